Context: an optimization exercise on an open-source flow, tuned for small area, a short achievable clock period and few clock cycles per item. The choices shown serve that exercise and are no tape-out recipe. Only simulation tests tie the RTL to the original design; equivalence was not proved. The runs stand in the order in which they began. Some may have run side by side, so a run need not build on the results above it, and the first need not be the original design. Some runs may be left out. An edit can pass the tests and still lose a function that they never use. Power and IR drop assume default switching activity.

[config.mk]
export PLATFORM = sky130hd
export DESIGN_NAME = ftn_addr_hash
export DESIGN_NICKNAME = ftn_addr_hash
export VERILOG_FILES = /design/flow/design.v
export SDC_FILE = /design/flow/constraint.sdc
export NUM_CORES = 4
export LEC_CHECK = 0
export CAP_MARGIN = 20
export CORE_MARGIN = 2
export CORE_UTILIZATION = 40
export SLEW_MARGIN = 20
[constraint.sdc]
create_clock -name core_clock -period 11.0 [get_ports {clk}]
set_input_delay 2.2000 -clock core_clock [delete_from_list [all_inputs] [get_ports {clk}]]
set_output_delay 2.2000 -clock core_clock [all_outputs]
set_load 0.01 [all_outputs]
[design.v]
module ftn_addr_hash (
    input  wire         clk,
    input  wire         rst,         
    input  wire [127:0] key,         
    input  wire         in_valid,
    output wire         in_ready,
    input  wire [127:0] addr,        
    input  wire         is_v6,
    input  wire         v6_pfx,
    output wire         out_valid,
    input  wire         out_ready,
    output wire [63:0]  h,
    output wire [19:0]  index,       
    output wire [15:0]  tag          
);
    localparam [1:0] S_IDLE = 2'd0, S_RUN = 2'd1, S_DONE = 2'd2;
    function [63:0] bswap64(input [63:0] x);
        integer i;
        begin
            for (i = 0; i < 8; i = i + 1)
                bswap64[8*i +: 8] = x[63-8*i -: 8];
        end
    endfunction
    function [31:0] bswap32(input [31:0] x);
        bswap32 = {x[7:0], x[15:8], x[23:16], x[31:24]};
    endfunction
    function [63:0] rotl(input [63:0] x, input integer b);
        rotl = (x << b) | (x >> (64 - b));
    endfunction
    reg [1:0]   state;
    reg [3:0]   rcnt;        
    reg [3:0]   rlast;       
    reg [1:0]   nblk;        
    reg [127:0] a_q;
    reg         v6_q, pfx_q;
    reg [63:0]  v0, v1, v2, v3;
    function [63:0] mblk(input [1:0] j);
        begin
            if (!v6_q)
                mblk = {8'd4, 24'd0, bswap32(a_q[31:0])};
            else if (pfx_q)
                mblk = (j == 2'd0) ? bswap64(a_q[127:64]) : {8'd8, 56'd0};
            else if (j == 2'd0)
                mblk = bswap64(a_q[127:64]);
            else if (j == 2'd1)
                mblk = bswap64(a_q[63:0]);
            else
                mblk = {8'd16, 56'd0};
        end
    endfunction
    wire [1:0]  blk      = rcnt[2:1];
    wire        compress = (rcnt[3:1] < {1'b0, nblk});
    reg  [63:0] p0, p1, p2, p3;
    always @* begin
        p0 = v0; p1 = v1; p2 = v2; p3 = v3;
        if (compress && !rcnt[0]) begin
            if (blk != 2'd0) p0 = p0 ^ mblk(blk - 2'd1);
            p3 = p3 ^ mblk(blk);
        end else if (rcnt == {nblk, 1'b0}) begin
            p0 = p0 ^ mblk(nblk - 2'd1);
            p2 = p2 ^ 64'hff;
        end
    end
    reg [63:0] r0, r1, r2, r3;
    always @* begin
        r0 = p0; r1 = p1; r2 = p2; r3 = p3;
        r0 = r0 + r1; r1 = rotl(r1, 13); r1 = r1 ^ r0; r0 = rotl(r0, 32);
        r2 = r2 + r3; r3 = rotl(r3, 16); r3 = r3 ^ r2;
        r0 = r0 + r3; r3 = rotl(r3, 21); r3 = r3 ^ r0;
        r2 = r2 + r1; r1 = rotl(r1, 17); r1 = r1 ^ r2; r2 = rotl(r2, 32);
    end
    wire [63:0] k0 = bswap64(key[127:64]);
    wire [63:0] k1 = bswap64(key[63:0]);
    always @(posedge clk) begin
        if (rst) begin
            state <= S_IDLE;
        end else begin
            case (state)
                S_IDLE: if (in_valid) begin
                    a_q   <= addr;
                    v6_q  <= is_v6;
                    pfx_q <= v6_pfx;
                    nblk  <= !is_v6 ? 2'd1 : (v6_pfx ? 2'd2 : 2'd3);
                    rlast <= !is_v6 ? 4'd5 : (v6_pfx ? 4'd7 : 4'd9);
                    rcnt  <= 4'd0;
                    v0    <= k0 ^ 64'h736f6d6570736575;
                    v1    <= k1 ^ 64'h646f72616e646f6d;
                    v2    <= k0 ^ 64'h6c7967656e657261;
                    v3    <= k1 ^ 64'h7465646279746573;
                    state <= S_RUN;
                end
                S_RUN: begin
                    v0   <= r0;
                    v1   <= r1;
                    v2   <= r2;
                    v3   <= r3;
                    rcnt <= rcnt + 4'd1;
                    if (rcnt == rlast) state <= S_DONE;
                end
                S_DONE: if (out_ready) state <= S_IDLE;
                default: state <= S_IDLE;
            endcase
        end
    end
    assign in_ready  = (state == S_IDLE);
    assign out_valid = (state == S_DONE);
    assign h         = v0 ^ v1 ^ v2 ^ v3;
    assign index     = h[19:0];
    assign tag       = h[35:20];
endmodule
[run.sh]
#!/bin/bash
# synth_recipe.tcl (not shown) runs the flow's synth.tcl, then flattens the netlist and writes it again
# the make line also repeats each setting of config.mk as NAME=value (left out here)
make -C /OpenROAD-flow-scripts/flow DESIGN_CONFIG=/design/flow/config.mk WORK_HOME=/design/flow/orfs CLKGATE_MAP_FILE= SYNTH_SCRIPT=/design/flow/synth_recipe.tcl finish
==> flow_metrics.env, run 1 <==
export IMPL_holdBufCountCts=0
export IMPL_vias=38560
export IMPL_grt_pass1_wl_um=309200
export IMPL_finalSetupTns_ns=0
export IMPL_syn_area_um2=39010
export IMPL_critical_path_class="flop to flop"
export IMPL_drtIter0Drc=6177
export IMPL_fin_area_um2=45860
export IMPL_final_nets=5170
export IMPL_synth_area_leaders="edfxtp_1 30%, xnor2_1 9.9%, ha_1 8.4%"
export IMPL_cts_setup_buffers=0
export IMPL_period_needed_ns=10.05
export IMPL_drt_first_pass_iters=6
export IMPL_postRouteAntennaNets=0
export IMPL_synth_area_leader_cell="edfxtp_1"
export IMPL_fillers=9519
export IMPL_grt_pass1_vias=35450
export IMPL_ys_warn_count=1
export IMPL_cap_violations=0
export IMPL_crit_slowest_cell="xnor2_1"
export IMPL_hp_class="flop to flop"
export IMPL_slew_viol_final=0
export IMPL_final_common_cell="xnor2_1"
export IMPL_dp_worst_setup_slack_ns=1.466
export IMPL_cts_sinks=397
export IMPL_grt_max_degree=140
export IMPL_place_area_um2=44170
export IMPL_cts_buffer_depth=3
export IMPL_port_buffer_count=363
export IMPL_antenna_found_initial=12
export IMPL_final_layout_size_suffix_gt1_share_pct=5.276
export IMPL_ys_ff_latch=397
export IMPL_cp_end_kind="flop"
export IMPL_core_area_um2=96710
export IMPL_ys_flop_type="edfxtp_1"
export IMPL_setup_violations=0
export IMPL_tightest_slew_ns=1.368
export IMPL_path_buf_inv=3
export IMPL_io_pins=364
export IMPL_overflow=0
export IMPL_critPathMostFrequentCell="o21ai_0"
export IMPL_cts_buffers=51
export IMPL_fin_crit_sh_pct=91.36
export IMPL_htree_num_levels=2
export IMPL_slew_headroom_pct=8.465
export IMPL_multi_input_area_um2=25610
export IMPL_ys_types=89
export IMPL_final_cell_mix="432 x xnor2_1, 395 x edfxtp_1, 391 x nand2_1"
export IMPL_drc_errors=0
export IMPL_die_h_um=316.3
export IMPL_die_area_um2=100000
export IMPL_vias_per_cell=6.464
export IMPL_cp_arrival_ns=10.44
export IMPL_insertion_delay_ns=0.69
export IMPL_grt_use_total_pct=46.39
export IMPL_cts_tree="built"
export IMPL_clkTransAtPathRegs_ns=0.06
export IMPL_cts_root_buf="clkbuf_16"
export IMPL_hold_violations=0
export IMPL_rows=114
export IMPL_start_util_pct=40.34
export IMPL_synth_cells=4365
export IMPL_wire_per_inst_um=40.03
export IMPL_syn_num_nets=4894
export IMPL_fin_ws_ns=0.9508
export IMPL_synth_async_reset_ratio_pct=0
export IMPL_cts_resized=0
export IMPL_status="timing/DRC/antenna clean"
export IMPL_syn_to_final_growth_pct=17.56
export IMPL_synth_edff_count=395
export IMPL_wirelength_um=238800
export IMPL_max_freq_mhz=99.51
export IMPL_crit_fanout=31
export IMPL_die_x_um=316.3
export IMPL_max_stage_delay_ns=0.95
export IMPL_postSynthAreaPerCell_um2=8.937
export IMPL_fin_skew_ns=0.04029
export IMPL_grt_setup_unrepaired="false"
export IMPL_dpl_hpwl_um=204000
export IMPL_cp_required_ns=11.39
export IMPL_yosys_area_top_type_share_pct=30.41
export IMPL_crit_family="compound AO/OA/AOI/OAI gates"
export IMPL_synth_seq_area_share_pct=30.51
export IMPL_gp_congestion=1.115
export IMPL_seq_area_um2=11900
export IMPL_startpoint_type="flop"
## cell type report
cell class / count / area share [%]
antenna: 7 / 0.03820
inverter: 163 / 1.334
sequential: 397 / 25.95
timing repair buffer: 467 / 9.789
clock inverter: 31 / 0.6739
tap: 1276 / 3.481
clock buffer: 63 / 2.881
multi-input combinational: 3561 / 55.85
## cells in the mapped netlist (all sizes together) (33+ instances only)
master  count
a21o      146
a21oi     349
edfxtp    395
a211oi     33
nand4      72
o21bai     69
buf        74
nor2      294
nand3      59
nand2b     37
nand2     393
o21ai     273
mux2i      89
xor2      365
o21a       57
ha        263
a21boi     37
a221oi     39
nor2b      60
a22oi      58
xnor2     443
inv       163
nor3       44
o22ai      66
clkbuf    170
## tightest hold or removal path: cells and delay by family, from the launching register on
family,cells,cell delay (ns)
AOI/OAI and AO/OA,1,0.13
DFF,1,0.35
and+or+nand+nor,1,0.10
xor gates and xnor gates,1,0.07
## path summary, 6_finish.rpt
| path | from | to | slack [ns] | depth (start not counted) |
|---|---|---|---|---|
| min | rlast[2] | state[0] | 0.68 | 3 |
| max | nblk[1] | v3[52] | 0.95 | 29 |
| min reg2reg | rlast[2] | state[0] | 0.68 | 3 |
| max reg2reg | nblk[1] | v3[52] | 0.95 | 29 |
## routing by layer
metal	wire [um]	track usage, %	vias to the layer above
met5	184	0	-
met4	23170	37.81	12
met3	29000	13.41	566
met2	93320	63.34	2695
met1	93090	60.45	18990
li1	-	-	16300
## kinds of logic (layout without fill, tap and decap cells)
logic type,after synthesis,count (layout),synth area share (%)
adders and majority gates,267,267,8.641
AOI/OAI and AO/OA,1296,1296,21.43
muxes,89,89,2.284
DFF,397,397,30.51
buffers and inverters,407,724,4.356
xor gates and xnor gates,845,845,20.31
other,0,7,0
and+or+nand+nor,1064,1064,12.48
## sequential cells by signal (all words and copies together) (netlist names)
signal and cells:
a_q 128, v0 64, v1 64, v2 64
v3 64, rcnt 4, rlast 3, nblk 2
state 2, pfx_q 1, v6_q 1
## through the flow
stage          utilization, %  hold WS [ns]  cells
3_3_place_gp            45.66        0.6697   5864
2_1_floorplan               -        0.5647   4365
6_report                47.42        0.6773   5965
4_1_cts                 47.36        0.6781   5958
3_5_place_dp            45.67        0.6477   5864
5_1_grt                 47.40        0.7428   5958
Testbench counts, summed over its fixed seeds: cycles 23,946, items 2,400.
Power of run 1 is left out: the tool's default activity adds up to more than one toggle a clock period on the data nets, which glitch-free logic cannot reach.
==> inputs of run 2 (changes only) <==
==> design.v (replaced) <==
module ftn_addr_hash (
    input  wire         clk,
    input  wire         rst,         
    input  wire [127:0] key,         
    input  wire         in_valid,
    output wire         in_ready,
    input  wire [127:0] addr,        
    input  wire         is_v6,
    input  wire         v6_pfx,
    output wire         out_valid,
    input  wire         out_ready,
    output wire [63:0]  h,
    output wire [19:0]  index,       
    output wire [15:0]  tag          
);
    function [63:0] bswap64(input [63:0] x);
        integer i;
        begin
            for (i = 0; i < 8; i = i + 1)
                bswap64[8*i +: 8] = x[63-8*i -: 8];
        end
    endfunction
    function [31:0] bswap32(input [31:0] x);
        bswap32 = {x[7:0], x[15:8], x[23:16], x[31:24]};
    endfunction
    function [63:0] rotl(input [63:0] x, input integer b);
        rotl = (x << b) | (x >> (64 - b));
    endfunction
    reg         run;         
    reg  [3:0]  cnt;         
    reg         t6, tp;      
    reg  [63:0] m0_q;        
    reg  [63:0] lo_q;        
    reg  [63:0] v0, v1, v2, v3;
    reg         ov;          
    reg  [63:0] h_q;
    wire last  = t6 ? (cnt == 4'd9) : tp ? (cnt == 4'd7) : (cnt == 4'd5);
    wire fin_ok = last && (!ov || out_ready);           
    wire replay = run && last && !fin_ok;               
    assign in_ready = !run || (last && !ov);
    wire acc = !rst && in_valid && in_ready;
    wire init = acc || replay;
    wire [63:0] m0_in = !is_v6 ? {8'd4, 24'd0, bswap32(addr[31:0])} : bswap64(addr[127:64]);
    wire [63:0] m0    = acc ? m0_in : m0_q;
    wire [63:0] k0 = bswap64(key[127:64]);
    wire [63:0] k1 = bswap64(key[63:0]);
    wire [63:0] a  = v0 + v1;
    wire [63:0] b  = rotl(v1, 13) ^ a;
    wire [63:0] c  = v2 + v3;
    wire [63:0] d  = rotl(v3, 16) ^ c;
    wire [63:0] a2 = rotl(a, 32) + d;
    wire [63:0] c2 = c + b;
    wire b1 = (cnt == 4'd1);
    wire b3 = (cnt == 4'd3);
    wire b5 = (cnt == 4'd5);
    wire [63:0] inj0 = (b1 ? m0_q : 64'd0)
                     | ((b3 && t6) ? lo_q : 64'd0)
                     | ((b3 && tp) ? {8'd8, 56'd0} : 64'd0)
                     | ((b5 && t6) ? {8'd16, 56'd0} : 64'd0);
    wire [63:0] inj3 = ((b1 && t6) ? lo_q : 64'd0)
                     | ((b1 && tp) ? {8'd8, 56'd0} : 64'd0)
                     | ((b3 && t6) ? {8'd16, 56'd0} : 64'd0);
    wire        fin  = (b1 && !t6 && !tp) || (b3 && tp) || (b5 && t6);
    wire [63:0] n0 = a2 ^ inj0;
    wire [63:0] n1 = rotl(b, 17) ^ c2;
    wire [63:0] n2 = rotl(c2, 32) ^ {56'd0, {8{fin}}};
    wire [63:0] n3 = (rotl(d, 21) ^ inj3) ^ a2;
    wire [63:0] hf = (rotl(b, 17) ^ rotl(d, 21)) ^ c2 ^ rotl(c2, 32);
    always @(posedge clk) begin
        if (acc) begin
            m0_q <= m0_in;
            lo_q <= bswap64(addr[63:0]);
            t6   <= is_v6 && !v6_pfx;
            tp   <= is_v6 && v6_pfx;
        end
        if (init) begin
            v0  <= k0 ^ 64'h736f6d6570736575;
            v1  <= k1 ^ 64'h646f72616e646f6d;
            v2  <= k0 ^ 64'h6c7967656e657261;
            v3  <= k1 ^ 64'h7465646279746573 ^ m0;
            cnt <= 4'd0;
        end else begin
            v0  <= n0;
            v1  <= n1;
            v2  <= n2;
            v3  <= n3;
            cnt <= cnt + 4'd1;
        end
        if (run && fin_ok)
            h_q <= hf;
        if (rst) begin
            run <= 1'b0;
            ov  <= 1'b0;
        end else begin
            if (init)
                run <= 1'b1;
            else if (last)
                run <= 1'b0;
            if (run && fin_ok)
                ov <= 1'b1;
            else if (out_ready)
                ov <= 1'b0;
        end
    end
    assign out_valid = ov;
    assign h         = h_q;
    assign index     = h_q[19:0];
    assign tag       = h_q[35:20];
endmodule
==> run 2 against run 1 <==
Synthesized area shrank 8.9%. Worst hold slack lost 0.20 ns. Wire length shrank 7.1%. Still clean on timing, DRC and antenna. Critical endpoint is now v3[61].
==> flow_metrics.env, run 2 <==
export IMPL_status="timing/DRC/antenna clean"
export IMPL_postSynthAreaPerCell_um2=8.678
export IMPL_final_nets=4954
export IMPL_critPathMostFrequentCell="o21ai_0"
export IMPL_core_area_um2=88240
export IMPL_tightest_slew_ns=1.301
export IMPL_startpoint_type="flop"
export IMPL_dpl_cell_count=5540
export IMPL_die_h_um=302.0
export IMPL_synth_cells=4094
export IMPL_drc_errors=0
export IMPL_final_util_pct=48.50
export IMPL_crit_fanout=8
export IMPL_setup_violations=0
export IMPL_ys_flop_type="dfxtp_1"
export IMPL_slew_viol_final=0
export IMPL_syn_num_nets=4613
export IMPL_crit_slowest_cell="a21boi_0"
export IMPL_cp_arrival_ns=10.14
export IMPL_ys_warn_count=1
export IMPL_grt_use_total_pct=47.64
export IMPL_port_buffer_count=363
export IMPL_cp_required_ns=11.56
export IMPL_slew_headroom_pct=12.61
export IMPL_cts_root_buf="clkbuf_16"
export IMPL_synth_edff_count=130
export IMPL_postRouteAntennaNets=0
export IMPL_cts_tree="built"
export IMPL_wirelength_um=221900
export IMPL_syn_area_um2=35530
export IMPL_drt_first_pass_iters=6
export IMPL_die_x_um=302.0
export IMPL_fin_cells=5660
export IMPL_io_pins=364
export IMPL_synth_comb_area_leader="XOR/XNOR gates"
export IMPL_insertion_delay_ns=0.70
export IMPL_ys_types=96
export IMPL_synthAdderAreaFrac_pct=9.191
export IMPL_start_util_pct=40.26
export IMPL_grt_setup_unrepaired="false"
export IMPL_holdBufCountCts=0
export IMPL_gp_congestion=1.167
export IMPL_cts_buffers=56
export IMPL_synth_compound_area_share_pct=20.25
export IMPL_cts_setup_buffers=0
export IMPL_drtIter0Drc=4689
export IMPL_finalSetupTns_ns=0
export IMPL_cp_end_kind="flop"
export IMPL_overflow=0
export IMPL_grt_max_degree=145
export IMPL_die_area_um2=91220
export IMPL_cts_sinks=456
export IMPL_syn_to_final_growth_pct=20.46
export IMPL_final_layout_size_suffix_gt1_share_pct=6.316
export IMPL_synth_area_leaders="dfxtp_1 18%, xnor2_1 12%, edfxtp_1 11%"
export IMPL_max_freq_mhz=104.4
export IMPL_whs_ns=0.4736
export IMPL_synth_seq_area_share_pct=29.36
export IMPL_wire_per_inst_um=39.20
export IMPL_synthMuxAreaShare_pct=1.789
export IMPL_hold_violations=0
export IMPL_synth_simple_gate_area_share_pct=13.12
export IMPL_fin_skew_ns=0.04290
export IMPL_vias=35350
export IMPL_yosys_area_top_type_share_pct=18.37
export IMPL_period_needed_ns=9.581
export IMPL_antenna_found_initial=23
export IMPL_synth_commonest_cells="495 x xnor2_1, 470 x nand2_1, 355 x a21oi_1"
export IMPL_synth_async_reset_ratio_pct=0
export IMPL_max_stage_delay_ns=0.98
export IMPL_grt_pass1_vias=32690
export IMPL_cap_violations=0
export IMPL_clkTransAtPathRegs_ns=0.06
export IMPL_rows=109
export IMPL_htree_num_levels=2
export IMPL_dpl_hpwl_um=187800
export IMPL_cts_buffer_depth=3
export IMPL_ys_ff_latch=456
export IMPL_fin_crit_sh_pct=87.10
export IMPL_vias_per_cell=6.245
export IMPL_hp_class="flop to flop"
export IMPL_synth_xor_area_share_pct=22.83
export IMPL_yosysMostFrequentCell="xnor2_1"
export IMPL_final_common_cell="xnor2_1"
export IMPL_critical_path_class="flop to flop"
export IMPL_grt_pass1_wl_um=287600
export IMPL_synth_area_leader_cell="dfxtp_1"
export IMPL_final_cell_mix="484 x xnor2_1, 470 x nand2_1, 362 x clkdlybuf4s50_1"
export IMPL_cts_resized=0
export IMPL_fillers=8579
run 2: final timing paths:
check	to	cells after the start	slack, ns	start
max reg2reg	v3[61]	31	1.42	v1[32]
min reg2reg	cnt[0]	1	0.47	cnt[0]
min	cnt[0]	1	0.47	cnt[0]
max	v3[61]	31	1.42	v1[32]
run 2: layer usage:
metal	up-vias	GRT usage [%]	routed length, um
met5	-	0	60
met4	10	37.32	21160
met3	583	17.86	30040
met2	2597	65.12	86070
met1	17010	59.92	84520
li1	15150	-	-
run 2: area by class of cell:
cell class | count | area (um^2) | area share, %
multi-input cells | 3353 | 24120 | 56.35
flip-flops and latches | 456 | 10430 | 24.37
repair buffers | 476 | 4516 | 10.55
clock buffers | 69 | 1501 | 3.508
well taps | 1165 | 1458 | 3.406
clock inverters | 35 | 394.1 | 0.9209
inverters | 92 | 347.8 | 0.8127
diodes | 14 | 35.03 | 0.08186
run 2: stage by stage:
| step | setup WS [ns] | instance area (um^2) |
|---|---|---|
| global placement | 1.817 | 40770 |
| detailed placement | 1.758 | 40780 |
| floorplan | 4.159 | 35530 |
| finish | 1.419 | 42800 |
| CTS | 1.703 | 42680 |
| global route | 1.241 | 42780 |
run 2: kinds of logic (layout without fill, tap and decap cells):
kind of cell | Yosys count | after routing
AOI/OAI and AO/OA | 1136 | 1136
and+or+nand+nor | 1026 | 1026
xor gates and xnor gates | 869 | 869
DFF | 456 | 456
buffers and inverters | 285 | 672
adders and majority gates | 259 | 259
muxes | 63 | 63
other | 0 | 14
run 2: critical path, delay by kind of cell (launching register included):
family                   cells  cell delay [ns]
multiplexers                 1             0.27
flip-flops                   1             0.34
AND/OR/NAND/NOR              2             0.35
AO/OA/AOI/OAI               24             6.58
adder cells (fa/ha/maj)      2             0.96
XOR/XNOR                     2             0.95
Testbench counts for the RTL of run 2, summed over its fixed seeds: cycles 19,162, items 2,400.
Power of run 2 is left out for the same reason.
==> inputs of run 3 (changes only) <==
==> design.v (replaced) <==
module ftn_addr_hash (
    input  wire         clk,
    input  wire         rst,         
    input  wire [127:0] key,         
    input  wire         in_valid,
    output wire         in_ready,
    input  wire [127:0] addr,        
    input  wire         is_v6,
    input  wire         v6_pfx,
    output wire         out_valid,
    input  wire         out_ready,
    output wire [63:0]  h,
    output wire [19:0]  index,       
    output wire [15:0]  tag          
);
    function [63:0] bswap64(input [63:0] x);
        integer i;
        begin
            for (i = 0; i < 8; i = i + 1)
                bswap64[8*i +: 8] = x[63-8*i -: 8];
        end
    endfunction
    function [31:0] bswap32(input [31:0] x);
        bswap32 = {x[7:0], x[15:8], x[23:16], x[31:24]};
    endfunction
    function [63:0] rotl(input [63:0] x, input integer b);
        rotl = (x << b) | (x >> (64 - b));
    endfunction
    reg         run;         
    reg  [4:0]  cnt;         
    reg         t6, tp;      
    reg  [63:0] m0_q;        
    reg  [63:0] lo_q;        
    reg  [63:0] x0, x1, y0, y1;
    reg         ov;          
    reg  [63:0] h_q;
    reg         last;        
    reg         rdy;         
    reg         init;        
    reg         f_m0, f_lo0, f_8_0, f_16_0, f_lo3, f_8_3, f_16_3, fin;   
    wire ph     = cnt[0];    
    wire done   = last && !ov;                          
    wire replay = last && ov;                           
    assign in_ready = rdy;
    wire acc = !rst && in_valid && rdy;
    wire       run_n  = !rst && (acc || replay || (run && !last));
    wire       ov_n   = !rst && (done || (ov && !out_ready));
    wire [4:0] cn     = cnt + 5'd1;
    wire       step   = !rst && !init;                  
    wire       last_n = step && (t6 ? (cn == 5'd19) : tp ? (cn == 5'd15) : (cn == 5'd11));
    wire [63:0] m0_in = !is_v6 ? {8'd4, 24'd0, bswap32(addr[31:0])} : bswap64(addr[127:64]);
    wire [63:0] m0    = in_ready ? m0_in : m0_q;
    wire [63:0] k0 = bswap64(key[127:64]);
    wire [63:0] k1 = bswap64(key[63:0]);
    wire [63:0] s  = x0 + y0;
    wire [63:0] t  = x1 + y1;
    wire [63:0] ry0 = ph ? rotl(y0, 17) : rotl(y0, 13);
    wire [63:0] ry1 = ph ? rotl(y1, 21) : rotl(y1, 16);
    wire [63:0] inj0 = (f_m0 ? m0_q : 64'd0) | (f_lo0 ? lo_q : 64'd0)
                     | {3'd0, f_16_0, f_8_0, 59'd0};
    wire [63:0] inj3 = (f_lo3 ? lo_q : 64'd0) | {3'd0, f_16_3, f_8_3, 59'd0};
    wire [63:0] nx0 = t ^ inj0;
    wire [63:0] nx1 = rotl(s, 32) ^ {56'd0, {8{fin}}};
    wire [63:0] ny0 = ry0 ^ s;
    wire [63:0] ny1 = (ry1 ^ inj3) ^ t;
    wire [63:0] hf  = ny0 ^ rotl(s, 32) ^ ry1;           
    always @(posedge clk) begin
        if (in_ready) begin
            m0_q <= m0_in;
            lo_q <= bswap64(addr[63:0]);
            t6   <= is_v6 && !v6_pfx;
            tp   <= is_v6 && v6_pfx;
        end
        if (init) begin
            x0  <= k0 ^ 64'h736f6d6570736575;
            y0  <= k1 ^ 64'h646f72616e646f6d;
            x1  <= k0 ^ 64'h6c7967656e657261;
            y1  <= k1 ^ 64'h7465646279746573 ^ m0;
            cnt <= 5'd0;
        end else begin
            x0  <= nx0;
            x1  <= nx1;
            y0  <= ny0;
            y1  <= ny1;
            cnt <= cnt + 5'd1;
        end
        if (done)
            h_q <= hf;
        run    <= run_n;
        ov     <= ov_n;
        last   <= last_n;
        rdy    <= !run_n || (last_n && !ov_n);
        init   <= !run_n || last_n;
        f_m0   <= step && cn == 5'd3;
        f_lo0  <= step && cn == 5'd7 && t6;
        f_8_0  <= step && cn == 5'd7 && tp;
        f_16_0 <= step && cn == 5'd11 && t6;
        f_lo3  <= step && cn == 5'd3 && t6;
        f_8_3  <= step && cn == 5'd3 && tp;
        f_16_3 <= step && cn == 5'd7 && t6;
        fin    <= step && (t6 ? cn == 5'd11 : tp ? cn == 5'd7 : cn == 5'd3);
    end
    assign out_valid = ov;
    assign h         = h_q;
    assign index     = h_q[19:0];
    assign tag       = h_q[35:20];
endmodule
==> run 3 against run 2 <==
Still clean on timing, DRC and antenna. Non-clock buffer count shrank 78. Fmax grew 110%. Wire length shrank 34%. Register-to-register slack gained 5.0 ns. Critical endpoint is now h_q[20]. Highest routed layer unchanged.
==> flow_metrics.env, run 3 <==
export IMPL_tightest_slew_ns=1.286
export IMPL_synth_xor_area_share_pct=19.75
export IMPL_synth_comb_area_leader="XOR/XNOR gates"
export IMPL_final_common_cell="xnor2_1"
export IMPL_holdCritStartpoint="m0_q[18]"
export IMPL_r2r_start="y0[0]"
export IMPL_port_buffer_count=363
export IMPL_hp_class="flop to flop"
export IMPL_cts_root_buf="clkbuf_16"
export IMPL_crit_slowest_cell="xor2_1"
export IMPL_wire_per_inst_um=31.72
export IMPL_period_needed_ns=4.558
export IMPL_slew_headroom_pct=13.68
export IMPL_final_nets=4006
export IMPL_slew_viol_final=0
export IMPL_cp_required_ns=11.36
export IMPL_whs_endpoint="m0_q[18]"
export IMPL_synth_edff_count=130
export IMPL_fin_skew_ns=0.02891
export IMPL_max_freq_mhz=219.4
export IMPL_die_x_um=279.5
export IMPL_max_stage_delay_ns=0.78
export IMPL_grt_max_degree=129
export IMPL_insertion_delay_ns=0.63
export IMPL_critical_path_class="flop to flop"
export IMPL_cp_end_kind="flop"
export IMPL_cts_resized=0
export IMPL_synth_area_leaders="dfxtp_1 22%, edfxtp_1 13%, xnor2_1 11%"
export IMPL_synth_area_leader_cell="dfxtp_1"
export IMPL_yosysMostFrequentCell="xnor2_1"
export IMPL_whs_path_depth=2
export IMPL_cp_arrival_ns=4.91
export IMPL_htree_num_levels=2
export IMPL_crit_family="compound AO/OA/AOI/OAI gates"
export IMPL_synth_cells=3372
export IMPL_syn_area_um2=30350
export IMPL_startpoint_type="flop"
export IMPL_syn_num_nets=3764
export IMPL_die_area_um2=78090
export IMPL_holdBufCountCts=0
export IMPL_cap_violations=0
export IMPL_cts_tree="built"
export IMPL_synth_commonest_cells="373 x xnor2_1, 344 x nand2_1, 337 x dfxtp_1"
export IMPL_startpoint="y0[0]"
export IMPL_synthAdderAreaFrac_pct=5.409
export IMPL_rows=101
export IMPL_critPathMostFrequentCell="xnor2_1"
export IMPL_drtIter0Drc=3669
export IMPL_gp_congestion=1.092
export IMPL_fin_crit_sh_pct=41.44
export IMPL_final_layout_size_suffix_gt1_share_pct=4.594
export IMPL_cts_buffer_depth=3
export IMPL_final_cell_mix="373 x xnor2_1, 362 x clkdlybuf4s50_1, 344 x nand2_1"
export IMPL_grt_setup_unrepaired="false"
export IMPL_postSynthAreaPerCell_um2=9.000
export IMPL_synth_compound_area_share_pct=17.05
export IMPL_dpl_hpwl_um=119200
export IMPL_cts_setup_buffers=0
export IMPL_syn_to_final_growth_pct=19.72
export IMPL_antenna_found_initial=6
export IMPL_drt_first_pass_iters=6
export IMPL_cts_buffers=52
export IMPL_drc_errors=0
export IMPL_ff2ff_path_depth=13
export IMPL_grt_pass1_wl_um=198800
export IMPL_reg2reg_to="h_q[20]"
export IMPL_ys_flop_type="dfxtp_1"
export IMPL_wirelength_um=147100
export IMPL_postRouteAntennaNets=0
export IMPL_ys_types=88
export IMPL_core_area_um2=75570
export IMPL_synth_simple_gate_area_share_pct=10.76
export IMPL_hold_violations=0
export IMPL_crit_fanout=6
export IMPL_clkTransAtPathRegs_ns=0.07
export IMPL_vias_per_cell=5.901
export IMPL_synthMuxAreaShare_pct=7.747
export IMPL_yosys_area_top_type_share_pct=22.23
export IMPL_io_pins=364
export IMPL_grt_use_total_pct=36.64
export IMPL_overflow=0
export IMPL_grt_pass1_vias=25360
export IMPL_start_util_pct=40.16
export IMPL_setup_violations=0
export IMPL_ys_warn_count=1
export IMPL_finalSetupTns_ns=0
export IMPL_status="timing/DRC/antenna clean"
export IMPL_ys_ff_latch=467
export IMPL_r2r_slack_ns=6.44
export IMPL_fin_area_um2=36330
export IMPL_vias=27360
export IMPL_synth_async_reset_ratio_pct=0
export IMPL_path_buf_inv=1
export IMPL_synth_seq_area_share_pct=35.09
export IMPL_path_cells="ha_1 > inv_1 > fa_1 > nor2b_1 > o31a_1 > o211ai_2 > a2111oi_4 > o21ai_2 > o2111a_1 > o31ai_1 > xor2_1 > xnor2_1 > xnor2_1"
export IMPL_place_area_um2=34570
export IMPL_die_h_um=279.5
export IMPL_cts_sinks=467
-- run 3: cell count changes in the layout (fill, tap and decap cells not counted), sizes merged, moves of 17 or more --
| cell | before | now |
|---|---|---|
| xor2 | 338 | 271 |
| nand3 | 80 | 27 |
| a21boi | 29 | 9 |
| nor2 | 222 | 192 |
| xnor2 | 496 | 374 |
| ha | 253 | 128 |
| buf | 114 | 36 |
| o21a | 40 | 15 |
| mux2i | 59 | 227 |
| a21oi | 358 | 268 |
| nand2 | 470 | 344 |
| a21o | 128 | 70 |
| and2 | 30 | 10 |
| nor2b | 28 | 11 |
-- run 3: stage by stage --
stage / worst slack (ns) / utilization (%) / instances / hold slack [ns]
floorplan: 7.008 / - / 3372 / 0.4754
detailed placement: 6.563 / 45.75 / 4538 / 0.4932
CTS: 6.531 / 48.07 / 4635 / 0.5053
global placement: 6.653 / 45.75 / 4538 / 0.4902
finish: 6.442 / 48.08 / 4637 / 0.5084
global route: 6.328 / 48.07 / 4635 / 0.5195
-- run 3: how the worst max path moves through the flow --
stage,end,slack (ns),cells after the start
after global routing,h_q[52],6.33,13
final,h_q[20],6.44,13
after global placement,y1[58],6.65,13
after CTS,h_q[20],6.53,13
after floorplan,in_ready,7.01,0
after detailed placement,h_q[20],6.56,13
-- run 3: final cells by class --
class / instances / area (um^2)
fillers: 7351 / 39240
multi-input cells: 2605 / 18430
flip-flops and latches: 467 / 10670
repair buffers: 398 / 3904
clock buffers: 71 / 1518
well taps: 978 / 1224
inverters: 90 / 342.8
clock inverters: 26 / 239.0
diodes: 2 / 5.005
-- run 3: cells by family after synthesis --
family	count (synthesis)
adders and majority gates	130
buffers and inverters	300
xor gates and xnor gates	659
DFF	467
muxes	234
and+or+nand+nor	740
AOI/OAI and AO/OA	842
-- run 3: worst register-to-register path, delay by kind of cell, from the launching register on --
| kind | cells | cell delay, ns |
|---|---|---|
| AO/OA/AOI/OAI | 6 | 1.72 |
| XOR/XNOR | 3 | 1.23 |
| adder cells (fa/ha/maj) | 2 | 0.65 |
| buffers and inverters | 1 | 0.07 |
| flip-flops | 1 | 0.43 |
| AND/OR/NAND/NOR | 1 | 0.18 |
-- run 3: metal layers --
layer  up-vias  share of wire (%)  track usage (%)
li1      12260                  -                -
met1     13030                 43            51.96
met2      1767                 39            51.01
met3       304                 11            8.048
met4         2                6.9            20.62
met5         -              0.012                0
Testbench counts for the RTL of run 3, summed over its fixed seeds: cycles 38,308, items 2,400.
Power of run 3 is left out for the same reason.
==> inputs of run 4 (changes only) <==
--- a/design.v
+++ b/design.v
@@ -52,8 +52,9 @@
     wire [63:0] m0    = in_ready ? m0_in : m0_q;
     wire [63:0] k0 = bswap64(key[127:64]);
     wire [63:0] k1 = bswap64(key[63:0]);
-    wire [63:0] s  = x0 + y0;
-    wire [63:0] t  = x1 + y1;
+    wire [63:0] s, t;
+    sip_add64 add_s (.a(x0), .b(y0), .s(s));
+    sip_add64 add_t (.a(x1), .b(y1), .s(t));
     wire [63:0] ry0 = ph ? rotl(y0, 17) : rotl(y0, 13);
     wire [63:0] ry1 = ph ? rotl(y1, 21) : rotl(y1, 16);
     wire [63:0] inj0 = (f_m0 ? m0_q : 64'd0) | (f_lo0 ? lo_q : 64'd0)
@@ -105,3 +106,330 @@
     assign index     = h_q[19:0];
     assign tag       = h_q[35:20];
 endmodule
+module sip_add64 (input wire [63:0] a, input wire [63:0] b, output wire [63:0] s);
+    wire [63:0] p0 = a ^ b;
+    wire [63:0] g0 = a & b;
+    wire g_0_1 = g0[1] | (p0[1] & g0[0]);
+    wire g_0_3 = g0[3] | (p0[3] & g0[2]);
+    wire p_0_3 = p0[3] & p0[2];
+    wire g_0_5 = g0[5] | (p0[5] & g0[4]);
+    wire p_0_5 = p0[5] & p0[4];
+    wire g_0_7 = g0[7] | (p0[7] & g0[6]);
+    wire p_0_7 = p0[7] & p0[6];
+    wire g_0_9 = g0[9] | (p0[9] & g0[8]);
+    wire p_0_9 = p0[9] & p0[8];
+    wire g_0_11 = g0[11] | (p0[11] & g0[10]);
+    wire p_0_11 = p0[11] & p0[10];
+    wire g_0_13 = g0[13] | (p0[13] & g0[12]);
+    wire p_0_13 = p0[13] & p0[12];
+    wire g_0_15 = g0[15] | (p0[15] & g0[14]);
+    wire p_0_15 = p0[15] & p0[14];
+    wire g_0_17 = g0[17] | (p0[17] & g0[16]);
+    wire p_0_17 = p0[17] & p0[16];
+    wire g_0_19 = g0[19] | (p0[19] & g0[18]);
+    wire p_0_19 = p0[19] & p0[18];
+    wire g_0_21 = g0[21] | (p0[21] & g0[20]);
+    wire p_0_21 = p0[21] & p0[20];
+    wire g_0_23 = g0[23] | (p0[23] & g0[22]);
+    wire p_0_23 = p0[23] & p0[22];
+    wire g_0_25 = g0[25] | (p0[25] & g0[24]);
+    wire p_0_25 = p0[25] & p0[24];
+    wire g_0_27 = g0[27] | (p0[27] & g0[26]);
+    wire p_0_27 = p0[27] & p0[26];
+    wire g_0_29 = g0[29] | (p0[29] & g0[28]);
+    wire p_0_29 = p0[29] & p0[28];
+    wire g_0_31 = g0[31] | (p0[31] & g0[30]);
+    wire p_0_31 = p0[31] & p0[30];
+    wire g_0_33 = g0[33] | (p0[33] & g0[32]);
+    wire p_0_33 = p0[33] & p0[32];
+    wire g_0_35 = g0[35] | (p0[35] & g0[34]);
+    wire p_0_35 = p0[35] & p0[34];
+    wire g_0_37 = g0[37] | (p0[37] & g0[36]);
+    wire p_0_37 = p0[37] & p0[36];
+    wire g_0_39 = g0[39] | (p0[39] & g0[38]);
+    wire p_0_39 = p0[39] & p0[38];
+    wire g_0_41 = g0[41] | (p0[41] & g0[40]);
+    wire p_0_41 = p0[41] & p0[40];
+    wire g_0_43 = g0[43] | (p0[43] & g0[42]);
+    wire p_0_43 = p0[43] & p0[42];
+    wire g_0_45 = g0[45] | (p0[45] & g0[44]);
+    wire p_0_45 = p0[45] & p0[44];
+    wire g_0_47 = g0[47] | (p0[47] & g0[46]);
+    wire p_0_47 = p0[47] & p0[46];
+    wire g_0_49 = g0[49] | (p0[49] & g0[48]);
+    wire p_0_49 = p0[49] & p0[48];
+    wire g_0_51 = g0[51] | (p0[51] & g0[50]);
+    wire p_0_51 = p0[51] & p0[50];
+    wire g_0_53 = g0[53] | (p0[53] & g0[52]);
+    wire p_0_53 = p0[53] & p0[52];
+    wire g_0_55 = g0[55] | (p0[55] & g0[54]);
+    wire p_0_55 = p0[55] & p0[54];
+    wire g_0_57 = g0[57] | (p0[57] & g0[56]);
+    wire p_0_57 = p0[57] & p0[56];
+    wire g_0_59 = g0[59] | (p0[59] & g0[58]);
+    wire p_0_59 = p0[59] & p0[58];
+    wire g_0_61 = g0[61] | (p0[61] & g0[60]);
+    wire p_0_61 = p0[61] & p0[60];
+    wire g_0_63 = g0[63] | (p0[63] & g0[62]);
+    wire p_0_63 = p0[63] & p0[62];
+    wire g_1_3 = g_0_3 | (p_0_3 & g_0_1);
+    wire g_1_5 = g_0_5 | (p_0_5 & g_0_3);
+    wire p_1_5 = p_0_5 & p_0_3;
+    wire g_1_7 = g_0_7 | (p_0_7 & g_0_5);
+    wire p_1_7 = p_0_7 & p_0_5;
+    wire g_1_9 = g_0_9 | (p_0_9 & g_0_7);
+    wire p_1_9 = p_0_9 & p_0_7;
+    wire g_1_11 = g_0_11 | (p_0_11 & g_0_9);
+    wire p_1_11 = p_0_11 & p_0_9;
+    wire g_1_13 = g_0_13 | (p_0_13 & g_0_11);
+    wire p_1_13 = p_0_13 & p_0_11;
+    wire g_1_15 = g_0_15 | (p_0_15 & g_0_13);
+    wire p_1_15 = p_0_15 & p_0_13;
+    wire g_1_17 = g_0_17 | (p_0_17 & g_0_15);
+    wire p_1_17 = p_0_17 & p_0_15;
+    wire g_1_19 = g_0_19 | (p_0_19 & g_0_17);
+    wire p_1_19 = p_0_19 & p_0_17;
+    wire g_1_21 = g_0_21 | (p_0_21 & g_0_19);
+    wire p_1_21 = p_0_21 & p_0_19;
+    wire g_1_23 = g_0_23 | (p_0_23 & g_0_21);
+    wire p_1_23 = p_0_23 & p_0_21;
+    wire g_1_25 = g_0_25 | (p_0_25 & g_0_23);
+    wire p_1_25 = p_0_25 & p_0_23;
+    wire g_1_27 = g_0_27 | (p_0_27 & g_0_25);
+    wire p_1_27 = p_0_27 & p_0_25;
+    wire g_1_29 = g_0_29 | (p_0_29 & g_0_27);
+    wire p_1_29 = p_0_29 & p_0_27;
+    wire g_1_31 = g_0_31 | (p_0_31 & g_0_29);
+    wire p_1_31 = p_0_31 & p_0_29;
+    wire g_1_33 = g_0_33 | (p_0_33 & g_0_31);
+    wire p_1_33 = p_0_33 & p_0_31;
+    wire g_1_35 = g_0_35 | (p_0_35 & g_0_33);
+    wire p_1_35 = p_0_35 & p_0_33;
+    wire g_1_37 = g_0_37 | (p_0_37 & g_0_35);
+    wire p_1_37 = p_0_37 & p_0_35;
+    wire g_1_39 = g_0_39 | (p_0_39 & g_0_37);
+    wire p_1_39 = p_0_39 & p_0_37;
+    wire g_1_41 = g_0_41 | (p_0_41 & g_0_39);
+    wire p_1_41 = p_0_41 & p_0_39;
+    wire g_1_43 = g_0_43 | (p_0_43 & g_0_41);
+    wire p_1_43 = p_0_43 & p_0_41;
+    wire g_1_45 = g_0_45 | (p_0_45 & g_0_43);
+    wire p_1_45 = p_0_45 & p_0_43;
+    wire g_1_47 = g_0_47 | (p_0_47 & g_0_45);
+    wire p_1_47 = p_0_47 & p_0_45;
+    wire g_1_49 = g_0_49 | (p_0_49 & g_0_47);
+    wire p_1_49 = p_0_49 & p_0_47;
+    wire g_1_51 = g_0_51 | (p_0_51 & g_0_49);
+    wire p_1_51 = p_0_51 & p_0_49;
+    wire g_1_53 = g_0_53 | (p_0_53 & g_0_51);
+    wire p_1_53 = p_0_53 & p_0_51;
+    wire g_1_55 = g_0_55 | (p_0_55 & g_0_53);
+    wire p_1_55 = p_0_55 & p_0_53;
+    wire g_1_57 = g_0_57 | (p_0_57 & g_0_55);
+    wire p_1_57 = p_0_57 & p_0_55;
+    wire g_1_59 = g_0_59 | (p_0_59 & g_0_57);
+    wire p_1_59 = p_0_59 & p_0_57;
+    wire g_1_61 = g_0_61 | (p_0_61 & g_0_59);
+    wire p_1_61 = p_0_61 & p_0_59;
+    wire g_1_63 = g_0_63 | (p_0_63 & g_0_61);
+    wire p_1_63 = p_0_63 & p_0_61;
+    wire g_2_5 = g_1_5 | (p_1_5 & g_0_1);
+    wire g_2_7 = g_1_7 | (p_1_7 & g_1_3);
+    wire g_2_9 = g_1_9 | (p_1_9 & g_1_5);
+    wire p_2_9 = p_1_9 & p_1_5;
+    wire g_2_11 = g_1_11 | (p_1_11 & g_1_7);
+    wire p_2_11 = p_1_11 & p_1_7;
+    wire g_2_13 = g_1_13 | (p_1_13 & g_1_9);
+    wire p_2_13 = p_1_13 & p_1_9;
+    wire g_2_15 = g_1_15 | (p_1_15 & g_1_11);
+    wire p_2_15 = p_1_15 & p_1_11;
+    wire g_2_17 = g_1_17 | (p_1_17 & g_1_13);
+    wire p_2_17 = p_1_17 & p_1_13;
+    wire g_2_19 = g_1_19 | (p_1_19 & g_1_15);
+    wire p_2_19 = p_1_19 & p_1_15;
+    wire g_2_21 = g_1_21 | (p_1_21 & g_1_17);
+    wire p_2_21 = p_1_21 & p_1_17;
+    wire g_2_23 = g_1_23 | (p_1_23 & g_1_19);
+    wire p_2_23 = p_1_23 & p_1_19;
+    wire g_2_25 = g_1_25 | (p_1_25 & g_1_21);
+    wire p_2_25 = p_1_25 & p_1_21;
+    wire g_2_27 = g_1_27 | (p_1_27 & g_1_23);
+    wire p_2_27 = p_1_27 & p_1_23;
+    wire g_2_29 = g_1_29 | (p_1_29 & g_1_25);
+    wire p_2_29 = p_1_29 & p_1_25;
+    wire g_2_31 = g_1_31 | (p_1_31 & g_1_27);
+    wire p_2_31 = p_1_31 & p_1_27;
+    wire g_2_33 = g_1_33 | (p_1_33 & g_1_29);
+    wire p_2_33 = p_1_33 & p_1_29;
+    wire g_2_35 = g_1_35 | (p_1_35 & g_1_31);
+    wire p_2_35 = p_1_35 & p_1_31;
+    wire g_2_37 = g_1_37 | (p_1_37 & g_1_33);
+    wire p_2_37 = p_1_37 & p_1_33;
+    wire g_2_39 = g_1_39 | (p_1_39 & g_1_35);
+    wire p_2_39 = p_1_39 & p_1_35;
+    wire g_2_41 = g_1_41 | (p_1_41 & g_1_37);
+    wire p_2_41 = p_1_41 & p_1_37;
+    wire g_2_43 = g_1_43 | (p_1_43 & g_1_39);
+    wire p_2_43 = p_1_43 & p_1_39;
+    wire g_2_45 = g_1_45 | (p_1_45 & g_1_41);
+    wire p_2_45 = p_1_45 & p_1_41;
+    wire g_2_47 = g_1_47 | (p_1_47 & g_1_43);
+    wire p_2_47 = p_1_47 & p_1_43;
+    wire g_2_49 = g_1_49 | (p_1_49 & g_1_45);
+    wire p_2_49 = p_1_49 & p_1_45;
+    wire g_2_51 = g_1_51 | (p_1_51 & g_1_47);
+    wire p_2_51 = p_1_51 & p_1_47;
+    wire g_2_53 = g_1_53 | (p_1_53 & g_1_49);
+    wire p_2_53 = p_1_53 & p_1_49;
+    wire g_2_55 = g_1_55 | (p_1_55 & g_1_51);
+    wire p_2_55 = p_1_55 & p_1_51;
+    wire g_2_57 = g_1_57 | (p_1_57 & g_1_53);
+    wire p_2_57 = p_1_57 & p_1_53;
+    wire g_2_59 = g_1_59 | (p_1_59 & g_1_55);
+    wire p_2_59 = p_1_59 & p_1_55;
+    wire g_2_61 = g_1_61 | (p_1_61 & g_1_57);
+    wire p_2_61 = p_1_61 & p_1_57;
+    wire g_2_63 = g_1_63 | (p_1_63 & g_1_59);
+    wire p_2_63 = p_1_63 & p_1_59;
+    wire g_3_9 = g_2_9 | (p_2_9 & g_0_1);
+    wire g_3_11 = g_2_11 | (p_2_11 & g_1_3);
+    wire g_3_13 = g_2_13 | (p_2_13 & g_2_5);
+    wire g_3_15 = g_2_15 | (p_2_15 & g_2_7);
+    wire g_3_17 = g_2_17 | (p_2_17 & g_2_9);
+    wire p_3_17 = p_2_17 & p_2_9;
+    wire g_3_19 = g_2_19 | (p_2_19 & g_2_11);
+    wire p_3_19 = p_2_19 & p_2_11;
+    wire g_3_21 = g_2_21 | (p_2_21 & g_2_13);
+    wire p_3_21 = p_2_21 & p_2_13;
+    wire g_3_23 = g_2_23 | (p_2_23 & g_2_15);
+    wire p_3_23 = p_2_23 & p_2_15;
+    wire g_3_25 = g_2_25 | (p_2_25 & g_2_17);
+    wire p_3_25 = p_2_25 & p_2_17;
+    wire g_3_27 = g_2_27 | (p_2_27 & g_2_19);
+    wire p_3_27 = p_2_27 & p_2_19;
+    wire g_3_29 = g_2_29 | (p_2_29 & g_2_21);
+    wire p_3_29 = p_2_29 & p_2_21;
+    wire g_3_31 = g_2_31 | (p_2_31 & g_2_23);
+    wire p_3_31 = p_2_31 & p_2_23;
+    wire g_3_33 = g_2_33 | (p_2_33 & g_2_25);
+    wire p_3_33 = p_2_33 & p_2_25;
+    wire g_3_35 = g_2_35 | (p_2_35 & g_2_27);
+    wire p_3_35 = p_2_35 & p_2_27;
+    wire g_3_37 = g_2_37 | (p_2_37 & g_2_29);
+    wire p_3_37 = p_2_37 & p_2_29;
+    wire g_3_39 = g_2_39 | (p_2_39 & g_2_31);
+    wire p_3_39 = p_2_39 & p_2_31;
+    wire g_3_41 = g_2_41 | (p_2_41 & g_2_33);
+    wire p_3_41 = p_2_41 & p_2_33;
+    wire g_3_43 = g_2_43 | (p_2_43 & g_2_35);
+    wire p_3_43 = p_2_43 & p_2_35;
+    wire g_3_45 = g_2_45 | (p_2_45 & g_2_37);
+    wire p_3_45 = p_2_45 & p_2_37;
+    wire g_3_47 = g_2_47 | (p_2_47 & g_2_39);
+    wire p_3_47 = p_2_47 & p_2_39;
+    wire g_3_49 = g_2_49 | (p_2_49 & g_2_41);
+    wire p_3_49 = p_2_49 & p_2_41;
+    wire g_3_51 = g_2_51 | (p_2_51 & g_2_43);
+    wire p_3_51 = p_2_51 & p_2_43;
+    wire g_3_53 = g_2_53 | (p_2_53 & g_2_45);
+    wire p_3_53 = p_2_53 & p_2_45;
+    wire g_3_55 = g_2_55 | (p_2_55 & g_2_47);
+    wire p_3_55 = p_2_55 & p_2_47;
+    wire g_3_57 = g_2_57 | (p_2_57 & g_2_49);
+    wire p_3_57 = p_2_57 & p_2_49;
+    wire g_3_59 = g_2_59 | (p_2_59 & g_2_51);
+    wire p_3_59 = p_2_59 & p_2_51;
+    wire g_3_61 = g_2_61 | (p_2_61 & g_2_53);
+    wire p_3_61 = p_2_61 & p_2_53;
+    wire g_3_63 = g_2_63 | (p_2_63 & g_2_55);
+    wire p_3_63 = p_2_63 & p_2_55;
+    wire g_4_17 = g_3_17 | (p_3_17 & g_0_1);
+    wire g_4_19 = g_3_19 | (p_3_19 & g_1_3);
+    wire g_4_21 = g_3_21 | (p_3_21 & g_2_5);
+    wire g_4_23 = g_3_23 | (p_3_23 & g_2_7);
+    wire g_4_25 = g_3_25 | (p_3_25 & g_3_9);
+    wire g_4_27 = g_3_27 | (p_3_27 & g_3_11);
+    wire g_4_29 = g_3_29 | (p_3_29 & g_3_13);
+    wire g_4_31 = g_3_31 | (p_3_31 & g_3_15);
+    wire g_4_33 = g_3_33 | (p_3_33 & g_3_17);
+    wire p_4_33 = p_3_33 & p_3_17;
+    wire g_4_35 = g_3_35 | (p_3_35 & g_3_19);
+    wire p_4_35 = p_3_35 & p_3_19;
+    wire g_4_37 = g_3_37 | (p_3_37 & g_3_21);
+    wire p_4_37 = p_3_37 & p_3_21;
+    wire g_4_39 = g_3_39 | (p_3_39 & g_3_23);
+    wire p_4_39 = p_3_39 & p_3_23;
+    wire g_4_41 = g_3_41 | (p_3_41 & g_3_25);
+    wire p_4_41 = p_3_41 & p_3_25;
+    wire g_4_43 = g_3_43 | (p_3_43 & g_3_27);
+    wire p_4_43 = p_3_43 & p_3_27;
+    wire g_4_45 = g_3_45 | (p_3_45 & g_3_29);
+    wire p_4_45 = p_3_45 & p_3_29;
+    wire g_4_47 = g_3_47 | (p_3_47 & g_3_31);
+    wire p_4_47 = p_3_47 & p_3_31;
+    wire g_4_49 = g_3_49 | (p_3_49 & g_3_33);
+    wire p_4_49 = p_3_49 & p_3_33;
+    wire g_4_51 = g_3_51 | (p_3_51 & g_3_35);
+    wire p_4_51 = p_3_51 & p_3_35;
+    wire g_4_53 = g_3_53 | (p_3_53 & g_3_37);
+    wire p_4_53 = p_3_53 & p_3_37;
+    wire g_4_55 = g_3_55 | (p_3_55 & g_3_39);
+    wire p_4_55 = p_3_55 & p_3_39;
+    wire g_4_57 = g_3_57 | (p_3_57 & g_3_41);
+    wire p_4_57 = p_3_57 & p_3_41;
+    wire g_4_59 = g_3_59 | (p_3_59 & g_3_43);
+    wire p_4_59 = p_3_59 & p_3_43;
+    wire g_4_61 = g_3_61 | (p_3_61 & g_3_45);
+    wire p_4_61 = p_3_61 & p_3_45;
+    wire g_4_63 = g_3_63 | (p_3_63 & g_3_47);
+    wire p_4_63 = p_3_63 & p_3_47;
+    wire g_5_33 = g_4_33 | (p_4_33 & g_0_1);
+    wire g_5_35 = g_4_35 | (p_4_35 & g_1_3);
+    wire g_5_37 = g_4_37 | (p_4_37 & g_2_5);
+    wire g_5_39 = g_4_39 | (p_4_39 & g_2_7);
+    wire g_5_41 = g_4_41 | (p_4_41 & g_3_9);
+    wire g_5_43 = g_4_43 | (p_4_43 & g_3_11);
+    wire g_5_45 = g_4_45 | (p_4_45 & g_3_13);
+    wire g_5_47 = g_4_47 | (p_4_47 & g_3_15);
+    wire g_5_49 = g_4_49 | (p_4_49 & g_4_17);
+    wire g_5_51 = g_4_51 | (p_4_51 & g_4_19);
+    wire g_5_53 = g_4_53 | (p_4_53 & g_4_21);
+    wire g_5_55 = g_4_55 | (p_4_55 & g_4_23);
+    wire g_5_57 = g_4_57 | (p_4_57 & g_4_25);
+    wire g_5_59 = g_4_59 | (p_4_59 & g_4_27);
+    wire g_5_61 = g_4_61 | (p_4_61 & g_4_29);
+    wire g_5_63 = g_4_63 | (p_4_63 & g_4_31);
+    wire g_6_2 = g0[2] | (p0[2] & g_0_1);
+    wire g_6_4 = g0[4] | (p0[4] & g_1_3);
+    wire g_6_6 = g0[6] | (p0[6] & g_2_5);
+    wire g_6_8 = g0[8] | (p0[8] & g_2_7);
+    wire g_6_10 = g0[10] | (p0[10] & g_3_9);
+    wire g_6_12 = g0[12] | (p0[12] & g_3_11);
+    wire g_6_14 = g0[14] | (p0[14] & g_3_13);
+    wire g_6_16 = g0[16] | (p0[16] & g_3_15);
+    wire g_6_18 = g0[18] | (p0[18] & g_4_17);
+    wire g_6_20 = g0[20] | (p0[20] & g_4_19);
+    wire g_6_22 = g0[22] | (p0[22] & g_4_21);
+    wire g_6_24 = g0[24] | (p0[24] & g_4_23);
+    wire g_6_26 = g0[26] | (p0[26] & g_4_25);
+    wire g_6_28 = g0[28] | (p0[28] & g_4_27);
+    wire g_6_30 = g0[30] | (p0[30] & g_4_29);
+    wire g_6_32 = g0[32] | (p0[32] & g_4_31);
+    wire g_6_34 = g0[34] | (p0[34] & g_5_33);
+    wire g_6_36 = g0[36] | (p0[36] & g_5_35);
+    wire g_6_38 = g0[38] | (p0[38] & g_5_37);
+    wire g_6_40 = g0[40] | (p0[40] & g_5_39);
+    wire g_6_42 = g0[42] | (p0[42] & g_5_41);
+    wire g_6_44 = g0[44] | (p0[44] & g_5_43);
+    wire g_6_46 = g0[46] | (p0[46] & g_5_45);
+    wire g_6_48 = g0[48] | (p0[48] & g_5_47);
+    wire g_6_50 = g0[50] | (p0[50] & g_5_49);
+    wire g_6_52 = g0[52] | (p0[52] & g_5_51);
+    wire g_6_54 = g0[54] | (p0[54] & g_5_53);
+    wire g_6_56 = g0[56] | (p0[56] & g_5_55);
+    wire g_6_58 = g0[58] | (p0[58] & g_5_57);
+    wire g_6_60 = g0[60] | (p0[60] & g_5_59);
+    wire g_6_62 = g0[62] | (p0[62] & g_5_61);
+    wire [63:0] c = {g_6_62, g_5_61, g_6_60, g_5_59, g_6_58, g_5_57, g_6_56, g_5_55, g_6_54, g_5_53, g_6_52, g_5_51, g_6_50, g_5_49, g_6_48, g_5_47, g_6_46, g_5_45, g_6_44, g_5_43, g_6_42, g_5_41, g_6_40, g_5_39, g_6_38, g_5_37, g_6_36, g_5_35, g_6_34, g_5_33, g_6_32, g_4_31, g_6_30, g_4_29, g_6_28, g_4_27, g_6_26, g_4_25, g_6_24, g_4_23, g_6_22, g_4_21, g_6_20, g_4_19, g_6_18, g_4_17, g_6_16, g_3_15, g_6_14, g_3_13, g_6_12, g_3_11, g_6_10, g_3_9, g_6_8, g_2_7, g_6_6, g_2_5, g_6_4, g_1_3, g_6_2, g_0_1, g0[0], 1'b0};
+    assign s = p0 ^ c;
+endmodule
==> run 4 against run 3 <==
Sequential share of layout area up 2.8 points. Die area is 11% lower. Clock skew is 0.011 ns lower. Wire length down 11%. First-iteration DRC count is 23% lower. Critical path depth increased by 2. Utilization is 1.4 points higher. Synthesized cell count shrank 18%. Critical endpoint is now x0[61]. Highest routed layer unchanged.
==> flow_metrics.env, run 4 <==
export IMPL_syn_to_final_growth_pct=22.84
export IMPL_die_area_um2=69650
export IMPL_postSynthAreaPerCell_um2=9.820
export IMPL_vias_per_cell=5.645
export IMPL_seq_area_um2=10670
export IMPL_synth_seq_area_share_pct=39.41
export IMPL_grt_pass1_vias=21350
export IMPL_drc_errors=0
export IMPL_die_h_um=263.9
export IMPL_postRouteAntennaNets=0
export IMPL_r2r_start="y1[0]"
export IMPL_wl_met1_um=57970
export IMPL_synth_cells=2752
export IMPL_cts_buffer_depth=3
export IMPL_whs_path_depth=2
export IMPL_dpl_hpwl_um=109000
export IMPL_cp_arrival_ns=5.45
export IMPL_critical_path_class="flop to flop"
export IMPL_grt_setup_unrepaired="false"
export IMPL_max_freq_mhz=200.7
export IMPL_yosys_area_top_type_share_pct=24.97
export IMPL_cts_root_buf="clkbuf_16"
export IMPL_fin_crit_sh_pct=45.29
export IMPL_die_x_um=263.9
export IMPL_wire_per_inst_um=33.11
export IMPL_final_nets=3497
export IMPL_period_needed_ns=4.982
export IMPL_gp_congestion=1.033
export IMPL_cts_resized=0
export IMPL_synth_commonest_cells="337 x dfxtp_1, 313 x xnor2_1, 234 x nand2_1"
export IMPL_fin_skew_ns=0.01798
export IMPL_ys_warn_count=1
export IMPL_ys_types=65
export IMPL_crit_slowest_cell="o31ai_1"
export IMPL_slew_viol_final=0
export IMPL_holdBufCountCts=0
export IMPL_rows=95
export IMPL_path_cells="ha_1 > inv_1 > fa_1 > nand2b_1 > a21o_1 > a21oi_1 > o2111ai_1 > nand3_1 > a31oi_1 > o31ai_1 > a31oi_1 > fa_1 > xor2_1 > xnor2_1 > o21ai_0"
export IMPL_ff2ff_path_depth=15
export IMPL_status="timing/DRC/antenna clean"
export IMPL_io_pins=364
export IMPL_fillers=6343
export IMPL_grt_pass1_wl_um=175700
export IMPL_hp_class="flop to flop"
export IMPL_synth_edff_count=130
export IMPL_finalSetupTns_ns=0
export IMPL_htree_num_levels=2
export IMPL_cts_buffers=54
export IMPL_wirelength_um=131300
export IMPL_slew_headroom_pct=18.78
export IMPL_final_layout_size_suffix_gt1_share_pct=5.399
export IMPL_cts_sinks=467
export IMPL_vias=22390
export IMPL_final_common_cell="clkdlybuf4s50_1"
export IMPL_ys_flop_type="dfxtp_1"
export IMPL_final_cell_mix="362 x clkdlybuf4s50_1, 331 x dfxtp_1, 313 x xnor2_1"
export IMPL_synth_area_leaders="dfxtp_1 25%, edfxtp_1 14%, xnor2_1 10%"
export IMPL_synth_async_reset_ratio_pct=0
export IMPL_tightest_slew_ns=1.184
export IMPL_cts_tree="built"
export IMPL_hold_violations=0
export IMPL_multi_input_area_um2=15080
export IMPL_whs_endpoint="m0_q[30]"
export IMPL_core_area_um2=67040
export IMPL_cts_setup_buffers=0
export IMPL_cp_required_ns=11.46
export IMPL_crit_fanout=4
export IMPL_drt_first_pass_iters=7
export IMPL_drtIter0Drc=2818
export IMPL_clkTransAtPathRegs_ns=0.06
export IMPL_max_stage_delay_ns=0.69
export IMPL_startpoint="y1[0]"
export IMPL_yosysMostFrequentCell="dfxtp_1"
export IMPL_grt_use_total_pct=36.87
export IMPL_reg2reg_to="x0[61]"
export IMPL_r2r_slack_ns=6.02
export IMPL_setup_violations=0
export IMPL_synth_area_leader_cell="dfxtp_1"
export IMPL_holdCritStartpoint="m0_q[30]"
export IMPL_port_buffer_count=363
export IMPL_cap_violations=0
export IMPL_ys_ff_latch=467
export IMPL_overflow=0
export IMPL_highest_layer="met5"
export IMPL_grt_max_degree=91
export IMPL_path_buf_inv=1
export IMPL_insertion_delay_ns=0.63
export IMPL_syn_area_um2=27020
export IMPL_dr_wl_met3_um=13850
export IMPL_antenna_found_initial=8
export IMPL_syn_num_nets=3202
export IMPL_startpoint_type="flop"
export IMPL_start_util_pct=40.31
export IMPL_cp_end_kind="flop"
export IMPL_crit_family="compound AO/OA/AOI/OAI gates"
export IMPL_met2_wirelength_um=54590
==> run 4: changes by cell type after synthesis, moves of 62 or more <==
cell	change
a21oi_1	-77
clkbuf_1	-74
fa_1	+62
inv_1	+78
nand2_1	-110
o21ai_0	-90
==> run 4: logic make-up (layout without fill, tap and decap cells) <==
kind of cell / after synthesis / after routing / share of synthesized area (%)
and+or+nand+nor: 490 / 490 / 7.542
other: 0 / 1 / 0
buffers and inverters: 310 / 651 / 4.875
DFF: 467 / 467 / 39.41
xor gates and xnor gates: 525 / 525 / 17.02
adders and majority gates: 188 / 188 / 10.48
AOI/OAI and AO/OA: 543 / 543 / 12.04
muxes: 229 / 229 / 8.635
==> run 4: per-stage QoR <==
step | worst slack, ns | hold WS, ns | utilization (%) | cells | cell area [um^2]
2_1_floorplan | 7.008 | 0.4771 | - | 2752 | 27020
3_3_place_gp | 6.227 | 0.4901 | 46.58 | 3864 | 31230
3_5_place_dp | 6.175 | 0.4943 | 46.59 | 3864 | 31240
4_1_cts | 6.145 | 0.5064 | 49.50 | 3966 | 33180
5_1_grt | 5.968 | 0.5293 | 49.51 | 3966 | 33190
6_report | 6.018 | 0.5046 | 49.51 | 3967 | 33190
==> run 4: layout make-up <==
cell class / count / share of cell area (%)
inverter: 167 / 1.896
clock inverter: 35 / 1.300
timing repair buffer: 382 / 11.36
tap: 873 / 3.291
sequential: 467 / 32.15
clock buffer: 67 / 4.568
antenna: 1 / 0.007539
multi-input combinational: 1975 / 45.42
==> run 4: worst max-delay path by stage <==
stage	end	slack, ns	depth (start not counted)
finish	x0[61]	6.02	15
floorplan	in_ready	7.01	0
global route	h_q[57]	5.97	14
detailed placement	h_q[57]	6.18	14
global placement	x0[61]	6.23	15
CTS	h_q[57]	6.15	14
==> run 4: worst reg2reg max path, cell delays in order (launching register included) <==
cell	delay (ns)
dfxtp_1	0.36
ha_1	0.16
inv_1	0.05
fa_1	0.42
nand2b_1	0.20
a21o_1	0.20
a21oi_1	0.32
o2111ai_1	0.20
nand3_1	0.26
a31oi_1	0.33
o31ai_1	0.69
a31oi_1	0.21
fa_1	0.42
xor2_1	0.34
xnor2_1	0.19
o21ai_0	0.48
==> run 4: routing by layer <==
layer / up-vias / track usage, %
li1: 9909 / -
met1: 11090 / 53.62
met2: 1211 / 53.25
met3: 182 / 9.060
met4: 4 / 12.04
met5: - / 0
Testbench counts for the RTL of run 4, summed over its fixed seeds: cycles 38,308, items 2,400.
Power of run 4 is left out for the same reason.
==> inputs of run 5 (changes only) <==
==> flow/run.sh (new file) <==
#!/bin/bash
# Layout: the standard flow, with repair_timing asked to leave 7 ns of
# setup slack at the 11 ns clock (a 4 ns target) so that it sizes the
# datapath for speed. The clock, constraints and all other settings are the
# standard ones.
set -euo pipefail
bash standard.sh SETUP_SLACK_MARGIN=7 finish > standard_flow.log 2>&1
==> standard.sh (new file) <==
#!/bin/bash
# synth_recipe.tcl (not shown) runs the flow's synth.tcl, then flattens the netlist and writes it again
# the make line also repeats each setting of config.mk as NAME=value (left out here)
make -C /OpenROAD-flow-scripts/flow DESIGN_CONFIG=/design/flow/config.mk WORK_HOME=/design/flow/orfs CLKGATE_MAP_FILE= SYNTH_SCRIPT=/design/flow/synth_recipe.tcl "${@:-finish}"
removed: run.sh
==> run 5 against run 4 <==
Still clean. Setup slack gained 0.96 ns. Register-to-register slack gained 0.96 ns. Synthesized cell count is the same. Synthesized area unchanged. Critical path type unchanged.
==> flow_metrics.env, run 5 <==
export IMPL_final_common_cell="clkdlybuf4s50_1"
export IMPL_synth_area_leaders="dfxtp_1 25%, edfxtp_1 14%, xnor2_1 10%"
export IMPL_max_freq_mhz=248.4
export IMPL_tightest_slew_ns=1.181
export IMPL_postSynthAreaPerCell_um2=9.820
export IMPL_drtIter0Drc=2840
export IMPL_grt_max_degree=91
export IMPL_grt_setup_unrepaired="true"
export IMPL_syn_to_final_growth_pct=26.04
export IMPL_final_util_pct=50.81
export IMPL_fin_crit_sh_pct=36.60
export IMPL_final_cell_mix="362 x clkdlybuf4s50_1, 326 x dfxtp_1, 293 x xnor2_1"
export IMPL_final_layout_size_suffix_gt1_share_pct=8.749
export IMPL_port_buffer_count=363
export IMPL_ys_warn_count=1
export IMPL_highest_layer="met5"
export IMPL_ys_types=65
export IMPL_syn_num_nets=3202
export IMPL_setup_violations=0
export IMPL_synth_seq_area_share_pct=39.41
export IMPL_core_area_um2=67040
export IMPL_grt_use_total_pct=37.18
export IMPL_htree_num_levels=2
export IMPL_crit_family="compound AO/OA/AOI/OAI gates"
export IMPL_wl_met1_um=58380
export IMPL_hold_violations=0
export IMPL_dr_wl_met3_um=13660
export IMPL_synth_commonest_cells="337 x dfxtp_1, 313 x xnor2_1, 234 x nand2_1"
export IMPL_finalSetupTns_ns=0
export IMPL_cp_required_ns=11.49
export IMPL_rows=95
export IMPL_path_cells="ha_1 > inv_1 > fa_1 > nand2b_1 > a21o_1 > a21oi_2 > o21a_2 > a211o_4 > a21oi_1 > o21bai_1 > a21oi_1 > fa_1 > xor2_2 > xor2_2 > nand2_1 > o21ai_0"
export IMPL_vias=22560
export IMPL_ys_flop_type="dfxtp_1"
export IMPL_synth_edff_count=130
export IMPL_syn_area_um2=27020
export IMPL_cap_violations=0
export IMPL_final_nets=3513
export IMPL_met2_wirelength_um=54110
export IMPL_overflow=0
export IMPL_startpoint_type="flop"
export IMPL_slew_headroom_pct=19.03
export IMPL_antenna_found_initial=9
export IMPL_dpl_hpwl_um=109000
export IMPL_io_pins=364
export IMPL_postRouteAntennaNets=0
export IMPL_holdBufCountCts=0
export IMPL_start_util_pct=40.31
export IMPL_period_needed_ns=4.026
export IMPL_cts_sinks=467
export IMPL_synth_async_reset_ratio_pct=0
export IMPL_synth_area_leader_cell="dfxtp_1"
export IMPL_yosys_area_top_type_share_pct=24.97
export IMPL_synth_compound_area_share_pct=12.04
export IMPL_crit_slowest_cell="fa_1"
export IMPL_fillers=6260
export IMPL_slew_viol_final=0
export IMPL_synth_simple_gate_area_share_pct=7.542
export IMPL_cts_buffer_depth=3
export IMPL_hp_class="flop to flop"
export IMPL_status="timing/DRC/antenna clean"
export IMPL_cp_arrival_ns=4.52
export IMPL_yosysMostFrequentCell="dfxtp_1"
export IMPL_max_stage_delay_ns=0.43
export IMPL_synthMuxAreaShare_pct=8.635
export IMPL_critical_path_class="flop to flop"
export IMPL_crit_fanout=4
export IMPL_fin_skew_ns=0.01322
export IMPL_cts_root_buf="clkbuf_16"
export IMPL_grt_pass1_vias=21590
export IMPL_cts_buffers=54
export IMPL_cp_end_kind="flop"
export IMPL_cts_tree="built"
export IMPL_whs_ns=0.5048
export IMPL_insertion_delay_ns=0.63
export IMPL_synth_cells=2752
export IMPL_path_buf_inv=1
export IMPL_drc_errors=0
export IMPL_vias_per_cell=5.662
export IMPL_die_x_um=263.9
export IMPL_die_h_um=263.9
export IMPL_die_area_um2=69650
export IMPL_synth_xor_area_share_pct=17.02
export IMPL_grt_pass1_wl_um=177000
export IMPL_synthAdderAreaFrac_pct=10.48
export IMPL_ys_ff_latch=467
export IMPL_gp_congestion=1.033
export IMPL_synth_comb_area_leader="XOR/XNOR gates"
export IMPL_wirelength_um=132300
export IMPL_wire_per_inst_um=33.20
export IMPL_clkTransAtPathRegs_ns=0.07
export IMPL_drt_first_pass_iters=6
==> run 5: logic make-up after synthesis <==
family | count (synthesis)
flops | 467
buf+inv | 310
xor+xnor | 525
simple gates | 490
compound gates | 543
mux | 229
fa+ha+maj | 188
==> run 5: what timing repair did <==
item,CTS,global route
setup endpoints to repair,148,78
pin swaps,27,23
gates resized for setup,83,37
hold endpoints to repair,0,0
gates cloned,0,0
setup buffers,9,7
==> run 5: layer usage <==
metal	track usage, %	vias up
met5	0	-
met4	14.76	4
met3	8.343	192
met2	52.75	1269
met1	54.37	11170
li1	-	9924
==> run 5: layout make-up <==
class / instances / area, um^2 / share of cell area [%]
Timing Repair Buffer: 398 / 3911 / 11.48
Sequential cell: 467 / 10680 / 31.35
Inverter: 167 / 636.9 / 1.870
Clock buffer: 67 / 1516 / 4.452
Antenna cell: 2 / 5.005 / 0.01469
Clock inverter: 35 / 431.7 / 1.267
Multi-Input combinational cell: 1975 / 15790 / 46.35
Tap cell: 873 / 1092 / 3.207
==> run 5: worst paths after layout <==
check | startpoint | end | slack, ns | depth (start not counted)
worst min register to register | m0_q[27] | m0_q[27] | 0.50 | 2
worst min-delay path | m0_q[27] | m0_q[27] | 0.50 | 2
worst max-delay path | y1[0] | x0[43] | 6.97 | 16
worst max register to register | y1[0] | x0[43] | 6.97 | 16
==> run 5: through the flow <==
step                      setup slack [ns]  instance area, um^2  cells
after CTS                            6.963                33760   3975
after floorplan                      7.008                27020   2752
after global placement               6.227                31230   3864
after global routing                 6.892                34060   3982
final                                6.974                34060   3984
after detailed placement             6.175                31240   3864
==> run 5: worst reg2reg max path: stages, from the launching register on <==
cell and delay [ns]:
dfxtp_1 0.36, ha_1 0.16, inv_1 0.05, fa_1 0.42, nand2b_1 0.20, a21o_1 0.23, a21oi_2 0.20, o21a_2 0.24
a211o_4 0.22, a21oi_1 0.13, o21bai_1 0.25, a21oi_1 0.15, fa_1 0.43, xor2_2 0.30, xor2_2 0.28, nand2_1 0.10
o21ai_0 0.18
Power of run 5 is left out for the same reason.
==> inputs of run 6 (changes only) <==
==> flow/run.sh (replaced) <==
#!/bin/bash
# Layout: the standard flow (standard.sh) with these changes:
#  - repair_timing is asked to leave 7 ns of setup slack at the 11 ns clock
#    (a 4 ns target), so that it sizes the datapath for speed;
#  - ports are buffered with buf_1 cells instead of the default choice;
#  - clock tree: clkbuf_8 buffers, clusters of at most 16 sinks within 45 um,
#    no dummy loads.
# The clock, the constraints and everything else are the standard ones.
set -euo pipefail
bash standard.sh \
  SETUP_SLACK_MARGIN=7 \
  "BUFFER_PORTS_ARGS=-buffer_cell sky130_fd_sc_hd__buf_1" \
  "CTS_ARGS=-sink_clustering_enable -repair_clock_nets -dont_use_dummy_load -buf_list {sky130_fd_sc_hd__clkbuf_8} -sink_clustering_size 16 -sink_clustering_max_diameter 45" \
  finish > standard_flow.log 2>&1
--- a/config.mk
+++ b/config.mk
@@ -7,5 +7,5 @@
 export LEC_CHECK = 0
 export CAP_MARGIN = 20
 export CORE_MARGIN = 2
-export CORE_UTILIZATION = 40
+export CORE_UTILIZATION = 50
 export SLEW_MARGIN = 20
==> run 6 against run 5 <==
Design area shrank 11%. Via count increased by 0.83%. First-iteration DRC count rose by 12%. Global-route usage increased by 6.2 points. Cell count down 5.4%. Fmax down 0.65%. Wire length is 7.3% lower. Die area decreased by 20%. Highest routed layer is now met4.
==> flow_metrics.env, run 6 <==
export IMPL_start_util_pct=50.42
export IMPL_cts_tree="built"
export IMPL_postRouteAntennaNets=0
export IMPL_ys_ff_latch=467
export IMPL_hp_class="flop to flop"
export IMPL_gp_congestion=1.109
export IMPL_synth_cells=2752
export IMPL_fin_crit_sh_pct=36.84
export IMPL_final_nets=3519
export IMPL_clkTransAtPathRegs_ns=0.05
export IMPL_drc_errors=0
export IMPL_whs_ns=0.5055
export IMPL_max_freq_mhz=246.8
export IMPL_cp_depth=13
export IMPL_drtIter0Drc=3175
export IMPL_path_cells="ha_4 > fa_2 > a211oi_2 > o21ai_2 > a211oi_4 > o41ai_4 > nand3b_1 > a31oi_4 > o21ai_1 > inv_1 > fa_1 > xor2_1 > xnor2_1"
export IMPL_ys_warn_count=1
export IMPL_critical_path_class="flop to flop"
export IMPL_slew_headroom_pct=18.53
export IMPL_grt_use_met1_pct=60.89
export IMPL_startpoint_type="flop"
export IMPL_wirelength_um=122600
export IMPL_wire_per_inst_um=32.53
export IMPL_die_h_um=236.5
export IMPL_final_common_cell="buf_1"
export IMPL_final_layout_size_suffix_gt1_share_pct=7.727
export IMPL_postSynthAreaPerCell_um2=9.820
export IMPL_hold_violations=0
export IMPL_port_buffer_count=363
export IMPL_path_buf_inv=1
export IMPL_critical_path_endpoint="h_q[40]"
export IMPL_fillers=4807
export IMPL_ys_flop_type="dfxtp_1"
export IMPL_grt_pass1_wl_um=167000
export IMPL_met2_usage_pct=60.18
export IMPL_cts_root_buf="clkbuf_8"
export IMPL_period_needed_ns=4.053
export IMPL_cap_violations=0
export IMPL_crit_family="compound AO/OA/AOI/OAI gates"
export IMPL_cts_buffer_depth=3
export IMPL_yosysMostFrequentCell="dfxtp_1"
export IMPL_ff2ff_path_depth=13
export IMPL_grt_setup_unrepaired="true"
export IMPL_grt_max_degree=81
export IMPL_crit_fanout=3
export IMPL_dpl_hpwl_um=100600
export IMPL_synth_area_leader_cell="dfxtp_1"
export IMPL_slew_viol_final=0
export IMPL_top_usage_layer="met1"
export IMPL_r2r_start="y0[0]"
export IMPL_die_x_um=236.5
export IMPL_io_pins=364
export IMPL_syn_to_final_growth_pct=12.36
export IMPL_final_cell_mix="362 x buf_1, 321 x dfxtp_1, 301 x xnor2_1"
export IMPL_die_area_um2=55920
export IMPL_finalSetupTns_ns=0
export IMPL_vias=22750
export IMPL_drt_first_pass_iters=6
export IMPL_setup_violations=0
export IMPL_syn_num_nets=3202
export IMPL_grt_pass1_vias=21640
export IMPL_synth_seq_area_share_pct=39.41
export IMPL_yosys_area_top_type_share_pct=24.97
export IMPL_synth_area_leaders="dfxtp_1 25%, edfxtp_1 14%, xnor2_1 10%"
export IMPL_fin_area_um2=30360
export IMPL_grt_use_total_pct=43.40
export IMPL_vias_per_cell=6.037
export IMPL_rows=85
export IMPL_htree_num_levels=3
export IMPL_cp_required_ns=11.41
export IMPL_synth_edff_count=130
export IMPL_cp_end_kind="flop"
export IMPL_antenna_found_initial=3
export IMPL_r2r_slack_ns=6.95
export IMPL_max_stage_delay_ns=0.77
export IMPL_crit_slowest_cell="fa_1"
export IMPL_insertion_delay_ns=0.69
export IMPL_startpoint="y0[0]"
export IMPL_cp_arrival_ns=4.46
export IMPL_use_met3_pct=13.64
export IMPL_status="timing/DRC/antenna clean"
export IMPL_core_area_um2=53600
export IMPL_ys_types=65
export IMPL_cts_buffers=70
export IMPL_tightest_slew_ns=1.188
export IMPL_cts_sinks=467
export IMPL_synth_commonest_cells="337 x dfxtp_1, 313 x xnor2_1, 234 x nand2_1"
export IMPL_synth_async_reset_ratio_pct=0
export IMPL_reg2reg_to="h_q[40]"
export IMPL_overflow=0
export IMPL_fin_skew_ns=0.08709
export IMPL_place_area_um2=28710
export IMPL_syn_area_um2=27020
==> run 6: metal layers <==
metal | up-vias | part of all wire [%]
met2 | 1513 | 40
met5 | - | 0
met4 | 0 | 5.5
li1 | 9869 | -
met1 | 11130 | 42
met3 | 235 | 13
==> run 6: cells by family (layout without fill, tap and decap cells) <==
logic type | count (synthesis) | count (layout) | share of synthesized area [%]
fa+ha+maj | 188 | 188 | 10.48
compound gates | 543 | 543 | 12.04
xor+xnor | 525 | 525 | 17.02
other cells | 0 | 5 | 0
mux | 229 | 229 | 8.635
simple gates | 490 | 490 | 7.542
flops | 467 | 467 | 39.41
buf+inv | 310 | 625 | 4.875
==> run 6: layout make-up <==
type,count,area [um^2],share of cell area (%)
Sequential cell,467,10690,35.19
Tap cell,696,870.8,2.868
Inverter,167,629.4,2.073
Timing Repair Buffer,388,1551,5.110
Clock buffer,70,963.4,3.173
Antenna cell,5,12.51,0.04121
Multi-Input combinational cell,1975,15650,51.55
==> run 6: timing repair <==
item                       CTS  global route
hold buffers                 0             0
resized for setup           67            41
setup endpoints to repair  134            68
pin swaps                   22            23
setup buffers                6             4
==> run 6: tightest hold or removal path: stages (launching register included) <==
cell	delay, ns
dfxtp_1	0.31
nor2_1	0.08
a21oi_1	0.06
==> run 6: worst min-delay path by stage <==
| stage | from | end | slack, ns | cells after the start |
|---|---|---|---|---|
| 3_3_place_gp | m0_q[23] | m0_q[23] | 0.49 | 2 |
| 2_1_floorplan | m0_q[0] | m0_q[0] | 0.48 | 2 |
| 3_5_place_dp | m0_q[26] | m0_q[26] | 0.49 | 2 |
| 5_1_grt | m0_q[20] | m0_q[20] | 0.52 | 2 |
| 4_1_cts | m0_q[26] | m0_q[26] | 0.50 | 2 |
| 6_report | m0_q[26] | m0_q[26] | 0.51 | 2 |
==> run 6: per-stage QoR <==
stage          setup WS (ns)  util [%]  instances
2_1_floorplan          7.008         -       2752
3_3_place_gp           6.350     53.56       3683
3_5_place_dp           6.337     53.56       3683
4_1_cts                6.993     56.23       3759
5_1_grt                6.990     56.63       3765
6_report               6.947     56.65       3768
Power of run 6 is left out for the same reason.
==> inputs of run 7 (changes only) <==
==> flow/run.sh (replaced) <==
#!/bin/bash
# Layout: the standard flow (standard.sh) with these changes:
#  - repair_timing is asked to leave 7 ns of setup slack at the 11 ns clock
#    (a 4 ns target), so that it sizes the datapath for speed;
#  - the full-adder cells are added to the platform's don't-use list, so
#    synthesis extracts only half adders and leaves the 3-input XORs and
#    majorities of the adders to abc (faster than the fa cell's sum output);
#  - ports are buffered with buf_1 cells instead of the default choice;
#  - clock tree: clkbuf_8 buffers, clusters of at most 16 sinks within 45 um,
#    no dummy loads.
# The clock, the constraints and everything else are the standard ones.
set -euo pipefail
DONT_USE="sky130_fd_sc_hd__probe_p_8 sky130_fd_sc_hd__probec_p_8 sky130_fd_sc_hd__lpflow_bleeder_1 sky130_fd_sc_hd__lpflow_clkbufkapwr_1 sky130_fd_sc_hd__lpflow_clkbufkapwr_16 sky130_fd_sc_hd__lpflow_clkbufkapwr_2 sky130_fd_sc_hd__lpflow_clkbufkapwr_4 sky130_fd_sc_hd__lpflow_clkbufkapwr_8 sky130_fd_sc_hd__lpflow_clkinvkapwr_1 sky130_fd_sc_hd__lpflow_clkinvkapwr_16 sky130_fd_sc_hd__lpflow_clkinvkapwr_2 sky130_fd_sc_hd__lpflow_clkinvkapwr_4 sky130_fd_sc_hd__lpflow_clkinvkapwr_8 sky130_fd_sc_hd__lpflow_decapkapwr_12 sky130_fd_sc_hd__lpflow_decapkapwr_3 sky130_fd_sc_hd__lpflow_decapkapwr_4 sky130_fd_sc_hd__lpflow_decapkapwr_6 sky130_fd_sc_hd__lpflow_decapkapwr_8 sky130_fd_sc_hd__lpflow_inputiso0n_1 sky130_fd_sc_hd__lpflow_inputiso0p_1 sky130_fd_sc_hd__lpflow_inputiso1n_1 sky130_fd_sc_hd__lpflow_inputiso1p_1 sky130_fd_sc_hd__lpflow_inputisolatch_1 sky130_fd_sc_hd__lpflow_isobufsrc_1 sky130_fd_sc_hd__lpflow_isobufsrc_16 sky130_fd_sc_hd__lpflow_isobufsrc_2 sky130_fd_sc_hd__lpflow_isobufsrc_4 sky130_fd_sc_hd__lpflow_isobufsrc_8 sky130_fd_sc_hd__lpflow_isobufsrckapwr_16 sky130_fd_sc_hd__lpflow_lsbuf_lh_hl_isowell_tap_1 sky130_fd_sc_hd__lpflow_lsbuf_lh_hl_isowell_tap_2 sky130_fd_sc_hd__lpflow_lsbuf_lh_hl_isowell_tap_4 sky130_fd_sc_hd__lpflow_lsbuf_lh_isowell_4 sky130_fd_sc_hd__lpflow_lsbuf_lh_isowell_tap_1 sky130_fd_sc_hd__lpflow_lsbuf_lh_isowell_tap_2 sky130_fd_sc_hd__lpflow_lsbuf_lh_isowell_tap_4  sky130_fd_sc_hd__fa_1 sky130_fd_sc_hd__fa_2 sky130_fd_sc_hd__fa_4"
bash standard.sh \
  SETUP_SLACK_MARGIN=7 \
  "DONT_USE_CELLS=$DONT_USE" \
  "BUFFER_PORTS_ARGS=-buffer_cell sky130_fd_sc_hd__buf_1" \
  "CTS_ARGS=-sink_clustering_enable -repair_clock_nets -dont_use_dummy_load -buf_list {sky130_fd_sc_hd__clkbuf_8} -sink_clustering_size 16 -sink_clustering_max_diameter 45" \
  finish > standard_flow.log 2>&1
==> run 7 against run 6 <==
Still clean on timing, DRC and antenna. Via count down 3.8%. Worst hold slack about the same. Cell count down 1.8%. Setup slack better by 0.063 ns. Fmax up 1.6%. Clock-buffer cell count up 2. Die area down 2.6%. Synthesized cell count down 2.4%. Global-route usage down 0.91 points. Flip-flop and latch count unchanged. Design area down 1.7%. Clock skew down 0.012 ns.
==> flow_metrics.env, run 7 <==
export IMPL_synth_cells=2686
export IMPL_synth_async_reset_ratio_pct=0
export IMPL_grt_max_degree=196
export IMPL_gp_congestion=1.051
export IMPL_cts_buffer_depth=3
export IMPL_synth_comb_area_leader="XOR/XNOR gates"
export IMPL_ys_types=56
export IMPL_synth_xor_area_share_pct=17.45
export IMPL_synth_edff_count=130
export IMPL_cp_required_ns=11.52
export IMPL_vias_per_cell=5.914
export IMPL_die_h_um=233.4
export IMPL_io_pins=364
export IMPL_tightest_slew_ns=1.307
export IMPL_clkTransAtPathRegs_ns=0.07
export IMPL_insertion_delay_ns=0.69
export IMPL_grt_use_total_pct=42.49
export IMPL_synth_commonest_cells="380 x xnor2_1, 337 x dfxtp_1, 233 x nand2_1"
export IMPL_synthMuxAreaShare_pct=9.275
export IMPL_cap_violations=0
export IMPL_drtIter0Drc=2693
export IMPL_critPathMostFrequentCell="o21ai_0"
export IMPL_final_nets=3468
export IMPL_grt_pass1_wl_um=156100
export IMPL_cts_root_buf="clkbuf_8"
export IMPL_yosysMostFrequentCell="xnor2_1"
export IMPL_slew_viol_final=0
export IMPL_holdBufCountCts=0
export IMPL_drc_errors=0
export IMPL_syn_num_nets=3140
export IMPL_overflow=0
export IMPL_holdCritStartpoint="m0_q[17]"
export IMPL_wire_per_inst_um=31.64
export IMPL_final_layout_size_suffix_gt1_share_pct=7.869
export IMPL_fin_crit_sh_pct=36.27
export IMPL_wirelength_um=117100
export IMPL_ys_flop_type="dfxtp_1"
export IMPL_setup_violations=0
export IMPL_core_area_um2=52240
export IMPL_cp_end_kind="flop"
export IMPL_hp_class="flop to flop"
export IMPL_postSynthAreaPerCell_um2=9.794
export IMPL_grt_use_met1_pct=58.89
export IMPL_max_stage_delay_ns=0.50
export IMPL_drt_first_pass_iters=6
export IMPL_ff2ff_path_depth=14
export IMPL_startpoint_type="flop"
export IMPL_synthAdderAreaFrac_pct=9.132
export IMPL_ys_warn_count=1
export IMPL_critical_path_endpoint="x0[61]"
export IMPL_cp_depth=14
export IMPL_use_met3_pct=10.79
export IMPL_r2r_start="y1[41]"
export IMPL_grt_pass1_vias=20490
export IMPL_die_x_um=233.4
export IMPL_final_cell_mix="362 x buf_1, 356 x xnor2_1, 325 x dfxtp_1"
export IMPL_finalSetupTns_ns=0
export IMPL_cts_sinks=467
export IMPL_slew_headroom_pct=12.24
export IMPL_met2_usage_pct=58.94
export IMPL_syn_area_um2=26310
export IMPL_num_antenna_cells=0
export IMPL_period_needed_ns=3.989
export IMPL_crit_family="compound AO/OA/AOI/OAI gates"
export IMPL_path_cells="ha_1 > nand4_1 > or2_2 > nor4_1 > o21ai_0 > o21ai_0 > a31o_4 > a41oi_4 > o31ai_2 > ha_1 > nor2_1 > xnor2_1 > xor2_1 > o21ai_0"
export IMPL_reg2reg_to="x0[61]"
export IMPL_postRouteAntennaNets=0
export IMPL_synth_compound_area_share_pct=11.60
export IMPL_cts_buffers=72
export IMPL_grt_setup_unrepaired="true"
export IMPL_vias=21880
export IMPL_crit_fanout=5
export IMPL_r2r_slack_ns=7.01
export IMPL_startpoint="y1[41]"
export IMPL_hold_violations=0
export IMPL_top_usage_layer="met2"
export IMPL_synth_area_leaders="dfxtp_1 26%, edfxtp_1 15%, xnor2_1 13%"
export IMPL_yosys_area_top_type_share_pct=25.65
export IMPL_cp_arrival_ns=4.51
export IMPL_synth_seq_area_share_pct=40.49
export IMPL_port_buffer_count=363
export IMPL_crit_slowest_cell="nor4_1"
export IMPL_antenna_found_initial=7
export IMPL_final_common_cell="buf_1"
export IMPL_htree_num_levels=3
export IMPL_critical_path_class="flop to flop"
export IMPL_max_freq_mhz=250.7
export IMPL_dpl_hpwl_um=96680
export IMPL_synth_simple_gate_area_share_pct=8.138
export IMPL_start_util_pct=50.36
export IMPL_syn_to_final_growth_pct=13.43
export IMPL_rows=84
export IMPL_status="timing/DRC/antenna clean"
export IMPL_die_area_um2=54460
export IMPL_cts_tree="built"
export IMPL_ys_ff_latch=467
export IMPL_synth_area_leader_cell="dfxtp_1"
export IMPL_fin_skew_ns=0.07523
export IMPL_path_buf_inv=0
[run 7: cell types whose count changed in the layout (fill, tap and decap cells not counted), moves of 11 or more]
cell      before  now
ha_1         120  184
inv_1        164  102
fa_1          58    0
xnor2_1      301  356
xor2_1       188  133
a21oi_1      183  144
o21ai_0      157  194
mux2i_1      195  216
mux2_2        33   22
nand2b_1      15   26
[run 7: per-layer routing]
| metal | vias up | routed length, um |
|---|---|---|
| met3 | 228 | 13680 |
| li1 | 9788 | - |
| met2 | 1385 | 46430 |
| met4 | 2 | 8304 |
| met5 | - | 13 |
| met1 | 10480 | 48650 |
[run 7: logic make-up (layout without fill, tap and decap cells)]
logic type | after synthesis | in the layout
AO/OA/AOI/OAI | 514 | 514
multiplexers | 241 | 241
buffers and inverters | 239 | 565
AND/OR/NAND/NOR | 509 | 509
flip-flops | 467 | 467
XOR/XNOR | 524 | 524
adder cells (fa/ha/maj) | 192 | 192
[run 7: worst min-delay path by stage]
stage               cells past startpoint        to
global route                            2   m0_q[5]
CTS                                     2  m0_q[17]
finish                                  2  m0_q[17]
floorplan                               2  m0_q[58]
detailed placement                      2   m0_q[5]
global placement                        2  m0_q[58]
[run 7: through the flow]
step	hold slack (ns)	util, %	setup slack [ns]	cells	cell area, um^2
final	0.5053	57.12	7.011	3700	29840
after global routing	0.5290	57.12	6.919	3700	29840
after detailed placement	0.4961	53.64	6.205	3612	28020
after CTS	0.5089	56.44	6.947	3696	29480
after global placement	0.4878	53.63	6.323	3612	28010
after floorplan	0.4754	-	7.008	2686	26310
[run 7: worst min-delay path: cells and delay by family, from the launching register on]
kind	cells	cell delay, ns
DFF	1	0.30
AOI/OAI and AO/OA	1	0.06
and+or+nand+nor	1	0.08
[run 7: what timing repair did]
action	CTS	global route
hold endpoints to repair	0	0
setup buffers	12	4
resized for setup	62	58
endpoints found under the setup margin	132	81
pin swaps	29	29
[run 7: cell type report]
cell class | count | area, um^2
flip-flops and latches | 467 | 10680
repair buffers | 391 | 1602
multi-input cells | 1980 | 15320
well taps | 688 | 860.8
clock buffers | 72 | 991.0
fillers | 4702 | 22400
inverters | 102 | 382.9
Power of run 7 is left out for the same reason.
==> inputs of run 8 (changes only) <==
==> design.v (replaced) <==
module ftn_addr_hash (
    input  wire         clk,
    input  wire         rst,         
    input  wire [127:0] key,         
    input  wire         in_valid,
    output wire         in_ready,
    input  wire [127:0] addr,        
    input  wire         is_v6,
    input  wire         v6_pfx,
    output wire         out_valid,
    input  wire         out_ready,
    output wire [63:0]  h,
    output wire [19:0]  index,       
    output wire [15:0]  tag          
);
    function [63:0] bswap64(input [63:0] x);
        integer i;
        begin
            for (i = 0; i < 8; i = i + 1)
                bswap64[8*i +: 8] = x[63-8*i -: 8];
        end
    endfunction
    function [31:0] bswap32(input [31:0] x);
        bswap32 = {x[7:0], x[15:8], x[23:16], x[31:24]};
    endfunction
    function [63:0] rotl(input [63:0] x, input integer b);
        rotl = (x << b) | (x >> (64 - b));
    endfunction
    reg         run;         
    reg  [4:0]  cnt;         
    reg         t6, tp;      
    reg  [63:0] m0_q;        
    reg  [63:0] lo_q;        
    reg  [63:0] x0, x1, y0, y1;
    reg         ov;          
    reg  [63:0] h_q;
    reg         last;        
    reg         rdy;         
    reg         init;        
    reg         f_m0, f_lo0, f_8_0, f_16_0, f_lo3, f_8_3, f_16_3, fin;   
    wire ph     = cnt[0];    
    wire done   = last && !ov;                          
    wire replay = last && ov;                           
    assign in_ready = rdy;
    wire acc = !rst && in_valid && rdy;
    wire       run_n  = !rst && (acc || replay || (run && !last));
    wire       ov_n   = !rst && (done || (ov && !out_ready));
    wire [4:0] cn     = cnt + 5'd1;
    wire       step   = !rst && !init;                  
    wire       last_n = step && (t6 ? (cn == 5'd19) : tp ? (cn == 5'd15) : (cn == 5'd11));
    wire [63:0] m0_in = !is_v6 ? {8'd4, 24'd0, bswap32(addr[31:0])} : bswap64(addr[127:64]);
    wire [63:0] m0    = in_ready ? m0_in : m0_q;
    wire [63:0] k0 = bswap64(key[127:64]);
    wire [63:0] k1 = bswap64(key[63:0]);
    wire [63:0] s, t;
    sip_add64 add_s (.a(x0), .b(y0), .s(s));
    sip_add64 add_t (.a(x1), .b(y1), .s(t));
    wire [63:0] ry0 = ph ? rotl(y0, 17) : rotl(y0, 13);
    wire [63:0] ry1 = ph ? rotl(y1, 21) : rotl(y1, 16);
    wire [63:0] inj0 = (f_m0 ? m0_q : 64'd0) | (f_lo0 ? lo_q : 64'd0)
                     | {3'd0, f_16_0, f_8_0, 59'd0};
    wire [63:0] inj3 = (f_lo3 ? lo_q : 64'd0) | {3'd0, f_16_3, f_8_3, 59'd0};
    wire [63:0] nx0 = t ^ inj0;
    wire [63:0] nx1 = rotl(s, 32) ^ {56'd0, {8{fin}}};
    wire [63:0] ny0 = ry0 ^ s;
    wire [63:0] ny1 = (ry1 ^ inj3) ^ t;
    wire [63:0] hf  = ny0 ^ rotl(s, 32) ^ ry1;           
    always @(posedge clk) begin
        if (in_ready) begin
            m0_q <= m0_in;
            lo_q <= bswap64(addr[63:0]);
            t6   <= is_v6 && !v6_pfx;
            tp   <= is_v6 && v6_pfx;
        end
        if (init) begin
            x0  <= k0 ^ 64'h736f6d6570736575;
            y0  <= k1 ^ 64'h646f72616e646f6d;
            x1  <= k0 ^ 64'h6c7967656e657261;
            y1  <= k1 ^ 64'h7465646279746573 ^ m0;
            cnt <= 5'd0;
        end else begin
            x0  <= nx0;
            x1  <= nx1;
            y0  <= ny0;
            y1  <= ny1;
            cnt <= cnt + 5'd1;
        end
        if (done)
            h_q <= hf;
        run    <= run_n;
        ov     <= ov_n;
        last   <= last_n;
        rdy    <= !run_n || (last_n && !ov_n);
        init   <= !run_n || last_n;
        f_m0   <= step && cn == 5'd3;
        f_lo0  <= step && cn == 5'd7 && t6;
        f_8_0  <= step && cn == 5'd7 && tp;
        f_16_0 <= step && cn == 5'd11 && t6;
        f_lo3  <= step && cn == 5'd3 && t6;
        f_8_3  <= step && cn == 5'd3 && tp;
        f_16_3 <= step && cn == 5'd7 && t6;
        fin    <= step && (t6 ? cn == 5'd11 : tp ? cn == 5'd7 : cn == 5'd3);
    end
    assign out_valid = ov;
    assign h         = h_q;
    assign index     = h_q[19:0];
    assign tag       = h_q[35:20];
endmodule
module sip_add64 (input wire [63:0] a, input wire [63:0] b, output wire [63:0] s);
    wire [63:0] p0 = a ^ b;
    wire [63:0] g0 = a & b;
    wire g_0_1 = g0[1] | (p0[1] & g0[0]);
    wire g_0_3 = g0[3] | (p0[3] & g0[2]);
    wire p_0_3 = p0[3] & p0[2];
    wire g_0_5 = g0[5] | (p0[5] & g0[4]);
    wire p_0_5 = p0[5] & p0[4];
    wire g_0_7 = g0[7] | (p0[7] & g0[6]);
    wire p_0_7 = p0[7] & p0[6];
    wire g_0_9 = g0[9] | (p0[9] & g0[8]);
    wire p_0_9 = p0[9] & p0[8];
    wire g_0_11 = g0[11] | (p0[11] & g0[10]);
    wire p_0_11 = p0[11] & p0[10];
    wire g_0_13 = g0[13] | (p0[13] & g0[12]);
    wire p_0_13 = p0[13] & p0[12];
    wire g_0_15 = g0[15] | (p0[15] & g0[14]);
    wire p_0_15 = p0[15] & p0[14];
    wire g_0_17 = g0[17] | (p0[17] & g0[16]);
    wire p_0_17 = p0[17] & p0[16];
    wire g_0_19 = g0[19] | (p0[19] & g0[18]);
    wire p_0_19 = p0[19] & p0[18];
    wire g_0_21 = g0[21] | (p0[21] & g0[20]);
    wire p_0_21 = p0[21] & p0[20];
    wire g_0_23 = g0[23] | (p0[23] & g0[22]);
    wire p_0_23 = p0[23] & p0[22];
    wire g_0_25 = g0[25] | (p0[25] & g0[24]);
    wire p_0_25 = p0[25] & p0[24];
    wire g_0_27 = g0[27] | (p0[27] & g0[26]);
    wire p_0_27 = p0[27] & p0[26];
    wire g_0_29 = g0[29] | (p0[29] & g0[28]);
    wire p_0_29 = p0[29] & p0[28];
    wire g_0_31 = g0[31] | (p0[31] & g0[30]);
    wire p_0_31 = p0[31] & p0[30];
    wire g_0_33 = g0[33] | (p0[33] & g0[32]);
    wire p_0_33 = p0[33] & p0[32];
    wire g_0_35 = g0[35] | (p0[35] & g0[34]);
    wire p_0_35 = p0[35] & p0[34];
    wire g_0_37 = g0[37] | (p0[37] & g0[36]);
    wire p_0_37 = p0[37] & p0[36];
    wire g_0_39 = g0[39] | (p0[39] & g0[38]);
    wire p_0_39 = p0[39] & p0[38];
    wire g_0_41 = g0[41] | (p0[41] & g0[40]);
    wire p_0_41 = p0[41] & p0[40];
    wire g_0_43 = g0[43] | (p0[43] & g0[42]);
    wire p_0_43 = p0[43] & p0[42];
    wire g_0_45 = g0[45] | (p0[45] & g0[44]);
    wire p_0_45 = p0[45] & p0[44];
    wire g_0_47 = g0[47] | (p0[47] & g0[46]);
    wire p_0_47 = p0[47] & p0[46];
    wire g_0_49 = g0[49] | (p0[49] & g0[48]);
    wire p_0_49 = p0[49] & p0[48];
    wire g_0_51 = g0[51] | (p0[51] & g0[50]);
    wire p_0_51 = p0[51] & p0[50];
    wire g_0_53 = g0[53] | (p0[53] & g0[52]);
    wire p_0_53 = p0[53] & p0[52];
    wire g_0_55 = g0[55] | (p0[55] & g0[54]);
    wire p_0_55 = p0[55] & p0[54];
    wire g_0_57 = g0[57] | (p0[57] & g0[56]);
    wire p_0_57 = p0[57] & p0[56];
    wire g_0_59 = g0[59] | (p0[59] & g0[58]);
    wire p_0_59 = p0[59] & p0[58];
    wire g_0_61 = g0[61] | (p0[61] & g0[60]);
    wire p_0_61 = p0[61] & p0[60];
    wire g_0_63 = g0[63] | (p0[63] & g0[62]);
    wire p_0_63 = p0[63] & p0[62];
    wire g_1_3 = g_0_3 | (p_0_3 & g_0_1);
    wire g_1_7 = g_0_7 | (p_0_7 & g_0_5);
    wire p_1_7 = p_0_7 & p_0_5;
    wire g_1_11 = g_0_11 | (p_0_11 & g_0_9);
    wire p_1_11 = p_0_11 & p_0_9;
    wire g_1_15 = g_0_15 | (p_0_15 & g_0_13);
    wire p_1_15 = p_0_15 & p_0_13;
    wire g_1_19 = g_0_19 | (p_0_19 & g_0_17);
    wire p_1_19 = p_0_19 & p_0_17;
    wire g_1_23 = g_0_23 | (p_0_23 & g_0_21);
    wire p_1_23 = p_0_23 & p_0_21;
    wire g_1_27 = g_0_27 | (p_0_27 & g_0_25);
    wire p_1_27 = p_0_27 & p_0_25;
    wire g_1_31 = g_0_31 | (p_0_31 & g_0_29);
    wire p_1_31 = p_0_31 & p_0_29;
    wire g_1_35 = g_0_35 | (p_0_35 & g_0_33);
    wire p_1_35 = p_0_35 & p_0_33;
    wire g_1_39 = g_0_39 | (p_0_39 & g_0_37);
    wire p_1_39 = p_0_39 & p_0_37;
    wire g_1_43 = g_0_43 | (p_0_43 & g_0_41);
    wire p_1_43 = p_0_43 & p_0_41;
    wire g_1_47 = g_0_47 | (p_0_47 & g_0_45);
    wire p_1_47 = p_0_47 & p_0_45;
    wire g_1_51 = g_0_51 | (p_0_51 & g_0_49);
    wire p_1_51 = p_0_51 & p_0_49;
    wire g_1_55 = g_0_55 | (p_0_55 & g_0_53);
    wire p_1_55 = p_0_55 & p_0_53;
    wire g_1_59 = g_0_59 | (p_0_59 & g_0_57);
    wire p_1_59 = p_0_59 & p_0_57;
    wire g_1_63 = g_0_63 | (p_0_63 & g_0_61);
    wire p_1_63 = p_0_63 & p_0_61;
    wire g_2_7 = g_1_7 | (p_1_7 & g_1_3);
    wire g_2_15 = g_1_15 | (p_1_15 & g_1_11);
    wire p_2_15 = p_1_15 & p_1_11;
    wire g_2_23 = g_1_23 | (p_1_23 & g_1_19);
    wire p_2_23 = p_1_23 & p_1_19;
    wire g_2_31 = g_1_31 | (p_1_31 & g_1_27);
    wire p_2_31 = p_1_31 & p_1_27;
    wire g_2_39 = g_1_39 | (p_1_39 & g_1_35);
    wire p_2_39 = p_1_39 & p_1_35;
    wire g_2_47 = g_1_47 | (p_1_47 & g_1_43);
    wire p_2_47 = p_1_47 & p_1_43;
    wire g_2_55 = g_1_55 | (p_1_55 & g_1_51);
    wire p_2_55 = p_1_55 & p_1_51;
    wire g_2_63 = g_1_63 | (p_1_63 & g_1_59);
    wire p_2_63 = p_1_63 & p_1_59;
    wire g_3_15 = g_2_15 | (p_2_15 & g_2_7);
    wire g_3_31 = g_2_31 | (p_2_31 & g_2_23);
    wire p_3_31 = p_2_31 & p_2_23;
    wire g_3_47 = g_2_47 | (p_2_47 & g_2_39);
    wire p_3_47 = p_2_47 & p_2_39;
    wire g_3_63 = g_2_63 | (p_2_63 & g_2_55);
    wire p_3_63 = p_2_63 & p_2_55;
    wire g_4_31 = g_3_31 | (p_3_31 & g_3_15);
    wire g_4_63 = g_3_63 | (p_3_63 & g_3_47);
    wire p_4_63 = p_3_63 & p_3_47;
    wire g_5_63 = g_4_63 | (p_4_63 & g_4_31);
    wire g_6_47 = g_3_47 | (p_3_47 & g_4_31);
    wire g_7_23 = g_2_23 | (p_2_23 & g_3_15);
    wire g_7_39 = g_2_39 | (p_2_39 & g_4_31);
    wire g_7_55 = g_2_55 | (p_2_55 & g_6_47);
    wire g_8_11 = g_1_11 | (p_1_11 & g_2_7);
    wire g_8_19 = g_1_19 | (p_1_19 & g_3_15);
    wire g_8_27 = g_1_27 | (p_1_27 & g_7_23);
    wire g_8_35 = g_1_35 | (p_1_35 & g_4_31);
    wire g_8_43 = g_1_43 | (p_1_43 & g_7_39);
    wire g_8_51 = g_1_51 | (p_1_51 & g_6_47);
    wire g_8_59 = g_1_59 | (p_1_59 & g_7_55);
    wire g_9_5 = g_0_5 | (p_0_5 & g_1_3);
    wire g_9_9 = g_0_9 | (p_0_9 & g_2_7);
    wire g_9_13 = g_0_13 | (p_0_13 & g_8_11);
    wire g_9_17 = g_0_17 | (p_0_17 & g_3_15);
    wire g_9_21 = g_0_21 | (p_0_21 & g_8_19);
    wire g_9_25 = g_0_25 | (p_0_25 & g_7_23);
    wire g_9_29 = g_0_29 | (p_0_29 & g_8_27);
    wire g_9_33 = g_0_33 | (p_0_33 & g_4_31);
    wire g_9_37 = g_0_37 | (p_0_37 & g_8_35);
    wire g_9_41 = g_0_41 | (p_0_41 & g_7_39);
    wire g_9_45 = g_0_45 | (p_0_45 & g_8_43);
    wire g_9_49 = g_0_49 | (p_0_49 & g_6_47);
    wire g_9_53 = g_0_53 | (p_0_53 & g_8_51);
    wire g_9_57 = g_0_57 | (p_0_57 & g_7_55);
    wire g_9_61 = g_0_61 | (p_0_61 & g_8_59);
    wire g_10_2 = g0[2] | (p0[2] & g_0_1);
    wire g_10_4 = g0[4] | (p0[4] & g_1_3);
    wire g_10_6 = g0[6] | (p0[6] & g_9_5);
    wire g_10_8 = g0[8] | (p0[8] & g_2_7);
    wire g_10_10 = g0[10] | (p0[10] & g_9_9);
    wire g_10_12 = g0[12] | (p0[12] & g_8_11);
    wire g_10_14 = g0[14] | (p0[14] & g_9_13);
    wire g_10_16 = g0[16] | (p0[16] & g_3_15);
    wire g_10_18 = g0[18] | (p0[18] & g_9_17);
    wire g_10_20 = g0[20] | (p0[20] & g_8_19);
    wire g_10_22 = g0[22] | (p0[22] & g_9_21);
    wire g_10_24 = g0[24] | (p0[24] & g_7_23);
    wire g_10_26 = g0[26] | (p0[26] & g_9_25);
    wire g_10_28 = g0[28] | (p0[28] & g_8_27);
    wire g_10_30 = g0[30] | (p0[30] & g_9_29);
    wire g_10_32 = g0[32] | (p0[32] & g_4_31);
    wire g_10_34 = g0[34] | (p0[34] & g_9_33);
    wire g_10_36 = g0[36] | (p0[36] & g_8_35);
    wire g_10_38 = g0[38] | (p0[38] & g_9_37);
    wire g_10_40 = g0[40] | (p0[40] & g_7_39);
    wire g_10_42 = g0[42] | (p0[42] & g_9_41);
    wire g_10_44 = g0[44] | (p0[44] & g_8_43);
    wire g_10_46 = g0[46] | (p0[46] & g_9_45);
    wire g_10_48 = g0[48] | (p0[48] & g_6_47);
    wire g_10_50 = g0[50] | (p0[50] & g_9_49);
    wire g_10_52 = g0[52] | (p0[52] & g_8_51);
    wire g_10_54 = g0[54] | (p0[54] & g_9_53);
    wire g_10_56 = g0[56] | (p0[56] & g_7_55);
    wire g_10_58 = g0[58] | (p0[58] & g_9_57);
    wire g_10_60 = g0[60] | (p0[60] & g_8_59);
    wire g_10_62 = g0[62] | (p0[62] & g_9_61);
    wire [63:0] c = {g_10_62, g_9_61, g_10_60, g_8_59, g_10_58, g_9_57, g_10_56, g_7_55, g_10_54, g_9_53, g_10_52, g_8_51, g_10_50, g_9_49, g_10_48, g_6_47, g_10_46, g_9_45, g_10_44, g_8_43, g_10_42, g_9_41, g_10_40, g_7_39, g_10_38, g_9_37, g_10_36, g_8_35, g_10_34, g_9_33, g_10_32, g_4_31, g_10_30, g_9_29, g_10_28, g_8_27, g_10_26, g_9_25, g_10_24, g_7_23, g_10_22, g_9_21, g_10_20, g_8_19, g_10_18, g_9_17, g_10_16, g_3_15, g_10_14, g_9_13, g_10_12, g_8_11, g_10_10, g_9_9, g_10_8, g_2_7, g_10_6, g_9_5, g_10_4, g_1_3, g_10_2, g_0_1, g0[0], 1'b0};
    assign s = p0 ^ c;
endmodule
==> run 8 against run 7 <==
First-iteration DRC count up 7.5%. Sequential share of layout area rose by 0.90 points. Die area decreased by 0.84%. Critical endpoint is now h_q[58]. Largest cell class unchanged.
==> flow_metrics.env, run 8 <==
export IMPL_status="timing/DRC/antenna clean"
export IMPL_hold_violations=0
export IMPL_synth_area_leader_cell="dfxtp_1"
export IMPL_postSynthAreaPerCell_um2=10.03
export IMPL_dpl_hpwl_um=94600
export IMPL_synth_commonest_cells="381 x xnor2_1, 337 x dfxtp_1, 220 x mux2i_1"
export IMPL_synth_edff_count=130
export IMPL_multi_input_area_um2=14890
export IMPL_cap_violations=0
export IMPL_cts_root_buf="clkbuf_8"
export IMPL_final_cell_mix="362 x buf_1, 348 x xnor2_1, 330 x dfxtp_1"
export IMPL_cts_buffer_depth=3
export IMPL_antenna_found_initial=3
export IMPL_cts_tree="built"
export IMPL_cp_arrival_ns=4.47
export IMPL_port_buffer_count=363
export IMPL_cp_required_ns=11.46
export IMPL_yosys_area_top_type_share_pct=25.87
export IMPL_grt_pass1_wl_um=153000
export IMPL_postRouteAntennaNets=0
export IMPL_yosysMostFrequentCell="xnor2_1"
export IMPL_core_area_um2=51410
export IMPL_io_pins=364
export IMPL_critical_path_class="flop to flop"
export IMPL_die_h_um=232.4
export IMPL_final_common_cell="buf_1"
export IMPL_slew_headroom_pct=24.81
export IMPL_clkTransAtPathRegs_ns=0.09
export IMPL_cts_sinks=467
export IMPL_wirelength_um=114600
export IMPL_htree_num_levels=2
export IMPL_fin_crit_sh_pct=36.43
export IMPL_ys_warn_count=1
export IMPL_period_needed_ns=4.007
export IMPL_gp_congestion=1.048
export IMPL_drc_errors=0
export IMPL_syn_to_final_growth_pct=11.57
export IMPL_synth_cells=2601
export IMPL_cts_buffers=59
export IMPL_synth_seq_area_share_pct=40.83
export IMPL_tightest_slew_ns=1.097
export IMPL_slew_viol_final=0
export IMPL_drt_first_pass_iters=5
export IMPL_final_layout_size_suffix_gt1_share_pct=6.621
export IMPL_synth_area_leaders="dfxtp_1 26%, edfxtp_1 15%, xnor2_1 13%"
export IMPL_start_util_pct=50.74
export IMPL_die_x_um=232.4
export IMPL_whs_ns=0.5108
export IMPL_final_nets=3356
export IMPL_ys_types=64
export IMPL_setup_violations=0
export IMPL_drtIter0Drc=2896
export IMPL_cp_end_kind="flop"
export IMPL_grt_use_total_pct=41.86
export IMPL_synth_async_reset_ratio_pct=0
export IMPL_grt_max_degree=92
export IMPL_ys_flop_type="dfxtp_1"
export IMPL_rows=83
export IMPL_startpoint_type="flop"
export IMPL_overflow=0
export IMPL_grt_pass1_vias=19700
export IMPL_grt_setup_unrepaired="true"
export IMPL_final_util_pct=56.61
export IMPL_die_area_um2=54010
export IMPL_wire_per_inst_um=31.99
export IMPL_insertion_delay_ns=0.72
export IMPL_max_freq_mhz=249.5
export IMPL_seq_area_um2=10670
export IMPL_vias=21170
export IMPL_syn_num_nets=3055
export IMPL_ys_ff_latch=467
export IMPL_crit_fanout=5
export IMPL_fillers=4657
export IMPL_fin_skew_ns=0.06101
export IMPL_syn_area_um2=26080
export IMPL_finalSetupTns_ns=0
export IMPL_vias_per_cell=5.911
export IMPL_hp_class="flop to flop"
run 8: cell count changes after synthesis, moves of 6 or more:
| cell | before | now |
|---|---|---|
| o21a_1 | 6 | 0 |
| inv_1 | 102 | 95 |
| nor3_1 | 14 | 2 |
| a21oi_1 | 147 | 120 |
| a21o_1 | 30 | 67 |
| o21bai_1 | 17 | 5 |
| buf_1 | 29 | 20 |
| or2_2 | 7 | 1 |
| buf_2 | 0 | 17 |
| nand2_1 | 233 | 196 |
| o21ai_0 | 202 | 176 |
run 8: path summary, 6_finish.rpt:
kind         cells after the start    start      end  slack (ns)
min reg2reg                      2  m0_q[5]  m0_q[5]        0.51
min                              2  m0_q[5]  m0_q[5]        0.51
max reg2reg                     13   y0[31]  h_q[58]        6.99
max                             13   y0[31]  h_q[58]        6.99
run 8: what timing repair did:
| action | in CTS | in global routing |
|---|---|---|
| setup buffers | 0 | 5 |
| pin swaps | 3 | 26 |
| setup endpoints to repair | 64 | 67 |
| hold buffers | 0 | 0 |
| resized for setup | 29 | 49 |
run 8: worst max-delay path, stage by stage, from the launching register on:
cell and delay, ns:
dfxtp_1 0.36, ha_4 0.33, nand4_1 0.14, or2_1 0.28, or3_1 0.36, a211oi_2 0.35, o211ai_2 0.20, o21ai_4 0.29
a31oi_4 0.15, o21bai_1 0.16, ha_1 0.35, inv_1 0.43, xnor2_2 0.19, xnor2_1 0.19
run 8: through the flow:
stage	area, um^2	setup slack, ns	instances
after CTS	28750	6.918	3575
after floorplan	26080	7.008	2601
after global placement	27730	6.438	3516
after global routing	29100	6.931	3580
after detailed placement	27740	6.699	3516
final	29100	6.993	3581
run 8: final cells by class:
type	count	area share [%]
Inverter	96	1.238
Sequential cell	467	36.68
Multi-Input combinational cell	1898	51.18
Timing Repair Buffer	380	5.177
Antenna cell	1	0.008600
Tap cell	680	2.924
Clock buffer	59	2.791
run 8: logic make-up (layout without fill, tap and decap cells):
logic type / after synthesis / in the layout / share of synthesized area (%)
xor gates and xnor gates: 525 / 525 / 17.63
DFF: 467 / 467 / 40.83
adders and majority gates: 192 / 192 / 9.211
AOI/OAI and AO/OA: 484 / 484 / 11.56
other: 0 / 1 / 0
buffers and inverters: 236 / 535 / 3.996
muxes: 242 / 242 / 9.393
and+or+nand+nor: 455 / 455 / 7.378
run 8: per-layer routing:
layer	share of wire, %	track usage (%)
met1	41	57.20
met3	11	11.27
met2	41	60.36
met4	6.4	21.65
met5	0	0
Testbench counts for the RTL of run 8, summed over its fixed seeds: cycles 38,308, items 2,400.
Power of run 8 is left out for the same reason.
==> inputs of run 9 (changes only) <==
--- a/flow/run.sh
+++ b/flow/run.sh
@@ -1,7 +1,7 @@
 #!/bin/bash
 # Layout: the standard flow (standard.sh) with these changes:
-#  - repair_timing is asked to leave 7 ns of setup slack at the 11 ns clock
-#    (a 4 ns target), so that it sizes the datapath for speed;
+#  - repair_timing is asked to leave 7.3 ns of setup slack at the 11 ns clock
+#    (a 3.7 ns target), so that it sizes the datapath for speed;
 #  - the full-adder cells are added to the platform's don't-use list, so
 #    synthesis extracts only half adders and leaves the 3-input XORs and
 #    majorities of the adders to abc (faster than the fa cell's sum output);
@@ -12,7 +12,7 @@
 set -euo pipefail
 DONT_USE="sky130_fd_sc_hd__probe_p_8 sky130_fd_sc_hd__probec_p_8 sky130_fd_sc_hd__lpflow_bleeder_1 sky130_fd_sc_hd__lpflow_clkbufkapwr_1 sky130_fd_sc_hd__lpflow_clkbufkapwr_16 sky130_fd_sc_hd__lpflow_clkbufkapwr_2 sky130_fd_sc_hd__lpflow_clkbufkapwr_4 sky130_fd_sc_hd__lpflow_clkbufkapwr_8 sky130_fd_sc_hd__lpflow_clkinvkapwr_1 sky130_fd_sc_hd__lpflow_clkinvkapwr_16 sky130_fd_sc_hd__lpflow_clkinvkapwr_2 sky130_fd_sc_hd__lpflow_clkinvkapwr_4 sky130_fd_sc_hd__lpflow_clkinvkapwr_8 sky130_fd_sc_hd__lpflow_decapkapwr_12 sky130_fd_sc_hd__lpflow_decapkapwr_3 sky130_fd_sc_hd__lpflow_decapkapwr_4 sky130_fd_sc_hd__lpflow_decapkapwr_6 sky130_fd_sc_hd__lpflow_decapkapwr_8 sky130_fd_sc_hd__lpflow_inputiso0n_1 sky130_fd_sc_hd__lpflow_inputiso0p_1 sky130_fd_sc_hd__lpflow_inputiso1n_1 sky130_fd_sc_hd__lpflow_inputiso1p_1 sky130_fd_sc_hd__lpflow_inputisolatch_1 sky130_fd_sc_hd__lpflow_isobufsrc_1 sky130_fd_sc_hd__lpflow_isobufsrc_16 sky130_fd_sc_hd__lpflow_isobufsrc_2 sky130_fd_sc_hd__lpflow_isobufsrc_4 sky130_fd_sc_hd__lpflow_isobufsrc_8 sky130_fd_sc_hd__lpflow_isobufsrckapwr_16 sky130_fd_sc_hd__lpflow_lsbuf_lh_hl_isowell_tap_1 sky130_fd_sc_hd__lpflow_lsbuf_lh_hl_isowell_tap_2 sky130_fd_sc_hd__lpflow_lsbuf_lh_hl_isowell_tap_4 sky130_fd_sc_hd__lpflow_lsbuf_lh_isowell_4 sky130_fd_sc_hd__lpflow_lsbuf_lh_isowell_tap_1 sky130_fd_sc_hd__lpflow_lsbuf_lh_isowell_tap_2 sky130_fd_sc_hd__lpflow_lsbuf_lh_isowell_tap_4  sky130_fd_sc_hd__fa_1 sky130_fd_sc_hd__fa_2 sky130_fd_sc_hd__fa_4"
 bash standard.sh \
-  SETUP_SLACK_MARGIN=7 \
+  SETUP_SLACK_MARGIN=7.3 \
   "DONT_USE_CELLS=$DONT_USE" \
   "BUFFER_PORTS_ARGS=-buffer_cell sky130_fd_sc_hd__buf_1" \
   "CTS_ARGS=-sink_clustering_enable -repair_clock_nets -dont_use_dummy_load -buf_list {sky130_fd_sc_hd__clkbuf_8} -sink_clustering_size 16 -sink_clustering_max_diameter 45" \
==> run 9 against run 8 <==
Still clean. Synthesized area unchanged. Die area unchanged. Sequential share of layout area is 1.9 points lower. Synthesized cell count did not move. Global-route usage increased by 0.73 points. Utilization grew 3.5 points. Critical endpoint is now h_q[63]. Largest cell class unchanged.
==> flow_metrics.env, run 9 <==
export IMPL_whs_ns=0.5095
export IMPL_synth_area_leader_cell="dfxtp_1"
export IMPL_status="timing/DRC/antenna clean"
export IMPL_wire_per_inst_um=32.10
export IMPL_synth_area_leaders="dfxtp_1 26%, edfxtp_1 15%, xnor2_1 13%"
export IMPL_fin_cells=3633
export IMPL_synth_edff_count=130
export IMPL_antenna_found_initial=11
export IMPL_tightest_slew_ns=1.237
export IMPL_cp_end_kind="flop"
export IMPL_drt_first_pass_iters=6
export IMPL_final_cell_mix="362 x buf_1, 311 x xnor2_1, 301 x dfxtp_1"
export IMPL_io_pins=364
export IMPL_cp_required_ns=11.38
export IMPL_grt_use_total_pct=42.59
export IMPL_vias=21570
export IMPL_insertion_delay_ns=0.68
export IMPL_grt_max_degree=173
export IMPL_ys_types=64
export IMPL_drtIter0Drc=3051
export IMPL_dpl_hpwl_um=95840
export IMPL_synth_compound_area_share_pct=11.56
export IMPL_final_layout_size_suffix_gt1_share_pct=13.50
export IMPL_synth_commonest_cells="381 x xnor2_1, 337 x dfxtp_1, 220 x mux2i_1"
export IMPL_syn_to_final_growth_pct=18.39
export IMPL_grt_pass1_wl_um=155800
export IMPL_clkTransAtPathRegs_ns=0.08
export IMPL_cp_arrival_ns=4.21
export IMPL_rows=83
export IMPL_cts_tree="built"
export IMPL_max_freq_mhz=261.4
export IMPL_ys_warn_count=1
export IMPL_postSynthAreaPerCell_um2=10.03
export IMPL_synth_simple_gate_area_share_pct=7.378
export IMPL_final_common_cell="buf_1"
export IMPL_ys_ff_latch=467
export IMPL_ys_flop_type="dfxtp_1"
export IMPL_htree_num_levels=3
export IMPL_overflow=0
export IMPL_synth_cells=2601
export IMPL_startpoint_type="flop"
export IMPL_grt_pass1_vias=20040
export IMPL_syn_num_nets=3055
export IMPL_gp_congestion=1.052
export IMPL_start_util_pct=50.74
export IMPL_synth_xor_area_share_pct=17.63
export IMPL_yosysMostFrequentCell="xnor2_1"
export IMPL_grt_setup_unrepaired="true"
export IMPL_setup_violations=0
export IMPL_slew_viol_final=0
export IMPL_final_nets=3404
export IMPL_cts_buffers=70
export IMPL_synthAdderAreaFrac_pct=9.211
export IMPL_core_area_um2=51410
export IMPL_hp_class="flop to flop"
export IMPL_synth_comb_area_leader="XOR/XNOR gates"
export IMPL_yosys_area_top_type_share_pct=25.87
export IMPL_critical_path_class="flop to flop"
export IMPL_postRouteAntennaNets=0
export IMPL_wirelength_um=116600
export IMPL_synthMuxAreaShare_pct=9.393
export IMPL_cap_violations=0
export IMPL_cts_buffer_depth=3
export IMPL_dpl_cell_count=3518
export IMPL_hold_violations=0
export IMPL_die_area_um2=54010
export IMPL_synth_async_reset_ratio_pct=0
export IMPL_die_h_um=232.4
export IMPL_fin_crit_sh_pct=34.77
export IMPL_vias_per_cell=5.938
export IMPL_slew_headroom_pct=15.14
export IMPL_crit_fanout=3
export IMPL_final_util_pct=60.07
export IMPL_port_buffer_count=363
export IMPL_fillers=4522
export IMPL_period_needed_ns=3.825
export IMPL_synth_seq_area_share_pct=40.83
export IMPL_finalSetupTns_ns=0
export IMPL_cts_sinks=467
export IMPL_die_x_um=232.4
export IMPL_cts_root_buf="clkbuf_8"
export IMPL_fin_skew_ns=0.05605
export IMPL_drc_errors=0
export IMPL_syn_area_um2=26080
## run 9: final timing paths
check	startpoint	to	slack [ns]	depth (start not counted)
worst min-delay path	m0_q[28]	m0_q[28]	0.51	2
worst max register to register	y0[18]	h_q[63]	7.18	16
worst max-delay path	y0[18]	h_q[63]	7.18	16
worst min register to register	m0_q[28]	m0_q[28]	0.51	2
## run 9: cell families (layout without fill, tap and decap cells)
| family | count (synthesis) | after routing |
|---|---|---|
| adder cells (fa/ha/maj) | 192 | 192 |
| AND/OR/NAND/NOR | 455 | 455 |
| AO/OA/AOI/OAI | 484 | 484 |
| multiplexers | 242 | 242 |
| buffers and inverters | 236 | 583 |
| flip-flops | 467 | 467 |
| XOR/XNOR | 525 | 525 |
| other | 0 | 5 |
## run 9: layer usage
metal / part of all wire (%) / global-route usage, % / vias up
met1: 41 / 59.03 / 10360
met5: 0.031 / 0 / -
met3: 11 / 10.21 / 274
met4: 6.9 / 26.26 / 6
li1: - / - / 9543
met2: 41 / 59.46 / 1388
## run 9: metrics by stage
step | cell area (um^2) | setup slack [ns]
2_1_floorplan | 26090 | 7.541
3_3_place_gp | 27760 | 6.482
3_5_place_dp | 27790 | 6.485
4_1_cts | 29740 | 7.167
5_1_grt | 30870 | 7.095
6_report | 30880 | 7.175
## run 9: critical path, cell delays in order (launching register included)
cell      delay (ns)
dfxtp_2         0.36
ha_1            0.33
nand2_2         0.11
o21ai_1         0.13
a221oi_4        0.34
o221ai_2        0.19
o211ai_2        0.31
o21ai_4         0.13
a31oi_4         0.27
o21ai_4         0.11
o41a_1          0.37
ha_4            0.19
nor2_4          0.13
xnor2_2         0.14
buf_6           0.18
xnor2_4         0.09
xnor2_2         0.16
## run 9: final cells by class
cell class / instances / area (um^2) / share of cell area, %
multi-input combinational: 1898 / 16110 / 52.16
sequential: 467 / 10730 / 34.73
timing repair buffer: 417 / 1859 / 6.021
clock buffer: 70 / 963.4 / 3.120
tap: 680 / 850.8 / 2.755
inverter: 96 / 360.3 / 1.167
antenna: 5 / 12.51 / 0.04052
## run 9: timing repair
action | 4_1_cts | 5_1_grt
hold buffers | 0 | 0
setup buffers | 13 | 27
gates resized for setup | 142 | 147
setup endpoints to repair | 157 | 116
pin swaps | 53 | 72
Power of run 9 is left out for the same reason.
==> inputs of run 10 (changes only) <==
--- a/config.mk
+++ b/config.mk
@@ -7,5 +7,5 @@
 export LEC_CHECK = 0
 export CAP_MARGIN = 20
 export CORE_MARGIN = 2
-export CORE_UTILIZATION = 50
+export CORE_UTILIZATION = 60
 export SLEW_MARGIN = 20
==> run 10 against run 9 <==
Via count increased by 0.82%. Wire length is 7.1% lower. Utilization grew 9.8 points. Register-to-register slack better by 0.05 ns. Synthesized area is the same. Sequential share of layout area rose by 0.94 points. Worst hold slack got worse by 0.00069 ns. Non-clock buffer count is 14 lower. Design area down 2.7%. Clock skew increased by 0.020 ns. Flip-flop and latch count stayed put. Critical path type unchanged. Still clean.
==> flow_metrics.env, run 10 <==
export IMPL_critical_path_class="flop to flop"
export IMPL_setup_violations=0
export IMPL_slew_headroom_pct=20.95
export IMPL_wirelength_um=108400
export IMPL_die_area_um2=45150
export IMPL_synth_area_leaders="dfxtp_1 26%, edfxtp_1 15%, xnor2_1 13%"
export IMPL_gp_congestion=1.087
export IMPL_startpoint_type="flop"
export IMPL_htree_num_levels=2
export IMPL_finalSetupTns_ns=0
export IMPL_synth_seq_area_share_pct=40.83
export IMPL_cp_required_ns=11.42
export IMPL_port_buffer_count=363
export IMPL_overflow=0
export IMPL_ys_ff_latch=467
export IMPL_syn_area_um2=26080
export IMPL_wire_per_inst_um=30.93
export IMPL_drc_errors=0
export IMPL_cap_violations=0
export IMPL_ys_types=64
export IMPL_cts_buffer_depth=3
export IMPL_grt_max_degree=161
export IMPL_cts_buffers=54
export IMPL_dpl_hpwl_um=87770
export IMPL_insertion_delay_ns=0.71
export IMPL_vias=21750
export IMPL_antenna_found_initial=9
export IMPL_max_freq_mhz=265.0
export IMPL_grt_pass1_wl_um=145900
export IMPL_drtIter0Drc=3050
export IMPL_die_h_um=212.5
export IMPL_reg2reg_to="h_q[25]"
export IMPL_cp_end_kind="flop"
export IMPL_yosys_area_top_type_share_pct=25.87
export IMPL_grt_use_total_pct=47.40
export IMPL_status="timing/DRC/antenna clean"
export IMPL_cts_root_buf="clkbuf_8"
export IMPL_drt_first_pass_iters=6
export IMPL_whs_endpoint="m0_q[58]"
export IMPL_final_util_pct=69.88
export IMPL_fin_skew_ns=0.07612
export IMPL_final_cell_mix="362 x buf_1, 328 x xnor2_1, 304 x dfxtp_1"
export IMPL_postRouteAntennaNets=0
export IMPL_period_needed_ns=3.773
export IMPL_yosysMostFrequentCell="xnor2_1"
export IMPL_cp_arrival_ns=4.19
export IMPL_synth_area_leader_cell="dfxtp_1"
export IMPL_r2r_start="y0[15]"
export IMPL_final_common_cell="buf_1"
export IMPL_cts_tree="built"
export IMPL_grt_pass1_vias=20030
export IMPL_core_area_um2=42980
export IMPL_synth_async_reset_ratio_pct=0
export IMPL_synth_commonest_cells="381 x xnor2_1, 337 x dfxtp_1, 220 x mux2i_1"
export IMPL_grt_setup_unrepaired="true"
export IMPL_ys_flop_type="dfxtp_1"
export IMPL_fin_crit_sh_pct=34.30
export IMPL_vias_per_cell=6.209
export IMPL_syn_to_final_growth_pct=15.16
export IMPL_crit_fanout=3
export IMPL_rows=76
export IMPL_die_x_um=212.5
export IMPL_hold_violations=0
export IMPL_syn_num_nets=3055
export IMPL_whs_path_depth=2
export IMPL_synth_cells=2601
export IMPL_final_layout_size_suffix_gt1_share_pct=11.48
export IMPL_num_antenna_cells=0
export IMPL_postSynthAreaPerCell_um2=10.03
export IMPL_cts_sinks=467
export IMPL_ys_warn_count=1
export IMPL_holdCritStartpoint="m0_q[58]"
export IMPL_io_pins=364
export IMPL_synth_edff_count=130
export IMPL_whs_ns=0.5088
export IMPL_start_util_pct=60.68
export IMPL_clkTransAtPathRegs_ns=0.09
export IMPL_startpoint="y0[15]"
export IMPL_hp_class="flop to flop"
export IMPL_tightest_slew_ns=1.153
export IMPL_r2r_slack_ns=7.23
export IMPL_slew_viol_final=0
export IMPL_final_nets=3374
export IMPL_ff2ff_path_depth=13
## run 10: worst max-delay path, stage by stage, from the launching register on
cell and delay (ns):
dfxtp_2 0.36, ha_4 0.30, nand4_1 0.21, buf_4 0.20, nor2_1 0.12, o21ai_2 0.11, nand2_1 0.11, nand3_1 0.15
o31ai_2 0.35, ha_1 0.21, nor2_1 0.05, xnor2_1 0.90, xor2_1 0.24, xnor2_1 0.21
## run 10: cell families (layout without fill, tap and decap cells)
kind of cell	count (synthesis)	in the layout	synth area share [%]
XOR/XNOR	525	525	17.63
multiplexers	242	242	9.393
buffers and inverters	236	553	3.996
adder cells (fa/ha/maj)	192	192	9.211
flip-flops	467	467	40.83
AND/OR/NAND/NOR	455	455	7.378
AO/OA/AOI/OAI	484	484	11.56
## run 10: layer usage
layer,part of all wire (%),track usage (%),wire length (um),up-vias
met5,0.067,0,73,-
met4,8.2,32.02,8841,12
met3,14,15.16,15570,320
met2,40,65.10,42910,1721
met1,38,63.30,40960,10190
li1,-,-,-,9507
## run 10: worst max path at each step
stage                     endpoint  slack [ns]  cells after the start
after floorplan             y1[62]        7.54                      8
after global placement      y1[48]        6.70                      8
after detailed placement    y1[57]        6.66                      8
after CTS                   x0[55]        7.27                     15
after global routing       h_q[25]        7.14                     13
final                      h_q[25]        7.23                     13
## run 10: repair_timing
| item | in CTS | in global routing |
|---|---|---|
| setup buffers | 16 | 13 |
| resized for setup | 131 | 106 |
| setup endpoints to repair | 146 | 113 |
| pin swaps | 50 | 43 |
| hold buffers | 0 | 0 |
## run 10: area by class of cell
cell class,instances,area (um^2)
well taps,585,732.0
multi-input cells,1898,15760
clock buffers,54,743.2
repair buffers,403,1725
inverters,96,360.3
fillers,3318,12940
flip-flops and latches,467,10710
## run 10: through the flow
stage	area, um^2	setup WS (ns)	instances
2_1_floorplan	26090	7.541	2601
3_3_place_gp	27620	6.701	3420
3_5_place_dp	27620	6.657	3420
4_1_cts	29370	7.269	3490
5_1_grt	30040	7.136	3503
6_report	30040	7.227	3503
Power of run 10 is left out for the same reason.
==> inputs of run 11 (changes only) <==
--- a/config.mk
+++ b/config.mk
@@ -7,5 +7,5 @@
 export LEC_CHECK = 0
 export CAP_MARGIN = 20
 export CORE_MARGIN = 2
-export CORE_UTILIZATION = 60
+export CORE_UTILIZATION = 70
 export SLEW_MARGIN = 20
==> run 11 against run 10 <==
Still clean on timing, DRC and antenna. Die area down 14%. Cell count down 3.3%. Setup slack worse by 0.095 ns. Flip-flop and latch count unchanged. Utilization up 11 points. Register-to-register slack worse by 0.095 ns. Global-route usage up 5.2 points. Via count up 2.8%. First-iteration DRC count up 28%. Worst hold slack better by 0.0095 ns. Clock-buffer cell count down 4. Synthesized cell count unchanged. Critical path type unchanged. Critical endpoint is now x1[59].
==> flow_metrics.env, run 11 <==
export IMPL_crit_fanout=3
export IMPL_antenna_found_initial=6
export IMPL_die_h_um=197.0
export IMPL_tightest_slew_ns=1.350
export IMPL_vias=22370
export IMPL_core_area_um2=36610
export IMPL_final_cell_mix="362 x buf_1, 328 x xnor2_1, 305 x dfxtp_1"
export IMPL_final_layout_size_suffix_gt1_share_pct=10.91
export IMPL_final_common_cell="buf_1"
export IMPL_grt_use_total_pct=52.58
export IMPL_synth_cells=2601
export IMPL_cts_root_buf="clkbuf_8"
export IMPL_grt_max_degree=103
export IMPL_startpoint_type="flop"
export IMPL_reg2reg_to="x1[59]"
export IMPL_finalSetupTns_ns=0
export IMPL_drtIter0Drc=3899
export IMPL_slew_headroom_pct=7.424
export IMPL_setup_violations=0
export IMPL_cts_tree="built"
export IMPL_critical_path_class="flop to flop"
export IMPL_yosysMostFrequentCell="xnor2_1"
export IMPL_grt_pass1_wl_um=142200
export IMPL_grt_pass1_vias=20730
export IMPL_overflow=0
export IMPL_dpl_hpwl_um=82830
export IMPL_fin_cells=3389
export IMPL_drc_errors=0
export IMPL_syn_to_final_growth_pct=13.65
export IMPL_die_x_um=197.0
export IMPL_synth_area_leaders="dfxtp_1 26%, edfxtp_1 15%, xnor2_1 13%"
export IMPL_postRouteAntennaNets=0
export IMPL_ys_types=64
export IMPL_synth_async_reset_ratio_pct=0
export IMPL_r2r_start="x0[1]"
export IMPL_cts_buffer_depth=3
export IMPL_wire_per_inst_um=31.00
export IMPL_synth_area_leader_cell="dfxtp_1"
export IMPL_gp_congestion=1.154
export IMPL_period_needed_ns=3.869
export IMPL_slew_viol_final=0
export IMPL_ys_ff_latch=467
export IMPL_drt_first_pass_iters=8
export IMPL_fin_area_um2=29640
export IMPL_cap_violations=0
export IMPL_cp_required_ns=11.51
export IMPL_max_freq_mhz=258.5
export IMPL_yosys_area_top_type_share_pct=25.87
export IMPL_htree_num_levels=2
export IMPL_die_area_um2=38820
export IMPL_clkTransAtPathRegs_ns=0.11
export IMPL_fin_skew_ns=0.07830
export IMPL_syn_num_nets=3055
export IMPL_rows=70
export IMPL_cp_end_kind="flop"
export IMPL_startpoint="x0[1]"
export IMPL_fin_crit_sh_pct=35.17
export IMPL_synth_commonest_cells="381 x xnor2_1, 337 x dfxtp_1, 220 x mux2i_1"
export IMPL_port_buffer_count=363
export IMPL_ys_flop_type="dfxtp_1"
export IMPL_syn_area_um2=26080
export IMPL_status="timing/DRC/antenna clean"
export IMPL_ys_warn_count=1
export IMPL_critical_path_endpoint="x1[59]"
export IMPL_fillers=2253
export IMPL_cts_buffers=50
export IMPL_r2r_slack_ns=7.13
export IMPL_start_util_pct=71.24
export IMPL_wirelength_um=105000
export IMPL_grt_setup_unrepaired="true"
export IMPL_insertion_delay_ns=0.69
export IMPL_hp_class="flop to flop"
export IMPL_vias_per_cell=6.599
export IMPL_dpl_cell_count=3306
export IMPL_ff2ff_path_depth=15
export IMPL_cts_sinks=467
export IMPL_hold_violations=0
export IMPL_final_nets=3372
export IMPL_synth_edff_count=130
export IMPL_postSynthAreaPerCell_um2=10.03
export IMPL_io_pins=364
export IMPL_place_area_um2=27480
export IMPL_synth_seq_area_share_pct=40.83
export IMPL_cp_arrival_ns=4.38
## run 11: repair_timing
item                                    4_1_cts  5_1_grt
hold endpoints to repair                      0        0
setup buffers                                15       13
hold buffers                                  0        0
pin swaps                                    27       46
endpoints found under the setup margin      105      117
resized for setup                            71      140
## run 11: cell type report
type / count / area [um^2] / area share (%)
diodes: 5 / 12.51 / 0.04221
clock buffers: 50 / 688.2 / 2.322
inverters: 96 / 360.3 / 1.216
multi-input cells: 1898 / 15550 / 52.46
flip-flops and latches: 467 / 10720 / 36.15
well taps: 468 / 585.6 / 1.976
repair buffers: 405 / 1730 / 5.838
## run 11: stage by stage
step	hold slack [ns]	worst slack (ns)	util, %
global route	0.5402	7.079	80.93
detailed placement	0.4977	6.608	75.05
finish	0.5183	7.131	80.96
floorplan	0.4754	7.541	-
global placement	0.4892	6.713	75.05
CTS	0.5123	7.164	78.53
## run 11: worst min path at each step
stage	from	to	slack, ns	cells past startpoint
finish	m0_q[13]	m0_q[13]	0.52	2
global route	m0_q[2]	m0_q[2]	0.54	2
CTS	m0_q[13]	m0_q[13]	0.51	2
detailed placement	m0_q[24]	m0_q[24]	0.50	2
global placement	m0_q[58]	m0_q[58]	0.49	2
floorplan	m0_q[58]	m0_q[58]	0.48	2
## run 11: per-layer routing
metal  GRT usage, %  routed length, um  up-vias
met5              0                 27        -
li1               -                  -     9483
met4          36.84               9296        4
met3          20.54              17370      416
met1          67.39              37100    10400
met2          72.50              41250     2065
## run 11: logic make-up (layout without fill, tap and decap cells)
logic type | count (synthesis) | in the layout | share of synthesized area [%]
fa+ha+maj | 192 | 192 | 9.211
xor+xnor | 525 | 525 | 17.63
other cells | 0 | 5 | 0
mux | 242 | 242 | 9.393
buf+inv | 236 | 551 | 3.996
simple gates | 455 | 455 | 7.378
flops | 467 | 467 | 40.83
compound gates | 484 | 484 | 11.56
## run 11: worst max-delay path: stages (launching register included)
cell and delay (ns):
dfxtp_2 0.35, ha_4 0.25, ha_2 0.17, o211ai_1 0.11, a21oi_2 0.24, o21ai_2 0.11, nand2_1 0.11, nand3_1 0.20
o31ai_2 0.39, a21o_1 0.19, a21o_1 0.12, ha_2 0.17, nor2_1 0.07, xnor2_2 0.65, inv_1 0.11, mux2i_1 0.43
Power of run 11 is left out for the same reason.
==> inputs of run 12 (changes only) <==
==> flow/run.sh: back to that of run 7 <==
--- a/config.mk
+++ b/config.mk
@@ -7,5 +7,5 @@
 export LEC_CHECK = 0
 export CAP_MARGIN = 20
 export CORE_MARGIN = 2
-export CORE_UTILIZATION = 70
+export CORE_UTILIZATION = 65
 export SLEW_MARGIN = 20
==> run 12 against run 11 <==
Flip-flop and latch count unchanged. Clock-buffer cell count up 4. Utilization down 8.0 points. Still clean on timing, DRC and antenna. Global-route usage down 2.7 points. Fmax down 4.2%. Synthesized cell count unchanged. Synthesized area unchanged. Die area up 7.5%. Highest routed layer is now met4. Critical path type unchanged.
==> flow_metrics.env, run 12 <==
export IMPL_grt_pass1_vias=20020
export IMPL_fin_crit_sh_pct=36.72
export IMPL_cts_buffers=54
export IMPL_syn_to_final_growth_pct=10.86
export IMPL_yosysMostFrequentCell="xnor2_1"
export IMPL_dpl_hpwl_um=85360
export IMPL_insertion_delay_ns=0.71
export IMPL_synth_area_leader_cell="dfxtp_1"
export IMPL_grt_max_degree=204
export IMPL_die_x_um=204.3
export IMPL_hold_violations=0
export IMPL_core_area_um2=39640
export IMPL_period_needed_ns=4.039
export IMPL_tightest_slew_ns=1.281
export IMPL_synth_commonest_cells="381 x xnor2_1, 337 x dfxtp_1, 220 x mux2i_1"
export IMPL_cp_required_ns=11.37
export IMPL_cts_tree="built"
export IMPL_synth_async_reset_ratio_pct=0
export IMPL_vias=21610
export IMPL_final_cell_mix="362 x buf_1, 344 x xnor2_1, 329 x dfxtp_1"
export IMPL_fin_area_um2=28910
export IMPL_drt_first_pass_iters=7
export IMPL_ys_ff_latch=467
export IMPL_cp_arrival_ns=4.41
export IMPL_drtIter0Drc=2973
export IMPL_htree_num_levels=2
export IMPL_yosys_area_top_type_share_pct=25.87
export IMPL_die_h_um=204.3
export IMPL_final_nets=3354
export IMPL_final_layout_size_suffix_gt1_share_pct=7.039
export IMPL_startpoint_type="flop"
export IMPL_ys_flop_type="dfxtp_1"
export IMPL_synth_cells=2601
export IMPL_ys_types=64
export IMPL_synth_edff_count=130
export IMPL_syn_area_um2=26080
export IMPL_setup_violations=0
export IMPL_synth_area_leaders="dfxtp_1 26%, edfxtp_1 15%, xnor2_1 13%"
export IMPL_grt_setup_unrepaired="true"
export IMPL_io_pins=364
export IMPL_hp_class="flop to flop"
export IMPL_cts_sinks=467
export IMPL_cap_violations=0
export IMPL_drc_errors=0
export IMPL_slew_headroom_pct=13.97
export IMPL_r2r_slack_ns=6.96
export IMPL_grt_pass1_wl_um=143500
export IMPL_finalSetupTns_ns=0
export IMPL_vias_per_cell=6.311
export IMPL_postRouteAntennaNets=0
export IMPL_holdCritStartpoint="m0_q[11]"
export IMPL_crit_fanout=5
export IMPL_antenna_found_initial=1
export IMPL_gp_congestion=1.106
export IMPL_rows=73
export IMPL_start_util_pct=65.79
export IMPL_grt_use_total_pct=49.93
export IMPL_place_area_um2=27550
export IMPL_clkTransAtPathRegs_ns=0.08
export IMPL_whs_path_depth=2
export IMPL_ff2ff_path_depth=14
export IMPL_critical_path_class="flop to flop"
export IMPL_cts_root_buf="clkbuf_8"
export IMPL_postSynthAreaPerCell_um2=10.03
export IMPL_reg2reg_to="h_q[62]"
export IMPL_wirelength_um=105000
export IMPL_final_common_cell="buf_1"
export IMPL_synth_seq_area_share_pct=40.83
export IMPL_cts_buffer_depth=3
export IMPL_overflow=0
export IMPL_die_area_um2=41740
export IMPL_fin_skew_ns=0.07740
export IMPL_cp_end_kind="flop"
export IMPL_max_freq_mhz=247.6
export IMPL_wire_per_inst_um=30.67
export IMPL_status="timing/DRC/antenna clean"
export IMPL_slew_viol_final=0
export IMPL_holdBufCountCts=0
export IMPL_r2r_start="y0[25]"
export IMPL_ys_warn_count=1
export IMPL_syn_num_nets=3055
export IMPL_whs_endpoint="m0_q[11]"
export IMPL_port_buffer_count=363
## run 12: cell counts after synthesis
No cell type changed its count.
## run 12: cells by family after synthesis
group           Yosys count  synth area share, %
buf+inv                 236                3.996
mux                     242                9.393
simple gates            455                7.378
xor+xnor                525                17.63
compound gates          484                11.56
fa+ha+maj               192                9.211
flops                   467                40.83
## run 12: timing repair
item / 4_1_cts / 5_1_grt
setup buffers: 0 / 7
pin swaps: 1 / 16
resized for setup: 20 / 70
cloned: 0 / 0
endpoints found under the setup margin: 43 / 82
## run 12: layout make-up
class	count	area, um^2
multi-input combinational	1898	14940
sequential	467	10670
inverter	96	360.3
timing repair buffer	383	1541
fill	2977	10730
antenna	1	2.502
clock buffer	54	743.2
tap	525	656.9
## run 12: critical path, cell delays in order (launching register included)
cell and delay [ns]:
dfxtp_1 0.33, ha_1 0.38, a21oi_1 0.18, nor2_1 0.07, a211oi_1 0.44, o221ai_2 0.20, o211ai_2 0.32, o21ai_4 0.16
a31oi_4 0.22, o21ai_2 0.09, o41a_1 0.31, ha_2 0.42, inv_1 0.19, xnor2_2 0.28, xnor2_2 0.15
## run 12: worst max-delay path by stage
stage	start	endpoint	slack (ns)
global route	y0[25]	h_q[62]	6.85
CTS	y0[30]	h_q[61]	6.91
finish	y0[25]	h_q[62]	6.96
floorplan	rdy	in_ready	7.01
detailed placement	is_v6	y1[59]	6.29
global placement	is_v6	y1[63]	6.41
## run 12: through the flow
stage | util [%] | cells | hold WS, ns | worst slack (ns)
6_report | 72.94 | 3424 | 0.5140 | 6.961
5_1_grt | 72.93 | 3423 | 0.5309 | 6.847
4_1_cts | 71.71 | 3416 | 0.5088 | 6.910
3_5_place_dp | 69.51 | 3362 | 0.4939 | 6.294
3_3_place_gp | 69.51 | 3362 | 0.4901 | 6.412
2_1_floorplan | - | 2601 | 0.4754 | 7.008
## run 12: routing by layer
metal	wire (um)	up-vias	global-route usage (%)
met3	16130	343	17.65
li1	-	9437	-
met5	0	-	0
met2	40870	1712	68.57
met1	39320	10120	66.26
met4	8692	0	32.12
Power of run 12 is left out for the same reason.
==> inputs of run 13 (changes only) <==
==> flow/run.sh: back to that of run 9 <==
--- a/config.mk
+++ b/config.mk
@@ -5,7 +5,8 @@
 export SDC_FILE = /design/flow/constraint.sdc
 export NUM_CORES = 4
 export LEC_CHECK = 0
+export ABC_AREA = 1
 export CAP_MARGIN = 20
 export CORE_MARGIN = 2
-export CORE_UTILIZATION = 65
+export CORE_UTILIZATION = 60
 export SLEW_MARGIN = 20
==> run 13 against run 12 <==
Sequential share of layout area fell by 0.29 points. Clock skew fell by 0.018 ns. Highest routed layer is now met5. Worst hold slack got worse by 0.016 ns. First-iteration DRC count rose by 16%. Synthesized cell count rose by 25%. Wire length fell by 1.8%. Cell count rose by 21%.
==> flow_metrics.env, run 13 <==
export IMPL_status="timing/DRC/antenna clean"
export IMPL_syn_num_nets=3717
export IMPL_seq_area_um2=10670
export IMPL_synth_area_leader_cell="dfxtp_1"
export IMPL_rows=77
export IMPL_clkTransAtPathRegs_ns=0.08
export IMPL_cp_end_kind="flop"
export IMPL_grt_pass1_vias=22050
export IMPL_ys_types=45
export IMPL_synth_async_reset_ratio_pct=0
export IMPL_fillers=3859
export IMPL_whs_ns=0.4981
export IMPL_period_needed_ns=3.656
export IMPL_overflow=0
export IMPL_die_x_um=215.4
export IMPL_fin_cells=4139
export IMPL_synth_seq_area_share_pct=39.73
export IMPL_finalSetupTns_ns=0
export IMPL_start_util_pct=60.75
export IMPL_cp_arrival_ns=4.06
export IMPL_path_cells="ha_1 > ha_1 > inv_1 > nand2_1 > nand2_1 > nand2_2 > nand2_2 > nand2_4 > nand2_2 > nand2_4 > nand2_4 > nand2_4 > nand2_4 > nand2_4 > a31o_2 > ha_1 > nor2_1 > xor2_2 > xor2_1 > xnor2_1 > inv_1"
export IMPL_multi_input_area_um2=14200
export IMPL_hp_class="flop to flop"
export IMPL_path_buf_inv=2
export IMPL_vias_per_cell=5.889
export IMPL_critPathMostFrequentCell="nand2_4"
export IMPL_yosys_area_top_type_share_pct=25.17
export IMPL_cap_violations=0
export IMPL_fin_skew_ns=0.05969
export IMPL_wire_per_inst_um=24.91
export IMPL_synthAdderAreaFrac_pct=8.962
export IMPL_final_cell_mix="639 x nand2_1, 390 x o21ai_0, 362 x buf_1"
export IMPL_startpoint_type="flop"
export IMPL_final_nets=4001
export IMPL_cts_resized=0
export IMPL_cts_tree="built"
export IMPL_grt_max_degree=187
export IMPL_vias=24370
export IMPL_fin_ws_ns=7.344
export IMPL_tightest_slew_ns=1.343
export IMPL_crit_slowest_cell="dfxtp_1"
export IMPL_wirelength_um=103100
export IMPL_die_area_um2=46380
export IMPL_fin_crit_sh_pct=33.23
export IMPL_synth_edff_count=130
export IMPL_gp_congestion=1.069
export IMPL_insertion_delay_ns=0.70
export IMPL_synth_simple_gate_area_share_pct=15.44
export IMPL_synth_comb_area_leader="simple AND/OR/NAND/NOR gates"
export IMPL_hold_violations=0
export IMPL_synth_area_leaders="dfxtp_1 25%, edfxtp_1 15%, ha_1 9.0%"
export IMPL_synthMuxAreaShare_pct=0.6721
export IMPL_cp_required_ns=11.40
export IMPL_dpl_hpwl_um=82140
export IMPL_yosysMostFrequentCell="nand2_1"
export IMPL_max_stage_delay_ns=0.35
export IMPL_cts_sinks=467
export IMPL_drtIter0Drc=3438
export IMPL_synth_compound_area_share_pct=14.37
export IMPL_crit_fanout=5
export IMPL_port_buffer_count=363
export IMPL_slew_viol_final=0
export IMPL_htree_num_levels=2
export IMPL_setup_violations=0
export IMPL_critical_path_class="flop to flop"
export IMPL_postRouteAntennaNets=0
export IMPL_final_layout_size_suffix_gt1_share_pct=5.867
export IMPL_ys_warn_count=1
export IMPL_dp_worst_setup_slack_ns=6.838
export IMPL_ys_flop_type="dfxtp_1"
export IMPL_crit_family="simple AND/OR/NAND/NOR gates"
export IMPL_core_area_um2=44120
export IMPL_max_freq_mhz=273.5
export IMPL_die_h_um=215.4
export IMPL_final_common_cell="nand2_1"
export IMPL_drt_first_pass_iters=6
export IMPL_dpl_cell_count=4082
export IMPL_grt_setup_unrepaired="true"
export IMPL_cts_buffer_depth=3
export IMPL_synth_xor_area_share_pct=13.17
export IMPL_syn_area_um2=26810
export IMPL_io_pins=364
export IMPL_grt_pass1_wl_um=144400
export IMPL_ys_ff_latch=467
export IMPL_synth_commonest_cells="639 x nand2_1, 395 x o21ai_0, 337 x dfxtp_1"
export IMPL_postSynthAreaPerCell_um2=8.215
export IMPL_antenna_found_initial=9
export IMPL_synth_cells=3263
export IMPL_cts_root_buf="clkbuf_8"
export IMPL_cts_setup_buffers=0
export IMPL_drc_errors=0
export IMPL_holdBufCountCts=0
export IMPL_syn_to_final_growth_pct=8.719
export IMPL_slew_headroom_pct=9.553
export IMPL_cts_buffers=55
export IMPL_grt_use_total_pct=43.31
==> run 13: logic make-up after synthesis <==
| logic type | Yosys count |
|---|---|
| flops | 467 |
| mux | 18 |
| compound gates | 704 |
| buf+inv | 492 |
| xor+xnor | 403 |
| simple gates | 987 |
| fa+ha+maj | 192 |
==> run 13: path summary, 6_finish.rpt <==
| path | start | endpoint | slack [ns] | cells past startpoint |
|---|---|---|---|---|
| worst min register to register | m0_q[55] | m0_q[55] | 0.50 | 2 |
| worst min-delay path | m0_q[55] | m0_q[55] | 0.50 | 2 |
| worst max register to register | y0[1] | h_q[19] | 7.34 | 21 |
| worst max-delay path | y0[1] | h_q[19] | 7.34 | 21 |
==> run 13: per-layer routing <==
metal	vias up	share of wire, %	global-route usage [%]
met4	2	4.2	16.53
li1	11110	-	-
met5	-	0.0078	0
met1	11310	41	63.63
met2	1723	39	58.45
met3	222	16	14.03
==> run 13: per-stage QoR <==
| stage | area [um^2] | utilization, % |
|---|---|---|
| finish | 29140 | 66.05 |
| global route | 29140 | 66.04 |
| CTS | 29050 | 65.84 |
| detailed placement | 28290 | 64.12 |
| global placement | 28290 | 64.12 |
| floorplan | 26810 | - |
==> run 13: layout make-up <==
class                           instances  share of cell area (%)
Antenna cell                            2                 0.01717
Clock buffer                           55                   2.597
Inverter                              339                   4.371
Tap cell                              592                   2.542
Timing Repair Buffer                  380                   5.161
Sequential cell                       467                   36.60
Multi-Input combinational cell       2304                   48.71
==> run 13: worst min-delay path, cell delays in order, from the launching register on <==
cell     delay [ns]
dfxtp_1        0.31
inv_1          0.06
o21ai_1        0.08
Power of run 13 is not shown: the default activity estimate is doubtful for this run.
==> inputs of run 14 (changes only) <==
--- a/flow/run.sh
+++ b/flow/run.sh
@@ -1,7 +1,7 @@
 #!/bin/bash
 # Layout: the standard flow (standard.sh) with these changes:
-#  - repair_timing is asked to leave 7.3 ns of setup slack at the 11 ns clock
-#    (a 3.7 ns target), so that it sizes the datapath for speed;
+#  - repair_timing is asked to leave 7.15 ns of setup slack at the 11 ns clock
+#    (a 3.85 ns target), so that it sizes the datapath for speed;
 #  - the full-adder cells are added to the platform's don't-use list, so
 #    synthesis extracts only half adders and leaves the 3-input XORs and
 #    majorities of the adders to abc (faster than the fa cell's sum output);
@@ -12,7 +12,7 @@
 set -euo pipefail
 DONT_USE="sky130_fd_sc_hd__probe_p_8 sky130_fd_sc_hd__probec_p_8 sky130_fd_sc_hd__lpflow_bleeder_1 sky130_fd_sc_hd__lpflow_clkbufkapwr_1 sky130_fd_sc_hd__lpflow_clkbufkapwr_16 sky130_fd_sc_hd__lpflow_clkbufkapwr_2 sky130_fd_sc_hd__lpflow_clkbufkapwr_4 sky130_fd_sc_hd__lpflow_clkbufkapwr_8 sky130_fd_sc_hd__lpflow_clkinvkapwr_1 sky130_fd_sc_hd__lpflow_clkinvkapwr_16 sky130_fd_sc_hd__lpflow_clkinvkapwr_2 sky130_fd_sc_hd__lpflow_clkinvkapwr_4 sky130_fd_sc_hd__lpflow_clkinvkapwr_8 sky130_fd_sc_hd__lpflow_decapkapwr_12 sky130_fd_sc_hd__lpflow_decapkapwr_3 sky130_fd_sc_hd__lpflow_decapkapwr_4 sky130_fd_sc_hd__lpflow_decapkapwr_6 sky130_fd_sc_hd__lpflow_decapkapwr_8 sky130_fd_sc_hd__lpflow_inputiso0n_1 sky130_fd_sc_hd__lpflow_inputiso0p_1 sky130_fd_sc_hd__lpflow_inputiso1n_1 sky130_fd_sc_hd__lpflow_inputiso1p_1 sky130_fd_sc_hd__lpflow_inputisolatch_1 sky130_fd_sc_hd__lpflow_isobufsrc_1 sky130_fd_sc_hd__lpflow_isobufsrc_16 sky130_fd_sc_hd__lpflow_isobufsrc_2 sky130_fd_sc_hd__lpflow_isobufsrc_4 sky130_fd_sc_hd__lpflow_isobufsrc_8 sky130_fd_sc_hd__lpflow_isobufsrckapwr_16 sky130_fd_sc_hd__lpflow_lsbuf_lh_hl_isowell_tap_1 sky130_fd_sc_hd__lpflow_lsbuf_lh_hl_isowell_tap_2 sky130_fd_sc_hd__lpflow_lsbuf_lh_hl_isowell_tap_4 sky130_fd_sc_hd__lpflow_lsbuf_lh_isowell_4 sky130_fd_sc_hd__lpflow_lsbuf_lh_isowell_tap_1 sky130_fd_sc_hd__lpflow_lsbuf_lh_isowell_tap_2 sky130_fd_sc_hd__lpflow_lsbuf_lh_isowell_tap_4  sky130_fd_sc_hd__fa_1 sky130_fd_sc_hd__fa_2 sky130_fd_sc_hd__fa_4"
 bash standard.sh \
-  SETUP_SLACK_MARGIN=7.3 \
+  SETUP_SLACK_MARGIN=7.15 \
   "DONT_USE_CELLS=$DONT_USE" \
   "BUFFER_PORTS_ARGS=-buffer_cell sky130_fd_sc_hd__buf_1" \
   "CTS_ARGS=-sink_clustering_enable -repair_clock_nets -dont_use_dummy_load -buf_list {sky130_fd_sc_hd__clkbuf_8} -sink_clustering_size 16 -sink_clustering_max_diameter 45" \
--- a/config.mk
+++ b/config.mk
@@ -5,7 +5,6 @@
 export SDC_FILE = /design/flow/constraint.sdc
 export NUM_CORES = 4
 export LEC_CHECK = 0
-export ABC_AREA = 1
 export CAP_MARGIN = 20
 export CORE_MARGIN = 2
 export CORE_UTILIZATION = 60
==> run 14 against run 13 <==
Highest routed layer unchanged. Non-clock buffer count grew 16. Clock-buffer cell count shrank 1. Largest cell class unchanged. Clock skew grew 0.024 ns. Setup slack lost 0.31 ns. Wire length grew 4.5%. Cell count shrank 16%. Via count shrank 12%.
==> flow_metrics.env, run 14 <==
export IMPL_ys_types=64
export IMPL_insertion_delay_ns=0.72
export IMPL_cap_violations=0
export IMPL_drc_errors=0
export IMPL_critical_path_endpoint="h_q[5]"
export IMPL_status="timing/DRC/antenna clean"
export IMPL_syn_to_final_growth_pct=13.37
export IMPL_synth_area_leaders="dfxtp_1 26%, edfxtp_1 15%, xnor2_1 13%"
export IMPL_ff2ff_path_depth=15
export IMPL_final_nets=3367
export IMPL_grt_max_degree=161
export IMPL_holdBufCountCts=0
export IMPL_grt_pass1_vias=19930
export IMPL_synth_area_leader_cell="dfxtp_1"
export IMPL_critical_path_class="flop to flop"
export IMPL_htree_num_levels=2
export IMPL_clkTransAtPathRegs_ns=0.07
export IMPL_ys_flop_type="dfxtp_1"
export IMPL_hold_violations=0
export IMPL_cts_tree="built"
export IMPL_postSynthAreaPerCell_um2=10.03
export IMPL_grt_setup_unrepaired="true"
export IMPL_ys_ff_latch=467
export IMPL_grt_use_total_pct=47.15
export IMPL_fin_crit_sh_pct=36.07
export IMPL_final_cell_mix="362 x buf_1, 336 x xnor2_1, 310 x dfxtp_1"
export IMPL_drt_first_pass_iters=6
export IMPL_finalSetupTns_ns=0
export IMPL_overflow=0
export IMPL_grt_pass1_wl_um=145200
export IMPL_syn_area_um2=26080
export IMPL_rows=76
export IMPL_die_h_um=212.5
export IMPL_cts_root_buf="clkbuf_8"
export IMPL_period_needed_ns=3.968
export IMPL_wire_per_inst_um=30.81
export IMPL_max_freq_mhz=252.0
export IMPL_holdCritStartpoint="m0_q[28]"
export IMPL_cp_end_kind="flop"
export IMPL_port_buffer_count=363
export IMPL_vias=21550
export IMPL_r2r_start="y0[29]"
export IMPL_r2r_slack_ns=7.03
export IMPL_cp_arrival_ns=4.40
export IMPL_synth_edff_count=130
export IMPL_ys_warn_count=1
export IMPL_vias_per_cell=6.162
export IMPL_cts_buffers=54
export IMPL_die_x_um=212.5
export IMPL_postRouteAntennaNets=0
export IMPL_dpl_hpwl_um=87770
export IMPL_synth_async_reset_ratio_pct=0
export IMPL_synth_commonest_cells="381 x xnor2_1, 337 x dfxtp_1, 220 x mux2i_1"
export IMPL_final_common_cell="buf_1"
export IMPL_slew_viol_final=0
export IMPL_wirelength_um=107700
export IMPL_startpoint="y0[29]"
export IMPL_gp_congestion=1.087
export IMPL_die_area_um2=45150
export IMPL_core_area_um2=42980
export IMPL_cts_buffer_depth=3
export IMPL_cts_sinks=467
export IMPL_tightest_slew_ns=1.221
export IMPL_syn_num_nets=3055
export IMPL_drtIter0Drc=3051
export IMPL_final_layout_size_suffix_gt1_share_pct=9.687
export IMPL_yosys_area_top_type_share_pct=25.87
export IMPL_cp_required_ns=11.43
export IMPL_yosysMostFrequentCell="xnor2_1"
export IMPL_startpoint_type="flop"
export IMPL_synth_cells=2601
export IMPL_io_pins=364
export IMPL_antenna_found_initial=5
export IMPL_fin_skew_ns=0.08371
export IMPL_hp_class="flop to flop"
export IMPL_crit_fanout=4
export IMPL_synth_seq_area_share_pct=40.83
export IMPL_setup_violations=0
export IMPL_reg2reg_to="h_q[5]"
export IMPL_slew_headroom_pct=16.30
export IMPL_start_util_pct=60.68
## run 14: changes by cell type in the layout (fill, tap and decap cells not counted), moves of 36 or more
cell,delta
nand2_1,-444
inv_1,-237
o21ai_0,-220
mux2i_1,+200
xnor2_1,+177
xor2_1,-103
o21ai_1,-69
a22oi_1,+62
a21o_1,+57
o22ai_1,-43
or2_2,-43
nand3_1,-40
xnor2_2,+36
## run 14: kinds of logic after synthesis
logic type	share of synthesized area [%]
XOR/XNOR	17.63
AO/OA/AOI/OAI	11.56
multiplexers	9.393
flip-flops	40.83
adder cells (fa/ha/maj)	9.211
buffers and inverters	3.996
AND/OR/NAND/NOR	7.378
## run 14: worst min-delay path by stage
stage	end	slack (ns)	cells past startpoint
floorplan	m0_q[58]	0.48	2
global placement	m0_q[20]	0.49	2
detailed placement	m0_q[1]	0.49	2
CTS	m0_q[28]	0.51	2
global route	m0_q[9]	0.53	2
finish	m0_q[28]	0.51	2
## run 14: layer usage
metal	global-route usage [%]	wire, um
met5	0	25
met4	30.41	8385
met3	15.41	15640
met2	65.34	42770
met1	62.83	40920
## run 14: critical path, stage by stage, from the launching register on
cell	delay (ns)
dfxtp_1	0.35
ha_4	0.31
nand4_1	0.14
or2_1	0.28
or3_4	0.36
a211oi_4	0.29
o211ai_2	0.13
buf_4	0.15
nand2_1	0.09
a21o_1	0.12
a21o_1	0.14
ha_1	0.16
nor2_1	0.06
xnor2_2	0.56
xnor2_1	0.23
xnor2_1	0.38
## run 14: cell type report
cell class	count	area [um^2]
multi-input combinational	1898	15370
sequential	467	10710
antenna	1	2.502
timing repair buffer	396	1652
tap	585	732.0
clock buffer	54	743.2
inverter	96	360.3
fill	3412	13410
## run 14: metrics by stage
| step | cell area, um^2 | cells | hold slack (ns) | setup slack [ns] | util (%) |
|---|---|---|---|---|---|
| floorplan | 26090 | 2601 | 0.4754 | 7.541 | - |
| detailed placement | 27620 | 3420 | 0.4917 | 6.657 | 64.27 |
| finish | 29570 | 3497 | 0.5096 | 7.032 | 68.79 |
| global placement | 27620 | 3420 | 0.4887 | 6.701 | 64.26 |
| CTS | 28830 | 3480 | 0.5068 | 7.139 | 67.07 |
| global route | 29560 | 3496 | 0.5308 | 7.077 | 68.78 |
## run 14: timing repair
item                                    in CTS  in global routing
endpoints found under the setup margin      94                 83
setup buffers                                6                 16
pin swaps                                   19                 55
gates resized for setup                     63                108
Power of run 14 is left out: the tool's default activity adds up to more than one toggle a clock period on the data nets, which glitch-free logic cannot reach.
==> inputs of run 15 (changes only) <==
--- a/flow/run.sh
+++ b/flow/run.sh
@@ -1,7 +1,7 @@
 #!/bin/bash
 # Layout: the standard flow (standard.sh) with these changes:
-#  - repair_timing is asked to leave 7.15 ns of setup slack at the 11 ns clock
-#    (a 3.85 ns target), so that it sizes the datapath for speed;
+#  - repair_timing is asked to leave 7.5 ns of setup slack at the 11 ns clock
+#    (a 3.5 ns target), so that it sizes the datapath for speed;
 #  - the full-adder cells are added to the platform's don't-use list, so
 #    synthesis extracts only half adders and leaves the 3-input XORs and
 #    majorities of the adders to abc (faster than the fa cell's sum output);
@@ -12,7 +12,7 @@
 set -euo pipefail
 DONT_USE="sky130_fd_sc_hd__probe_p_8 sky130_fd_sc_hd__probec_p_8 sky130_fd_sc_hd__lpflow_bleeder_1 sky130_fd_sc_hd__lpflow_clkbufkapwr_1 sky130_fd_sc_hd__lpflow_clkbufkapwr_16 sky130_fd_sc_hd__lpflow_clkbufkapwr_2 sky130_fd_sc_hd__lpflow_clkbufkapwr_4 sky130_fd_sc_hd__lpflow_clkbufkapwr_8 sky130_fd_sc_hd__lpflow_clkinvkapwr_1 sky130_fd_sc_hd__lpflow_clkinvkapwr_16 sky130_fd_sc_hd__lpflow_clkinvkapwr_2 sky130_fd_sc_hd__lpflow_clkinvkapwr_4 sky130_fd_sc_hd__lpflow_clkinvkapwr_8 sky130_fd_sc_hd__lpflow_decapkapwr_12 sky130_fd_sc_hd__lpflow_decapkapwr_3 sky130_fd_sc_hd__lpflow_decapkapwr_4 sky130_fd_sc_hd__lpflow_decapkapwr_6 sky130_fd_sc_hd__lpflow_decapkapwr_8 sky130_fd_sc_hd__lpflow_inputiso0n_1 sky130_fd_sc_hd__lpflow_inputiso0p_1 sky130_fd_sc_hd__lpflow_inputiso1n_1 sky130_fd_sc_hd__lpflow_inputiso1p_1 sky130_fd_sc_hd__lpflow_inputisolatch_1 sky130_fd_sc_hd__lpflow_isobufsrc_1 sky130_fd_sc_hd__lpflow_isobufsrc_16 sky130_fd_sc_hd__lpflow_isobufsrc_2 sky130_fd_sc_hd__lpflow_isobufsrc_4 sky130_fd_sc_hd__lpflow_isobufsrc_8 sky130_fd_sc_hd__lpflow_isobufsrckapwr_16 sky130_fd_sc_hd__lpflow_lsbuf_lh_hl_isowell_tap_1 sky130_fd_sc_hd__lpflow_lsbuf_lh_hl_isowell_tap_2 sky130_fd_sc_hd__lpflow_lsbuf_lh_hl_isowell_tap_4 sky130_fd_sc_hd__lpflow_lsbuf_lh_isowell_4 sky130_fd_sc_hd__lpflow_lsbuf_lh_isowell_tap_1 sky130_fd_sc_hd__lpflow_lsbuf_lh_isowell_tap_2 sky130_fd_sc_hd__lpflow_lsbuf_lh_isowell_tap_4  sky130_fd_sc_hd__fa_1 sky130_fd_sc_hd__fa_2 sky130_fd_sc_hd__fa_4"
 bash standard.sh \
-  SETUP_SLACK_MARGIN=7.15 \
+  SETUP_SLACK_MARGIN=7.5 \
   "DONT_USE_CELLS=$DONT_USE" \
   "BUFFER_PORTS_ARGS=-buffer_cell sky130_fd_sc_hd__buf_1" \
   "CTS_ARGS=-sink_clustering_enable -repair_clock_nets -dont_use_dummy_load -buf_list {sky130_fd_sc_hd__clkbuf_8} -sink_clustering_size 16 -sink_clustering_max_diameter 45" \
--- a/config.mk
+++ b/config.mk
@@ -5,6 +5,7 @@
 export SDC_FILE = /design/flow/constraint.sdc
 export NUM_CORES = 4
 export LEC_CHECK = 0
+export ABC_AREA = 1
 export CAP_MARGIN = 20
 export CORE_MARGIN = 2
 export CORE_UTILIZATION = 60
==> run 15 against run 14 <==
Still clean. Non-clock buffer count is 5 higher. Clock-buffer cell count grew 6. Setup slack better by 0.46 ns. Clock skew is 0.0090 ns lower. Global-route usage is 4.0 points lower. Utilization decreased by 1.8 points. Design area hardly changed. Via count rose by 14%. Synthesized cell count is 25% higher. Synthesized area increased by 2.8%. Cell count increased by 19%. Wire length is 5.1% lower. Largest cell class unchanged.
==> flow_metrics.env, run 15 <==
export IMPL_slew_headroom_pct=2.397
export IMPL_tightest_slew_ns=1.449
export IMPL_ys_ff_latch=467
export IMPL_ys_flop_type="dfxtp_1"
export IMPL_drc_errors=0
export IMPL_io_pins=364
export IMPL_start_util_pct=60.75
export IMPL_cp_required_ns=8.80
export IMPL_synth_area_leaders="dfxtp_1 25%, edfxtp_1 15%, ha_1 9.0%"
export IMPL_synth_async_reset_ratio_pct=0
export IMPL_drt_first_pass_iters=6
export IMPL_fin_crit_sh_pct=31.89
export IMPL_cts_sinks=467
export IMPL_multi_input_area_um2=14350
export IMPL_syn_to_final_growth_pct=10.23
export IMPL_cap_violations=0
export IMPL_synth_area_leader_cell="dfxtp_1"
export IMPL_core_area_um2=44120
export IMPL_fillers=3849
export IMPL_cp_depth=1
export IMPL_period_needed_ns=3.508
export IMPL_final_layout_size_suffix_gt1_share_pct=7.281
export IMPL_overflow=0
export IMPL_rows=77
export IMPL_ys_types=45
export IMPL_yosys_area_top_type_share_pct=25.17
export IMPL_postSynthAreaPerCell_um2=8.215
export IMPL_ff2ff_path_depth=19
export IMPL_whs_path_depth=2
export IMPL_max_stage_delay_ns=0.44
export IMPL_final_cell_mix="639 x nand2_1, 390 x o21ai_0, 361 x buf_1"
export IMPL_ys_warn_count=1
export IMPL_path_cells="buf_1"
export IMPL_holdBufCountCts=0
export IMPL_yosysMostFrequentCell="nand2_1"
export IMPL_htree_num_levels=2
export IMPL_status="timing/DRC/antenna clean"
export IMPL_crit_slowest_cell="edfxtp_1"
export IMPL_dpl_hpwl_um=81180
export IMPL_grt_use_total_pct=43.13
export IMPL_syn_num_nets=3717
export IMPL_seq_area_um2=10670
export IMPL_crit_fanout=2
export IMPL_synth_commonest_cells="639 x nand2_1, 395 x o21ai_0, 337 x dfxtp_1"
export IMPL_path_buf_inv=1
export IMPL_hp_class="flop to flop"
export IMPL_cts_buffer_depth=3
export IMPL_grt_pass1_vias=22390
export IMPL_hold_violations=0
export IMPL_synth_edff_count=130
export IMPL_synth_seq_area_share_pct=39.73
export IMPL_cp_arrival_ns=1.31
export IMPL_slew_viol_final=0
export IMPL_cts_root_buf="clkbuf_8"
export IMPL_die_x_um=215.4
export IMPL_crit_family="flip-flops"
export IMPL_syn_area_um2=26810
export IMPL_wirelength_um=102200
export IMPL_final_common_cell="nand2_1"
export IMPL_port_buffer_count=363
export IMPL_die_area_um2=46380
export IMPL_grt_max_degree=92
export IMPL_cts_buffers=60
export IMPL_fin_skew_ns=0.07470
export IMPL_critical_path_class="flop to output port"
export IMPL_clkTransAtPathRegs_ns=0.09
export IMPL_synth_cells=3263
export IMPL_grt_setup_unrepaired="true"
export IMPL_wire_per_inst_um=24.54
export IMPL_setup_violations=0
export IMPL_gp_congestion=1.072
export IMPL_cts_tree="built"
export IMPL_die_h_um=215.4
export IMPL_insertion_delay_ns=0.71
export IMPL_antenna_found_initial=10
export IMPL_drtIter0Drc=3342
export IMPL_vias_per_cell=5.919
export IMPL_postRouteAntennaNets=0
export IMPL_startpoint_type="flop"
export IMPL_final_nets=4027
export IMPL_vias=24660
export IMPL_cp_end_kind="output port"
export IMPL_max_freq_mhz=285.0
export IMPL_grt_pass1_wl_um=144600
export IMPL_finalSetupTns_ns=0
## run 15: cell types whose count changed after synthesis, sizes merged, moves of 97 or more
cell   before  now
nand2     196  669
xor2      144  241
xnor2     381  162
mux2i     220   18
o21ai     187  468
inv        96  337
## run 15: area by class of cell
| cell class | instances | share of cell area [%] |
|---|---|---|
| multi-input combinational | 2304 | 48.57 |
| sequential | 467 | 36.10 |
| timing repair buffer | 401 | 5.679 |
| inverter | 339 | 4.319 |
| clock buffer | 60 | 2.795 |
| tap | 592 | 2.507 |
| antenna | 3 | 0.02541 |
## run 15: metal layers
metal | vias up | GRT usage (%) | wire length, um
li1 | 11160 | - | -
met1 | 11430 | 63.12 | 41760
met2 | 1833 | 58.30 | 39850
met3 | 230 | 14.11 | 16120
met4 | 6 | 16.74 | 4440
met5 | - | 0 | 83
## run 15: cells by family after synthesis
group	synth area share, %
buf+inv	7.660
simple gates	15.44
flops	39.73
mux	0.6721
fa+ha+maj	8.962
compound gates	14.37
xor+xnor	13.17
## run 15: worst reg2reg max path, cell delays in order (launching register included)
cell and delay [ns]:
dfxtp_2 0.34, ha_1 0.29, ha_1 0.17, inv_1 0.05
nand2_1 0.07, nand2_1 0.08, nand2_2 0.09, nand2_4 0.12
nand2_4 0.06, nand2_2 0.07, nand2_4 0.07, nand2_4 0.07
nand2_4 0.09, nand2_4 0.08, nand2_4 0.07, a31o_2 0.22
ha_1 0.19, nor2_1 0.19, xor2_2 0.15, o21ai_0 0.76
## run 15: worst paths after layout
path	from	endpoint	slack (ns)
max	h_q[9]	index[9]	7.49
min	m0_q[53]	m0_q[53]	0.50
max reg2reg	y0[1]	x1[19]	7.57
min reg2reg	m0_q[53]	m0_q[53]	0.50
## run 15: what timing repair did
action | CTS | global route
endpoints found under the setup margin | 9 | 64
setup buffers | 5 | 13
pin swaps | 4 | 18
resized for setup | 7 | 41
## run 15: metrics by stage
step	hold WS, ns	util [%]	setup slack (ns)	area, um^2	instances
2_1_floorplan	0.4532	-	7.700	26810	3263
3_3_place_gp	0.4645	64.15	6.719	28300	4085
3_5_place_dp	0.4891	64.15	6.823	28300	4085
4_1_cts	0.4953	66.25	7.417	29230	4150
5_1_grt	0.5257	66.95	7.422	29540	4163
6_report	0.5015	66.96	7.492	29550	4166
Power of run 15 is not shown: the default activity estimate is doubtful for this run.
==> inputs of run 16 (changes only) <==
==> design.v: back to that of run 4 <==
==> flow/run.sh: back to that of run 9 <==
==> run 16 against run 15 <==
Fmax fell by 4.1%. Wire length grew 19%. Critical endpoint is now in_ready. Register-to-register slack worse by 0.22 ns.
==> flow_metrics.env, run 16 <==
export IMPL_max_stage_delay_ns=0.54
export IMPL_slew_headroom_pct=13.04
export IMPL_r2r_slack_ns=7.35
export IMPL_drtIter0Drc=4388
export IMPL_gp_congestion=1.111
export IMPL_drt_first_pass_iters=7
export IMPL_grt_pass1_wl_um=167900
export IMPL_period_needed_ns=3.658
export IMPL_syn_num_nets=4425
export IMPL_synth_seq_area_share_pct=36.47
export IMPL_dpl_cell_count=4812
export IMPL_whs_ns=0.5071
export IMPL_vias_per_cell=5.760
export IMPL_reg2reg_to="x0[53]"
export IMPL_holdCritStartpoint="m0_q[62]"
export IMPL_ys_types=39
export IMPL_cap_violations=0
export IMPL_fin_ws_ns=7.342
export IMPL_hold_violations=0
export IMPL_crit_fanout=14
export IMPL_io_pins=364
export IMPL_synth_async_reset_ratio_pct=0
export IMPL_htree_num_levels=2
export IMPL_cts_sinks=467
export IMPL_cts_tree="built"
export IMPL_slew_viol_final=0
export IMPL_core_area_um2=47850
export IMPL_dp_worst_setup_slack_ns=6.141
export IMPL_tightest_slew_ns=1.291
export IMPL_die_h_um=224.6
export IMPL_cp_end_kind="output port"
export IMPL_syn_to_final_growth_pct=8.072
export IMPL_synth_cells=3971
export IMPL_synth_commonest_cells="1101 x nand2_1, 554 x inv_1, 372 x o21ai_0"
export IMPL_hp_class="flop to flop"
export IMPL_final_cell_mix="1100 x nand2_1, 550 x inv_1, 372 x o21ai_0"
export IMPL_holdBufCountCts=0
export IMPL_port_buffer_count=363
export IMPL_die_area_um2=50450
export IMPL_grt_max_degree=94
export IMPL_met2_usage_pct=67.77
export IMPL_cts_root_buf="clkbuf_8"
export IMPL_synth_edff_count=130
export IMPL_fin_cells=4881
export IMPL_fin_crit_sh_pct=33.25
export IMPL_wire_per_inst_um=24.97
export IMPL_ys_warn_count=1
export IMPL_final_common_cell="nand2_1"
export IMPL_ys_flop_type="dfxtp_1"
export IMPL_vias=28110
export IMPL_finalSetupTns_ns=0
export IMPL_rows=80
export IMPL_cts_buffer_depth=3
export IMPL_postSynthAreaPerCell_um2=7.354
export IMPL_cp_arrival_ns=1.46
export IMPL_overflow=0
export IMPL_postRouteAntennaNets=0
export IMPL_whs_endpoint="m0_q[62]"
export IMPL_setup_violations=0
export IMPL_grt_pass1_vias=25110
export IMPL_ff2ff_path_depth=17
export IMPL_path_cells="buf_1"
export IMPL_grt_use_met1_pct=61.94
export IMPL_yosysMostFrequentCell="nand2_1"
export IMPL_final_nets=4716
export IMPL_cts_buffers=60
export IMPL_r2r_start="y1[1]"
export IMPL_whs_path_depth=2
export IMPL_start_util_pct=61.04
export IMPL_grt_setup_unrepaired="false"
export IMPL_syn_area_um2=29200
export IMPL_antenna_found_initial=12
export IMPL_drc_errors=0
export IMPL_yosys_area_top_type_share_pct=23.10
export IMPL_grt_use_total_pct=47.39
export IMPL_use_met3_pct=15.62
export IMPL_die_x_um=224.6
export IMPL_synth_area_leader_cell="dfxtp_1"
export IMPL_dpl_hpwl_um=99610
export IMPL_top_usage_layer="met2"
export IMPL_critical_path_class="flop to output port"
export IMPL_crit_family="flip-flops"
export IMPL_path_buf_inv=1
export IMPL_final_layout_size_suffix_gt1_share_pct=4.765
export IMPL_startpoint_type="flop"
export IMPL_status="timing/DRC/antenna clean"
export IMPL_fin_skew_ns=0.06634
export IMPL_ys_ff_latch=467
export IMPL_wirelength_um=121900
export IMPL_insertion_delay_ns=0.74
export IMPL_cp_required_ns=8.80
export IMPL_max_freq_mhz=273.4
export IMPL_synth_area_leaders="dfxtp_1 23%, nand2_1 14%, edfxtp_1 13%"
export IMPL_clkTransAtPathRegs_ns=0.07
export IMPL_crit_slowest_cell="dfxtp_4"
run 16: cell count changes after synthesis, moves of 16 or more:
cell	previous run	this run
o21ai_1	73	47
o21ai_2	0	44
inv_1	331	554
o21ai_0	395	372
nand2_1	639	1101
nor2_1	194	280
nand2_4	16	0
o21a_1	31	13
nand3_1	53	71
a31o_2	20	0
run 16: kinds of logic after synthesis:
logic type	count (synthesis)	share of synthesized area [%]
AOI/OAI and AO/OA	658	12.32
xor gates and xnor gates	386	11.58
adders and majority gates	192	8.226
buffers and inverters	711	10.14
DFF	467	36.47
muxes	8	0.2742
and+or+nand+nor	1549	21.00
run 16: through the flow:
stage	utilization, %	area (um^2)
2_1_floorplan	-	29210
3_5_place_dp	64.00	30620
6_report	65.96	31560
5_1_grt	65.94	31550
3_3_place_gp	64.00	30620
4_1_cts	65.83	31500
run 16: final cells by class:
cell class / instances / area (um^2)
antenna: 6 / 15.01
clock buffer: 60 / 825.8
fill: 4479 / 16280
inverter: 556 / 2095
multi-input combinational: 2793 / 15640
sequential: 467 / 10670
tap: 615 / 769.5
timing repair buffer: 383 / 1538
timing repair inverter: 1 / 7.507
run 16: worst min-delay path, delay by kind of cell (launching register included):
family | cells | cell delay, ns
AOI/OAI and AO/OA | 1 | 0.10
buffers and inverters | 1 | 0.06
DFF | 1 | 0.29
run 16: worst max path at each step:
| stage | from | to | slack (ns) | cells after the start |
|---|---|---|---|---|
| floorplan | rdy | in_ready | 7.71 | 0 |
| global placement | is_v6 | y1[61] | 6.21 | 9 |
| detailed placement | is_v6 | y1[47] | 6.14 | 9 |
| CTS | y0[19] | h_q[37] | 7.30 | 15 |
| global route | y0[1] | h_q[37] | 7.30 | 16 |
| finish | rdy | in_ready | 7.34 | 1 |
run 16: timing repair:
action | in CTS | in global routing
endpoints found under the setup margin | 43 | 10
setup buffers | 2 | 0
gates resized for setup | 3 | 7
pin swaps | 0 | 1
gates cloned | 1 | 0
run 16: layer usage:
| metal | vias to the layer above | wire length (um) | part of all wire (%) |
|---|---|---|---|
| met5 | - | 126 | 0.10 |
| met1 | 12770 | 45700 | 37 |
| met4 | 4 | 8708 | 7.1 |
| li1 | 13000 | - | - |
| met3 | 366 | 18230 | 15 |
| met2 | 1982 | 49130 | 40 |
Testbench counts for the RTL of run 16, summed over its fixed seeds: cycles 38,308, items 2,400.
Power of run 16 is left out: the tool's default activity adds up to more than one toggle a clock period on the data nets, which glitch-free logic cannot reach.
==> inputs of run 17 (changes only) <==
==> design.v: back to that of run 8 <==
--- a/flow/run.sh
+++ b/flow/run.sh
@@ -1,7 +1,7 @@
 #!/bin/bash
 # Layout: the standard flow (standard.sh) with these changes:
-#  - repair_timing is asked to leave 7.3 ns of setup slack at the 11 ns clock
-#    (a 3.7 ns target), so that it sizes the datapath for speed;
+#  - repair_timing is asked to leave 7.8 ns of setup slack at the 11 ns clock
+#    (a 3.2 ns target), so that it sizes the datapath for speed;
 #  - the full-adder cells are added to the platform's don't-use list, so
 #    synthesis extracts only half adders and leaves the 3-input XORs and
 #    majorities of the adders to abc (faster than the fa cell's sum output);
@@ -12,7 +12,7 @@
 set -euo pipefail
 DONT_USE="sky130_fd_sc_hd__probe_p_8 sky130_fd_sc_hd__probec_p_8 sky130_fd_sc_hd__lpflow_bleeder_1 sky130_fd_sc_hd__lpflow_clkbufkapwr_1 sky130_fd_sc_hd__lpflow_clkbufkapwr_16 sky130_fd_sc_hd__lpflow_clkbufkapwr_2 sky130_fd_sc_hd__lpflow_clkbufkapwr_4 sky130_fd_sc_hd__lpflow_clkbufkapwr_8 sky130_fd_sc_hd__lpflow_clkinvkapwr_1 sky130_fd_sc_hd__lpflow_clkinvkapwr_16 sky130_fd_sc_hd__lpflow_clkinvkapwr_2 sky130_fd_sc_hd__lpflow_clkinvkapwr_4 sky130_fd_sc_hd__lpflow_clkinvkapwr_8 sky130_fd_sc_hd__lpflow_decapkapwr_12 sky130_fd_sc_hd__lpflow_decapkapwr_3 sky130_fd_sc_hd__lpflow_decapkapwr_4 sky130_fd_sc_hd__lpflow_decapkapwr_6 sky130_fd_sc_hd__lpflow_decapkapwr_8 sky130_fd_sc_hd__lpflow_inputiso0n_1 sky130_fd_sc_hd__lpflow_inputiso0p_1 sky130_fd_sc_hd__lpflow_inputiso1n_1 sky130_fd_sc_hd__lpflow_inputiso1p_1 sky130_fd_sc_hd__lpflow_inputisolatch_1 sky130_fd_sc_hd__lpflow_isobufsrc_1 sky130_fd_sc_hd__lpflow_isobufsrc_16 sky130_fd_sc_hd__lpflow_isobufsrc_2 sky130_fd_sc_hd__lpflow_isobufsrc_4 sky130_fd_sc_hd__lpflow_isobufsrc_8 sky130_fd_sc_hd__lpflow_isobufsrckapwr_16 sky130_fd_sc_hd__lpflow_lsbuf_lh_hl_isowell_tap_1 sky130_fd_sc_hd__lpflow_lsbuf_lh_hl_isowell_tap_2 sky130_fd_sc_hd__lpflow_lsbuf_lh_hl_isowell_tap_4 sky130_fd_sc_hd__lpflow_lsbuf_lh_isowell_4 sky130_fd_sc_hd__lpflow_lsbuf_lh_isowell_tap_1 sky130_fd_sc_hd__lpflow_lsbuf_lh_isowell_tap_2 sky130_fd_sc_hd__lpflow_lsbuf_lh_isowell_tap_4  sky130_fd_sc_hd__fa_1 sky130_fd_sc_hd__fa_2 sky130_fd_sc_hd__fa_4"
 bash standard.sh \
-  SETUP_SLACK_MARGIN=7.3 \
+  SETUP_SLACK_MARGIN=7.8 \
   "DONT_USE_CELLS=$DONT_USE" \
   "BUFFER_PORTS_ARGS=-buffer_cell sky130_fd_sc_hd__buf_1" \
   "CTS_ARGS=-sink_clustering_enable -repair_clock_nets -dont_use_dummy_load -buf_list {sky130_fd_sc_hd__clkbuf_8} -sink_clustering_size 16 -sink_clustering_max_diameter 45" \
==> run 17 against run 16 <==
Sequential share of layout area grew 0.81 points. Cell count fell by 14%. Global-route usage is 2.9 points lower. Synthesized area down 8.2%. Via count shrank 11%. Wire length decreased by 12%. Design area fell by 1.9%. Clock-buffer cell count decreased by 5. Utilization up 4.2 points. Critical path type unchanged. Largest cell class unchanged.
==> flow_metrics.env, run 17 <==
export IMPL_crit_fanout=1
export IMPL_synth_area_leader_cell="dfxtp_1"
export IMPL_slew_headroom_pct=13.96
export IMPL_syn_to_final_growth_pct=15.54
export IMPL_htree_num_levels=2
export IMPL_crit_slowest_cell="edfxtp_1"
export IMPL_max_freq_mhz=288.2
export IMPL_synth_async_reset_ratio_pct=0
export IMPL_final_cell_mix="617 x nand2_1, 380 x o21ai_0, 327 x inv_1"
export IMPL_ys_ff_latch=467
export IMPL_die_area_um2=46380
export IMPL_synth_cells=3263
export IMPL_wirelength_um=106800
export IMPL_clkTransAtPathRegs_ns=0.09
export IMPL_io_pins=364
export IMPL_ys_types=45
export IMPL_path_cells="buf_2"
export IMPL_tightest_slew_ns=1.277
export IMPL_final_nets=4047
export IMPL_cts_tree="built"
export IMPL_cp_required_ns=8.80
export IMPL_grt_max_degree=87
export IMPL_postSynthAreaPerCell_um2=8.215
export IMPL_ys_flop_type="dfxtp_1"
export IMPL_startpoint_type="flop"
export IMPL_status="timing/DRC/antenna clean"
export IMPL_drc_errors=0
export IMPL_die_h_um=215.4
export IMPL_cts_buffer_depth=3
export IMPL_wire_per_inst_um=25.52
export IMPL_slew_viol_final=0
export IMPL_synth_area_leaders="dfxtp_1 25%, edfxtp_1 15%, ha_1 9.0%"
export IMPL_postRouteAntennaNets=0
export IMPL_vias_per_cell=5.961
export IMPL_cts_root_buf="clkbuf_8"
export IMPL_cap_violations=0
export IMPL_synth_edff_count=130
export IMPL_critical_path_class="flop to output port"
export IMPL_grt_use_total_pct=44.47
export IMPL_cp_arrival_ns=1.27
export IMPL_fin_skew_ns=0.05302
export IMPL_crit_family="flip-flops"
export IMPL_rows=77
export IMPL_core_area_um2=44120
export IMPL_drt_first_pass_iters=7
export IMPL_ys_warn_count=1
export IMPL_whs_path_depth=2
export IMPL_grt_setup_unrepaired="true"
export IMPL_die_x_um=215.4
export IMPL_dpl_hpwl_um=83410
export IMPL_start_util_pct=60.75
export IMPL_finalSetupTns_ns=0
export IMPL_final_common_cell="nand2_1"
export IMPL_hold_violations=0
export IMPL_r2r_start="y0[0]"
export IMPL_grt_pass1_vias=22660
export IMPL_fin_crit_sh_pct=31.54
export IMPL_yosysMostFrequentCell="nand2_1"
export IMPL_holdCritStartpoint="m0_q[55]"
export IMPL_ff2ff_path_depth=21
export IMPL_final_layout_size_suffix_gt1_share_pct=14.26
export IMPL_reg2reg_to="x1[15]"
export IMPL_hp_class="flop to flop"
export IMPL_antenna_found_initial=6
export IMPL_holdBufCountCts=0
export IMPL_syn_area_um2=26810
export IMPL_port_buffer_count=363
export IMPL_max_stage_delay_ns=0.41
export IMPL_cts_buffers=55
export IMPL_cp_end_kind="output port"
export IMPL_gp_congestion=1.066
export IMPL_path_buf_inv=1
export IMPL_grt_pass1_wl_um=148400
export IMPL_cts_sinks=467
export IMPL_drtIter0Drc=3776
export IMPL_syn_num_nets=3717
export IMPL_whs_endpoint="m0_q[55]"
export IMPL_vias=24950
export IMPL_synth_seq_area_share_pct=39.73
export IMPL_synth_commonest_cells="639 x nand2_1, 395 x o21ai_0, 337 x dfxtp_1"
export IMPL_yosys_area_top_type_share_pct=25.17
export IMPL_setup_violations=0
export IMPL_period_needed_ns=3.470
export IMPL_insertion_delay_ns=0.69
export IMPL_overflow=0
export IMPL_r2r_slack_ns=7.70
## run 17: cell types whose count changed in the layout (fill, tap and decap cells not counted), sizes merged, moves of 12 or more
cell	before	now
and2	14	2
o21a	13	31
inv	554	334
nand3	72	53
a31o	0	21
nor2	280	201
nand2	1107	669
clkbuf	61	129
buf	382	351
## run 17: how the worst max path moves through the flow
stage,from,cells after the start,to
after floorplan,rdy,0,in_ready
after global placement,is_v6,8,y1[29]
after detailed placement,is_v6,8,y1[19]
after CTS,h_q[7],1,index[7]
after global routing,h_q[34],1,tag[14]
final,h_q[37],1,h[37]
## run 17: final cells by class
cell class                 instances  area (um^2)
timing repair inverter             1        7.507
sequential                       467        10720
clock buffer                      55        757.0
antenna                            2        5.005
timing repair buffer             425         1997
tap                              592        740.7
fill                            3607        13150
multi-input combinational       2304        15460
inverter                         339         1286
## run 17: through the flow
step / area [um^2] / setup slack, ns / util [%] / hold slack, ns / cells
6_report: 30970 / 7.530 / 70.19 / 0.5046 / 4185
5_1_grt: 30970 / 7.505 / 70.18 / 0.5228 / 4183
4_1_cts: 29700 / 7.505 / 67.30 / 0.4929 / 4160
3_5_place_dp: 28300 / 6.684 / 64.14 / 0.4784 / 4084
3_3_place_gp: 28300 / 6.808 / 64.14 / 0.4658 / 4084
2_1_floorplan: 26820 / 7.708 / - / 0.4532 / 3263
## run 17: what timing repair did
item                                   in CTS  in global routing
gates resized for setup                    98                258
endpoints found under the hold margin       0                  0
setup endpoints to repair                 274                236
setup buffers                              20                 22
gates cloned                                1                  0
pin swaps                                  29                 67
## run 17: kinds of logic (layout without fill, tap and decap cells)
logic type / Yosys count / in the layout / synth area share [%]
AND/OR/NAND/NOR: 987 / 987 / 15.44
AO/OA/AOI/OAI: 704 / 704 / 14.37
buffers and inverters: 492 / 820 / 7.660
flip-flops: 467 / 467 / 39.73
XOR/XNOR: 403 / 403 / 13.17
adder cells (fa/ha/maj): 192 / 192 / 8.962
multiplexers: 18 / 18 / 0.6721
other: 0 / 2 / 0
## run 17: routing by layer
| layer | up-vias | global-route usage, % | share of wire (%) |
|---|---|---|---|
| met4 | 4 | 15.45 | 4.2 |
| met3 | 253 | 14.96 | 16 |
| met1 | 11570 | 65.06 | 40 |
| met2 | 1914 | 60.69 | 39 |
| li1 | 11210 | - | - |
| met5 | - | 0 | 0.022 |
Testbench counts for the RTL of run 17, summed over its fixed seeds: cycles 38,308, items 2,400.
Power of run 17 is left out for the same reason.
==> inputs of run 18 (changes only) <==
--- a/flow/run.sh
+++ b/flow/run.sh
@@ -1,7 +1,7 @@
 #!/bin/bash
 # Layout: the standard flow (standard.sh) with these changes:
-#  - repair_timing is asked to leave 7.8 ns of setup slack at the 11 ns clock
-#    (a 3.2 ns target), so that it sizes the datapath for speed;
+#  - repair_timing is asked to leave 8.1 ns of setup slack at the 11 ns clock
+#    (a 2.9 ns target), so that it sizes the datapath for speed;
 #  - the full-adder cells are added to the platform's don't-use list, so
 #    synthesis extracts only half adders and leaves the 3-input XORs and
 #    majorities of the adders to abc (faster than the fa cell's sum output);
@@ -12,7 +12,7 @@
 set -euo pipefail
 DONT_USE="sky130_fd_sc_hd__probe_p_8 sky130_fd_sc_hd__probec_p_8 sky130_fd_sc_hd__lpflow_bleeder_1 sky130_fd_sc_hd__lpflow_clkbufkapwr_1 sky130_fd_sc_hd__lpflow_clkbufkapwr_16 sky130_fd_sc_hd__lpflow_clkbufkapwr_2 sky130_fd_sc_hd__lpflow_clkbufkapwr_4 sky130_fd_sc_hd__lpflow_clkbufkapwr_8 sky130_fd_sc_hd__lpflow_clkinvkapwr_1 sky130_fd_sc_hd__lpflow_clkinvkapwr_16 sky130_fd_sc_hd__lpflow_clkinvkapwr_2 sky130_fd_sc_hd__lpflow_clkinvkapwr_4 sky130_fd_sc_hd__lpflow_clkinvkapwr_8 sky130_fd_sc_hd__lpflow_decapkapwr_12 sky130_fd_sc_hd__lpflow_decapkapwr_3 sky130_fd_sc_hd__lpflow_decapkapwr_4 sky130_fd_sc_hd__lpflow_decapkapwr_6 sky130_fd_sc_hd__lpflow_decapkapwr_8 sky130_fd_sc_hd__lpflow_inputiso0n_1 sky130_fd_sc_hd__lpflow_inputiso0p_1 sky130_fd_sc_hd__lpflow_inputiso1n_1 sky130_fd_sc_hd__lpflow_inputiso1p_1 sky130_fd_sc_hd__lpflow_inputisolatch_1 sky130_fd_sc_hd__lpflow_isobufsrc_1 sky130_fd_sc_hd__lpflow_isobufsrc_16 sky130_fd_sc_hd__lpflow_isobufsrc_2 sky130_fd_sc_hd__lpflow_isobufsrc_4 sky130_fd_sc_hd__lpflow_isobufsrc_8 sky130_fd_sc_hd__lpflow_isobufsrckapwr_16 sky130_fd_sc_hd__lpflow_lsbuf_lh_hl_isowell_tap_1 sky130_fd_sc_hd__lpflow_lsbuf_lh_hl_isowell_tap_2 sky130_fd_sc_hd__lpflow_lsbuf_lh_hl_isowell_tap_4 sky130_fd_sc_hd__lpflow_lsbuf_lh_isowell_4 sky130_fd_sc_hd__lpflow_lsbuf_lh_isowell_tap_1 sky130_fd_sc_hd__lpflow_lsbuf_lh_isowell_tap_2 sky130_fd_sc_hd__lpflow_lsbuf_lh_isowell_tap_4  sky130_fd_sc_hd__fa_1 sky130_fd_sc_hd__fa_2 sky130_fd_sc_hd__fa_4"
 bash standard.sh \
-  SETUP_SLACK_MARGIN=7.8 \
+  SETUP_SLACK_MARGIN=8.1 \
   "DONT_USE_CELLS=$DONT_USE" \
   "BUFFER_PORTS_ARGS=-buffer_cell sky130_fd_sc_hd__buf_1" \
   "CTS_ARGS=-sink_clustering_enable -repair_clock_nets -dont_use_dummy_load -buf_list {sky130_fd_sc_hd__clkbuf_8} -sink_clustering_size 16 -sink_clustering_max_diameter 45" \
==> run 18 against run 17 <==
The layout now fails its checks (capacitance limit, slew limit). Synthesized cell count did not move. Via count rose by 4.5%. Utilization rose by 7.3 points. Non-clock buffer count rose by 75. Synthesized area did not move. Flip-flop and latch count did not move.
==> flow_metrics.env, run 18 <==
export IMPL_finalSetupTns_ns=0
export IMPL_synth_edff_count=130
export IMPL_io_pins=364
export IMPL_status="finished with violations"
export IMPL_grt_pass1_wl_um=150300
export IMPL_core_area_um2=44120
export IMPL_cp_depth=1
export IMPL_max_stage_delay_ns=0.42
export IMPL_cp_arrival_ns=1.28
export IMPL_fin_skew_ns=0.07411
export IMPL_clkTransAtPathRegs_ns=0.10
export IMPL_crit_fanout=1
export IMPL_yosys_area_top_type_share_pct=25.17
export IMPL_grt_pass1_vias=23160
export IMPL_drt_first_pass_iters=6
export IMPL_whs_path_depth=2
export IMPL_overflow=0
export IMPL_wirelength_um=112200
export IMPL_cts_buffer_depth=3
export IMPL_tightest_slew_ns=1.568
export IMPL_slew_viol_final=7
export IMPL_ff2ff_path_depth=19
export IMPL_synth_commonest_cells="639 x nand2_1, 395 x o21ai_0, 337 x dfxtp_1"
export IMPL_syn_area_um2=26810
export IMPL_cts_tree="built"
export IMPL_grt_max_degree=190
export IMPL_final_cell_mix="578 x nand2_1, 316 x inv_1, 293 x dfxtp_1"
export IMPL_htree_num_levels=2
export IMPL_final_nets=4122
export IMPL_cts_buffers=56
export IMPL_drtIter0Drc=4479
export IMPL_die_area_um2=46380
export IMPL_startpoint_type="flop"
export IMPL_dpl_hpwl_um=82170
export IMPL_cap_violations=2
export IMPL_path_cells="clkbuf_2"
export IMPL_yosysMostFrequentCell="nand2_1"
export IMPL_die_x_um=215.4
export IMPL_period_needed_ns=3.483
export IMPL_max_freq_mhz=287.1
export IMPL_ys_types=45
export IMPL_wire_per_inst_um=26.35
export IMPL_port_buffer_count=363
export IMPL_final_layout_size_suffix_gt1_share_pct=24.58
export IMPL_antenna_found_initial=14
export IMPL_vias=26080
export IMPL_critical_path_class="flop to output port"
export IMPL_cts_root_buf="clkbuf_8"
export IMPL_synth_async_reset_ratio_pct=0
export IMPL_cp_required_ns=8.80
export IMPL_postSynthAreaPerCell_um2=8.215
export IMPL_postRouteAntennaNets=0
export IMPL_slew_headroom_pct=-5.606
export IMPL_path_buf_inv=1
export IMPL_rows=77
export IMPL_crit_slowest_cell="edfxtp_1"
export IMPL_synth_cells=3263
export IMPL_ys_warn_count=1
export IMPL_setup_violations=0
export IMPL_grt_setup_unrepaired="true"
export IMPL_insertion_delay_ns=0.73
export IMPL_holdBufCountCts=0
export IMPL_synth_area_leader_cell="dfxtp_1"
export IMPL_hp_class="flop to flop"
export IMPL_failed_checks="capacitance limit, slew limit"
export IMPL_ys_flop_type="dfxtp_1"
export IMPL_drc_errors=0
export IMPL_synth_area_leaders="dfxtp_1 25%, edfxtp_1 15%, ha_1 9.0%"
export IMPL_cts_sinks=467
export IMPL_crit_family="flip-flops"
export IMPL_cp_end_kind="output port"
export IMPL_hold_violations=0
export IMPL_grt_use_total_pct=44.88
export IMPL_die_h_um=215.4
export IMPL_gp_congestion=1.066
export IMPL_fin_crit_sh_pct=31.67
export IMPL_final_common_cell="nand2_1"
export IMPL_syn_num_nets=3717
export IMPL_start_util_pct=60.75
export IMPL_synth_seq_area_share_pct=39.73
export IMPL_ys_ff_latch=467
export IMPL_syn_to_final_growth_pct=27.61
export IMPL_vias_per_cell=6.123
[run 18: cell counts after synthesis]
Identical to the previous run, type by type.
[run 18: cell type report]
cell class,instances,area [um^2]
multi-input cells,2304,17860
flip-flops and latches,467,10740
fillers,3100,9918
repair buffers,500,2763
inverters,339,1334
clock buffers,56,770.7
well taps,592,740.7
diodes,1,2.502
[run 18: cell families after synthesis]
family | synth area share, %
AO/OA/AOI/OAI | 14.37
XOR/XNOR | 13.17
adder cells (fa/ha/maj) | 8.962
buffers and inverters | 7.660
flip-flops | 39.73
multiplexers | 0.6721
AND/OR/NAND/NOR | 15.44
[run 18: worst paths after layout]
kind | startpoint | to | slack [ns]
setup / recovery | h_q[62] | h[62] | 7.52
hold / removal | m0_q[59] | m0_q[59] | 0.49
setup reg to reg | x0[29] | h_q[11] | 7.61
hold reg to reg | m0_q[59] | m0_q[59] | 0.49
[run 18: what timing repair did]
| action | in CTS | in global routing |
|---|---|---|
| gates resized for setup | 334 | 476 |
| setup buffers | 70 | 47 |
| endpoints found under the setup margin | 345 | 324 |
| pin swaps | 116 | 129 |
| endpoints found under the hold margin | 0 | 0 |
[run 18: metrics by stage]
step                hold WS, ns  instance area (um^2)  utilization, %  setup slack (ns)  instances
CTS                      0.4846                 31590           71.60             7.533       4211
global route             0.4958                 34210           77.52             7.511       4259
global placement         0.4603                 28620           64.86             7.109       4085
floorplan                0.4470                 27210               -             7.708       3263
finish                   0.4875                 34210           77.52             7.517       4259
detailed placement       0.4703                 28620           64.86             7.061       4085
[run 18: layer usage]
metal	GRT usage, %	share of wire [%]	up-vias
li1	-	-	11340
met1	65.04	39	12220
met2	60.51	40	2160
met3	15.40	16	351
met4	18.48	5.1	10
met5	0	0.050	-
[run 18: tightest hold or removal path: stages, from the launching register on]
cell and delay, ns:
dfxtp_1 0.30, inv_1 0.07, o21ai_2 0.07
Power of run 18 is left out for the same reason.
==> inputs of run 19 (changes only) <==
==> flow/run.sh: back to that of run 15 <==
--- a/config.mk
+++ b/config.mk
@@ -8,5 +8,5 @@
 export ABC_AREA = 1
 export CAP_MARGIN = 20
 export CORE_MARGIN = 2
-export CORE_UTILIZATION = 60
+export CORE_UTILIZATION = 55
 export SLEW_MARGIN = 20
==> run 19 against run 18 <==
The run now finishes clean. Setup slack lost 0.013 ns. Critical endpoint is now index[0]. Cell count decreased by 1.6%. Via count decreased by 6.8%. Clock skew down 0.013 ns. Clock-buffer cell count grew 10. Register-to-register slack worse by 0.10 ns. Non-clock buffer count fell by 104. Flip-flop and latch count stayed put. Worst hold slack better by 0.0062 ns. Wire length decreased by 5.0%. Fmax shrank 0.36%. Sequential share of layout area increased by 4.6 points. Critical path type unchanged.
==> flow_metrics.env, run 19 <==
export IMPL_crit_fanout=2
export IMPL_cp_arrival_ns=1.30
export IMPL_grt_setup_unrepaired="true"
export IMPL_dpl_cell_count=4110
export IMPL_postSynthAreaPerCell_um2=8.215
export IMPL_start_util_pct=55.91
export IMPL_path_buf_inv=1
export IMPL_finalSetupTns_ns=0
export IMPL_cts_buffers=66
export IMPL_cts_root_buf="clkbuf_8"
export IMPL_reg2reg_to="h_q[17]"
export IMPL_synth_area_leaders="dfxtp_1 25%, edfxtp_1 15%, ha_1 9.0%"
export IMPL_synth_comb_area_leader="simple AND/OR/NAND/NOR gates"
export IMPL_die_area_um2=50520
export IMPL_cts_buffer_depth=3
export IMPL_grt_pass1_vias=22230
export IMPL_r2r_slack_ns=7.51
export IMPL_status="timing/DRC/antenna clean"
export IMPL_synth_edff_count=130
export IMPL_ys_warn_count=1
export IMPL_syn_num_nets=3717
export IMPL_slew_viol_final=0
export IMPL_final_nets=4028
export IMPL_die_x_um=224.8
export IMPL_fin_crit_sh_pct=31.78
export IMPL_path_cells="clkbuf_2"
export IMPL_synthMuxAreaShare_pct=0.6721
export IMPL_hp_class="flop to flop"
export IMPL_antenna_found_initial=7
export IMPL_postRouteAntennaNets=0
export IMPL_fillers=4382
export IMPL_vias_per_cell=5.804
export IMPL_max_freq_mhz=286.1
export IMPL_die_h_um=224.8
export IMPL_final_common_cell="nand2_1"
export IMPL_synth_commonest_cells="639 x nand2_1, 395 x o21ai_0, 337 x dfxtp_1"
export IMPL_startpoint_type="flop"
export IMPL_grt_use_total_pct=41.53
export IMPL_port_buffer_count=363
export IMPL_drc_errors=0
export IMPL_setup_violations=0
export IMPL_yosysMostFrequentCell="nand2_1"
export IMPL_crit_slowest_cell="edfxtp_1"
export IMPL_wire_per_inst_um=25.46
export IMPL_cts_sinks=467
export IMPL_drtIter0Drc=3503
export IMPL_cp_end_kind="output port"
export IMPL_tightest_slew_ns=1.202
export IMPL_whs_endpoint="m0_q[60]"
export IMPL_ff2ff_path_depth=16
export IMPL_r2r_start="x0[6]"
export IMPL_cp_required_ns=8.80
export IMPL_clkTransAtPathRegs_ns=0.07
export IMPL_period_needed_ns=3.496
export IMPL_cts_tree="built"
export IMPL_htree_num_levels=3
export IMPL_synth_cells=3263
export IMPL_crit_family="flip-flops"
export IMPL_fin_cells=4189
export IMPL_critical_path_class="flop to output port"
export IMPL_grt_max_degree=93
export IMPL_drt_first_pass_iters=6
export IMPL_synth_xor_area_share_pct=13.17
export IMPL_rows=80
export IMPL_max_stage_delay_ns=0.46
export IMPL_synth_seq_area_share_pct=39.73
export IMPL_overflow=0
export IMPL_whs_ns=0.4937
export IMPL_core_area_um2=47950
export IMPL_ys_ff_latch=467
export IMPL_insertion_delay_ns=0.69
export IMPL_syn_to_final_growth_pct=10.60
export IMPL_synthAdderAreaFrac_pct=8.962
export IMPL_ys_types=45
export IMPL_gp_congestion=1.047
export IMPL_grt_pass1_wl_um=149000
export IMPL_holdCritStartpoint="m0_q[60]"
export IMPL_vias=24320
export IMPL_wirelength_um=106700
export IMPL_yosys_area_top_type_share_pct=25.17
export IMPL_ys_flop_type="dfxtp_1"
export IMPL_synth_async_reset_ratio_pct=0
export IMPL_synth_compound_area_share_pct=14.37
export IMPL_final_layout_size_suffix_gt1_share_pct=7.503
export IMPL_synth_simple_gate_area_share_pct=15.44
export IMPL_fin_skew_ns=0.06161
export IMPL_dpl_hpwl_um=84710
export IMPL_io_pins=364
export IMPL_final_cell_mix="639 x nand2_1, 388 x o21ai_0, 357 x buf_1"
export IMPL_whs_path_depth=2
export IMPL_synth_area_leader_cell="dfxtp_1"
export IMPL_slew_headroom_pct=18.99
export IMPL_syn_area_um2=26810
export IMPL_hold_violations=0
export IMPL_cap_violations=0
run 19: changes by cell type in the layout (fill, tap and decap cells not counted), sizes merged:
cell,delta
clkbuf,-70
buf,-24
diode,+1
run 19: cell type report:
| type | count | area (um^2) | area share (%) |
|---|---|---|---|
| inverter | 339 | 1276 | 4.305 |
| tap | 615 | 769.5 | 2.595 |
| antenna | 2 | 5.005 | 0.01688 |
| timing repair buffer | 396 | 1625 | 5.482 |
| sequential | 467 | 10670 | 35.98 |
| clock buffer | 66 | 908.4 | 3.064 |
| multi-input combinational | 2304 | 14400 | 48.55 |
run 19: kinds of logic after synthesis:
| logic type | after synthesis |
|---|---|
| AOI/OAI and AO/OA | 704 |
| muxes | 18 |
| DFF | 467 |
| and+or+nand+nor | 987 |
| buffers and inverters | 492 |
| xor gates and xnor gates | 403 |
| adders and majority gates | 192 |
run 19: timing repair:
item / 4_1_cts / 5_1_grt
setup endpoints to repair: 23 / 58
hold buffers: 0 / 0
setup buffers: 1 / 10
pin swaps: 0 / 14
gates resized for setup: 8 / 46
run 19: routing by layer:
metal | global-route usage, % | vias up | share of wire (%)
met3 | 14.51 | 199 | 15
met4 | 13.25 | 4 | 3.3
met5 | 0 | - | 0.022
met2 | 55.97 | 1560 | 39
li1 | - | 11150 | -
met1 | 61.28 | 11400 | 43
run 19: how the worst max path moves through the flow:
stage,startpoint,slack [ns],endpoint,cells past startpoint
global placement,is_v6,6.66,y1[29],8
global route,y0[1],7.38,h_q[63],21
detailed placement,is_v6,6.69,y1[63],10
finish,h_q[0],7.50,index[0],1
floorplan,is_v6,7.70,y1[57],9
CTS,y0[1],7.46,h_q[63],20
run 19: per-stage QoR:
stage,cell area (um^2),utilization [%],setup WS (ns)
3_3_place_gp,28350,59.12,6.660
2_1_floorplan,26810,-,7.700
4_1_cts,29310,61.13,7.459
5_1_grt,29640,61.83,7.382
6_report,29650,61.83,7.504
3_5_place_dp,28350,59.12,6.689
Power of run 19 is left out for the same reason.
==> inputs of run 20 (changes only) <==
--- a/flow/run.sh
+++ b/flow/run.sh
@@ -1,7 +1,7 @@
 #!/bin/bash
 # Layout: the standard flow (standard.sh) with these changes:
-#  - repair_timing is asked to leave 7.5 ns of setup slack at the 11 ns clock
-#    (a 3.5 ns target), so that it sizes the datapath for speed;
+#  - repair_timing is asked to leave 7.65 ns of setup slack at the 11 ns clock
+#    (a 3.35 ns target), so that it sizes the datapath for speed;
 #  - the full-adder cells are added to the platform's don't-use list, so
 #    synthesis extracts only half adders and leaves the 3-input XORs and
 #    majorities of the adders to abc (faster than the fa cell's sum output);
@@ -12,7 +12,7 @@
 set -euo pipefail
 DONT_USE="sky130_fd_sc_hd__probe_p_8 sky130_fd_sc_hd__probec_p_8 sky130_fd_sc_hd__lpflow_bleeder_1 sky130_fd_sc_hd__lpflow_clkbufkapwr_1 sky130_fd_sc_hd__lpflow_clkbufkapwr_16 sky130_fd_sc_hd__lpflow_clkbufkapwr_2 sky130_fd_sc_hd__lpflow_clkbufkapwr_4 sky130_fd_sc_hd__lpflow_clkbufkapwr_8 sky130_fd_sc_hd__lpflow_clkinvkapwr_1 sky130_fd_sc_hd__lpflow_clkinvkapwr_16 sky130_fd_sc_hd__lpflow_clkinvkapwr_2 sky130_fd_sc_hd__lpflow_clkinvkapwr_4 sky130_fd_sc_hd__lpflow_clkinvkapwr_8 sky130_fd_sc_hd__lpflow_decapkapwr_12 sky130_fd_sc_hd__lpflow_decapkapwr_3 sky130_fd_sc_hd__lpflow_decapkapwr_4 sky130_fd_sc_hd__lpflow_decapkapwr_6 sky130_fd_sc_hd__lpflow_decapkapwr_8 sky130_fd_sc_hd__lpflow_inputiso0n_1 sky130_fd_sc_hd__lpflow_inputiso0p_1 sky130_fd_sc_hd__lpflow_inputiso1n_1 sky130_fd_sc_hd__lpflow_inputiso1p_1 sky130_fd_sc_hd__lpflow_inputisolatch_1 sky130_fd_sc_hd__lpflow_isobufsrc_1 sky130_fd_sc_hd__lpflow_isobufsrc_16 sky130_fd_sc_hd__lpflow_isobufsrc_2 sky130_fd_sc_hd__lpflow_isobufsrc_4 sky130_fd_sc_hd__lpflow_isobufsrc_8 sky130_fd_sc_hd__lpflow_isobufsrckapwr_16 sky130_fd_sc_hd__lpflow_lsbuf_lh_hl_isowell_tap_1 sky130_fd_sc_hd__lpflow_lsbuf_lh_hl_isowell_tap_2 sky130_fd_sc_hd__lpflow_lsbuf_lh_hl_isowell_tap_4 sky130_fd_sc_hd__lpflow_lsbuf_lh_isowell_4 sky130_fd_sc_hd__lpflow_lsbuf_lh_isowell_tap_1 sky130_fd_sc_hd__lpflow_lsbuf_lh_isowell_tap_2 sky130_fd_sc_hd__lpflow_lsbuf_lh_isowell_tap_4  sky130_fd_sc_hd__fa_1 sky130_fd_sc_hd__fa_2 sky130_fd_sc_hd__fa_4"
 bash standard.sh \
-  SETUP_SLACK_MARGIN=7.5 \
+  SETUP_SLACK_MARGIN=7.65 \
   "DONT_USE_CELLS=$DONT_USE" \
   "BUFFER_PORTS_ARGS=-buffer_cell sky130_fd_sc_hd__buf_1" \
   "CTS_ARGS=-sink_clustering_enable -repair_clock_nets -dont_use_dummy_load -buf_list {sky130_fd_sc_hd__clkbuf_8} -sink_clustering_size 16 -sink_clustering_max_diameter 45" \
--- a/config.mk
+++ b/config.mk
@@ -8,5 +8,5 @@
 export ABC_AREA = 1
 export CAP_MARGIN = 20
 export CORE_MARGIN = 2
-export CORE_UTILIZATION = 55
+export CORE_UTILIZATION = 60
 export SLEW_MARGIN = 20
==> run 20 against run 19 <==
Clock skew is 0.0095 ns higher. Still clean. Non-clock buffer count rose by 16. Cell count is 0.31% lower. Worst hold slack improved by 0.0096 ns. Via count rose by 1.5%. Synthesized cell count is the same. Synthesized area did not move. Flip-flop and latch count stayed put. Global-route usage increased by 1.7 points.
==> flow_metrics.env, run 20 <==
export IMPL_slew_headroom_pct=6.993
export IMPL_synth_edff_count=130
export IMPL_cts_buffers=60
export IMPL_syn_to_final_growth_pct=12.29
export IMPL_htree_num_levels=2
export IMPL_final_cell_mix="635 x nand2_1, 387 x o21ai_0, 330 x inv_1"
export IMPL_fillers=3757
export IMPL_syn_num_nets=3717
export IMPL_drt_first_pass_iters=6
export IMPL_period_needed_ns=3.506
export IMPL_gp_congestion=1.072
export IMPL_dpl_hpwl_um=81180
export IMPL_final_nets=4038
export IMPL_path_buf_inv=1
export IMPL_vias_per_cell=5.911
export IMPL_hold_violations=0
export IMPL_path_cells="clkbuf_2"
export IMPL_setup_violations=0
export IMPL_cp_arrival_ns=1.31
export IMPL_grt_pass1_vias=22480
export IMPL_cap_violations=0
export IMPL_insertion_delay_ns=0.71
export IMPL_startpoint_type="flop"
export IMPL_synth_seq_area_share_pct=39.73
export IMPL_status="timing/DRC/antenna clean"
export IMPL_vias=24680
export IMPL_cts_root_buf="clkbuf_8"
export IMPL_final_layout_size_suffix_gt1_share_pct=11.25
export IMPL_synth_area_leaders="dfxtp_1 25%, edfxtp_1 15%, ha_1 9.0%"
export IMPL_ys_ff_latch=467
export IMPL_die_h_um=215.4
export IMPL_clkTransAtPathRegs_ns=0.09
export IMPL_hp_class="flop to flop"
export IMPL_ys_warn_count=1
export IMPL_wirelength_um=103000
export IMPL_slew_viol_final=0
export IMPL_critical_path_class="flop to output port"
export IMPL_fin_crit_sh_pct=31.88
export IMPL_ys_types=45
export IMPL_port_buffer_count=363
export IMPL_synth_async_reset_ratio_pct=0
export IMPL_synth_area_leader_cell="dfxtp_1"
export IMPL_max_stage_delay_ns=0.43
export IMPL_cts_buffer_depth=3
export IMPL_drc_errors=0
export IMPL_io_pins=364
export IMPL_grt_setup_unrepaired="true"
export IMPL_fin_area_um2=30100
export IMPL_die_x_um=215.4
export IMPL_yosys_area_top_type_share_pct=25.17
export IMPL_yosysMostFrequentCell="nand2_1"
export IMPL_rows=77
export IMPL_drtIter0Drc=3453
export IMPL_holdBufCountCts=0
export IMPL_cp_required_ns=8.80
export IMPL_max_freq_mhz=285.2
export IMPL_finalSetupTns_ns=0
export IMPL_synth_commonest_cells="639 x nand2_1, 395 x o21ai_0, 337 x dfxtp_1"
export IMPL_fin_skew_ns=0.07113
export IMPL_cts_tree="built"
export IMPL_syn_area_um2=26810
export IMPL_postSynthAreaPerCell_um2=8.215
export IMPL_ys_flop_type="dfxtp_1"
export IMPL_crit_slowest_cell="edfxtp_1"
export IMPL_start_util_pct=60.75
export IMPL_wire_per_inst_um=24.66
export IMPL_grt_use_total_pct=43.21
export IMPL_cp_end_kind="output port"
export IMPL_cts_sinks=467
export IMPL_grt_pass1_wl_um=145000
export IMPL_core_area_um2=44120
export IMPL_crit_fanout=2
export IMPL_final_common_cell="nand2_1"
export IMPL_tightest_slew_ns=1.381
export IMPL_die_area_um2=46380
export IMPL_grt_max_degree=92
export IMPL_overflow=0
export IMPL_place_area_um2=28300
export IMPL_antenna_found_initial=8
export IMPL_postRouteAntennaNets=0
export IMPL_synth_cells=3263
export IMPL_crit_family="flip-flops"
==> run 20: changes by cell type in the layout (fill, tap and decap cells not counted), sizes merged <==
cell	previous run	this run
buf	390	336
clkbuf	72	136
==> run 20: cell type report <==
type                    count  area (um^2)  area share (%)
flip-flops and latches    467        10680           35.48
clock buffers              60        825.8           2.743
diodes                      2        5.005         0.01663
well taps                 592        740.7           2.461
inverters                 339         1279           4.248
multi-input cells        2304        14690           48.79
repair buffers            412         1886           6.264
==> run 20: layer usage <==
metal  up-vias  share of wire (%)  global-route usage (%)
li1      11180                  -                       -
met1     11500                 41                   63.13
met2      1738                 39                   58.23
met3       253                 16                   14.42
met4         6                4.6                   17.01
met5         -              0.047                       0
==> run 20: repair_timing <==
action                     4_1_cts  5_1_grt
setup endpoints to repair      146      192
gates resized for setup         25      171
pin swaps                        9       29
setup buffers                   16       13
==> run 20: final timing paths <==
check            from        to  slack [ns]  cells after the start
max            h_q[2]      h[2]        7.49                      1
max reg2reg     y0[3]    h_q[5]        7.72                     15
min          m0_q[53]  m0_q[53]        0.50                      2
min reg2reg  m0_q[53]  m0_q[53]        0.50                      2
==> run 20: kinds of logic (layout without fill, tap and decap cells) <==
kind of cell,Yosys count,after routing,synth area share (%)
AND/OR/NAND/NOR,987,987,15.44
flip-flops,467,467,39.73
buffers and inverters,492,811,7.660
adder cells (fa/ha/maj),192,192,8.962
XOR/XNOR,403,403,13.17
other,0,2,0
multiplexers,18,18,0.6721
AO/OA/AOI/OAI,704,704,14.37
==> run 20: through the flow <==
step	instances	utilization (%)	hold WS [ns]	setup WS, ns
6_report	4176	68.22	0.5033	7.494
5_1_grt	4174	68.20	0.5257	7.468
4_1_cts	4161	66.62	0.4953	7.443
3_5_place_dp	4085	64.15	0.4891	6.823
3_3_place_gp	4085	64.15	0.4645	6.719
2_1_floorplan	3263	-	0.4532	7.700
==> run 20: worst reg2reg max path, stage by stage, from the launching register on <==
cell	delay, ns
dfxtp_1	0.33
ha_1	0.35
a21oi_1	0.25
nand2_4	0.10
nand2_4	0.11
nand2_4	0.07
nand2_4	0.07
nand2_4	0.06
nand2_4	0.07
a21oi_1	0.14
or2_1	0.27
ha_1	0.20
nor2_1	0.18
xor2_2	0.34
xor2_1	0.32
xnor2_2	0.17
Power of run 20 is not shown: the default activity estimate is doubtful for this run.
==> inputs of run 21 (changes only) <==
--- a/design.v
+++ b/design.v
@@ -27,6 +27,7 @@
         rotl = (x << b) | (x >> (64 - b));
     endfunction
     reg         run;         
+    reg         pend;        
     reg  [4:0]  cnt;         
     reg         t6, tp;      
     reg  [63:0] m0_q;        
@@ -35,21 +36,23 @@
     reg         ov;          
     reg  [63:0] h_q;
     reg         last;        
+    reg         prelast;     
     reg         rdy;         
     reg         init;        
     reg         f_m0, f_lo0, f_8_0, f_16_0, f_lo3, f_8_3, f_16_3, fin;   
     wire ph     = cnt[0];    
     wire done   = last && !ov;                          
     wire replay = last && ov;                           
+    wire start  = pend && (!run || done);               
     assign in_ready = rdy;
     wire acc = !rst && in_valid && rdy;
-    wire       run_n  = !rst && (acc || replay || (run && !last));
-    wire       ov_n   = !rst && (done || (ov && !out_ready));
-    wire [4:0] cn     = cnt + 5'd1;
-    wire       step   = !rst && !init;                  
-    wire       last_n = step && (t6 ? (cn == 5'd19) : tp ? (cn == 5'd15) : (cn == 5'd11));
-    wire [63:0] m0_in = !is_v6 ? {8'd4, 24'd0, bswap32(addr[31:0])} : bswap64(addr[127:64]);
-    wire [63:0] m0    = in_ready ? m0_in : m0_q;
+    wire       run_n     = !rst && (start || replay || (run && !last));
+    wire       pend_n    = !rst && (acc || (pend && !start));
+    wire       ov_n      = !rst && (done || (ov && !out_ready));
+    wire [4:0] cn        = cnt + 5'd1;
+    wire       step      = !rst && !init;               
+    wire       last_n    = step && (t6 ? (cn == 5'd19) : tp ? (cn == 5'd15) : (cn == 5'd11));
+    wire       prelast_n = step && (t6 ? (cn == 5'd18) : tp ? (cn == 5'd14) : (cn == 5'd10));
     wire [63:0] k0 = bswap64(key[127:64]);
     wire [63:0] k1 = bswap64(key[63:0]);
     wire [63:0] s, t;
@@ -66,8 +69,8 @@
     wire [63:0] ny1 = (ry1 ^ inj3) ^ t;
     wire [63:0] hf  = ny0 ^ rotl(s, 32) ^ ry1;           
     always @(posedge clk) begin
-        if (in_ready) begin
-            m0_q <= m0_in;
+        if (rdy) begin
+            m0_q <= !is_v6 ? {8'd4, 24'd0, bswap32(addr[31:0])} : bswap64(addr[127:64]);
             lo_q <= bswap64(addr[63:0]);
             t6   <= is_v6 && !v6_pfx;
             tp   <= is_v6 && v6_pfx;
@@ -76,30 +79,32 @@
             x0  <= k0 ^ 64'h736f6d6570736575;
             y0  <= k1 ^ 64'h646f72616e646f6d;
             x1  <= k0 ^ 64'h6c7967656e657261;
-            y1  <= k1 ^ 64'h7465646279746573 ^ m0;
+            y1  <= k1 ^ 64'h7465646279746573 ^ m0_q;
             cnt <= 5'd0;
         end else begin
             x0  <= nx0;
             x1  <= nx1;
             y0  <= ny0;
             y1  <= ny1;
-            cnt <= cnt + 5'd1;
+            cnt <= cn;
         end
         if (done)
             h_q <= hf;
-        run    <= run_n;
-        ov     <= ov_n;
-        last   <= last_n;
-        rdy    <= !run_n || (last_n && !ov_n);
-        init   <= !run_n || last_n;
-        f_m0   <= step && cn == 5'd3;
-        f_lo0  <= step && cn == 5'd7 && t6;
-        f_8_0  <= step && cn == 5'd7 && tp;
-        f_16_0 <= step && cn == 5'd11 && t6;
-        f_lo3  <= step && cn == 5'd3 && t6;
-        f_8_3  <= step && cn == 5'd3 && tp;
-        f_16_3 <= step && cn == 5'd7 && t6;
-        fin    <= step && (t6 ? cn == 5'd11 : tp ? cn == 5'd7 : cn == 5'd3);
+        run     <= run_n;
+        pend    <= pend_n;
+        ov      <= ov_n;
+        last    <= last_n;
+        prelast <= prelast_n;
+        rdy     <= !pend_n && (!run_n || (prelast_n && !ov_n));
+        init    <= !run_n || last_n;
+        f_m0    <= step && cn == 5'd3;
+        f_lo0   <= step && cn == 5'd7 && t6;
+        f_8_0   <= step && cn == 5'd7 && tp;
+        f_16_0  <= step && cn == 5'd11 && t6;
+        f_lo3   <= step && cn == 5'd3 && t6;
+        f_8_3   <= step && cn == 5'd3 && tp;
+        f_16_3  <= step && cn == 5'd7 && t6;
+        fin     <= step && (t6 ? cn == 5'd11 : tp ? cn == 5'd7 : cn == 5'd3);
     end
     assign out_valid = ov;
     assign h         = h_q;
==> flow/run.sh: back to that of run 15 <==
==> run 21 against run 20 <==
Utilization decreased by 1.4 points. Via count is 5.0% lower. Clock-buffer cell count is 5 lower. Flip-flop and latch count grew 1. Cell count down 4.0%. Critical endpoint is now in_ready. Largest cell class unchanged. Worst hold slack better by 0.015 ns.
==> flow_metrics.env, run 21 <==
export IMPL_ys_warn_count=1
export IMPL_syn_to_final_growth_pct=9.436
export IMPL_grt_setup_unrepaired="true"
export IMPL_gp_congestion=1.066
export IMPL_crit_fanout=16
export IMPL_fin_ws_ns=7.387
export IMPL_die_x_um=216.5
export IMPL_whs_path_depth=2
export IMPL_grt_pass1_vias=21400
export IMPL_postRouteAntennaNets=0
export IMPL_grt_max_degree=90
export IMPL_critical_path_class="flop to output port"
export IMPL_period_needed_ns=3.613
export IMPL_cap_violations=0
export IMPL_fin_skew_ns=0.07945
export IMPL_cp_required_ns=8.80
export IMPL_seq_area_um2=11330
export IMPL_cp_end_kind="output port"
export IMPL_crit_family="flip-flops"
export IMPL_synth_async_reset_ratio_pct=0
export IMPL_die_area_um2=46890
export IMPL_synth_commonest_cells="718 x nand2_1, 274 x dfxtp_1, 270 x inv_1"
export IMPL_wirelength_um=100800
export IMPL_status="timing/DRC/antenna clean"
export IMPL_holdBufCountCts=0
export IMPL_power_leakage_nw=13.08
export IMPL_max_freq_mhz=276.8
export IMPL_port_buffer_count=363
export IMPL_path_cells="clkbuf_2"
export IMPL_final_cell_mix="716 x nand2_1, 353 x buf_1, 269 x inv_1"
export IMPL_drc_errors=0
export IMPL_vias_per_cell=5.852
export IMPL_slew_headroom_pct=16.10
export IMPL_slew_viol_final=0
export IMPL_ir_worst_vdd_mv=0.1245
export IMPL_drt_first_pass_iters=8
export IMPL_insertion_delay_ns=0.70
export IMPL_finalSetupTns_ns=0
export IMPL_pwr_density_cell_nw_per_um2=302.1
export IMPL_final_util_pct=66.78
export IMPL_synth_area_leader_cell="edfxtp_1"
export IMPL_fin_crit_sh_pct=32.85
export IMPL_path_buf_inv=1
export IMPL_cts_sinks=468
export IMPL_wire_per_inst_um=25.14
export IMPL_hold_violations=0
export IMPL_startpoint_type="flop"
export IMPL_vias=23460
export IMPL_r2r_slack_ns=7.59
export IMPL_overflow=0
export IMPL_synth_area_leaders="edfxtp_1 21%, dfxtp_1 20%, nand2_1 9.9%"
export IMPL_synth_edff_count=194
export IMPL_yosysMostFrequentCell="nand2_1"
export IMPL_setup_violations=0
export IMPL_synth_seq_area_share_pct=41.73
export IMPL_final_nets=3873
export IMPL_rows=77
export IMPL_yosys_area_top_type_share_pct=21.49
export IMPL_crit_slowest_cell="dfxtp_4"
export IMPL_hp_class="flop to flop"
export IMPL_dpl_hpwl_um=80770
export IMPL_fin_area_um2=29660
export IMPL_cts_root_buf="clkbuf_8"
export IMPL_ys_ff_latch=468
export IMPL_start_util_pct=61.02
export IMPL_grt_pass1_wl_um=140500
export IMPL_clkTransAtPathRegs_ns=0.08
export IMPL_grt_use_total_pct=42.13
export IMPL_cts_buffer_depth=3
export IMPL_dp_worst_setup_slack_ns=6.209
export IMPL_cts_buffers=55
export IMPL_antenna_found_initial=3
export IMPL_syn_num_nets=3572
export IMPL_syn_area_um2=27100
export IMPL_multi_input_area_um2=14200
export IMPL_final_common_cell="nand2_1"
export IMPL_final_layout_size_suffix_gt1_share_pct=8.080
export IMPL_io_pins=364
export IMPL_ys_types=47
export IMPL_ys_flop_type="dfxtp_1"
export IMPL_cp_depth=1
export IMPL_die_h_um=216.5
export IMPL_cts_tree="built"
export IMPL_fillers=3778
export IMPL_core_area_um2=44410
export IMPL_postSynthAreaPerCell_um2=8.695
export IMPL_place_area_um2=28580
export IMPL_ff2ff_path_depth=23
export IMPL_tightest_slew_ns=1.245
export IMPL_synth_cells=3117
export IMPL_htree_num_levels=2
export IMPL_cp_arrival_ns=1.41
export IMPL_max_stage_delay_ns=0.53
export IMPL_drtIter0Drc=3626
## run 21: cell families after synthesis
family	share of synthesized area (%)
buf+inv	6.615
fa+ha+maj	8.910
xor+xnor	14.47
flops	41.73
simple gates	16.42
compound gates	11.00
mux	0.8494
## run 21: where the power goes
part           switching (mW)  leakage, nW  internal [mW]
logic                    3.36         8.46           1.94
registers               0.277         4.22           2.33
clock network           0.611        0.395          0.441
## run 21: timing repair
item                                    4_1_cts  5_1_grt
gates cloned                                  0        0
setup buffers                                 2        9
endpoints found under the setup margin       42       49
pin swaps                                     1       16
resized for setup                             3       45
## run 21: cell type report
type | instances | area share [%]
inverters | 279 | 3.548
flip-flops and latches | 468 | 38.19
diodes | 1 | 0.008437
well taps | 592 | 2.497
clock buffers | 55 | 2.552
multi-input cells | 2227 | 47.86
repair buffers | 387 | 5.340
## run 21: tightest hold or removal path, cell delays in order, from the launching register on
cell and delay [ns]:
dfxtp_1 0.31, nand3_1 0.07, a21oi_1 0.08
## run 21: worst paths after layout
path,end,from
max,in_ready,rdy
min,pend,pend
max reg2reg,x0[59],y1[1]
min reg2reg,pend,pend
## run 21: routing by layer
layer	track usage, %	share of wire (%)
met5	0	0.013
met4	15.21	4.3
met1	61.20	41
met3	11.68	14
met2	59.78	40
## run 21: through the flow
| step | power [mW] | cells | hold WS, ns |
|---|---|---|---|
| floorplan | 5.973 | 3117 | 0.4637 |
| global placement | 7.444 | 3942 | 0.4880 |
| detailed placement | 7.557 | 3942 | 0.5098 |
| CTS | 8.612 | 3999 | 0.5193 |
| global route | 9.344 | 4009 | 0.5307 |
| finish | 8.960 | 4009 | 0.5182 |
Testbench counts for the RTL of run 21, summed over its fixed seeds: cycles 38,316, items 2,400.
==> inputs of run 22 (changes only) <==
==> design.v (replaced) <==
module ftn_addr_hash (
    input  wire         clk,
    input  wire         rst,         
    input  wire [127:0] key,         
    input  wire         in_valid,
    output wire         in_ready,
    input  wire [127:0] addr,        
    input  wire         is_v6,
    input  wire         v6_pfx,
    output wire         out_valid,
    input  wire         out_ready,
    output wire [63:0]  h,
    output wire [19:0]  index,       
    output wire [15:0]  tag          
);
    function [63:0] bswap64(input [63:0] x);
        integer i;
        begin
            for (i = 0; i < 8; i = i + 1)
                bswap64[8*i +: 8] = x[63-8*i -: 8];
        end
    endfunction
    function [31:0] bswap32(input [31:0] x);
        bswap32 = {x[7:0], x[15:8], x[23:16], x[31:24]};
    endfunction
    function [63:0] rotl(input [63:0] x, input integer b);
        rotl = (x << b) | (x >> (64 - b));
    endfunction
    reg         run;         
    reg  [4:0]  cnt;         
    reg         t6, tp;      
    reg  [63:0] m0_q;        
    reg  [63:0] lo_q;        
    reg  [63:0] x0, x1, y0, y1;
    reg         ov;          
    reg  [63:0] h_q;
    reg         last;        
    reg         rdy;         
    reg         init;        
    reg         f_m0, f_lo0, f_8_0, f_16_0, f_lo3, f_8_3, f_16_3, fin;   
    wire ph     = cnt[0];    
    wire done   = last && !ov;                          
    wire replay = last && ov;                           
    assign in_ready = rdy;
    wire acc = !rst && in_valid && rdy;
    wire       run_n  = !rst && (acc || replay || (run && !last));
    wire       ov_n   = !rst && (done || (ov && !out_ready));
    wire [4:0] cn     = cnt + 5'd1;
    wire       step   = !rst && !init;                  
    wire       last_n = step && (t6 ? (cn == 5'd19) : tp ? (cn == 5'd15) : (cn == 5'd11));
    wire [63:0] m0_in = !is_v6 ? {8'd4, 24'd0, bswap32(addr[31:0])} : bswap64(addr[127:64]);
    wire [63:0] m0    = in_ready ? m0_in : m0_q;
    wire [63:0] k0 = bswap64(key[127:64]);
    wire [63:0] k1 = bswap64(key[63:0]);
    wire [63:0] s, t;
    sip_add64 add_s (.a(x0), .b(y0), .s(s));
    sip_add64 add_t (.a(x1), .b(y1), .s(t));
    wire [63:0] ry0 = ph ? rotl(y0, 17) : rotl(y0, 13);
    wire [63:0] ry1 = ph ? rotl(y1, 21) : rotl(y1, 16);
    wire [63:0] inj0 = (f_m0 ? m0_q : 64'd0) | (f_lo0 ? lo_q : 64'd0)
                     | {3'd0, f_16_0, f_8_0, 59'd0};
    wire [63:0] inj3 = (f_lo3 ? lo_q : 64'd0) | {3'd0, f_16_3, f_8_3, 59'd0};
    wire [63:0] nx0 = t ^ inj0;
    wire [63:0] nx1 = rotl(s, 32) ^ {56'd0, {8{fin}}};
    wire [63:0] ny0 = ry0 ^ s;
    wire [63:0] ny1 = (ry1 ^ inj3) ^ t;
    wire [63:0] hf  = ny0 ^ rotl(s, 32) ^ ry1;           
    always @(posedge clk) begin
        if (in_ready) begin
            m0_q <= m0_in;
            lo_q <= bswap64(addr[63:0]);
            t6   <= is_v6 && !v6_pfx;
            tp   <= is_v6 && v6_pfx;
        end
        if (init) begin
            x0  <= k0 ^ 64'h736f6d6570736575;
            y0  <= k1 ^ 64'h646f72616e646f6d;
            x1  <= k0 ^ 64'h6c7967656e657261;
            y1  <= k1 ^ 64'h7465646279746573 ^ m0;
            cnt <= 5'd0;
        end else begin
            x0  <= nx0;
            x1  <= nx1;
            y0  <= ny0;
            y1  <= ny1;
            cnt <= cnt + 5'd1;
        end
        if (done)
            h_q <= hf;
        run    <= run_n;
        ov     <= ov_n;
        last   <= last_n;
        rdy    <= !run_n || (last_n && !ov_n);
        init   <= !run_n || last_n;
        f_m0   <= step && cn == 5'd3;
        f_lo0  <= step && cn == 5'd7 && t6;
        f_8_0  <= step && cn == 5'd7 && tp;
        f_16_0 <= step && cn == 5'd11 && t6;
        f_lo3  <= step && cn == 5'd3 && t6;
        f_8_3  <= step && cn == 5'd3 && tp;
        f_16_3 <= step && cn == 5'd7 && t6;
        fin    <= step && (t6 ? cn == 5'd11 : tp ? cn == 5'd7 : cn == 5'd3);
    end
    assign out_valid = ov;
    assign h         = h_q;
    assign index     = h_q[19:0];
    assign tag       = h_q[35:20];
endmodule
module sip_add64 (input wire [63:0] a, input wire [63:0] b, output wire [63:0] s);
    wire [63:0] p0 = a ^ b;
    wire [63:0] g0 = a & b;
    wire g_0_1 = g0[1] | (p0[1] & g0[0]);
    wire g_0_3 = g0[3] | (p0[3] & g0[2]);
    wire p_0_3 = p0[3] & p0[2];
    wire g_0_5 = g0[5] | (p0[5] & g0[4]);
    wire p_0_5 = p0[5] & p0[4];
    wire g_0_7 = g0[7] | (p0[7] & g0[6]);
    wire p_0_7 = p0[7] & p0[6];
    wire g_0_9 = g0[9] | (p0[9] & g0[8]);
    wire p_0_9 = p0[9] & p0[8];
    wire g_0_11 = g0[11] | (p0[11] & g0[10]);
    wire p_0_11 = p0[11] & p0[10];
    wire g_0_13 = g0[13] | (p0[13] & g0[12]);
    wire p_0_13 = p0[13] & p0[12];
    wire g_0_15 = g0[15] | (p0[15] & g0[14]);
    wire p_0_15 = p0[15] & p0[14];
    wire g_0_17 = g0[17] | (p0[17] & g0[16]);
    wire p_0_17 = p0[17] & p0[16];
    wire g_0_19 = g0[19] | (p0[19] & g0[18]);
    wire p_0_19 = p0[19] & p0[18];
    wire g_0_21 = g0[21] | (p0[21] & g0[20]);
    wire p_0_21 = p0[21] & p0[20];
    wire g_0_23 = g0[23] | (p0[23] & g0[22]);
    wire p_0_23 = p0[23] & p0[22];
    wire g_0_25 = g0[25] | (p0[25] & g0[24]);
    wire p_0_25 = p0[25] & p0[24];
    wire g_0_27 = g0[27] | (p0[27] & g0[26]);
    wire p_0_27 = p0[27] & p0[26];
    wire g_0_29 = g0[29] | (p0[29] & g0[28]);
    wire p_0_29 = p0[29] & p0[28];
    wire g_0_31 = g0[31] | (p0[31] & g0[30]);
    wire p_0_31 = p0[31] & p0[30];
    wire g_0_33 = g0[33] | (p0[33] & g0[32]);
    wire p_0_33 = p0[33] & p0[32];
    wire g_0_35 = g0[35] | (p0[35] & g0[34]);
    wire p_0_35 = p0[35] & p0[34];
    wire g_0_37 = g0[37] | (p0[37] & g0[36]);
    wire p_0_37 = p0[37] & p0[36];
    wire g_0_39 = g0[39] | (p0[39] & g0[38]);
    wire p_0_39 = p0[39] & p0[38];
    wire g_0_41 = g0[41] | (p0[41] & g0[40]);
    wire p_0_41 = p0[41] & p0[40];
    wire g_0_43 = g0[43] | (p0[43] & g0[42]);
    wire p_0_43 = p0[43] & p0[42];
    wire g_0_45 = g0[45] | (p0[45] & g0[44]);
    wire p_0_45 = p0[45] & p0[44];
    wire g_0_47 = g0[47] | (p0[47] & g0[46]);
    wire p_0_47 = p0[47] & p0[46];
    wire g_0_49 = g0[49] | (p0[49] & g0[48]);
    wire p_0_49 = p0[49] & p0[48];
    wire g_0_51 = g0[51] | (p0[51] & g0[50]);
    wire p_0_51 = p0[51] & p0[50];
    wire g_0_53 = g0[53] | (p0[53] & g0[52]);
    wire p_0_53 = p0[53] & p0[52];
    wire g_0_55 = g0[55] | (p0[55] & g0[54]);
    wire p_0_55 = p0[55] & p0[54];
    wire g_0_57 = g0[57] | (p0[57] & g0[56]);
    wire p_0_57 = p0[57] & p0[56];
    wire g_0_59 = g0[59] | (p0[59] & g0[58]);
    wire p_0_59 = p0[59] & p0[58];
    wire g_0_61 = g0[61] | (p0[61] & g0[60]);
    wire p_0_61 = p0[61] & p0[60];
    wire g_0_63 = g0[63] | (p0[63] & g0[62]);
    wire p_0_63 = p0[63] & p0[62];
    wire g_1_2 = g0[2] | (p0[2] & g_0_1);
    wire g_1_3 = g_0_3 | (p_0_3 & g_0_1);
    wire g_1_6 = g0[6] | (p0[6] & g_0_5);
    wire p_1_6 = p0[6] & p_0_5;
    wire g_1_7 = g_0_7 | (p_0_7 & g_0_5);
    wire p_1_7 = p_0_7 & p_0_5;
    wire g_1_10 = g0[10] | (p0[10] & g_0_9);
    wire p_1_10 = p0[10] & p_0_9;
    wire g_1_11 = g_0_11 | (p_0_11 & g_0_9);
    wire p_1_11 = p_0_11 & p_0_9;
    wire g_1_14 = g0[14] | (p0[14] & g_0_13);
    wire p_1_14 = p0[14] & p_0_13;
    wire g_1_15 = g_0_15 | (p_0_15 & g_0_13);
    wire p_1_15 = p_0_15 & p_0_13;
    wire g_1_18 = g0[18] | (p0[18] & g_0_17);
    wire p_1_18 = p0[18] & p_0_17;
    wire g_1_19 = g_0_19 | (p_0_19 & g_0_17);
    wire p_1_19 = p_0_19 & p_0_17;
    wire g_1_22 = g0[22] | (p0[22] & g_0_21);
    wire p_1_22 = p0[22] & p_0_21;
    wire g_1_23 = g_0_23 | (p_0_23 & g_0_21);
    wire p_1_23 = p_0_23 & p_0_21;
    wire g_1_26 = g0[26] | (p0[26] & g_0_25);
    wire p_1_26 = p0[26] & p_0_25;
    wire g_1_27 = g_0_27 | (p_0_27 & g_0_25);
    wire p_1_27 = p_0_27 & p_0_25;
    wire g_1_30 = g0[30] | (p0[30] & g_0_29);
    wire p_1_30 = p0[30] & p_0_29;
    wire g_1_31 = g_0_31 | (p_0_31 & g_0_29);
    wire p_1_31 = p_0_31 & p_0_29;
    wire g_1_34 = g0[34] | (p0[34] & g_0_33);
    wire p_1_34 = p0[34] & p_0_33;
    wire g_1_35 = g_0_35 | (p_0_35 & g_0_33);
    wire p_1_35 = p_0_35 & p_0_33;
    wire g_1_38 = g0[38] | (p0[38] & g_0_37);
    wire p_1_38 = p0[38] & p_0_37;
    wire g_1_39 = g_0_39 | (p_0_39 & g_0_37);
    wire p_1_39 = p_0_39 & p_0_37;
    wire g_1_42 = g0[42] | (p0[42] & g_0_41);
    wire p_1_42 = p0[42] & p_0_41;
    wire g_1_43 = g_0_43 | (p_0_43 & g_0_41);
    wire p_1_43 = p_0_43 & p_0_41;
    wire g_1_46 = g0[46] | (p0[46] & g_0_45);
    wire p_1_46 = p0[46] & p_0_45;
    wire g_1_47 = g_0_47 | (p_0_47 & g_0_45);
    wire p_1_47 = p_0_47 & p_0_45;
    wire g_1_50 = g0[50] | (p0[50] & g_0_49);
    wire p_1_50 = p0[50] & p_0_49;
    wire g_1_51 = g_0_51 | (p_0_51 & g_0_49);
    wire p_1_51 = p_0_51 & p_0_49;
    wire g_1_54 = g0[54] | (p0[54] & g_0_53);
    wire p_1_54 = p0[54] & p_0_53;
    wire g_1_55 = g_0_55 | (p_0_55 & g_0_53);
    wire p_1_55 = p_0_55 & p_0_53;
    wire g_1_58 = g0[58] | (p0[58] & g_0_57);
    wire p_1_58 = p0[58] & p_0_57;
    wire g_1_59 = g_0_59 | (p_0_59 & g_0_57);
    wire p_1_59 = p_0_59 & p_0_57;
    wire g_1_62 = g0[62] | (p0[62] & g_0_61);
    wire p_1_62 = p0[62] & p_0_61;
    wire g_1_63 = g_0_63 | (p_0_63 & g_0_61);
    wire p_1_63 = p_0_63 & p_0_61;
    wire g_2_7 = g_1_7 | (p_1_7 & g_1_3);
    wire g_2_11 = g_1_11 | (p_1_11 & g_1_7);
    wire p_2_11 = p_1_11 & p_1_7;
    wire g_2_15 = g_1_15 | (p_1_15 & g_1_11);
    wire p_2_15 = p_1_15 & p_1_11;
    wire g_2_19 = g_1_19 | (p_1_19 & g_1_15);
    wire p_2_19 = p_1_19 & p_1_15;
    wire g_2_23 = g_1_23 | (p_1_23 & g_1_19);
    wire p_2_23 = p_1_23 & p_1_19;
    wire g_2_27 = g_1_27 | (p_1_27 & g_1_23);
    wire p_2_27 = p_1_27 & p_1_23;
    wire g_2_31 = g_1_31 | (p_1_31 & g_1_27);
    wire p_2_31 = p_1_31 & p_1_27;
    wire g_2_35 = g_1_35 | (p_1_35 & g_1_31);
    wire p_2_35 = p_1_35 & p_1_31;
    wire g_2_39 = g_1_39 | (p_1_39 & g_1_35);
    wire p_2_39 = p_1_39 & p_1_35;
    wire g_2_43 = g_1_43 | (p_1_43 & g_1_39);
    wire p_2_43 = p_1_43 & p_1_39;
    wire g_2_47 = g_1_47 | (p_1_47 & g_1_43);
    wire p_2_47 = p_1_47 & p_1_43;
    wire g_2_51 = g_1_51 | (p_1_51 & g_1_47);
    wire p_2_51 = p_1_51 & p_1_47;
    wire g_2_55 = g_1_55 | (p_1_55 & g_1_51);
    wire p_2_55 = p_1_55 & p_1_51;
    wire g_2_59 = g_1_59 | (p_1_59 & g_1_55);
    wire p_2_59 = p_1_59 & p_1_55;
    wire g_2_63 = g_1_63 | (p_1_63 & g_1_59);
    wire p_2_63 = p_1_63 & p_1_59;
    wire g_3_11 = g_2_11 | (p_2_11 & g_1_3);
    wire g_3_15 = g_2_15 | (p_2_15 & g_2_7);
    wire g_3_19 = g_2_19 | (p_2_19 & g_2_11);
    wire p_3_19 = p_2_19 & p_2_11;
    wire g_3_23 = g_2_23 | (p_2_23 & g_2_15);
    wire p_3_23 = p_2_23 & p_2_15;
    wire g_3_27 = g_2_27 | (p_2_27 & g_2_19);
    wire p_3_27 = p_2_27 & p_2_19;
    wire g_3_31 = g_2_31 | (p_2_31 & g_2_23);
    wire p_3_31 = p_2_31 & p_2_23;
    wire g_3_35 = g_2_35 | (p_2_35 & g_2_27);
    wire p_3_35 = p_2_35 & p_2_27;
    wire g_3_39 = g_2_39 | (p_2_39 & g_2_31);
    wire p_3_39 = p_2_39 & p_2_31;
    wire g_3_43 = g_2_43 | (p_2_43 & g_2_35);
    wire p_3_43 = p_2_43 & p_2_35;
    wire g_3_47 = g_2_47 | (p_2_47 & g_2_39);
    wire p_3_47 = p_2_47 & p_2_39;
    wire g_3_51 = g_2_51 | (p_2_51 & g_2_43);
    wire p_3_51 = p_2_51 & p_2_43;
    wire g_3_55 = g_2_55 | (p_2_55 & g_2_47);
    wire p_3_55 = p_2_55 & p_2_47;
    wire g_3_59 = g_2_59 | (p_2_59 & g_2_51);
    wire p_3_59 = p_2_59 & p_2_51;
    wire g_3_63 = g_2_63 | (p_2_63 & g_2_55);
    wire p_3_63 = p_2_63 & p_2_55;
    wire g_4_19 = g_3_19 | (p_3_19 & g_1_3);
    wire g_4_23 = g_3_23 | (p_3_23 & g_2_7);
    wire g_4_27 = g_3_27 | (p_3_27 & g_3_11);
    wire g_4_31 = g_3_31 | (p_3_31 & g_3_15);
    wire g_4_35 = g_3_35 | (p_3_35 & g_3_19);
    wire p_4_35 = p_3_35 & p_3_19;
    wire g_4_39 = g_3_39 | (p_3_39 & g_3_23);
    wire p_4_39 = p_3_39 & p_3_23;
    wire g_4_43 = g_3_43 | (p_3_43 & g_3_27);
    wire p_4_43 = p_3_43 & p_3_27;
    wire g_4_47 = g_3_47 | (p_3_47 & g_3_31);
    wire p_4_47 = p_3_47 & p_3_31;
    wire g_4_51 = g_3_51 | (p_3_51 & g_3_35);
    wire p_4_51 = p_3_51 & p_3_35;
    wire g_4_55 = g_3_55 | (p_3_55 & g_3_39);
    wire p_4_55 = p_3_55 & p_3_39;
    wire g_4_59 = g_3_59 | (p_3_59 & g_3_43);
    wire p_4_59 = p_3_59 & p_3_43;
    wire g_4_63 = g_3_63 | (p_3_63 & g_3_47);
    wire p_4_63 = p_3_63 & p_3_47;
    wire g_5_35 = g_4_35 | (p_4_35 & g_1_3);
    wire g_5_39 = g_4_39 | (p_4_39 & g_2_7);
    wire g_5_43 = g_4_43 | (p_4_43 & g_3_11);
    wire g_5_47 = g_4_47 | (p_4_47 & g_3_15);
    wire g_5_51 = g_4_51 | (p_4_51 & g_4_19);
    wire g_5_55 = g_4_55 | (p_4_55 & g_4_23);
    wire g_5_59 = g_4_59 | (p_4_59 & g_4_27);
    wire g_5_63 = g_4_63 | (p_4_63 & g_4_31);
    wire g_6_4 = g0[4] | (p0[4] & g_1_3);
    wire g_6_5 = g_0_5 | (p_0_5 & g_1_3);
    wire g_6_6 = g_1_6 | (p_1_6 & g_1_3);
    wire g_6_8 = g0[8] | (p0[8] & g_2_7);
    wire g_6_9 = g_0_9 | (p_0_9 & g_2_7);
    wire g_6_10 = g_1_10 | (p_1_10 & g_2_7);
    wire g_6_12 = g0[12] | (p0[12] & g_3_11);
    wire g_6_13 = g_0_13 | (p_0_13 & g_3_11);
    wire g_6_14 = g_1_14 | (p_1_14 & g_3_11);
    wire g_6_16 = g0[16] | (p0[16] & g_3_15);
    wire g_6_17 = g_0_17 | (p_0_17 & g_3_15);
    wire g_6_18 = g_1_18 | (p_1_18 & g_3_15);
    wire g_6_20 = g0[20] | (p0[20] & g_4_19);
    wire g_6_21 = g_0_21 | (p_0_21 & g_4_19);
    wire g_6_22 = g_1_22 | (p_1_22 & g_4_19);
    wire g_6_24 = g0[24] | (p0[24] & g_4_23);
    wire g_6_25 = g_0_25 | (p_0_25 & g_4_23);
    wire g_6_26 = g_1_26 | (p_1_26 & g_4_23);
    wire g_6_28 = g0[28] | (p0[28] & g_4_27);
    wire g_6_29 = g_0_29 | (p_0_29 & g_4_27);
    wire g_6_30 = g_1_30 | (p_1_30 & g_4_27);
    wire g_6_32 = g0[32] | (p0[32] & g_4_31);
    wire g_6_33 = g_0_33 | (p_0_33 & g_4_31);
    wire g_6_34 = g_1_34 | (p_1_34 & g_4_31);
    wire g_6_36 = g0[36] | (p0[36] & g_5_35);
    wire g_6_37 = g_0_37 | (p_0_37 & g_5_35);
    wire g_6_38 = g_1_38 | (p_1_38 & g_5_35);
    wire g_6_40 = g0[40] | (p0[40] & g_5_39);
    wire g_6_41 = g_0_41 | (p_0_41 & g_5_39);
    wire g_6_42 = g_1_42 | (p_1_42 & g_5_39);
    wire g_6_44 = g0[44] | (p0[44] & g_5_43);
    wire g_6_45 = g_0_45 | (p_0_45 & g_5_43);
    wire g_6_46 = g_1_46 | (p_1_46 & g_5_43);
    wire g_6_48 = g0[48] | (p0[48] & g_5_47);
    wire g_6_49 = g_0_49 | (p_0_49 & g_5_47);
    wire g_6_50 = g_1_50 | (p_1_50 & g_5_47);
    wire g_6_52 = g0[52] | (p0[52] & g_5_51);
    wire g_6_53 = g_0_53 | (p_0_53 & g_5_51);
    wire g_6_54 = g_1_54 | (p_1_54 & g_5_51);
    wire g_6_56 = g0[56] | (p0[56] & g_5_55);
    wire g_6_57 = g_0_57 | (p_0_57 & g_5_55);
    wire g_6_58 = g_1_58 | (p_1_58 & g_5_55);
    wire g_6_60 = g0[60] | (p0[60] & g_5_59);
    wire g_6_61 = g_0_61 | (p_0_61 & g_5_59);
    wire g_6_62 = g_1_62 | (p_1_62 & g_5_59);
    wire [63:0] c = {g_6_62, g_6_61, g_6_60, g_5_59, g_6_58, g_6_57, g_6_56, g_5_55, g_6_54, g_6_53, g_6_52, g_5_51, g_6_50, g_6_49, g_6_48, g_5_47, g_6_46, g_6_45, g_6_44, g_5_43, g_6_42, g_6_41, g_6_40, g_5_39, g_6_38, g_6_37, g_6_36, g_5_35, g_6_34, g_6_33, g_6_32, g_4_31, g_6_30, g_6_29, g_6_28, g_4_27, g_6_26, g_6_25, g_6_24, g_4_23, g_6_22, g_6_21, g_6_20, g_4_19, g_6_18, g_6_17, g_6_16, g_3_15, g_6_14, g_6_13, g_6_12, g_3_11, g_6_10, g_6_9, g_6_8, g_2_7, g_6_6, g_6_5, g_6_4, g_1_3, g_1_2, g_0_1, g0[0], 1'b0};
    assign s = p0 ^ c;
endmodule
==> run 22 against run 21 <==
Still clean on timing, DRC and antenna. Fmax increased by 2.1%. Utilization decreased by 0.16 points. First-iteration DRC count increased by 13%. Cell count increased by 22%. Die area increased by 7.7%. Setup slack improved by 0.075 ns. Flip-flop and latch count decreased by 1. Critical endpoint is now h_q[6]. Largest cell class unchanged.
==> flow_metrics.env, run 22 <==
export IMPL_status="timing/DRC/antenna clean"
export IMPL_slew_viol_final=0
export IMPL_start_util_pct=60.98
export IMPL_syn_area_um2=29240
export IMPL_rows=80
export IMPL_place_area_um2=30830
export IMPL_htree_num_levels=2
export IMPL_fin_skew_ns=0.1241
export IMPL_overflow=0
export IMPL_max_freq_mhz=282.6
export IMPL_final_util_pct=66.62
export IMPL_cts_buffers=59
export IMPL_syn_to_final_growth_pct=9.243
export IMPL_cts_sinks=467
export IMPL_final_layout_size_suffix_gt1_share_pct=6.820
export IMPL_crit_fanout=87
export IMPL_antenna_found_initial=7
export IMPL_wire_per_inst_um=24.22
export IMPL_io_pins=364
export IMPL_ys_types=51
export IMPL_grt_pass1_wl_um=165500
export IMPL_insertion_delay_ns=0.76
export IMPL_fin_area_um2=31940
export IMPL_period_needed_ns=3.539
export IMPL_drc_errors=0
export IMPL_cp_end_kind="flop"
export IMPL_cts_root_buf="clkbuf_8"
export IMPL_synth_commonest_cells="1053 x nand2_1, 476 x inv_1, 405 x o21ai_0"
export IMPL_postRouteAntennaNets=0
export IMPL_die_area_um2=50510
export IMPL_grt_max_degree=96
export IMPL_synth_cells=3969
export IMPL_r2r_slack_ns=7.46
export IMPL_vias_per_cell=5.823
export IMPL_grt_setup_unrepaired="true"
export IMPL_holdBufCountCts=0
export IMPL_die_x_um=224.8
export IMPL_final_common_cell="nand2_1"
export IMPL_wirelength_um=118300
export IMPL_cp_arrival_ns=3.99
export IMPL_final_cell_mix="1052 x nand2_1, 475 x inv_1, 399 x o21ai_0"
export IMPL_startpoint_type="flop"
export IMPL_grt_use_total_pct=46.10
export IMPL_cts_tree="built"
export IMPL_synth_edff_count=130
export IMPL_cp_required_ns=11.45
export IMPL_slew_headroom_pct=11.16
export IMPL_ys_flop_type="dfxtp_1"
export IMPL_port_buffer_count=363
export IMPL_yosysMostFrequentCell="nand2_1"
export IMPL_finalSetupTns_ns=0
export IMPL_setup_violations=0
export IMPL_whs_ns=0.4957
export IMPL_dpl_hpwl_um=93530
export IMPL_die_h_um=224.8
export IMPL_drt_first_pass_iters=6
export IMPL_core_area_um2=47950
export IMPL_postSynthAreaPerCell_um2=7.367
export IMPL_gp_congestion=1.095
export IMPL_synth_async_reset_ratio_pct=0
export IMPL_vias=28450
export IMPL_hp_class="flop to flop"
export IMPL_cts_buffer_depth=3
export IMPL_synth_area_leader_cell="dfxtp_1"
export IMPL_ys_warn_count=1
export IMPL_synth_seq_area_share_pct=36.42
export IMPL_syn_num_nets=4393
export IMPL_yosys_area_top_type_share_pct=23.07
export IMPL_tightest_slew_ns=1.319
export IMPL_ys_ff_latch=467
export IMPL_cap_violations=0
export IMPL_drtIter0Drc=4109
export IMPL_hold_violations=0
export IMPL_critical_path_class="flop to flop"
export IMPL_fin_crit_sh_pct=32.17
export IMPL_clkTransAtPathRegs_ns=0.06
export IMPL_grt_pass1_vias=25020
export IMPL_synth_area_leaders="dfxtp_1 23%, nand2_1 14%, edfxtp_1 13%"
export IMPL_final_nets=4693
run 22: cell types whose count changed after synthesis, sizes merged, moves of 23 or more:
cell	previous run	this run
nand3	81	298
xor2	220	194
dfxtp	274	337
a22o	24	1
edfxtp	194	130
nor2	130	184
inv	275	485
nand2	752	1107
xnor2	227	100
a21oi	76	123
o21ai	355	416
nand3b	0	52
o22ai	5	44
ha	193	162
run 22: cell families (layout without fill, tap and decap cells):
logic type | count (synthesis) | after routing | share of synthesized area [%]
compound gates | 645 | 645 | 11.84
xor+xnor | 302 | 302 | 9.423
fa+ha+maj | 162 | 162 | 6.932
buf+inv | 640 | 938 | 8.781
flops | 467 | 467 | 36.42
mux | 23 | 23 | 0.7916
other cells | 0 | 4 | 0
simple gates | 1730 | 1730 | 25.81
run 22: per-layer routing:
layer / GRT usage [%] / wire (um)
met2: 62.27 / 45120
met5: 0 / 23
met4: 21.92 / 6492
met1: 63.28 / 46900
met3: 19.01 / 19780
run 22: repair_timing:
item	CTS	global route
cloned	4	0
endpoints found under the setup margin	17	43
setup buffers	2	3
pin swaps	2	3
gates resized for setup	4	35
hold endpoints to repair	0	0
run 22: stage by stage:
stage,instances,setup slack (ns)
2_1_floorplan,3969,7.671
3_3_place_gp,4814,6.906
3_5_place_dp,4814,6.855
4_1_cts,4879,7.432
5_1_grt,4884,7.464
6_report,4886,7.461
run 22: worst paths after layout:
path                              start  endpoint  cells past startpoint
worst max register to register   cnt[0]    h_q[6]                      5
worst min register to register  m0_q[7]   m0_q[7]                      2
worst min-delay path            m0_q[7]   m0_q[7]                      2
worst max-delay path             cnt[0]    h_q[6]                      5
run 22: final cells by class:
class / count / area (um^2)
antenna: 4 / 10.01
clock buffer: 59 / 812.0
fill: 4314 / 16000
inverter: 486 / 1829
multi-input combinational: 2862 / 16120
sequential: 467 / 10660
tap: 615 / 769.5
timing repair buffer: 393 / 1740
run 22: worst max-delay path, cell delays in order, from the launching register on:
cell and delay (ns):
dfxtp_4 0.66, inv_2 0.32, buf_4 0.47, o21ai_0 1.14, xor2_1 0.36, xnor2_1 0.21
Testbench counts for the RTL of run 22, summed over its fixed seeds: cycles 38,308, items 2,400.
Power of run 22 is not shown: the default activity estimate is doubtful for this run.

## re-timing with driven ports
No port has a modelled driver above. Below, the same layouts with a new extraction and two added sets of constraints. Step 1 sets driving cells, clkbuf_16 on the clock port and buf_2 on the other inputs (assumed; they add their load-dependent delay and slew). Step 2 times the ports against the registers' clock, not the clock port: input delays grow and output delays shrink by t, the midpoint of the rising clock arrivals with the driver on. a / b / c = no drivers / after step 1 / after step 2; a / b = the first two.
run | shift t [ns] | setup slack, ns | worst setup path after step 2 | worst register clock-pin slew, ns | worst data-port slew with drivers (ns)
run 1 | 0.743 | 0.951 / 0.951 / 0.951 | register to register | 0.07 / 0.07 | 0.09
run 2 | 0.748 | 1.419 / 1.419 / 1.419 | register to register | 0.07 / 0.07 | 0.12
run 3 | 0.679 | 6.442 / 6.442 / 6.442 | register to register | 0.07 / 0.07 | 0.05
run 4 | 0.680 | 6.018 / 6.018 / 6.018 | register to register | 0.07 / 0.07 | 0.06
run 5 | 0.679 | 6.974 / 6.974 / 6.683 | input to register | 0.07 / 0.07 | 0.06
run 6 | 0.708 | 6.947 / 6.947 / 6.747 | input to register | 0.10 / 0.10 | 0.05
run 7 | 0.712 | 7.011 / 7.011 / 6.578 | input to register | 0.10 / 0.10 | 0.09
run 8 | 0.748 | 6.993 / 6.993 / 6.685 | input to register | 0.10 / 0.10 | 0.05
run 9 | 0.706 | 7.175 / 7.175 / 6.746 | input to register | 0.10 / 0.10 | 0.06
run 10 | 0.730 | 7.227 / 7.227 / 6.643 | input to register | 0.10 / 0.10 | 0.05
run 11 | 0.710 | 7.131 / 7.131 / 6.702 | input to register | 0.11 / 0.11 | 0.05
run 12 | 0.725 | 6.961 / 6.961 / 6.548 | input to register | 0.11 / 0.11 | 0.05
run 13 | 0.733 | 7.344 / 7.344 / 6.747 | input to register | 0.10 / 0.10 | 0.07
run 14 | 0.738 | 7.032 / 7.032 / 6.481 | input to register | 0.10 / 0.10 | 0.05
run 15 | 0.728 | 7.492 / 7.435 / 7.008 | input to register | 0.10 / 0.10 | 0.08
run 16 | 0.772 | 7.342 / 7.277 / 6.640 | input to register | 0.10 / 0.10 | 0.09
run 17 | 0.726 | 7.530 / 7.471 / 7.228 | input to register | 0.10 / 0.10 | 0.09
run 18 | 0.746 | 7.517 / 7.461 / 7.439 | input to register | 0.10 / 0.10 | 0.09
run 19 | 0.720 | 7.504 / 7.445 / 6.898 | input to register | 0.09 / 0.09 | 0.10
run 20 | 0.730 | 7.494 / 7.436 / 7.084 | input to register | 0.10 / 0.10 | 0.08
run 21 | 0.719 | 7.387 / 7.331 / 7.245 | input to register | 0.10 / 0.10 | 0.08
run 22 | 0.756 | 7.461 / 7.414 / 6.980 | input to register | 0.10 / 0.10 | 0.09
The setup slack of run 16, which loses most, moves by -0.065 ns with the drivers and by -0.702 ns with both steps.
